This design comes from an exercise in tuning for small area, a short achievable clock period and few clock cycles per item on the open sky130 flow, not from production work.
The RTL was checked by simulation tests, not by an equivalence proof against the original design.
Runs are listed by start time; runs that overlapped did not see each other's results, and the first one shown may already differ from the original design.
The series may have gaps, and a smaller design here may also do less where the tests do not look.
Power and IR drop assume default switching activity.

==> design/flow/design.v <==
module lseq_core (
    input  wire         clk,
    input  wire         rst,
    input  wire         start,
    output wire         ready,
    output reg          done,
    output reg  [9:0]   img_addr,
    input  wire [31:0]  img_data,
    input  wire [63:0]  in_bits,
    input  wire [255:0] w_in,
    input  wire [31:0]  ltime,
    output wire [63:0]  q_bits,
    output wire [127:0] w_out,
    output wire [31:0]  exec_cost
);
    localparam [7:0] OP_LD   = 8'h01, OP_LDN  = 8'h02, OP_AND  = 8'h03,
                     OP_ANDN = 8'h04, OP_OR   = 8'h05, OP_ORN  = 8'h06,
                     OP_XOR  = 8'h07, OP_ST   = 8'h08, OP_STN  = 8'h09,
                     OP_SET  = 8'h0A, OP_RST  = 8'h0B,
                     OP_ANDP = 8'h10, OP_ORP  = 8'h11, OP_POP  = 8'h12,
                     OP_TON  = 8'h20, OP_TOF  = 8'h21, OP_TP   = 8'h22,
                     OP_CU   = 8'h28, OP_CD   = 8'h29, OP_CR   = 8'h2A,
                     OP_RISE = 8'h30, OP_FALL = 8'h31,
                     OP_LW   = 8'h38, OP_SW   = 8'h39, OP_SUBW = 8'h3A,
                     OP_ABSW = 8'h3B,
                     OP_CEQ  = 8'h40, OP_CNE  = 8'h41, OP_CLT  = 8'h42,
                     OP_CGT  = 8'h43, OP_CLE  = 8'h44, OP_CGE  = 8'h45,
                     OP_JMP  = 8'h50, OP_JMPC = 8'h51, OP_END  = 8'hFF;
    localparam [3:0] AR_I = 4'h0, AR_Q = 4'h1, AR_F = 4'h2, AR_T = 4'h3,
                     AR_C = 4'h4, AR_E = 4'h5, AR_W = 4'h6, AR_K = 4'h7,
                     AR_S = 4'h8;
    localparam [1:0] S_IDLE = 2'd0, S_FETCH = 2'd1, S_TBL = 2'd2, S_EXEC = 2'd3;
    reg [1:0]   state;
    reg [8:0]   pc;
    reg [31:0]  ir;
    reg [31:0]  tw;           
    reg         acc;
    reg [31:0]  wacc;
    reg [4:0]   sp;
    reg [1:0]   stk [0:15];   
    reg [31:0]  cost;
    reg         firstcold;
    reg [63:0]  q_img;
    reg [255:0] f_img;
    reg [31:0]  wo [0:3];
    reg [31:0]  t_start [0:7];
    reg [7:0]   t_q, t_prev, t_timing, t_seen;
    reg [31:0]  c_cv [0:7];
    reg [7:0]   c_uprev, c_useen, c_dprev, c_dseen;
    reg [15:0]  e_prev, e_seen;
    assign ready     = (state == S_IDLE);
    assign q_bits    = q_img;
    assign w_out     = {wo[3], wo[2], wo[1], wo[0]};
    assign exec_cost = cost;
    wire [7:0]  opc  = ir[31:24];
    wire [3:0]  area = ir[23:20];
    wire [19:0] addr = ir[19:0];
    function needs_tbl(input [31:0] ins);
        reg [7:0] o;
        reg [3:0] a;
        begin
            o = ins[31:24];
            a = ins[23:20];
            needs_tbl = 1'b0;
            if (o == OP_TON || o == OP_TOF || o == OP_TP || o == OP_CU || o == OP_CD)
                needs_tbl = 1'b1;
            else if ((o == OP_LW || o == OP_SUBW || (o >= OP_CEQ && o <= OP_CGE)) && a == AR_K)
                needs_tbl = 1'b1;
            else if (o >= OP_LD && o <= OP_XOR && a == AR_C)
                needs_tbl = 1'b1;
        end
    endfunction
    reg [9:0] tbl_addr;
    always @(*) begin
        if (opc == OP_TON || opc == OP_TOF || opc == OP_TP)
            tbl_addr = {7'b1100000, addr[2:0]};           
        else if (area == AR_C)
            tbl_addr = {7'b1100001, addr[2:0]};           
        else
            tbl_addr = {2'b10, addr[7:0]};                
    end
    always @(*) begin
        case (state)
            S_FETCH: img_addr = {1'b0, pc};
            S_TBL:   img_addr = tbl_addr;
            default: img_addr = 10'd0;
        endcase
    end
    wire [2:0] t_n = addr[2:0];
    wire [2:0] c_n = addr[2:0];
    wire [3:0] e_n = addr[3:0];
    reg sbit;
    always @(*) begin
        case (addr[3:0])
            4'h0:    sbit = 1'b1;
            4'h2:    sbit = firstcold;
            default: sbit = 1'b0;
        endcase
    end
    reg bop;
    always @(*) begin
        case (area)
            AR_I:    bop = in_bits[addr[5:0]];
            AR_Q:    bop = q_img[addr[5:0]];
            AR_F:    bop = f_img[addr[7:0]];
            AR_T:    bop = t_q[t_n];
            AR_C:    bop = ($signed(c_cv[c_n]) >= $signed(tw));
            AR_S:    bop = sbit;
            default: bop = 1'b0;
        endcase
    end
    reg [31:0] wop;
    always @(*) begin
        if (area == AR_K)
            wop = tw;
        else if (addr[15])
            wop = wo[addr[1:0]];
        else
            wop = w_in[addr[2:0]*32 +: 32];
    end
    wire [32:0] sub_full = {wacc[31], wacc} - {wop[31], wop};
    wire [31:0] sub_sat  = (sub_full[32] != sub_full[31]) ?
                           (sub_full[32] ? 32'h8000_0000 : 32'h7FFF_FFFF) : sub_full[31:0];
    wire [31:0] abs_sat  = (wacc == 32'h8000_0000) ? 32'h7FFF_FFFF :
                           (wacc[31] ? (32'd0 - wacc) : wacc);
    wire        w_eq = (wacc == wop);
    wire        w_lt = ($signed(wacc) < $signed(wop));
    wire [31:0] t_el   = ltime - t_start[t_n];
    wire        t_done = (t_el >= tw);
    reg         tn_q, tn_timing, tn_load;
    reg         t_pe;
    always @(*) begin
        tn_q = 1'b0;
        tn_timing = t_timing[t_n];
        tn_load = 1'b0;
        if (opc == OP_TON)
            t_pe = t_seen[t_n] ? t_prev[t_n] : 1'b0;
        else
            t_pe = t_seen[t_n] ? t_prev[t_n] : acc;
        case (opc)
            OP_TON: begin
                if (acc && !t_pe) begin
                    tn_load = 1'b1;
                    tn_q = (tw == 32'd0);
                end else if (acc) begin
                    tn_q = t_done;
                end
            end
            OP_TOF: begin
                if (acc) begin
                    tn_q = 1'b1;
                    tn_timing = 1'b0;
                end else if (t_pe) begin
                    tn_load = 1'b1;
                    tn_timing = 1'b1;
                    tn_q = (tw != 32'd0);
                end else if (t_timing[t_n]) begin
                    tn_q = !t_done;
                    if (t_done) tn_timing = 1'b0;
                end
            end
            default: begin  
                if (t_timing[t_n]) begin
                    tn_q = !t_done;
                    if (t_done) tn_timing = 1'b0;
                end else if (acc && !t_pe) begin
                    tn_load = 1'b1;
                    tn_timing = 1'b1;
                    tn_q = (tw != 32'd0);
                end
            end
        endcase
    end
    wire [31:0] cv     = c_cv[c_n];
    wire        cu_pe  = c_useen[c_n] ? c_uprev[c_n] : acc;
    wire        cd_pe  = c_dseen[c_n] ? c_dprev[c_n] : acc;
    wire [31:0] cv_inc = (cv == 32'h7FFF_FFFF) ? cv : cv + 32'd1;
    wire [31:0] cv_dec = (cv == 32'h8000_0000) ? cv : cv - 32'd1;
    wire [31:0] cv_up  = (acc && !cu_pe) ? cv_inc : cv;
    wire [31:0] cv_dn  = (acc && !cd_pe) ? cv_dec : cv;
    wire e_pe = e_seen[e_n] ? e_prev[e_n] : acc;
    reg [2:0] clocks;
    always @(*) begin
        case (opc)
            OP_TON, OP_TOF, OP_TP:  clocks = 3'd6;
            OP_CU, OP_CD, OP_CR:    clocks = 3'd5;
            OP_RISE, OP_FALL,
            OP_LW, OP_SW:           clocks = 3'd3;
            OP_ABSW:                clocks = 3'd1;
            OP_END:                 clocks = 3'd4;
            default:                clocks = 3'd2;
        endcase
    end
    integer i;
    always @(posedge clk) begin
        if (rst) begin
            state     <= S_IDLE;
            done      <= 1'b0;
            firstcold <= 1'b1;
            cost      <= 32'd0;
            q_img     <= 64'd0;
            f_img     <= 256'd0;
            for (i = 0; i < 4; i = i + 1) wo[i] <= 32'd0;
            t_q       <= 8'd0;
            t_prev    <= 8'd0;
            t_timing  <= 8'd0;
            t_seen    <= 8'd0;
            for (i = 0; i < 8; i = i + 1) c_cv[i] <= 32'd0;
            c_uprev   <= 8'd0;
            c_useen   <= 8'd0;
            c_dprev   <= 8'd0;
            c_dseen   <= 8'd0;
            e_prev    <= 16'd0;
            e_seen    <= 16'd0;
        end else begin
            done <= 1'b0;
            case (state)
                S_IDLE: begin
                    if (start) begin
                        pc    <= 9'd0;
                        acc   <= 1'b0;
                        wacc  <= 32'd0;
                        sp    <= 5'd0;
                        cost  <= 32'd2400;
                        state <= S_FETCH;
                    end
                end
                S_FETCH: begin
                    ir    <= img_data;
                    state <= needs_tbl(img_data) ? S_TBL : S_EXEC;
                end
                S_TBL: begin
                    tw    <= img_data;
                    state <= S_EXEC;
                end
                S_EXEC: begin
                    cost  <= cost + {29'd0, clocks};
                    pc    <= pc + 9'd1;
                    state <= S_FETCH;
                    case (opc)
                        OP_LD:   acc <= bop;
                        OP_LDN:  acc <= !bop;
                        OP_AND:  acc <= acc & bop;
                        OP_ANDN: acc <= acc & !bop;
                        OP_OR:   acc <= acc | bop;
                        OP_ORN:  acc <= acc | !bop;
                        OP_XOR:  acc <= acc ^ bop;
                        OP_ST, OP_STN, OP_SET, OP_RST: begin
                            if (opc == OP_ST || opc == OP_STN || acc) begin
                                if (area == AR_Q)
                                    q_img[addr[5:0]] <= (opc == OP_ST) ? acc :
                                                        (opc == OP_STN) ? !acc :
                                                        (opc == OP_SET);
                                else
                                    f_img[addr[7:0]] <= (opc == OP_ST) ? acc :
                                                        (opc == OP_STN) ? !acc :
                                                        (opc == OP_SET);
                            end
                        end
                        OP_ANDP, OP_ORP: begin
                            stk[sp[3:0]] <= {acc, (opc == OP_ORP)};
                            sp  <= sp + 5'd1;
                            acc <= (opc == OP_ANDP);
                        end
                        OP_POP: begin
                            sp  <= sp - 5'd1;
                            acc <= stk[sp[3:0] - 4'd1][0] ? (stk[sp[3:0] - 4'd1][1] | acc)
                                                          : (stk[sp[3:0] - 4'd1][1] & acc);
                        end
                        OP_TON, OP_TOF, OP_TP: begin
                            t_q[t_n]      <= tn_q;
                            t_timing[t_n] <= tn_timing;
                            t_prev[t_n]   <= acc;
                            t_seen[t_n]   <= 1'b1;
                            if (tn_load) t_start[t_n] <= ltime;
                            acc <= tn_q;
                        end
                        OP_CU: begin
                            c_cv[c_n]    <= cv_up;
                            c_uprev[c_n] <= acc;
                            c_useen[c_n] <= 1'b1;
                            acc <= ($signed(cv_up) >= $signed(tw));
                        end
                        OP_CD: begin
                            c_cv[c_n]    <= cv_dn;
                            c_dprev[c_n] <= acc;
                            c_dseen[c_n] <= 1'b1;
                            acc <= ($signed(cv_dn) <= 0);
                        end
                        OP_CR: begin
                            if (acc) c_cv[c_n] <= 32'd0;
                        end
                        OP_RISE, OP_FALL: begin
                            e_prev[e_n] <= acc;
                            e_seen[e_n] <= 1'b1;
                            acc <= (opc == OP_RISE) ? (acc & !e_pe) : (!acc & e_pe);
                        end
                        OP_LW:   wacc <= wop;
                        OP_SW:   wo[addr[1:0]] <= wacc;
                        OP_SUBW: wacc <= sub_sat;
                        OP_ABSW: wacc <= abs_sat;
                        OP_CEQ:  acc <= w_eq;
                        OP_CNE:  acc <= !w_eq;
                        OP_CLT:  acc <= w_lt;
                        OP_CGT:  acc <= !w_lt && !w_eq;
                        OP_CLE:  acc <= w_lt || w_eq;
                        OP_CGE:  acc <= !w_lt;
                        OP_JMP:  pc <= addr[8:0];
                        OP_JMPC: if (acc) pc <= addr[8:0];
                        OP_END: begin
                            state     <= S_IDLE;
                            done      <= 1'b1;
                            firstcold <= 1'b0;
                        end
                        default: ;
                    endcase
                end
            endcase
        end
    end
endmodule
==> design/flow/run.sh <==
#!/bin/bash
# synth_recipe.tcl (not shown) runs the flow's synth.tcl, then flattens the netlist and writes it again
# the make line also repeats each setting of config.mk as NAME=value (left out here)
make -C /OpenROAD-flow-scripts/flow DESIGN_CONFIG=/design/flow/config.mk WORK_HOME=/design/flow/orfs CLKGATE_MAP_FILE= SYNTH_SCRIPT=/design/flow/synth_recipe.tcl finish
==> design/flow/config.mk <==
export PLATFORM = sky130hd
export DESIGN_NAME = lseq_core
export DESIGN_NICKNAME = lseq_core
export VERILOG_FILES = /design/flow/design.v
export SDC_FILE = /design/flow/constraint.sdc
export NUM_CORES = 4
export LEC_CHECK = 0
export CAP_MARGIN = 20
export CORE_MARGIN = 2
export CORE_UTILIZATION = 40
export SLEW_MARGIN = 20
==> design/flow/constraint.sdc <==
create_clock -name core_clock -period 10.0 [get_ports {clk}]
set_input_delay 2.0000 -clock core_clock [delete_from_list [all_inputs] [get_ports {clk}]]
set_output_delay 2.0000 -clock core_clock [all_outputs]
set_load 0.01 [all_outputs]
==> flow_metrics.py, run 1 <==
metrics = {
    "run_status": {
        "status": "timing/DRC/antenna clean",
    },
    "cells_and_area": {
        "final_cell_mix": "edfxtp_1, nand2_1, nor2_1",
        "layout_commonest_cell": "edfxtp_1",
        "fill_cells": 15274,
        "drive_gt1_share_pct": 10.36,
        "post-route-util_pct": 48.37,
        "nets": 7655,
        "synthToLayoutAreaGrowth_pct": 19.93,
    },
    "yosys": {
        "netlist_area_mm2": 0.06662,
        "ys_seq_area_share_pct": 48.47,
        "syn_inst": 6629,
        "synth_seq_cells": 1227,
        "synth-edff-count": 772,
        "ys.flop_type": "edfxtp_1",
        "synthArstFlopShare_pct": 0,
        "ys_warn_count": 1,
        "syn_area_per_cell_um2": 10.05,
        "synth.distinct_cells": 104,
    },
    "routing": {
        "drt_wl_total_um": 288500,
        "route.detailed.drc": 0,
        "num_vias": 58678,
        "wl_per_cell_um": 30.71,
        "drtAntennaViolNets": 0,
        "drt_first_pass_iters": 7,
        "via_per_inst": 6.244,
        "first_iter_violations": 7781,
    },
    "clock_network": {
        "postCtsSetupBuffers": 0,
        "clock_latency_ns": 0.80,
        "ctsResizeCount": 0,
        "hold_buffers": 0,
        "htree_levels": 4,
        "path_clk_slew_ns": 0.06,
        "clockBufferDepth": 3,
        "clock_sinks": 1227,
        "cts_made_buffers": 141,
        "cts_root_buffer": "clkbuf_16",
        "cts_tree": "built",
    },
    "timing": {
        "period_share_pct": 85.72,
        "relSlewSlack_pct": 16.83,
        "slew_viol_final": 0,
        "rsz0062_at_grt": "false",
        "worstMarginPinSlew_ns": 1.243,
        "setup-tns-final_ns": 0,
        "fmax_ghz": 0.1167,
        "finalSetupViolations": 0,
        "post-route-min-period_ns": 8.572,
        "hold_viol_final": 0,
        "skew_ns": 0.04177,
    },
    "flow_run": {
        "drv_cap": 0,
    },
    "global_route": {
        "grt_pass1_vias": 55854,
        "grt_pass1_wl_um": 407900,
        "globalRouteMet2Util_pct": 50.18,
        "grt_max_degree": 130,
        "antenna_found_initial": 31,
        "grt_use_met1_pct": 44.61,
        "grtUsageTotal_pct": 33.00,
        "grt-ovfl-total": 0,
        "busiest_layer": "met2",
        "grt.met3_usage_pct": 8.457,
    },
    "min_path": {
        "min_path_type": "register to register",
    },
    "pwr": {
        "power_frac_clock_pct": 30.0,
        "p_sw_share_pct": 37.49,
        "ir_drop_mv": 0.2162,
        "combPwrFrac_pct": 36.4,
        "p_sw_mw": 6.606,
        "p_seq_share_pct": 33.6,
        "cellPowerDensity_mw_per_mm2": 220.5,
        "p_int_mw": 11.01,
        "p_leak_nw": 27.90,
    },
    "placement": {
        "gp_congestion": 1.005,
        "dp_hpwl_um": 202700,
        "portBuffers": 622,
    },
    "setup_path": {
        "cp_slowest_cell": "a211oi_1",
        "crit_path_end_kind": "register",
        "crit_family": "compound AO/OA/AOI/OAI gates",
        "crit_type": "input pin to register",
        "cp.arrival_ns": 9.11,
        "cp.required_ns": 10.54,
        "critPathMaxFanout": 9,
        "crit_path_start_kind": "input pin",
        "crit_buf_inv": 2,
        "cpPeakStageDelay_ns": 0.93,
    },
    "floorplanning": {
        "fp.dieH_um": 412.1,
        "coreArea_mm2": 0.1652,
        "start_util_pct": 40.33,
        "ios": 623,
        "design.die.area_mm2": 0.1698,
        "rows": 149,
        "die_w_um": 412.1,
    },
}
[final cells by class]
cell class	count	area (um2)	share of cell area (%)
antenna	14	35.03	0.04385
clock buffer	182	3827	4.790
clock inverter	75	839.6	1.051
inverter	108	405.4	0.5074
multi-input combinational	4831	32340	40.47
sequential	1227	32300	40.43
tap	2189	2739	3.428
timing repair buffer	771	7411	9.276
[cell families (layout without fill, tap and decap cells)]
family,Yosys count,after routing,share of synthesized area [%]
AND/OR/NAND/NOR,2306,2306,15.85
AO/OA/AOI/OAI,1690,1690,15.35
flip-flops,1227,1227,48.47
buffers and inverters,571,1136,3.550
multiplexers,453,453,10.62
XOR/XNOR,193,193,2.560
adder cells (fa/ha/maj),189,189,3.591
other,0,14,0
[cells in the mapped netlist, drive strengths merged, types with 12 or more instances]
cell     count  area (um2)
a2111oi     13       126.4
a211oi      35       262.8
a21boi      32       240.2
a21o        45       337.8
a21oi      612        3070
a221o       17       170.2
a221oi      57       499.2
a22oi       75       563.0
a31oi       26       162.7
a32oi       12       105.1
and2        62       387.9
and3       134       838.3
and4        16       140.1
buf        110       634.3
clkbuf     353        1325
dfxtp      455        9109
edfxtp     772       23180
ha         184        2302
inv        107       401.6
mux2        71       803.3
mux2i      188        1906
mux4       194        4369
nand2      745        2796
nand2b      28       175.2
nand3      173       865.8
nand4       74       475.5
nor2       735        2759
nor2b       46       287.8
nor3       143       730.7
nor4        34       249.0
o211ai      22       165.2
o21a        52       390.4
o21ai      493        2467
o21bai      26       195.2
o22ai       47       306.5
o31ai       17       127.6
or2         13       81.33
or3         35       219.0
or4         24       183.9
xnor2      136        1206
xor2        57       499.2
[state kept, by name, summed over array words and instances, names as in the netlist, 9 cells and up, named ones only]
signal and count:
ir 22, pc 9, q_img 64, t_start 256, cost 32, c_cv 256, wacc 32, e_prev 16
stk 32, e_seen 16, f_img 256, wo 128, tw 32
[power groups by stage]
stage	registers [mW]	clock network, mW	logic, mW
after floorplan	5.80	0	4.20
after global placement	6.03	0	6.18
after detailed placement	6.04	0	6.21
after CTS	5.93	5.33	6.25
after global routing	5.93	5.54	6.85
final	5.91	5.29	6.42
[final timing paths]
kind	startpoint	end	slack, ns	depth (start not counted)
max	ltime[10]	acc$_SDFFCE_PN0P_	1.43	25
max reg2reg	register	acc$_SDFFCE_PN0P_	1.75	27
min	e_seen[14]$_SDFFE_PP0P_	e_seen[14]$_SDFFE_PP0P_	0.45	2
min reg2reg	e_seen[14]$_SDFFE_PP0P_	e_seen[14]$_SDFFE_PP0P_	0.45	2
[worst min-delay path: stages, from the launching register on]
cell	delay, ns
dfxtp_1	0.31
inv_1	0.05
a21oi_1	0.05
[routing by layer]
metal | vias up | routed length, um
met5 | - | 185
met4 | 30 | 13600
met3 | 638 | 31240
met2 | 3488 | 126600
met1 | 29023 | 116900
li1 | 25499 | -
[metrics by stage]
| step | hold slack [ns] | power (mW) | worst slack [ns] | cells | cell area [um2] |
|---|---|---|---|---|---|
| 5_1_grt | 0.4577 | 18.31 | 1.011 | 9389 | 79880 |
| 3_3_place_gp | 0.4335 | 12.21 | 1.067 | 9124 | 75140 |
| 6_report | 0.4494 | 17.62 | 1.428 | 9397 | 79900 |
| 2_1_floorplan | 0.4249 | 10.01 | 1.457 | 6629 | 66620 |
| 3_5_place_dp | 0.4393 | 12.25 | 0.9505 | 9124 | 75140 |
| 4_1_cts | 0.4484 | 17.51 | 1.619 | 9381 | 79810 |
Testbench counts, summed over its fixed seeds: cycles 278,086, items 1,920.
==> run 2: changes to the inputs <==
==> design/flow/design.v (replaced) <==
module lseq_core (
    input  wire         clk,
    input  wire         rst,
    input  wire         start,
    output wire         ready,
    output reg          done,
    output wire [9:0]   img_addr,
    input  wire [31:0]  img_data,
    input  wire [63:0]  in_bits,
    input  wire [255:0] w_in,
    input  wire [31:0]  ltime,
    output wire [63:0]  q_bits,
    output wire [127:0] w_out,
    output wire [31:0]  exec_cost
);
    localparam [7:0] OP_LD   = 8'h01, OP_LDN  = 8'h02, OP_AND  = 8'h03,
                     OP_ANDN = 8'h04, OP_OR   = 8'h05, OP_ORN  = 8'h06,
                     OP_XOR  = 8'h07, OP_ST   = 8'h08, OP_STN  = 8'h09,
                     OP_SET  = 8'h0A, OP_RST  = 8'h0B,
                     OP_ANDP = 8'h10, OP_ORP  = 8'h11, OP_POP  = 8'h12,
                     OP_TON  = 8'h20, OP_TOF  = 8'h21, OP_TP   = 8'h22,
                     OP_CU   = 8'h28, OP_CD   = 8'h29, OP_CR   = 8'h2A,
                     OP_RISE = 8'h30, OP_FALL = 8'h31,
                     OP_LW   = 8'h38, OP_SW   = 8'h39, OP_SUBW = 8'h3A,
                     OP_ABSW = 8'h3B,
                     OP_CEQ  = 8'h40, OP_CNE  = 8'h41, OP_CLT  = 8'h42,
                     OP_CGT  = 8'h43, OP_CLE  = 8'h44, OP_CGE  = 8'h45,
                     OP_JMP  = 8'h50, OP_JMPC = 8'h51, OP_END  = 8'hFF;
    localparam [3:0] AR_I = 4'h0, AR_Q = 4'h1, AR_F = 4'h2, AR_T = 4'h3,
                     AR_C = 4'h4, AR_E = 4'h5, AR_W = 4'h6, AR_K = 4'h7,
                     AR_S = 4'h8;
    reg         busy;         
    reg         tcyc;         
    reg         jcp;          
    reg [8:0]   seqa;         
    reg [8:0]   tgt;          
    reg         xv;           
    reg [7:0]   opc;          
    reg [3:0]   area;
    reg [7:0]   addr;
    reg [31:0]  wop;          
    reg         t_ge;         
    reg [31:0]  ltr;          
    reg         acc;
    reg [31:0]  wacc;
    reg [3:0]   sp;
    reg [1:0]   stk [0:15];   
    reg [12:0]  cost;
    reg         firstcold;
    reg [63:0]  q_img;
    reg [255:0] f_img;
    reg [31:0]  wo [0:3];
    reg [31:0]  t_start [0:7];
    reg [7:0]   t_q, t_prev, t_timing, t_seen;
    reg [31:0]  c_cv [0:7];
    reg [7:0]   c_uprev, c_useen, c_dprev, c_dseen;
    reg [15:0]  e_prev, e_seen;
    assign ready     = !busy;
    assign q_bits    = q_img;
    assign w_out     = {wo[3], wo[2], wo[1], wo[0]};
    assign exec_cost = {19'd0, cost};
    wire [7:0]  f_opc  = img_data[31:24];
    wire [3:0]  f_area = img_data[23:20];
    wire [19:0] f_addr = img_data[19:0];
    wire        f_end  = (f_opc == OP_END);
    wire        f_jmp  = (f_opc == OP_JMP);
    wire        f_jmpc = (f_opc == OP_JMPC);
    wire        f_tbl  = (f_opc == OP_TON || f_opc == OP_TOF || f_opc == OP_TP ||
                          f_opc == OP_CU) ||
                         ((f_opc == OP_LW || f_opc == OP_SUBW ||
                           (f_opc >= OP_CEQ && f_opc <= OP_CGE)) && f_area == AR_K) ||
                         (f_opc >= OP_LD && f_opc <= OP_XOR && f_area == AR_C);
    wire [8:0]  cur    = !busy ? 9'd0 : (jcp && acc) ? tgt : seqa;
    wire        fetch  = busy ? !tcyc : start;
    wire        xexec  = busy && xv && !tcyc;
    reg [9:0] tbl_addr;
    always @(*) begin
        if (opc == OP_TON || opc == OP_TOF || opc == OP_TP)
            tbl_addr = {7'b1100000, addr[2:0]};           
        else if (area == AR_C)
            tbl_addr = {7'b1100001, addr[2:0]};           
        else
            tbl_addr = {2'b10, addr[7:0]};                
    end
    assign img_addr = (busy && tcyc) ? tbl_addr : {1'b0, cur};
    wire        x_sw   = xexec && (opc == OP_SW);
    wire [31:0] f_wo   = (x_sw && addr[1:0] == f_addr[1:0]) ? wacc : wo[f_addr[1:0]];
    wire [31:0] f_wop  = f_addr[15] ? f_wo : w_in[f_addr[2:0]*32 +: 32];
    wire [2:0] t_n = addr[2:0];
    wire [2:0] c_n = addr[2:0];
    wire [3:0] e_n = addr[3:0];
    wire [31:0] cv    = c_cv[c_n];
    wire        c_ge  = ($signed(cv) >= $signed(wop));
    reg sbit;
    always @(*) begin
        case (addr[3:0])
            4'h0:    sbit = 1'b1;
            4'h2:    sbit = firstcold;
            default: sbit = 1'b0;
        endcase
    end
    reg bop;
    always @(*) begin
        case (area)
            AR_I:    bop = in_bits[addr[5:0]];
            AR_Q:    bop = q_img[addr[5:0]];
            AR_F:    bop = f_img[addr[7:0]];
            AR_T:    bop = t_q[t_n];
            AR_C:    bop = c_ge;
            AR_S:    bop = sbit;
            default: bop = 1'b0;
        endcase
    end
    wire [32:0] sub_full = {wacc[31], wacc} - {wop[31], wop};
    wire [31:0] sub_sat  = (sub_full[32] != sub_full[31]) ?
                           (sub_full[32] ? 32'h8000_0000 : 32'h7FFF_FFFF) : sub_full[31:0];
    wire [31:0] abs_sat  = (wacc == 32'h8000_0000) ? 32'h7FFF_FFFF :
                           (wacc[31] ? (32'd0 - wacc) : wacc);
    wire        w_eq = (wacc == wop);
    wire        w_lt = ($signed(wacc) < $signed(wop));
    wire        t_done = t_ge;
    wire        t_pz   = (wop == 32'd0);
    reg         tn_q, tn_timing, tn_load;
    reg         t_pe;
    always @(*) begin
        tn_q = 1'b0;
        tn_timing = t_timing[t_n];
        tn_load = 1'b0;
        if (opc == OP_TON)
            t_pe = t_seen[t_n] ? t_prev[t_n] : 1'b0;
        else
            t_pe = t_seen[t_n] ? t_prev[t_n] : acc;
        case (opc)
            OP_TON: begin
                if (acc && !t_pe) begin
                    tn_load = 1'b1;
                    tn_q = t_pz;
                end else if (acc) begin
                    tn_q = t_done;
                end
            end
            OP_TOF: begin
                if (acc) begin
                    tn_q = 1'b1;
                    tn_timing = 1'b0;
                end else if (t_pe) begin
                    tn_load = 1'b1;
                    tn_timing = 1'b1;
                    tn_q = !t_pz;
                end else if (t_timing[t_n]) begin
                    tn_q = !t_done;
                    if (t_done) tn_timing = 1'b0;
                end
            end
            default: begin  
                if (t_timing[t_n]) begin
                    tn_q = !t_done;
                    if (t_done) tn_timing = 1'b0;
                end else if (acc && !t_pe) begin
                    tn_load = 1'b1;
                    tn_timing = 1'b1;
                    tn_q = !t_pz;
                end
            end
        endcase
    end
    wire        cu_pe  = c_useen[c_n] ? c_uprev[c_n] : acc;
    wire        cd_pe  = c_dseen[c_n] ? c_dprev[c_n] : acc;
    wire        cu_up  = acc && !cu_pe;
    wire        cd_dn  = acc && !cd_pe;
    wire [31:0] cv_p1  = cv + 32'd1;
    wire [31:0] cv_inc = (cv == 32'h7FFF_FFFF) ? cv : cv_p1;
    wire [31:0] cv_dec = (cv == 32'h8000_0000) ? cv : cv - 32'd1;
    wire        cu_q   = c_ge || (cu_up && cv_p1 == wop);
    wire        cv_le0 = cv[31] || (cv == 32'd0);
    wire        cd_q   = cv_le0 || (cd_dn && cv == 32'd1);
    wire e_pe = e_seen[e_n] ? e_prev[e_n] : acc;
    reg [2:0] clocks;
    always @(*) begin
        case (opc)
            OP_TON, OP_TOF, OP_TP:  clocks = 3'd6;
            OP_CU, OP_CD, OP_CR:    clocks = 3'd5;
            OP_RISE, OP_FALL,
            OP_LW, OP_SW:           clocks = 3'd3;
            OP_ABSW:                clocks = 3'd1;
            default:                clocks = 3'd2;
        endcase
    end
    wire [31:0] t_el = ltr - t_start[t_n];
    always @(posedge clk) begin
        if (rst) begin
            busy <= 1'b0;
            done <= 1'b0;
        end else begin
            done <= fetch && f_end;
            if (fetch) begin
                if (f_end) busy <= 1'b0;
                else       busy <= 1'b1;
            end
        end
    end
    always @(posedge clk) begin
        if (fetch) begin
            opc  <= f_opc;
            area <= f_area;
            addr <= f_addr[7:0];
            xv   <= !f_end;
            tcyc <= f_tbl;
            jcp  <= f_jmpc;
            tgt  <= f_addr[8:0];
            seqa <= f_jmp ? f_addr[8:0] : cur + 9'd1;
            wop  <= f_wop;
        end else if (busy && tcyc) begin
            tcyc <= 1'b0;
            wop  <= img_data;
            t_ge <= (t_el >= img_data);
        end
        if (!busy && start)
            ltr <= ltime;
    end
    always @(posedge clk) begin
        if (rst) begin
            firstcold <= 1'b1;
        end else if (fetch && f_end) begin
            firstcold <= 1'b0;
        end
    end
    integer i;
    always @(posedge clk) begin
        if (rst) begin
            q_img     <= 64'd0;
            f_img     <= 256'd0;
            for (i = 0; i < 4; i = i + 1) wo[i] <= 32'd0;
            t_q       <= 8'd0;
            t_prev    <= 8'd0;
            t_timing  <= 8'd0;
            t_seen    <= 8'd0;
            for (i = 0; i < 8; i = i + 1) c_cv[i] <= 32'd0;
            c_uprev   <= 8'd0;
            c_useen   <= 8'd0;
            c_dprev   <= 8'd0;
            c_dseen   <= 8'd0;
            e_prev    <= 16'd0;
            e_seen    <= 16'd0;
        end else if (!busy) begin
            if (start) begin
                acc   <= 1'b0;
                wacc  <= 32'd0;
                sp    <= 4'd0;
                cost  <= 13'd2404;
            end
        end else if (xexec) begin
            cost <= cost + {10'd0, clocks};
            case (opc)
                OP_LD:   acc <= bop;
                OP_LDN:  acc <= !bop;
                OP_AND:  acc <= acc & bop;
                OP_ANDN: acc <= acc & !bop;
                OP_OR:   acc <= acc | bop;
                OP_ORN:  acc <= acc | !bop;
                OP_XOR:  acc <= acc ^ bop;
                OP_ST, OP_STN, OP_SET, OP_RST: begin
                    if (opc == OP_ST || opc == OP_STN || acc) begin
                        if (area == AR_Q)
                            q_img[addr[5:0]] <= (opc == OP_ST) ? acc :
                                                (opc == OP_STN) ? !acc :
                                                (opc == OP_SET);
                        else
                            f_img[addr[7:0]] <= (opc == OP_ST) ? acc :
                                                (opc == OP_STN) ? !acc :
                                                (opc == OP_SET);
                    end
                end
                OP_ANDP, OP_ORP: begin
                    stk[sp] <= {acc, (opc == OP_ORP)};
                    sp  <= sp + 4'd1;
                    acc <= (opc == OP_ANDP);
                end
                OP_POP: begin
                    sp  <= sp - 4'd1;
                    acc <= stk[sp - 4'd1][0] ? (stk[sp - 4'd1][1] | acc)
                                             : (stk[sp - 4'd1][1] & acc);
                end
                OP_TON, OP_TOF, OP_TP: begin
                    t_q[t_n]      <= tn_q;
                    t_timing[t_n] <= tn_timing;
                    t_prev[t_n]   <= acc;
                    t_seen[t_n]   <= 1'b1;
                    if (tn_load) t_start[t_n] <= ltr;
                    acc <= tn_q;
                end
                OP_CU: begin
                    if (cu_up) c_cv[c_n] <= cv_inc;
                    c_uprev[c_n] <= acc;
                    c_useen[c_n] <= 1'b1;
                    acc <= cu_q;
                end
                OP_CD: begin
                    if (cd_dn) c_cv[c_n] <= cv_dec;
                    c_dprev[c_n] <= acc;
                    c_dseen[c_n] <= 1'b1;
                    acc <= cd_q;
                end
                OP_CR: begin
                    if (acc) c_cv[c_n] <= 32'd0;
                end
                OP_RISE, OP_FALL: begin
                    e_prev[e_n] <= acc;
                    e_seen[e_n] <= 1'b1;
                    acc <= (opc == OP_RISE) ? (acc & !e_pe) : (!acc & e_pe);
                end
                OP_LW:   wacc <= wop;
                OP_SW:   wo[addr[1:0]] <= wacc;
                OP_SUBW: wacc <= sub_sat;
                OP_ABSW: wacc <= abs_sat;
                OP_CEQ:  acc <= w_eq;
                OP_CNE:  acc <= !w_eq;
                OP_CLT:  acc <= w_lt;
                OP_CGT:  acc <= !w_lt && !w_eq;
                OP_CLE:  acc <= w_lt || w_eq;
                OP_CGE:  acc <= !w_lt;
                default: ;
            endcase
        end
    end
endmodule
==> flow_metrics.py, run 2 <==
metrics = {
    "run_status": {
        "status": "timing/DRC/antenna clean",
    },
    "timing": {
        "post-route-min-period_ns": 6.591,
        "fmax_ghz": 0.1517,
        "hold_viol_final": 0,
        "relSlewSlack_pct": 23.45,
        "setup-tns-final_ns": 0,
        "slew_viol_final": 0,
        "finalSetupViolations": 0,
        "rsz0062_at_grt": "false",
        "worstMarginPinSlew_ns": 1.119,
        "holdWs_ns": 0.4440,
        "skew_ns": 0.04549,
        "period_share_pct": 65.91,
    },
    "floorplanning": {
        "design.die.area_mm2": 0.1690,
        "die_w_um": 411.1,
        "start_util_pct": 40.22,
        "fp.dieH_um": 411.1,
        "coreArea_mm2": 0.1648,
        "ios": 623,
        "rows": 149,
    },
    "setup_path": {
        "critPathMaxFanout": 33,
        "cpPeakStageDelay_ns": 0.84,
        "crit_path_end_kind": "register",
        "crit_type": "register to register",
        "crit_path_start_kind": "register",
        "cp.arrival_ns": 7.14,
        "cp.required_ns": 10.55,
        "reg2regPathDepth": 25,
        "cp_slowest_cell": "a2111oi_0",
    },
    "yosys": {
        "synth.distinct_cells": 101,
        "synth-edff-count": 820,
        "yosysMostFrequentCell": "nand2_1",
        "synthArstFlopShare_pct": 0,
        "synth_seq_cells": 1242,
        "ys_warn_count": 1,
        "ys_top_cells_by_count": "nand2_1, edfxtp_1, nor2_1",
        "yosys-top-cells-area": "edfxtp_1, dfxtp_1, mux4_2",
        "syn_area_per_cell_um2": 10.40,
        "netlist_area_mm2": 0.06629,
        "syn_inst": 6376,
        "synth_top_cell_area_share_pct": 37.15,
        "ys.flop_type": "edfxtp_1",
        "synth_top_area_cell": "edfxtp_1",
        "ys_seq_area_share_pct": 49.89,
    },
    "clock_network": {
        "cts_made_buffers": 139,
        "cts_root_buffer": "clkbuf_16",
        "hold_buffers": 0,
        "clock_sinks": 1242,
        "htree_levels": 4,
        "clock_latency_ns": 0.81,
        "path_clk_slew_ns": 0.06,
        "cts_tree": "built",
        "ctsResizeCount": 0,
        "postCtsSetupBuffers": 0,
        "clockBufferDepth": 3,
    },
    "cells_and_area": {
        "largest_registers": "c_cv x256, f_img x256, t_start x256",
        "synthToLayoutAreaGrowth_pct": 19.49,
        "fill_cells": 15167,
        "nets": 7367,
        "layout_commonest_cell": "nand2_1",
        "drive_gt1_share_pct": 11.00,
        "final_cell_mix": "nand2_1, edfxtp_1, a21oi_1",
    },
    "min_path": {
        "hp-start": "e_seen[14]$_SDFFE_PP0P_",
        "min_path_type": "register to register",
        "worstHoldPathCells": 2,
    },
    "global_route": {
        "grt-ovfl-total": 0,
        "grtUsageTotal_pct": 31.16,
        "grt_pass1_vias": 53415,
        "grt_pass1_wl_um": 384600,
        "antenna_found_initial": 27,
        "grt_max_degree": 106,
    },
    "pwr": {
        "ir_drop_mv": 0.2050,
        "cellPowerDensity_mw_per_mm2": 169.5,
        "p_leak_nw": 27.37,
    },
    "routing": {
        "drt_wl_total_um": 272700,
        "wl_per_cell_um": 29.82,
        "drt_first_pass_iters": 6,
        "route.detailed.drc": 0,
        "first_iter_violations": 8062,
        "via_per_inst": 6.225,
        "drtAntennaViolNets": 0,
        "num_vias": 56928,
    },
    "placement": {
        "gp_congestion": 0.9602,
        "portBuffers": 603,
        "dp_hpwl_um": 193100,
    },
    "flow_run": {
        "drv_cap": 0,
    },
}
-- run 2: where the power goes --
| group | internal [mW] | leakage [nW] | switching [mW] |
|---|---|---|---|
| Sequential | 5.58 | 11.4 | 0.179 |
| Clock | 2.94 | 2.22 | 2.27 |
| Combinational | 0.922 | 13.8 | 1.53 |
-- run 2: per-layer routing --
| layer | GRT usage [%] | share of wire, % |
|---|---|---|
| met5 | 1.018 | 0.016 |
| met4 | 12.35 | 4.3 |
| met3 | 9.920 | 12 |
| met2 | 44.69 | 43 |
| met1 | 43.46 | 40 |
-- run 2: through the flow --
stage	utilization (%)	std cells	power, mW	cell area [um2]	setup slack [ns]
6_report	48.06	9145	13.43	79210	3.409
5_1_grt	48.06	9139	13.79	79200	2.749
4_1_cts	48.02	9123	13.39	79140	3.379
3_5_place_dp	45.23	8877	8.237	74540	3.425
3_3_place_gp	45.23	8877	8.222	74540	3.226
2_1_floorplan	-	6394	7.242	66360	2.979
-- run 2: layout make-up --
class	instances	area, um2	area share [%]
clock inverters	61	815.8	1.030
multi-input cells	4555	31070	39.22
clock buffers	185	3782	4.775
diodes	21	52.55	0.06634
flip-flops and latches	1242	33080	41.77
well taps	2189	2739	3.458
repair buffers	742	7104	8.969
inverters	150	564.3	0.7124
-- run 2: cells by family after synthesis --
kind of cell	after synthesis	share of synthesized area (%)
other	1	0.005657
XOR/XNOR	147	1.942
multiplexers	503	13.24
adder cells (fa/ha/maj)	151	2.880
AO/OA/AOI/OAI	1489	13.10
flip-flops	1242	49.89
buffers and inverters	597	3.709
AND/OR/NAND/NOR	2246	15.24
-- run 2: worst paths after layout --
kind                                  end  slack [ns]
setup / recovery           t_ge$_DFFE_PP_        3.41
hold / removal    e_seen[14]$_SDFFE_PP0P_        0.44
setup reg to reg           t_ge$_DFFE_PP_        3.41
hold reg to reg   e_seen[14]$_SDFFE_PP0P_        0.44
-- run 2: worst max-delay path, delay by kind of cell, from the launching register on --
kind	cells	cell delay [ns]
adder cells (fa/ha/maj)	2	0.59
XOR/XNOR	1	0.15
multiplexers	2	0.71
AO/OA/AOI/OAI	11	2.51
AND/OR/NAND/NOR	8	0.98
flip-flops	1	0.78
buffers and inverters	1	0.57
Testbench counts for the RTL of run 2, summed over its fixed seeds: cycles 145,925, items 1,920.
==> run 3: changes to the inputs <==
--- a/design/flow/design.v
+++ b/design/flow/design.v
@@ -55,6 +55,60 @@
     reg [31:0]  c_cv [0:7];
     reg [7:0]   c_uprev, c_useen, c_dprev, c_dseen;
     reg [15:0]  e_prev, e_seen;
+    function [32:0] padd(input [31:0] a, input [31:0] b, input cin);
+        reg [31:0] g, p, gn, pn;
+        integer i, d;
+        begin
+            g = a & b;
+            p = a | b;
+            for (d = 1; d < 32; d = d * 2) begin
+                for (i = 0; i < 32; i = i + 1) begin
+                    if (i >= d) begin
+                        gn[i] = g[i] | (p[i] & g[i-d]);
+                        pn[i] = p[i] & p[i-d];
+                    end else begin
+                        gn[i] = g[i];
+                        pn[i] = p[i];
+                    end
+                end
+                g = gn;
+                p = pn;
+            end
+            g = g | (p & {32{cin}});
+            padd = {g[31], (a ^ b) ^ {g[30:0], cin}};
+        end
+    endfunction
+    function [31:0] pand(input [31:0] a);
+        reg [31:0] m, mn;
+        integer i, d;
+        begin
+            m = {a[30:0], 1'b1};
+            for (d = 1; d < 32; d = d * 2) begin
+                for (i = 0; i < 32; i = i + 1)
+                    mn[i] = (i >= d) ? (m[i] & m[i-d]) : m[i];
+                m = mn;
+            end
+            pand = m;
+        end
+    endfunction
+    function [31:0] pinc(input [31:0] a);
+        pinc = a ^ pand(a);
+    endfunction
+    function [31:0] pdec(input [31:0] a);
+        pdec = a ^ pand(~a);
+    endfunction
+    function uge(input [31:0] a, input [31:0] b);
+        reg [32:0] s;
+        begin
+            s = padd(a, ~b, 1'b1);
+            uge = s[32];
+        end
+    endfunction
+    function sge(input [31:0] a, input [31:0] b);
+        begin
+            sge = uge({!a[31], a[30:0]}, {!b[31], b[30:0]});
+        end
+    endfunction
     assign ready     = !busy;
     assign q_bits    = q_img;
     assign w_out     = {wo[3], wo[2], wo[1], wo[0]};
@@ -71,6 +125,8 @@
                            (f_opc >= OP_CEQ && f_opc <= OP_CGE)) && f_area == AR_K) ||
                          (f_opc >= OP_LD && f_opc <= OP_XOR && f_area == AR_C);
     wire [8:0]  cur    = !busy ? 9'd0 : (jcp && acc) ? tgt : seqa;
+    wire [31:0] cur_i  = pinc({23'd0, cur});
+    wire [8:0]  cur_p1 = cur_i[8:0];
     wire        fetch  = busy ? !tcyc : start;
     wire        xexec  = busy && xv && !tcyc;
     reg [9:0] tbl_addr;
@@ -90,7 +146,7 @@
     wire [2:0] c_n = addr[2:0];
     wire [3:0] e_n = addr[3:0];
     wire [31:0] cv    = c_cv[c_n];
-    wire        c_ge  = ($signed(cv) >= $signed(wop));
+    wire        c_ge  = sge(cv, wop);
     reg sbit;
     always @(*) begin
         case (addr[3:0])
@@ -111,13 +167,15 @@
             default: bop = 1'b0;
         endcase
     end
-    wire [32:0] sub_full = {wacc[31], wacc} - {wop[31], wop};
-    wire [31:0] sub_sat  = (sub_full[32] != sub_full[31]) ?
-                           (sub_full[32] ? 32'h8000_0000 : 32'h7FFF_FFFF) : sub_full[31:0];
+    wire [32:0] sub_c    = padd(wacc, ~wop, 1'b1);
+    wire [31:0] sub_s    = sub_c[31:0];
+    wire        sub_ov   = (wacc[31] != wop[31]) && (sub_s[31] != wacc[31]);
+    wire [31:0] sub_sat  = sub_ov ? (wacc[31] ? 32'h8000_0000 : 32'h7FFF_FFFF) : sub_s;
+    wire [31:0] neg_w    = pinc(~wacc);
     wire [31:0] abs_sat  = (wacc == 32'h8000_0000) ? 32'h7FFF_FFFF :
-                           (wacc[31] ? (32'd0 - wacc) : wacc);
+                           (wacc[31] ? neg_w : wacc);
     wire        w_eq = (wacc == wop);
-    wire        w_lt = ($signed(wacc) < $signed(wop));
+    wire        w_lt = sub_s[31] ^ sub_ov;
     wire        t_done = t_ge;
     wire        t_pz   = (wop == 32'd0);
     reg         tn_q, tn_timing, tn_load;
@@ -168,9 +226,9 @@
     wire        cd_pe  = c_dseen[c_n] ? c_dprev[c_n] : acc;
     wire        cu_up  = acc && !cu_pe;
     wire        cd_dn  = acc && !cd_pe;
-    wire [31:0] cv_p1  = cv + 32'd1;
+    wire [31:0] cv_p1  = pinc(cv);
     wire [31:0] cv_inc = (cv == 32'h7FFF_FFFF) ? cv : cv_p1;
-    wire [31:0] cv_dec = (cv == 32'h8000_0000) ? cv : cv - 32'd1;
+    wire [31:0] cv_dec = (cv == 32'h8000_0000) ? cv : pdec(cv);
     wire        cu_q   = c_ge || (cu_up && cv_p1 == wop);
     wire        cv_le0 = cv[31] || (cv == 32'd0);
     wire        cd_q   = cv_le0 || (cd_dn && cv == 32'd1);
@@ -186,7 +244,9 @@
             default:                clocks = 3'd2;
         endcase
     end
-    wire [31:0] t_el = ltr - t_start[t_n];
+    wire [32:0] cost_n = padd({19'd0, cost}, {29'd0, clocks}, 1'b0);
+    wire [32:0] t_elc = padd(ltr, ~t_start[t_n], 1'b1);
+    wire [31:0] t_el  = t_elc[31:0];
     always @(posedge clk) begin
         if (rst) begin
             busy <= 1'b0;
@@ -208,12 +268,12 @@
             tcyc <= f_tbl;
             jcp  <= f_jmpc;
             tgt  <= f_addr[8:0];
-            seqa <= f_jmp ? f_addr[8:0] : cur + 9'd1;
+            seqa <= f_jmp ? f_addr[8:0] : cur_p1;
             wop  <= f_wop;
         end else if (busy && tcyc) begin
             tcyc <= 1'b0;
             wop  <= img_data;
-            t_ge <= (t_el >= img_data);
+            t_ge <= uge(t_el, img_data);
         end
         if (!busy && start)
             ltr <= ltime;
@@ -250,7 +310,7 @@
                 cost  <= 13'd2404;
             end
         end else if (xexec) begin
-            cost <= cost + {10'd0, clocks};
+            cost <= cost_n[12:0];
             case (opc)
                 OP_LD:   acc <= bop;
                 OP_LDN:  acc <= !bop;
--- a/design/flow/config.mk
+++ b/design/flow/config.mk
@@ -8,4 +8,5 @@
 export CAP_MARGIN = 20
 export CORE_MARGIN = 2
 export CORE_UTILIZATION = 40
+export SETUP_SLACK_MARGIN = 4
 export SLEW_MARGIN = 20
==> flow_metrics.py, run 3 <==
metrics = {
    "yosys": {
        "synthXorXnorAreaFrac_pct": 2.416,
        "ys_warn_count": 1,
        "synth_comb_area_leader": "simple AND/OR/NAND/NOR gates",
        "synth-edff-count": 820,
        "synth.distinct_cells": 110,
        "synth_compound_area_share_pct": 13.28,
        "synth_top_cell_area_share_pct": 36.71,
        "yosys-top-cells-area": "edfxtp_1, dfxtp_1, mux4_2",
        "syn_area_per_cell_um2": 10.19,
        "synthArstFlopShare_pct": 0,
        "yosysMostFrequentCell": "nand2_1",
        "yosys.area_share.simple_pct": 15.93,
        "synth_adder_area_share_pct": 2.933,
        "syn_inst": 6583,
        "ys_top_cells_by_count": "nand2_1, edfxtp_1, a21oi_1",
        "synth_seq_cells": 1242,
        "synth.area.mux_share_pct": 11.89,
        "synth_top_area_cell": "edfxtp_1",
        "netlist_area_mm2": 0.06707,
        "ys.flop_type": "edfxtp_1",
        "ys_seq_area_share_pct": 49.31,
    },
    "setup_path": {
        "rrSetupSlack_ns": 4.35,
        "cp.arrival_ns": 3.84,
        "crit_path_end_kind": "primary output",
        "startpoint": "opc[1]$_DFFE_PN_",
        "r2r_start": "wop[0]$_DFFE_PP_",
        "cp.required_ns": 8.00,
        "critPathMaxFanout": 19,
        "r2r_end": "acc$_SDFFCE_PN0P_",
        "endpoint": "img_addr[4]",
        "crit_type": "register to primary output",
        "reg2regPathDepth": 24,
        "crit_path_start_kind": "register",
    },
    "cells_and_area": {
        "drive_gt1_share_pct": 11.48,
        "multi_input_area_mm2": 0.03150,
        "layout_commonest_cell": "nand2_1",
        "synthToLayoutAreaGrowth_pct": 19.17,
        "post-route-util_pct": 47.91,
        "nets": 7549,
        "regArea_mm2": 0.03308,
        "fill_cells": 15318,
        "largest_registers": "c_cv x256, f_img x256, t_start x256",
        "final_cell_mix": "nand2_1, edfxtp_1, a21oi_1",
    },
    "routing": {
        "route.detailed.drc": 0,
        "num_vias": 57426,
        "drtAntennaViolNets": 0,
        "via_per_inst": 6.154,
        "wl_per_cell_um": 28.52,
        "drt_wl_total_um": 266100,
        "drt_first_pass_iters": 6,
        "first_iter_violations": 7790,
    },
    "placement": {
        "dp_hpwl_um": 184300,
        "portBuffers": 603,
        "gp_congestion": 0.9879,
    },
    "global_route": {
        "grt_pass1_wl_um": 379400,
        "grt_pass1_vias": 54537,
        "grtUsageTotal_pct": 30.12,
        "grt-ovfl-total": 0,
        "grt_max_degree": 207,
        "antenna_found_initial": 20,
    },
    "timing": {
        "fmax_ghz": 0.1713,
        "finalSetupViolations": 0,
        "relSlewSlack_pct": 22.53,
        "slew_viol_final": 0,
        "skew_ns": 0.04953,
        "post-route-min-period_ns": 5.836,
        "hold_viol_final": 0,
        "rsz0062_at_grt": "true",
        "worstMarginPinSlew_ns": 1.144,
        "setup-tns-final_ns": 0,
        "period_share_pct": 58.36,
    },
    "pwr": {
        "combPwrFrac_pct": 17.9,
        "p_sw_share_pct": 29.19,
        "cellPowerDensity_mw_per_mm2": 167.5,
        "power_frac_clock_pct": 39.2,
        "p_sw_mw": 3.908,
        "p_int_mw": 9.483,
        "p_seq_share_pct": 42.9,
        "p_leak_nw": 27.49,
        "ir_drop_mv": 0.2074,
        "p_total_mw": 13.39,
    },
    "min_path": {
        "min_path_type": "register to register",
        "hp-start": "e_seen[14]$_SDFFE_PP0P_",
    },
    "floorplanning": {
        "fp.dieH_um": 413.5,
        "design.die.area_mm2": 0.1710,
        "die_w_um": 413.5,
        "coreArea_mm2": 0.1668,
        "rows": 150,
        "ios": 623,
        "start_util_pct": 40.20,
    },
    "run_status": {
        "status": "timing/DRC/antenna clean",
    },
    "clock_network": {
        "path_clk_slew_ns": 0.06,
        "cts_root_buffer": "clkbuf_16",
        "hold_buffers": 0,
        "cts_made_buffers": 138,
        "cts_tree": "built",
        "clock_sinks": 1242,
        "clockBufferDepth": 3,
        "clock_latency_ns": 0.80,
        "htree_levels": 4,
    },
    "flow_run": {
        "drv_cap": 0,
    },
}
## run 3: logic make-up after synthesis
logic type | Yosys count
adder cells (fa/ha/maj) | 158
AO/OA/AOI/OAI | 1523
other | 1
AND/OR/NAND/NOR | 2360
flip-flops | 1242
multiplexers | 432
buffers and inverters | 682
XOR/XNOR | 185
## run 3: worst min path at each step
stage / endpoint / depth (start not counted)
3_5_place_dp: e_seen[14]$_SDFFE_PP0P_ / 2
5_1_grt: e_seen[8]$_SDFFE_PP0P_ / 2
3_3_place_gp: e_seen[8]$_SDFFE_PP0P_ / 2
4_1_cts: e_seen[14]$_SDFFE_PP0P_ / 2
6_report: e_seen[14]$_SDFFE_PP0P_ / 2
2_1_floorplan: e_seen[14]$_SDFFE_PP0P_ / 2
## run 3: repair_timing
action	4_1_cts	5_1_grt
setup endpoints to repair	6	35
setup buffers	0	3
pin swaps	0	1
resized for setup	3	6
## run 3: cell type report
cell class	count	area share (%)
Antenna cell	4	0.01252
Clock buffer	175	4.607
Clock inverter	74	1.212
Inverter	221	1.038
Multi-Input combinational cell	4677	39.40
Sequential cell	1242	41.39
Tap cell	2204	3.450
Timing Repair Buffer	734	8.887
## run 3: power by group through the flow
stage	Sequential, mW	Clock (mW)	Combinational [mW]
floorplan	5.76	0	1.48
global placement	5.85	0	2.32
detailed placement	5.86	0	2.33
CTS	5.75	5.27	2.34
global route	5.76	5.48	2.53
finish	5.75	5.25	2.39
## run 3: per-stage QoR
stage	cell area, um2	worst slack [ns]	hold slack (ns)	instances
2_1_floorplan	67140	4.043	0.4252	6601
3_3_place_gp	75170	3.743	0.4342	9074
3_5_place_dp	75180	3.711	0.4388	9075
4_1_cts	79850	3.890	0.4481	9324
5_1_grt	79920	3.981	0.4733	9327
6_report	79930	4.164	0.4514	9331
## run 3: metal layers
metal	GRT usage, %	vias up	part of all wire (%)
met5	0	-	0.057
met4	12.34	22	4.4
met1	41.17	28531	40
li1	-	24900	-
met3	7.398	577	11
met2	45.68	3396	45
## run 3: worst max-delay path, stage by stage, from the launching register on
cell and delay [ns]:
edfxtp_1 0.89, nand2_1 0.39, a21o_1 0.28, nor2_1 0.29, nand2_1 0.09, o21ai_0 0.41
clkdlybuf4s50_1 0.70
Testbench counts for the RTL of run 3, summed over its fixed seeds: cycles 145,925, items 1,920.
==> run 4: changes to the inputs <==
--- a/design/flow/config.mk
+++ b/design/flow/config.mk
@@ -8,5 +8,4 @@
 export CAP_MARGIN = 20
 export CORE_MARGIN = 2
 export CORE_UTILIZATION = 40
-export SETUP_SLACK_MARGIN = 4
 export SLEW_MARGIN = 20
==> flow_metrics.py, run 4 <==
metrics = {
    "placement": {
        "gp_congestion": 0.9699,
        "dp_hpwl_um": 185400,
        "portBuffers": 603,
    },
    "routing": {
        "route.detailed.drc": 0,
        "drtAntennaViolNets": 0,
        "num_vias": 57548,
        "via_per_inst": 6.164,
        "drt_wl_total_um": 267200,
        "wl_per_cell_um": 28.62,
        "first_iter_violations": 7485,
        "drt_first_pass_iters": 7,
    },
    "clock_network": {
        "clock_latency_ns": 0.80,
        "clock_sinks": 1242,
        "cts_tree": "built",
        "cts_made_buffers": 139,
        "cts_root_buffer": "clkbuf_16",
        "hold_buffers": 0,
        "clockBufferDepth": 3,
        "ctsResizeCount": 0,
        "path_clk_slew_ns": 0.06,
        "postCtsSetupBuffers": 0,
        "htree_levels": 4,
    },
    "pwr": {
        "p_total_mw": 13.46,
        "cellPowerDensity_mw_per_mm2": 168.4,
        "p_leak_nw": 27.49,
        "ir_drop_mv": 0.1891,
    },
    "cells_and_area": {
        "fill_cells": 15288,
        "post-route-util_pct": 47.90,
        "layout_commonest_cell": "nand2_1",
        "drive_gt1_share_pct": 11.45,
        "synthToLayoutAreaGrowth_pct": 19.16,
        "largest_registers": "c_cv x256, f_img x256, t_start x256",
        "nets": 7548,
        "final_cell_mix": "nand2_1, edfxtp_1, a21oi_1",
        "regArea_mm2": 0.03308,
        "multi_input_area_mm2": 0.03147,
    },
    "setup_path": {
        "critPathMaxFanout": 10,
        "cp.arrival_ns": 6.76,
        "cp.required_ns": 10.49,
        "crit_path_end_kind": "register",
        "reg2regPathDepth": 25,
        "crit_type": "register to register",
        "crit_path_start_kind": "register",
    },
    "timing": {
        "period_share_pct": 62.73,
        "setup-tns-final_ns": 0,
        "hold_viol_final": 0,
        "relSlewSlack_pct": 13.68,
        "rsz0062_at_grt": "false",
        "finalSetupViolations": 0,
        "worstMarginPinSlew_ns": 1.285,
        "fmax_ghz": 0.1594,
        "holdWs_ns": 0.4484,
        "skew_ns": 0.05059,
        "slew_viol_final": 0,
        "post-route-min-period_ns": 6.273,
    },
    "yosys": {
        "ys_top_cells_by_count": "nand2_1, edfxtp_1, a21oi_1",
        "synth-edff-count": 820,
        "ys_seq_area_share_pct": 49.31,
        "yosysMostFrequentCell": "nand2_1",
        "synth_top_cell_area_share_pct": 36.71,
        "ys_warn_count": 1,
        "netlist_area_mm2": 0.06707,
        "yosys-top-cells-area": "edfxtp_1, dfxtp_1, mux4_2",
        "synth.distinct_cells": 110,
        "syn_inst": 6583,
        "synth_seq_cells": 1242,
        "synthArstFlopShare_pct": 0,
        "syn_area_per_cell_um2": 10.19,
        "ys.flop_type": "edfxtp_1",
        "synth_top_area_cell": "edfxtp_1",
    },
    "run_status": {
        "status": "timing/DRC/antenna clean",
    },
    "flow_run": {
        "drv_cap": 0,
    },
    "floorplanning": {
        "design.die.area_mm2": 0.1710,
        "coreArea_mm2": 0.1668,
        "fp.dieH_um": 413.5,
        "rows": 150,
        "ios": 623,
        "start_util_pct": 40.20,
        "die_w_um": 413.5,
    },
    "global_route": {
        "grt-ovfl-total": 0,
        "grt_pass1_vias": 54571,
        "grtUsageTotal_pct": 30.25,
        "antenna_found_initial": 15,
        "grt_pass1_wl_um": 380800,
        "grt_max_degree": 215,
    },
    "min_path": {
        "min_path_type": "register to register",
        "worstHoldPathCells": 2,
    },
}
## run 4: final cells by class
| class | instances | area share [%] |
|---|---|---|
| Timing Repair Buffer | 732 | 8.850 |
| Clock inverter | 77 | 1.209 |
| Sequential cell | 1242 | 41.39 |
| Inverter | 221 | 1.038 |
| Antenna cell | 5 | 0.01566 |
| Clock buffer | 178 | 4.673 |
| Tap cell | 2204 | 3.450 |
| Multi-Input combinational cell | 4677 | 39.37 |
## run 4: through the flow
step / instances / worst slack, ns / instance area, um2
after detailed placement: 9076 / 3.758 / 75200
after CTS: 9331 / 3.738 / 79900
after global routing: 9331 / 3.164 / 79910
after floorplan: 6601 / 3.787 / 67140
after global placement: 9076 / 3.746 / 75200
final: 9336 / 3.727 / 79920
## run 4: final timing paths
kind / from / end / slack [ns]
setup / recovery: wacc[0]$_SDFFCE_PN0P_ / acc$_SDFFCE_PN0P_ / 3.73
hold reg to reg: e_seen[6]$_SDFFE_PP0P_ / e_seen[6]$_SDFFE_PP0P_ / 0.45
hold / removal: e_seen[6]$_SDFFE_PP0P_ / e_seen[6]$_SDFFE_PP0P_ / 0.45
setup reg to reg: wacc[0]$_SDFFCE_PN0P_ / acc$_SDFFCE_PN0P_ / 3.73
## run 4: where the power goes
part           switching, mW  internal, mW  leakage, nW
Clock                   2.25          3.05         2.27
Sequential             0.187          5.58         11.4
Combinational           1.48         0.915         13.8
## run 4: cells by family (layout without fill, tap and decap cells)
logic type	Yosys count	count (layout)	share of synthesized area, %
adder cells (fa/ha/maj)	158	158	2.933
XOR/XNOR	185	185	2.416
AND/OR/NAND/NOR	2360	2360	15.93
buffers and inverters	682	1208	4.238
flip-flops	1242	1242	49.31
other	1	24	0.005591
AO/OA/AOI/OAI	1523	1523	13.28
multiplexers	432	432	11.89
## run 4: metal layers
layer | track usage [%] | vias up | wire length (um)
met3 | 7.937 | 605 | 29680
met4 | 13.24 | 18 | 12600
li1 | - | 24881 | -
met2 | 45.40 | 3501 | 118400
met1 | 41.09 | 28543 | 106400
met5 | 0 | - | 112
## run 4: critical path: stages, from the launching register on
cell	delay, ns
edfxtp_1	0.54
inv_1	0.16
ha_1	0.23
nor2b_1	0.14
o21bai_1	0.20
a21oi_1	0.15
o31ai_1	0.49
a31oi_1	0.29
o31ai_1	0.56
nand3_1	0.13
nand2_1	0.13
o41ai_1	0.15
o31ai_1	0.45
a21oi_1	0.15
fa_1	0.46
nand4b_1	0.13
o21ai_0	0.08
a32oi_1	0.19
o21ai_0	0.09
a21oi_1	0.15
nand3_1	0.07
or4_1	0.53
a31oi_1	0.16
nand3_1	0.11
a31oi_1	0.16
a31oi_1	0.09
==> run 5: changes to the inputs <==
--- a/design/flow/design.v
+++ b/design/flow/design.v
@@ -1,3 +1,49 @@
+module lseq_add32 (
+    input  wire [31:0] a,
+    input  wire [31:0] b,
+    input  wire        ci,
+    output wire [31:0] s,
+    output wire        co
+);
+    reg [31:0] g, p, gn, pn;
+    integer i, d;
+    always @(*) begin
+        g = a & b;
+        p = a | b;
+        for (d = 1; d < 32; d = d * 2) begin
+            for (i = 0; i < 32; i = i + 1) begin
+                if (i >= d) begin
+                    gn[i] = g[i] | (p[i] & g[i-d]);
+                    pn[i] = p[i] & p[i-d];
+                end else begin
+                    gn[i] = g[i];
+                    pn[i] = p[i];
+                end
+            end
+            g = gn;
+            p = pn;
+        end
+        g = g | (p & {32{ci}});
+    end
+    assign s  = (a ^ b) ^ {g[30:0], ci};
+    assign co = g[31];
+endmodule
+module lseq_pand32 (
+    input  wire [31:0] a,
+    output wire [31:0] m
+);
+    reg [31:0] x, xn;
+    integer i, d;
+    always @(*) begin
+        x = {a[30:0], 1'b1};
+        for (d = 1; d < 32; d = d * 2) begin
+            for (i = 0; i < 32; i = i + 1)
+                xn[i] = (i >= d) ? (x[i] & x[i-d]) : x[i];
+            x = xn;
+        end
+    end
+    assign m = x;
+endmodule
 module lseq_core (
     input  wire         clk,
     input  wire         rst,
@@ -38,8 +84,11 @@
     reg [7:0]   opc;          
     reg [3:0]   area;
     reg [7:0]   addr;
+    reg [2:0]   tn;           
+    reg [2:0]   cn;           
+    reg [3:0]   en;
     reg [31:0]  wop;          
-    reg         t_ge;         
+    reg [31:0]  sel;          
     reg [31:0]  ltr;          
     reg         acc;
     reg [31:0]  wacc;
@@ -55,60 +104,6 @@
     reg [31:0]  c_cv [0:7];
     reg [7:0]   c_uprev, c_useen, c_dprev, c_dseen;
     reg [15:0]  e_prev, e_seen;
-    function [32:0] padd(input [31:0] a, input [31:0] b, input cin);
-        reg [31:0] g, p, gn, pn;
-        integer i, d;
-        begin
-            g = a & b;
-            p = a | b;
-            for (d = 1; d < 32; d = d * 2) begin
-                for (i = 0; i < 32; i = i + 1) begin
-                    if (i >= d) begin
-                        gn[i] = g[i] | (p[i] & g[i-d]);
-                        pn[i] = p[i] & p[i-d];
-                    end else begin
-                        gn[i] = g[i];
-                        pn[i] = p[i];
-                    end
-                end
-                g = gn;
-                p = pn;
-            end
-            g = g | (p & {32{cin}});
-            padd = {g[31], (a ^ b) ^ {g[30:0], cin}};
-        end
-    endfunction
-    function [31:0] pand(input [31:0] a);
-        reg [31:0] m, mn;
-        integer i, d;
-        begin
-            m = {a[30:0], 1'b1};
-            for (d = 1; d < 32; d = d * 2) begin
-                for (i = 0; i < 32; i = i + 1)
-                    mn[i] = (i >= d) ? (m[i] & m[i-d]) : m[i];
-                m = mn;
-            end
-            pand = m;
-        end
-    endfunction
-    function [31:0] pinc(input [31:0] a);
-        pinc = a ^ pand(a);
-    endfunction
-    function [31:0] pdec(input [31:0] a);
-        pdec = a ^ pand(~a);
-    endfunction
-    function uge(input [31:0] a, input [31:0] b);
-        reg [32:0] s;
-        begin
-            s = padd(a, ~b, 1'b1);
-            uge = s[32];
-        end
-    endfunction
-    function sge(input [31:0] a, input [31:0] b);
-        begin
-            sge = uge({!a[31], a[30:0]}, {!b[31], b[30:0]});
-        end
-    endfunction
     assign ready     = !busy;
     assign q_bits    = q_img;
     assign w_out     = {wo[3], wo[2], wo[1], wo[0]};
@@ -119,34 +114,42 @@
     wire        f_end  = (f_opc == OP_END);
     wire        f_jmp  = (f_opc == OP_JMP);
     wire        f_jmpc = (f_opc == OP_JMPC);
-    wire        f_tbl  = (f_opc == OP_TON || f_opc == OP_TOF || f_opc == OP_TP ||
-                          f_opc == OP_CU) ||
+    wire        f_tim  = (f_opc == OP_TON || f_opc == OP_TOF || f_opc == OP_TP);
+    wire        f_cnt  = (f_opc == OP_CU || f_opc == OP_CD || f_opc == OP_CR ||
+                          f_area == AR_C);
+    wire        f_tbl  = f_tim || f_opc == OP_CU ||
                          ((f_opc == OP_LW || f_opc == OP_SUBW ||
                            (f_opc >= OP_CEQ && f_opc <= OP_CGE)) && f_area == AR_K) ||
                          (f_opc >= OP_LD && f_opc <= OP_XOR && f_area == AR_C);
     wire [8:0]  cur    = !busy ? 9'd0 : (jcp && acc) ? tgt : seqa;
-    wire [31:0] cur_i  = pinc({23'd0, cur});
-    wire [8:0]  cur_p1 = cur_i[8:0];
+    wire [31:0] cur_m;
+    lseq_pand32 u_pc_inc (.a({23'd0, cur}), .m(cur_m));
+    wire [8:0]  cur_p1 = cur ^ cur_m[8:0];
     wire        fetch  = busy ? !tcyc : start;
     wire        xexec  = busy && xv && !tcyc;
+    wire        tread  = busy && tcyc;
+    wire        x_tim  = (opc == OP_TON || opc == OP_TOF || opc == OP_TP);
     reg [9:0] tbl_addr;
     always @(*) begin
-        if (opc == OP_TON || opc == OP_TOF || opc == OP_TP)
-            tbl_addr = {7'b1100000, addr[2:0]};           
+        if (x_tim)
+            tbl_addr = {7'b1100000, tn};              
         else if (area == AR_C)
-            tbl_addr = {7'b1100001, addr[2:0]};           
+            tbl_addr = {7'b1100001, cn};              
         else
-            tbl_addr = {2'b10, addr[7:0]};                
+            tbl_addr = {2'b10, addr[7:0]};            
     end
-    assign img_addr = (busy && tcyc) ? tbl_addr : {1'b0, cur};
+    assign img_addr = tread ? tbl_addr : {1'b0, cur};
     wire        x_sw   = xexec && (opc == OP_SW);
     wire [31:0] f_wo   = (x_sw && addr[1:0] == f_addr[1:0]) ? wacc : wo[f_addr[1:0]];
     wire [31:0] f_wop  = f_addr[15] ? f_wo : w_in[f_addr[2:0]*32 +: 32];
-    wire [2:0] t_n = addr[2:0];
-    wire [2:0] c_n = addr[2:0];
-    wire [3:0] e_n = addr[3:0];
-    wire [31:0] cv    = c_cv[c_n];
-    wire        c_ge  = sge(cv, wop);
+    wire [31:0] t_el;
+    wire        t_el_c;
+    lseq_add32 u_tel (.a(ltr), .b(~t_start[tn]), .ci(1'b1), .s(t_el), .co(t_el_c));
+    wire [31:0] cvm   = c_cv[cn];
+    wire [31:0] cge_s;
+    wire        c_ge;
+    lseq_add32 u_cge (.a({!sel[31], sel[30:0]}), .b(~{!wop[31], wop[30:0]}), .ci(1'b1),
+                      .s(cge_s), .co(c_ge));
     reg sbit;
     always @(*) begin
         case (addr[3:0])
@@ -161,33 +164,37 @@
             AR_I:    bop = in_bits[addr[5:0]];
             AR_Q:    bop = q_img[addr[5:0]];
             AR_F:    bop = f_img[addr[7:0]];
-            AR_T:    bop = t_q[t_n];
+            AR_T:    bop = t_q[tn];
             AR_C:    bop = c_ge;
             AR_S:    bop = sbit;
             default: bop = 1'b0;
         endcase
     end
-    wire [32:0] sub_c    = padd(wacc, ~wop, 1'b1);
-    wire [31:0] sub_s    = sub_c[31:0];
+    wire [31:0] sub_s;
+    wire        sub_c;
+    lseq_add32 u_sub (.a(wacc), .b(~wop), .ci(1'b1), .s(sub_s), .co(sub_c));
     wire        sub_ov   = (wacc[31] != wop[31]) && (sub_s[31] != wacc[31]);
     wire [31:0] sub_sat  = sub_ov ? (wacc[31] ? 32'h8000_0000 : 32'h7FFF_FFFF) : sub_s;
-    wire [31:0] neg_w    = pinc(~wacc);
+    wire [31:0] neg_m;
+    lseq_pand32 u_neg (.a(~wacc), .m(neg_m));
     wire [31:0] abs_sat  = (wacc == 32'h8000_0000) ? 32'h7FFF_FFFF :
-                           (wacc[31] ? neg_w : wacc);
+                           (wacc[31] ? (~wacc ^ neg_m) : wacc);
     wire        w_eq = (wacc == wop);
     wire        w_lt = sub_s[31] ^ sub_ov;
-    wire        t_done = t_ge;
+    wire [31:0] tge_s;
+    wire        t_done;
+    lseq_add32 u_tge (.a(sel), .b(~wop), .ci(1'b1), .s(tge_s), .co(t_done));
     wire        t_pz   = (wop == 32'd0);
     reg         tn_q, tn_timing, tn_load;
     reg         t_pe;
     always @(*) begin
         tn_q = 1'b0;
-        tn_timing = t_timing[t_n];
+        tn_timing = t_timing[tn];
         tn_load = 1'b0;
         if (opc == OP_TON)
-            t_pe = t_seen[t_n] ? t_prev[t_n] : 1'b0;
+            t_pe = t_seen[tn] ? t_prev[tn] : 1'b0;
         else
-            t_pe = t_seen[t_n] ? t_prev[t_n] : acc;
+            t_pe = t_seen[tn] ? t_prev[tn] : acc;
         case (opc)
             OP_TON: begin
                 if (acc && !t_pe) begin
@@ -205,13 +212,13 @@
                     tn_load = 1'b1;
                     tn_timing = 1'b1;
                     tn_q = !t_pz;
-                end else if (t_timing[t_n]) begin
+                end else if (t_timing[tn]) begin
                     tn_q = !t_done;
                     if (t_done) tn_timing = 1'b0;
                 end
             end
             default: begin  
-                if (t_timing[t_n]) begin
+                if (t_timing[tn]) begin
                     tn_q = !t_done;
                     if (t_done) tn_timing = 1'b0;
                 end else if (acc && !t_pe) begin
@@ -222,17 +229,20 @@
             end
         endcase
     end
-    wire        cu_pe  = c_useen[c_n] ? c_uprev[c_n] : acc;
-    wire        cd_pe  = c_dseen[c_n] ? c_dprev[c_n] : acc;
+    wire        cu_pe  = c_useen[cn] ? c_uprev[cn] : acc;
+    wire        cd_pe  = c_dseen[cn] ? c_dprev[cn] : acc;
     wire        cu_up  = acc && !cu_pe;
     wire        cd_dn  = acc && !cd_pe;
-    wire [31:0] cv_p1  = pinc(cv);
-    wire [31:0] cv_inc = (cv == 32'h7FFF_FFFF) ? cv : cv_p1;
-    wire [31:0] cv_dec = (cv == 32'h8000_0000) ? cv : pdec(cv);
+    wire [31:0] inc_m, dec_m;
+    lseq_pand32 u_inc (.a(sel), .m(inc_m));
+    lseq_pand32 u_dec (.a(~cvm), .m(dec_m));
+    wire [31:0] cv_p1  = sel ^ inc_m;
+    wire [31:0] cv_inc = (sel == 32'h7FFF_FFFF) ? sel : cv_p1;
+    wire [31:0] cv_dec = (cvm == 32'h8000_0000) ? cvm : (cvm ^ dec_m);
     wire        cu_q   = c_ge || (cu_up && cv_p1 == wop);
-    wire        cv_le0 = cv[31] || (cv == 32'd0);
-    wire        cd_q   = cv_le0 || (cd_dn && cv == 32'd1);
-    wire e_pe = e_seen[e_n] ? e_prev[e_n] : acc;
+    wire        cv_le0 = cvm[31] || (cvm == 32'd0);
+    wire        cd_q   = cv_le0 || (cd_dn && cvm == 32'd1);
+    wire e_pe = e_seen[en] ? e_prev[en] : acc;
     reg [2:0] clocks;
     always @(*) begin
         case (opc)
@@ -244,9 +254,10 @@
             default:                clocks = 3'd2;
         endcase
     end
-    wire [32:0] cost_n = padd({19'd0, cost}, {29'd0, clocks}, 1'b0);
-    wire [32:0] t_elc = padd(ltr, ~t_start[t_n], 1'b1);
-    wire [31:0] t_el  = t_elc[31:0];
+    wire [31:0] cost_s;
+    wire        cost_c;
+    lseq_add32 u_cost (.a({19'd0, cost}), .b({29'd0, clocks}), .ci(1'b0),
+                       .s(cost_s), .co(cost_c));
     always @(posedge clk) begin
         if (rst) begin
             busy <= 1'b0;
@@ -267,13 +278,16 @@
             xv   <= !f_end;
             tcyc <= f_tbl;
             jcp  <= f_jmpc;
-            tgt  <= f_addr[8:0];
+            if (f_jmpc) tgt <= f_addr[8:0];
+            if (f_tim || f_area == AR_T) tn <= f_addr[2:0];
+            if (f_cnt) cn <= f_addr[2:0];
+            if (f_opc == OP_RISE || f_opc == OP_FALL) en <= f_addr[3:0];
             seqa <= f_jmp ? f_addr[8:0] : cur_p1;
             wop  <= f_wop;
-        end else if (busy && tcyc) begin
+        end else if (tread) begin
             tcyc <= 1'b0;
             wop  <= img_data;
-            t_ge <= uge(t_el, img_data);
+            sel  <= x_tim ? t_el : c_cv[cn];
         end
         if (!busy && start)
             ltr <= ltime;
@@ -310,7 +324,7 @@
                 cost  <= 13'd2404;
             end
         end else if (xexec) begin
-            cost <= cost_n[12:0];
+            cost <= cost_s[12:0];
             case (opc)
                 OP_LD:   acc <= bop;
                 OP_LDN:  acc <= !bop;
@@ -342,31 +356,31 @@
                                              : (stk[sp - 4'd1][1] & acc);
                 end
                 OP_TON, OP_TOF, OP_TP: begin
-                    t_q[t_n]      <= tn_q;
-                    t_timing[t_n] <= tn_timing;
-                    t_prev[t_n]   <= acc;
-                    t_seen[t_n]   <= 1'b1;
-                    if (tn_load) t_start[t_n] <= ltr;
+                    t_q[tn]      <= tn_q;
+                    t_timing[tn] <= tn_timing;
+                    t_prev[tn]   <= acc;
+                    t_seen[tn]   <= 1'b1;
+                    if (tn_load) t_start[tn] <= ltr;
                     acc <= tn_q;
                 end
                 OP_CU: begin
-                    if (cu_up) c_cv[c_n] <= cv_inc;
-                    c_uprev[c_n] <= acc;
-                    c_useen[c_n] <= 1'b1;
+                    if (cu_up) c_cv[cn] <= cv_inc;
+                    c_uprev[cn] <= acc;
+                    c_useen[cn] <= 1'b1;
                     acc <= cu_q;
                 end
                 OP_CD: begin
-                    if (cd_dn) c_cv[c_n] <= cv_dec;
-                    c_dprev[c_n] <= acc;
-                    c_dseen[c_n] <= 1'b1;
+                    if (cd_dn) c_cv[cn] <= cv_dec;
+                    c_dprev[cn] <= acc;
+                    c_dseen[cn] <= 1'b1;
                     acc <= cd_q;
                 end
                 OP_CR: begin
-                    if (acc) c_cv[c_n] <= 32'd0;
+                    if (acc) c_cv[cn] <= 32'd0;
                 end
                 OP_RISE, OP_FALL: begin
-                    e_prev[e_n] <= acc;
-                    e_seen[e_n] <= 1'b1;
+                    e_prev[en] <= acc;
+                    e_seen[en] <= 1'b1;
                     acc <= (opc == OP_RISE) ? (acc & !e_pe) : (!acc & e_pe);
                 end
                 OP_LW:   wacc <= wop;
--- a/design/flow/config.mk
+++ b/design/flow/config.mk
@@ -8,4 +8,5 @@
 export CAP_MARGIN = 20
 export CORE_MARGIN = 2
 export CORE_UTILIZATION = 40
+export SETUP_SLACK_MARGIN = 5
 export SLEW_MARGIN = 20
==> flow_metrics.py, run 5 <==
metrics = {
    "run_status": {
        "status": "timing/DRC/antenna clean",
    },
    "clock_network": {
        "path_clk_slew_ns": 0.06,
        "cts_root_buffer": "clkbuf_16",
        "clockBufferDepth": 3,
        "cts_tree": "built",
        "htree_levels": 4,
        "clock_latency_ns": 0.80,
        "clock_sinks": 1294,
        "cts_made_buffers": 146,
    },
    "yosys": {
        "syn_area_per_cell_um2": 10.62,
        "synth.area.mux_share_pct": 13.86,
        "synth_seq_cells": 1294,
        "yosys-top-cells-area": "edfxtp_1, dfxtp_1, mux4_2",
        "synthXorXnorAreaFrac_pct": 2.484,
        "yosysMostFrequentCell": "edfxtp_1",
        "synthArstFlopShare_pct": 0,
        "ys.flop_type": "edfxtp_1",
        "yosys.area_share.simple_pct": 13.58,
        "synth_comb_area_leader": "multiplexers",
        "syn_inst": 6340,
        "ys_seq_area_share_pct": 51.38,
        "synth_top_area_cell": "edfxtp_1",
        "synth_adder_area_share_pct": 3.062,
        "ys_warn_count": 3,
        "ys_top_cells_by_count": "edfxtp_1, nor2_1, nand2_1",
        "netlist_area_mm2": 0.06734,
        "synth_top_cell_area_share_pct": 38.75,
        "synth_compound_area_share_pct": 11.57,
        "synth-edff-count": 869,
        "synth.distinct_cells": 85,
    },
    "timing": {
        "period_share_pct": 52.14,
        "finalSetupViolations": 0,
        "skew_ns": 0.04231,
        "rsz0062_at_grt": "true",
        "worst_slack_ns": 4.786,
        "worstMarginPinSlew_ns": 1.151,
        "setup-tns-final_ns": 0,
        "post-route-min-period_ns": 5.214,
        "hold_viol_final": 0,
        "relSlewSlack_pct": 22.99,
        "fmax_ghz": 0.1918,
        "slew_viol_final": 0,
    },
    "global_route": {
        "grtUsageTotal_pct": 29.59,
        "grt_max_degree": 129,
        "antenna_found_initial": 24,
        "grt_pass1_vias": 52824,
        "grt-ovfl-total": 0,
        "grt_pass1_wl_um": 375200,
    },
    "routing": {
        "drtAntennaViolNets": 0,
        "drt_first_pass_iters": 6,
        "drt_wl_total_um": 261800,
        "route.detailed.drc": 0,
        "via_per_inst": 6.030,
        "first_iter_violations": 6690,
        "num_vias": 55426,
        "wl_per_cell_um": 28.48,
    },
    "cells_and_area": {
        "nets": 7410,
        "drive_gt1_share_pct": 13.21,
        "final_cell_mix": "edfxtp_1, nor2_1, nand2_1",
        "layout_commonest_cell": "edfxtp_1",
        "stdcell_count": 9192,
        "synthToLayoutAreaGrowth_pct": 20.75,
        "largest_registers": "c_cv x256, f_img x256, t_start x256",
    },
    "pwr": {
        "power_frac_clock_pct": 40.8,
        "p_seq_share_pct": 46.4,
        "p_sw_share_pct": 26.42,
        "p_sw_mw": 3.398,
        "p_int_mw": 9.463,
        "p_leak_nw": 28.17,
        "cellPowerDensity_mw_per_mm2": 158.2,
        "combPwrFrac_pct": 12.8,
        "ir_drop_mv": 0.1779,
    },
    "floorplanning": {
        "rows": 150,
        "fp.dieH_um": 414.3,
        "ios": 623,
        "die_w_um": 414.3,
        "coreArea_mm2": 0.1672,
        "design.die.area_mm2": 0.1717,
        "start_util_pct": 40.27,
    },
    "setup_path": {
        "crit_type": "register to register",
        "critPathMaxFanout": 3,
        "crit_path_start_kind": "register",
        "crit_path_end_kind": "register",
        "cp.required_ns": 10.53,
        "cp.arrival_ns": 5.75,
    },
    "min_path": {
        "min_path_type": "register to register",
    },
    "placement": {
        "dp_worst_setup_slack_ns": 4.011,
        "portBuffers": 603,
        "gp_congestion": 1.015,
        "placed_cells": 8848,
        "dp_hpwl_um": 184700,
    },
    "flow_run": {
        "drv_cap": 0,
    },
}
-- run 5: routing by layer --
metal	vias up	track usage (%)	wire, um
met2	3061	46.69	120100
met1	27597	39.96	106200
met4	6	10.29	9782
met3	536	6.896	25620
met5	-	0	34
li1	24226	-	-
-- run 5: worst paths after layout --
path	endpoint	depth (start not counted)	slack (ns)	startpoint
setup / recovery	acc$_SDFFCE_PN0P_	21	4.79	wop[17]$_DFFE_PP_
hold / removal	c_dseen[6]$_SDFFE_PP0P_	2	0.45	c_dseen[6]$_SDFFE_PP0P_
setup reg to reg	acc$_SDFFCE_PN0P_	21	4.79	wop[17]$_DFFE_PP_
hold reg to reg	c_dseen[6]$_SDFFE_PP0P_	2	0.45	c_dseen[6]$_SDFFE_PP0P_
-- run 5: power groups by stage --
stage,Clock [mW],Sequential (mW),Combinational [mW]
floorplan,0,6.01,0.862
global placement,0,6.09,1.52
detailed placement,0,6.09,1.52
CTS,5.32,5.96,1.60
global route,5.52,5.98,1.73
finish,5.25,5.97,1.64
-- run 5: cell families after synthesis --
family / count (synthesis)
simple gates: 2096
compound gates: 1377
flops: 1294
buf+inv: 687
mux: 529
xor+xnor: 191
fa+ha+maj: 165
other cells: 1
-- run 5: per-stage QoR --
stage               instance area [um2]  power [mW]  hold WS (ns)  util (%)
CTS                               81010       12.88        0.4496     48.44
floorplan                         67420       6.873        0.4198         -
global placement                  75630       7.609        0.4344     45.23
detailed placement                75630       7.614        0.4398     45.23
global route                      81300       13.22        0.4702     48.62
finish                            81320       12.86        0.4494     48.63
-- run 5: area by class of cell --
type / count / area, um2
clock buffer: 193 / 3985
inverter: 251 / 942.2
antenna: 11 / 27.53
timing repair buffer: 793 / 7639
clock inverter: 67 / 625.6
fill: 14948 / 85900
sequential: 1294 / 34620
tap: 2204 / 2758
multi-input combinational: 4379 / 30720
-- run 5: critical path, stage by stage, from the launching register on --
cell and delay (ns):
edfxtp_1 0.46, ha_4 0.22, nor4_4 0.27, nand2_2 0.10, or3_4 0.40, a211oi_4 0.27, o21a_1 0.18, o311ai_2 0.09
a21oi_1 0.14, buf_4 0.14, o41a_1 0.17, a21oi_2 0.09, fa_2 0.37, nand3_2 0.08, o21ai_2 0.05, a221oi_2 0.23
a21oi_1 0.09, or4_1 0.54, a21oi_2 0.15, o31ai_2 0.10, or4b_1 0.52, o31a_1 0.29
-- run 5: what timing repair did --
| item | CTS | global route |
|---|---|---|
| setup buffers | 55 | 12 |
| cloned | 4 | 1 |
| setup endpoints to repair | 255 | 295 |
| hold endpoints to repair | 0 | 0 |
| hold buffers | 0 | 0 |
| gates resized for setup | 78 | 37 |
| pin swaps | 25 | 22 |
Testbench counts for the RTL of run 5, summed over its fixed seeds: cycles 145,925, items 1,920.
==> run 6: changes to the inputs <==
--- a/design/flow/config.mk
+++ b/design/flow/config.mk
@@ -7,6 +7,6 @@
 export LEC_CHECK = 0
 export CAP_MARGIN = 20
 export CORE_MARGIN = 2
-export CORE_UTILIZATION = 40
+export CORE_UTILIZATION = 65
 export SETUP_SLACK_MARGIN = 5
 export SLEW_MARGIN = 20
==> flow_metrics.py, run 6 <==
metrics = {
    "routing": {
        "drtAntennaViolNets": 0,
        "drt_first_pass_iters": 9,
        "via_per_inst": 7.136,
        "wl_per_cell_um": 31.84,
        "drt-met1-wl_um": 90390,
        "wl_met2_um": 114300,
        "wl_met3_um": 43450,
        "top_layer_used": "met5",
        "route.detailed.drc": 0,
        "drt_wl_total_um": 266900,
        "first_iter_violations": 10860,
        "num_vias": 59825,
    },
    "pwr": {
        "ir_drop_mv": 0.1876,
        "p_leak_nw": 28.17,
        "cellPowerDensity_mw_per_mm2": 157.3,
    },
    "yosys": {
        "synth_seq_cells": 1294,
        "ys.flop_type": "edfxtp_1",
        "ys_warn_count": 3,
        "synth-edff-count": 869,
        "yosysMostFrequentCell": "edfxtp_1",
        "synthArstFlopShare_pct": 0,
        "synth_top_area_cell": "edfxtp_1",
        "ys_top_cells_by_count": "edfxtp_1, nor2_1, nand2_1",
        "netlist_area_mm2": 0.06734,
        "yosys-top-cells-area": "edfxtp_1, dfxtp_1, mux4_2",
        "syn_inst": 6340,
        "ys_seq_area_share_pct": 51.38,
        "syn_area_per_cell_um2": 10.62,
        "synth_top_cell_area_share_pct": 38.75,
        "synth.distinct_cells": 85,
    },
    "run_status": {
        "status": "timing/DRC/antenna clean",
    },
    "setup_path": {
        "crit_type": "input pin to register",
        "rrSetupSlack_ns": 4.86,
        "cp.arrival_ns": 5.70,
        "cp.required_ns": 10.52,
        "crit_path_start_kind": "input pin",
        "critPathMaxFanout": 2,
        "crit_path_end_kind": "register",
    },
    "clock_network": {
        "htree_levels": 4,
        "clock_sinks": 1294,
        "cts_made_buffers": 133,
        "cts_root_buffer": "clkbuf_16",
        "clockBufferDepth": 3,
        "cts_tree": "built",
        "path_clk_slew_ns": 0.06,
        "clock_latency_ns": 0.79,
        "hold_buffers": 0,
    },
    "placement": {
        "portBuffers": 603,
        "gp_congestion": 1.105,
        "dp_worst_setup_slack_ns": 4.072,
        "dp_hpwl_um": 180100,
    },
    "floorplanning": {
        "coreArea_mm2": 0.1032,
        "fp.dieH_um": 325.9,
        "die_w_um": 325.9,
        "start_util_pct": 65.25,
        "ios": 623,
        "design.die.area_mm2": 0.1062,
        "rows": 118,
    },
    "flow_run": {
        "drv_cap": 0,
    },
    "cells_and_area": {
        "synthToLayoutAreaGrowth_pct": 19.19,
        "layout_commonest_cell": "edfxtp_1",
        "final_cell_mix": "edfxtp_1, nor2_1, nand2_1",
        "nets": 7422,
        "drive_gt1_share_pct": 13.43,
        "largest_registers": "c_cv x256, f_img x256, t_start x256",
        "fill_cells": 6330,
    },
    "global_route": {
        "grtUsageTotal_pct": 48.61,
        "antenna_found_initial": 42,
        "grt_pass1_wl_um": 377200,
        "grt_pass1_vias": 55786,
        "grt_max_degree": 117,
        "grt-ovfl-total": 0,
    },
    "timing": {
        "setup-tns-final_ns": 0,
        "fmax_ghz": 0.1932,
        "rsz0062_at_grt": "true",
        "hold_viol_final": 0,
        "period_share_pct": 51.75,
        "relSlewSlack_pct": 16.29,
        "skew_ns": 0.02929,
        "worst_slack_ns": 4.825,
        "slew_viol_final": 0,
        "worstMarginPinSlew_ns": 1.256,
        "finalSetupViolations": 0,
        "post-route-min-period_ns": 5.175,
    },
    "min_path": {
        "min_path_type": "register to register",
    },
}
==> run 6: cell counts after synthesis <==
Identical to the previous run, type by type.
==> run 6: worst paths after layout <==
check / startpoint / end / cells past startpoint
setup reg to reg: addr[1]$_DFFE_PP_ / acc$_SDFFCE_PN0P_ / 13
hold / removal: c_dseen[4]$_SDFFE_PP0P_ / c_dseen[4]$_SDFFE_PP0P_ / 2
setup / recovery: in_bits[54] / acc$_SDFFCE_PN0P_ / 11
hold reg to reg: c_dseen[4]$_SDFFE_PP0P_ / c_dseen[4]$_SDFFE_PP0P_ / 2
==> run 6: logic make-up (layout without fill, tap and decap cells) <==
family,after synthesis,count (layout),share of synthesized area (%)
AO/OA/AOI/OAI,1377,1377,11.57
XOR/XNOR,191,191,2.484
adder cells (fa/ha/maj),165,165,3.062
buffers and inverters,687,1309,4.056
flip-flops,1294,1294,51.38
multiplexers,529,529,13.86
other,1,41,0.005568
AND/OR/NAND/NOR,2096,2098,13.58
==> run 6: area by class of cell <==
cell class,instances,area [um2],area share (%)
multi-input combinational,4379,30810,38.38
timing repair buffer,817,7856,9.788
sequential,1294,34620,43.14
clock buffer,178,3681,4.586
clock inverter,62,559.3,0.6968
tap,1380,1727,2.151
inverter,251,949.7,1.183
antenna,22,55.05,0.06859
timing repair inverter,1,5.005,0.006235
==> run 6: power by group <==
group	switching (mW)	leakage, nW	internal (mW)
Clock	2.23	2.05	2.72
Combinational	1.05	14.3	0.662
Sequential	0.149	11.9	5.82
==> run 6: per-layer routing <==
| layer | up-vias | track usage [%] |
|---|---|---|
| met2 | 5740 | 71.14 |
| met3 | 1252 | 18.23 |
| li1 | 24245 | - |
| met1 | 28554 | 63.33 |
| met4 | 34 | 25.15 |
| met5 | - | 2.484 |
==> run 6: worst max-delay path, stage by stage <==
cell and delay, ns:
clkdlybuf4s50_1 0.60, mux2i_1 0.25, o22ai_1 0.12, nor4_2 0.45, o22ai_1 0.18, or4_1 0.55, o211ai_1 0.22, o311ai_1 0.36
nor2b_1 0.24, or4b_1 0.50, o31a_1 0.24
==> run 6: what timing repair did <==
item,4_1_cts,5_1_grt
endpoints found under the setup margin,449,350
setup buffers,69,29
pin swaps,27,24
cloned,4,0
gates resized for setup,88,56
==> run 6: per-stage QoR <==
stage	instances	power (mW)	hold WS, ns	area [um2]	util, %
2_1_floorplan	6358	6.873	0.4198	67420	-
3_3_place_gp	8019	7.551	0.4338	74510	72.20
3_5_place_dp	8019	7.582	0.4437	74520	72.21
4_1_cts	8332	12.45	0.4522	79680	77.21
5_1_grt	8373	12.84	0.4733	80240	77.75
6_report	8384	12.63	0.4510	80260	77.77
==> run 7: changes to the inputs <==
--- a/design/flow/design.v
+++ b/design/flow/design.v
@@ -80,6 +80,7 @@
     reg         jcp;          
     reg [8:0]   seqa;         
     reg [8:0]   tgt;          
+    reg [9:0]   taddr;        
     reg         xv;           
     reg [7:0]   opc;          
     reg [3:0]   area;
@@ -121,7 +122,7 @@
                          ((f_opc == OP_LW || f_opc == OP_SUBW ||
                            (f_opc >= OP_CEQ && f_opc <= OP_CGE)) && f_area == AR_K) ||
                          (f_opc >= OP_LD && f_opc <= OP_XOR && f_area == AR_C);
-    wire [8:0]  cur    = !busy ? 9'd0 : (jcp && acc) ? tgt : seqa;
+    wire [8:0]  cur    = (jcp && acc) ? tgt : seqa;    
     wire [31:0] cur_m;
     lseq_pand32 u_pc_inc (.a({23'd0, cur}), .m(cur_m));
     wire [8:0]  cur_p1 = cur ^ cur_m[8:0];
@@ -129,16 +130,16 @@
     wire        xexec  = busy && xv && !tcyc;
     wire        tread  = busy && tcyc;
     wire        x_tim  = (opc == OP_TON || opc == OP_TOF || opc == OP_TP);
-    reg [9:0] tbl_addr;
+    reg [9:0] f_taddr;
     always @(*) begin
-        if (x_tim)
-            tbl_addr = {7'b1100000, tn};              
-        else if (area == AR_C)
-            tbl_addr = {7'b1100001, cn};              
+        if (f_tim)
+            f_taddr = {7'b1100000, f_addr[2:0]};      
+        else if (f_area == AR_C)
+            f_taddr = {7'b1100001, f_addr[2:0]};      
         else
-            tbl_addr = {2'b10, addr[7:0]};            
+            f_taddr = {2'b10, f_addr[7:0]};           
     end
-    assign img_addr = tread ? tbl_addr : {1'b0, cur};
+    assign img_addr = tread ? taddr : {1'b0, cur};
     wire        x_sw   = xexec && (opc == OP_SW);
     wire [31:0] f_wo   = (x_sw && addr[1:0] == f_addr[1:0]) ? wacc : wo[f_addr[1:0]];
     wire [31:0] f_wop  = f_addr[15] ? f_wo : w_in[f_addr[2:0]*32 +: 32];
@@ -262,11 +263,15 @@
         if (rst) begin
             busy <= 1'b0;
             done <= 1'b0;
+            seqa <= 9'd0;
+            jcp  <= 1'b0;
         end else begin
             done <= fetch && f_end;
             if (fetch) begin
                 if (f_end) busy <= 1'b0;
                 else       busy <= 1'b1;
+                jcp  <= f_jmpc;
+                seqa <= f_end ? 9'd0 : f_jmp ? f_addr[8:0] : cur_p1;
             end
         end
     end
@@ -277,12 +282,11 @@
             addr <= f_addr[7:0];
             xv   <= !f_end;
             tcyc <= f_tbl;
-            jcp  <= f_jmpc;
             if (f_jmpc) tgt <= f_addr[8:0];
+            if (f_tbl) taddr <= f_taddr;
             if (f_tim || f_area == AR_T) tn <= f_addr[2:0];
             if (f_cnt) cn <= f_addr[2:0];
             if (f_opc == OP_RISE || f_opc == OP_FALL) en <= f_addr[3:0];
-            seqa <= f_jmp ? f_addr[8:0] : cur_p1;
             wop  <= f_wop;
         end else if (tread) begin
             tcyc <= 1'b0;
--- a/design/flow/config.mk
+++ b/design/flow/config.mk
@@ -7,6 +7,6 @@
 export LEC_CHECK = 0
 export CAP_MARGIN = 20
 export CORE_MARGIN = 2
-export CORE_UTILIZATION = 65
+export CORE_UTILIZATION = 40
 export SETUP_SLACK_MARGIN = 5
 export SLEW_MARGIN = 20
==> flow_metrics.py, run 7 <==
metrics = {
    "global_route": {
        "grt_pass1_vias": 52626,
        "grt_pass1_wl_um": 367700,
        "grt_max_degree": 243,
        "grtUsageTotal_pct": 28.89,
        "grt-ovfl-total": 0,
        "antenna_found_initial": 29,
    },
    "floorplanning": {
        "coreArea_mm2": 0.1670,
        "fp.dieH_um": 414.1,
        "rows": 150,
        "design.die.area_mm2": 0.1715,
        "start_util_pct": 40.28,
        "die_w_um": 414.1,
        "ios": 623,
    },
    "routing": {
        "via_per_inst": 5.998,
        "wl_per_cell_um": 28.04,
        "num_vias": 54731,
        "drt-met1-wl_um": 107000,
        "first_iter_violations": 6738,
        "drtAntennaViolNets": 0,
        "wl_met3_um": 23990,
        "wl_met2_um": 115600,
        "top_layer_used": "met5",
        "drt_first_pass_iters": 6,
        "drt_wl_total_um": 255800,
        "route.detailed.drc": 0,
    },
    "min_path": {
        "min_to": "e_seen[8]$_SDFFE_PP0P_",
        "worstHoldPathCells": 2,
        "hp-start": "e_seen[8]$_SDFFE_PP0P_",
        "min_path_type": "register to register",
    },
    "yosys": {
        "synth_seq_cells": 1303,
        "ys_warn_count": 3,
        "synth.distinct_cells": 95,
        "ys_top_cells_by_count": "edfxtp_1, nor2_1, nand2_1",
        "netlist_area_mm2": 0.06729,
        "synthArstFlopShare_pct": 0,
        "synth_top_cell_area_share_pct": 38.74,
        "syn_area_per_cell_um2": 10.64,
        "yosysMostFrequentCell": "edfxtp_1",
        "yosys-top-cells-area": "edfxtp_1, dfxtp_1, mux4_2",
        "synth-edff-count": 868,
        "synth_top_area_cell": "edfxtp_1",
        "syn_inst": 6324,
        "ys_seq_area_share_pct": 51.68,
        "ys.flop_type": "edfxtp_1",
    },
    "pwr": {
        "p_sw_share_pct": 26.84,
        "p_seq_share_pct": 46.4,
        "p_int_mw": 9.513,
        "power_frac_clock_pct": 41.1,
        "p_leak_nw": 28.00,
        "p_total_mw": 13.00,
        "cellPowerDensity_mw_per_mm2": 161.4,
        "combPwrFrac_pct": 12.5,
        "ir_drop_mv": 0.1900,
        "p_sw_mw": 3.491,
    },
    "setup_path": {
        "rrSetupSlack_ns": 5.10,
        "crit_type": "register to register",
        "critPathMaxFanout": 15,
        "cp_slowest_cell": "edfxtp_1",
        "cpPeakStageDelay_ns": 0.56,
        "crit_path_start_kind": "register",
        "cp_cell_sequence": "ha_1 -> or3_1 -> or3_1 -> or3_1 -> nand3_1 -> a41o_1 -> a21oi_2 -> o21bai_4 -> a221o_1 -> a21oi_1 -> fa_1 -> and3_4 -> nor4_4 -> buf_4 -> clkbuf_4 -> o21ai_0 -> a21oi_1",
        "r2r_end": "wacc[16]$_SDFFCE_PN0P_",
        "cpMostUsedCell": "or3_1",
        "cp.arrival_ns": 5.56,
        "reg2regPathDepth": 17,
        "crit_path_end_kind": "register",
        "r2r_start": "wop[8]$_DFFE_PP_",
        "startpoint": "wop[8]$_DFFE_PP_",
        "crit_family": "simple AND/OR/NAND/NOR gates",
        "cp.required_ns": 10.66,
        "crit_buf_inv": 2,
    },
    "clock_network": {
        "clock_latency_ns": 0.82,
        "clockBufferDepth": 3,
        "cts_root_buffer": "clkbuf_16",
        "cts_made_buffers": 146,
        "clock_sinks": 1303,
        "path_clk_slew_ns": 0.06,
        "cts_tree": "built",
        "hold_buffers": 0,
        "htree_levels": 4,
    },
    "cells_and_area": {
        "stdcell_count": 9125,
        "layout_commonest_cell": "edfxtp_1",
        "final_cell_mix": "edfxtp_1, nor2_1, nand2_1",
        "largest_registers": "c_cv x256, f_img x256, t_start x256",
        "regArea_mm2": 0.03479,
        "synthToLayoutAreaGrowth_pct": 19.75,
        "nets": 7343,
        "fill_cells": 15094,
        "post-route-util_pct": 48.24,
        "drive_gt1_share_pct": 11.81,
        "multi_input_area_mm2": 0.03020,
    },
    "placement": {
        "dp_hpwl_um": 179300,
        "placed_cells": 8830,
        "dp_worst_setup_slack_ns": 4.099,
        "portBuffers": 603,
        "gp_congestion": 1.031,
    },
    "timing": {
        "period_share_pct": 49.03,
        "hold_viol_final": 0,
        "fmax_ghz": 0.2040,
        "worstMarginPinSlew_ns": 1.167,
        "skew_ns": 0.04001,
        "finalSetupViolations": 0,
        "setup-tns-final_ns": 0,
        "worst_slack_ns": 5.097,
        "relSlewSlack_pct": 22.02,
        "slew_viol_final": 0,
        "post-route-min-period_ns": 4.903,
        "rsz0062_at_grt": "false",
    },
    "run_status": {
        "status": "timing/DRC/antenna clean",
    },
    "flow_run": {
        "drv_cap": 0,
    },
}
[run 7: cell type report]
type                       count  area share (%)
antenna                        9         0.02795
clock buffer                 197           5.090
clock inverter                67          0.7826
inverter                     261           1.216
multi-input combinational   4349           37.48
sequential                  1303           43.18
tap                         2204           3.422
timing repair buffer         735           8.804
[run 7: cell families after synthesis]
family,after synthesis,share of synthesized area (%)
buffers and inverters,690,4.171
adders and majority gates,168,3.116
muxes,491,13.28
xor gates and xnor gates,196,2.551
DFF,1303,51.68
other,1,0.005573
and+or+nand+nor,2074,13.51
AOI/OAI and AO/OA,1401,11.69
[run 7: worst min-delay path, delay by kind of cell (launching register included)]
family                 cells  cell delay (ns)
DFF                        1             0.31
buffers and inverters      1             0.05
AOI/OAI and AO/OA          1             0.05
[run 7: repair_timing]
action                                  4_1_cts  5_1_grt
endpoints found under the setup margin      213      591
setup buffers                                 1       20
gates resized for setup                      21       30
pin swaps                                     1        4
gates cloned                                  0        1
[run 7: how the worst max path moves through the flow]
| stage | slack [ns] | to | cells past startpoint |
|---|---|---|---|
| 2_1_floorplan | 5.35 | wacc[0]$_SDFFCE_PN0P_ | 3 |
| 3_3_place_gp | 4.08 | c_cv[7][6]$_SDFFCE_PN0P_ | 8 |
| 3_5_place_dp | 4.10 | c_cv[7][6]$_SDFFCE_PN0P_ | 8 |
| 4_1_cts | 4.91 | img_addr[5] | 5 |
| 5_1_grt | 4.94 | wacc[26]$_SDFFCE_PN0P_ | 19 |
| 6_report | 5.10 | wacc[16]$_SDFFCE_PN0P_ | 17 |
[run 7: power by group through the flow]
stage / registers [mW] / logic [mW] / clock network [mW]
finish: 6.04 / 1.63 / 5.34
global route: 6.04 / 1.71 / 5.60
CTS: 6.04 / 1.58 / 5.41
detailed placement: 6.15 / 1.56 / 0
global placement: 6.15 / 1.55 / 0
floorplan: 6.06 / 0.915 / 0
[run 7: per-stage QoR]
stage	hold slack (ns)	instance area, um2
4_1_cts	0.4548	80240
3_5_place_dp	0.4449	75410
2_1_floorplan	0.4226	67370
5_1_grt	0.4657	80570
6_report	0.4531	80580
3_3_place_gp	0.4372	75410
[run 7: routing by layer]
metal  global-route usage, %  up-vias
met5                       0        -
met2                   44.71     2837
met3                   6.091      536
met1                   40.16    27379
li1                        -    23969
met4                   10.16       10
Testbench counts for the RTL of run 7, summed over its fixed seeds: cycles 145,925, items 1,920.
==> run 8: changes to the inputs <==
--- a/design/flow/design.v
+++ b/design/flow/design.v
@@ -28,21 +28,31 @@
     assign s  = (a ^ b) ^ {g[30:0], ci};
     assign co = g[31];
 endmodule
-module lseq_pand32 (
+module lseq_uge32 (
     input  wire [31:0] a,
-    output wire [31:0] m
+    input  wire [31:0] b,
+    output wire        ge
 );
-    reg [31:0] x, xn;
+    reg [31:0] g, p, gn, pn;
     integer i, d;
     always @(*) begin
-        x = {a[30:0], 1'b1};
+        g = a & ~b;
+        p = a | ~b;
         for (d = 1; d < 32; d = d * 2) begin
-            for (i = 0; i < 32; i = i + 1)
-                xn[i] = (i >= d) ? (x[i] & x[i-d]) : x[i];
-            x = xn;
+            for (i = 0; i < 32; i = i + 1) begin
+                if (i >= d) begin
+                    gn[i] = g[i] | (p[i] & g[i-d]);
+                    pn[i] = p[i] & p[i-d];
+                end else begin
+                    gn[i] = g[i];
+                    pn[i] = p[i];
+                end
+            end
+            g = gn;
+            p = pn;
         end
     end
-    assign m = x;
+    assign ge = g[31] | p[31];
 endmodule
 module lseq_core (
     input  wire         clk,
@@ -105,6 +115,19 @@
     reg [31:0]  c_cv [0:7];
     reg [7:0]   c_uprev, c_useen, c_dprev, c_dseen;
     reg [15:0]  e_prev, e_seen;
+    function [31:0] pand(input [31:0] a);
+        reg [31:0] x, xn;
+        integer k, d;
+        begin
+            x = {a[30:0], 1'b1};
+            for (d = 1; d < 32; d = d * 2) begin
+                for (k = 0; k < 32; k = k + 1)
+                    xn[k] = (k >= d) ? (x[k] & x[k-d]) : x[k];
+                x = xn;
+            end
+            pand = x;
+        end
+    endfunction
     assign ready     = !busy;
     assign q_bits    = q_img;
     assign w_out     = {wo[3], wo[2], wo[1], wo[0]};
@@ -116,15 +139,12 @@
     wire        f_jmp  = (f_opc == OP_JMP);
     wire        f_jmpc = (f_opc == OP_JMPC);
     wire        f_tim  = (f_opc == OP_TON || f_opc == OP_TOF || f_opc == OP_TP);
-    wire        f_cnt  = (f_opc == OP_CU || f_opc == OP_CD || f_opc == OP_CR ||
-                          f_area == AR_C);
     wire        f_tbl  = f_tim || f_opc == OP_CU ||
                          ((f_opc == OP_LW || f_opc == OP_SUBW ||
                            (f_opc >= OP_CEQ && f_opc <= OP_CGE)) && f_area == AR_K) ||
                          (f_opc >= OP_LD && f_opc <= OP_XOR && f_area == AR_C);
     wire [8:0]  cur    = (jcp && acc) ? tgt : seqa;    
-    wire [31:0] cur_m;
-    lseq_pand32 u_pc_inc (.a({23'd0, cur}), .m(cur_m));
+    wire [31:0] cur_m  = pand({23'd0, cur});
     wire [8:0]  cur_p1 = cur ^ cur_m[8:0];
     wire        fetch  = busy ? !tcyc : start;
     wire        xexec  = busy && xv && !tcyc;
@@ -147,10 +167,9 @@
     wire        t_el_c;
     lseq_add32 u_tel (.a(ltr), .b(~t_start[tn]), .ci(1'b1), .s(t_el), .co(t_el_c));
     wire [31:0] cvm   = c_cv[cn];
-    wire [31:0] cge_s;
-    wire        c_ge;
-    lseq_add32 u_cge (.a({!sel[31], sel[30:0]}), .b(~{!wop[31], wop[30:0]}), .ci(1'b1),
-                      .s(cge_s), .co(c_ge));
+    wire        sel_uge;
+    lseq_uge32 u_cmp (.a(sel), .b(wop), .ge(sel_uge));
+    wire        c_ge  = (sel[31] == wop[31]) ? sel_uge : !sel[31];
     reg sbit;
     always @(*) begin
         case (addr[3:0])
@@ -176,15 +195,12 @@
     lseq_add32 u_sub (.a(wacc), .b(~wop), .ci(1'b1), .s(sub_s), .co(sub_c));
     wire        sub_ov   = (wacc[31] != wop[31]) && (sub_s[31] != wacc[31]);
     wire [31:0] sub_sat  = sub_ov ? (wacc[31] ? 32'h8000_0000 : 32'h7FFF_FFFF) : sub_s;
-    wire [31:0] neg_m;
-    lseq_pand32 u_neg (.a(~wacc), .m(neg_m));
+    wire [31:0] neg_m  = pand(~wacc);
     wire [31:0] abs_sat  = (wacc == 32'h8000_0000) ? 32'h7FFF_FFFF :
                            (wacc[31] ? (~wacc ^ neg_m) : wacc);
     wire        w_eq = (wacc == wop);
     wire        w_lt = sub_s[31] ^ sub_ov;
-    wire [31:0] tge_s;
-    wire        t_done;
-    lseq_add32 u_tge (.a(sel), .b(~wop), .ci(1'b1), .s(tge_s), .co(t_done));
+    wire        t_done = sel_uge;
     wire        t_pz   = (wop == 32'd0);
     reg         tn_q, tn_timing, tn_load;
     reg         t_pe;
@@ -234,9 +250,8 @@
     wire        cd_pe  = c_dseen[cn] ? c_dprev[cn] : acc;
     wire        cu_up  = acc && !cu_pe;
     wire        cd_dn  = acc && !cd_pe;
-    wire [31:0] inc_m, dec_m;
-    lseq_pand32 u_inc (.a(sel), .m(inc_m));
-    lseq_pand32 u_dec (.a(~cvm), .m(dec_m));
+    wire [31:0] inc_m  = pand(sel);
+    wire [31:0] dec_m  = pand(~cvm);
     wire [31:0] cv_p1  = sel ^ inc_m;
     wire [31:0] cv_inc = (sel == 32'h7FFF_FFFF) ? sel : cv_p1;
     wire [31:0] cv_dec = (cvm == 32'h8000_0000) ? cvm : (cvm ^ dec_m);
@@ -255,10 +270,7 @@
             default:                clocks = 3'd2;
         endcase
     end
-    wire [31:0] cost_s;
-    wire        cost_c;
-    lseq_add32 u_cost (.a({19'd0, cost}), .b({29'd0, clocks}), .ci(1'b0),
-                       .s(cost_s), .co(cost_c));
+    wire [12:0] cost_s = cost + {10'd0, clocks};
     always @(posedge clk) begin
         if (rst) begin
             busy <= 1'b0;
@@ -282,11 +294,11 @@
             addr <= f_addr[7:0];
             xv   <= !f_end;
             tcyc <= f_tbl;
-            if (f_jmpc) tgt <= f_addr[8:0];
-            if (f_tbl) taddr <= f_taddr;
-            if (f_tim || f_area == AR_T) tn <= f_addr[2:0];
-            if (f_cnt) cn <= f_addr[2:0];
-            if (f_opc == OP_RISE || f_opc == OP_FALL) en <= f_addr[3:0];
+            if (f_opc[6]) tgt <= f_addr[8:0];
+            taddr <= f_taddr;
+            if (f_opc[5] || f_area == AR_T) tn <= f_addr[2:0];
+            if (f_opc[5] || f_area == AR_C) cn <= f_addr[2:0];
+            if (f_opc[5]) en <= f_addr[3:0];
             wop  <= f_wop;
         end else if (tread) begin
             tcyc <= 1'b0;
--- a/design/flow/config.mk
+++ b/design/flow/config.mk
@@ -7,6 +7,7 @@
 export LEC_CHECK = 0
 export CAP_MARGIN = 20
 export CORE_MARGIN = 2
-export CORE_UTILIZATION = 40
+export CORE_UTILIZATION = 50
 export SETUP_SLACK_MARGIN = 5
 export SLEW_MARGIN = 20
+export SYNTH_HIERARCHICAL = 1
==> flow_metrics.py, run 8 <==
metrics = {
    "pwr": {
        "p_total_mw": 13.82,
        "combPwrFrac_pct": 16.2,
        "p_int_mw": 9.927,
        "p_sw_mw": 3.893,
        "ir_drop_mv": 0.1534,
        "cellPowerDensity_mw_per_mm2": 164.6,
        "power_frac_clock_pct": 40.0,
        "p_sw_share_pct": 28.17,
        "p_seq_share_pct": 43.9,
        "p_leak_nw": 29.43,
    },
    "routing": {
        "top_layer_used": "met5",
        "num_vias": 59329,
        "route.detailed.drc": 0,
        "wl_per_cell_um": 30.20,
        "first_iter_violations": 7345,
        "drt-met1-wl_um": 109900,
        "wl_met2_um": 124000,
        "drt_wl_total_um": 279500,
        "drtAntennaViolNets": 0,
        "wl_met3_um": 31070,
        "via_per_inst": 6.411,
        "drt_first_pass_iters": 7,
    },
    "timing": {
        "slew_viol_final": 0,
        "period_share_pct": 49.16,
        "hold_viol_final": 0,
        "post-route-min-period_ns": 4.916,
        "finalSetupViolations": 0,
        "holdWs_ns": 0.4435,
        "fmax_ghz": 0.2034,
        "worst_slack_ns": 5.084,
        "setup-tns-final_ns": 0,
        "rsz0062_at_grt": "false",
        "worstMarginPinSlew_ns": 1.117,
        "relSlewSlack_pct": 24.97,
        "skew_ns": 0.04343,
    },
    "min_path": {
        "min_path_type": "register to register",
    },
    "yosys": {
        "netlist_area_mm2": 0.07105,
        "syn_inst": 6778,
        "ys_warn_count": 9,
        "syn_area_per_cell_um2": 10.48,
    },
    "placement": {
        "dp_worst_setup_slack_ns": 3.326,
        "post_dp_cell_area_mm2": 0.07864,
        "placed_cells": 8943,
        "portBuffers": 603,
        "dp_hpwl_um": 195300,
        "gp_congestion": 1.001,
    },
    "floorplanning": {
        "start_util_pct": 50.30,
        "fp.dieH_um": 381.0,
        "ios": 623,
        "die_w_um": 381.0,
        "rows": 138,
        "coreArea_mm2": 0.1412,
        "design.die.area_mm2": 0.1451,
    },
    "setup_path": {
        "crit_path_end_kind": "primary output",
        "crit_buf_inv": 2,
        "cp.required_ns": 8.00,
        "cp_cell_sequence": "buf_4 -> nand2_2 -> mux2i_1 -> a21oi_4 -> clkdlybuf4s50_1",
        "critPathMaxFanout": 30,
        "crit_path_start_kind": "register",
        "cp.arrival_ns": 2.92,
        "crit_type": "register to primary output",
        "cpPeakStageDelay_ns": 0.52,
        "crit_family": "buffers and inverters",
        "cp_slowest_cell": "clkdlybuf4s50_1",
    },
    "cells_and_area": {
        "stdcell_count": 9254,
        "drive_gt1_share_pct": 12.30,
        "final_cell_mix": "edfxtp_1, nor2_1, nand2_1",
        "post-route-util_pct": 59.44,
        "largest_registers": "c_cv x256, f_img x256, t_start x256",
        "synthToLayoutAreaGrowth_pct": 18.17,
        "fin_area_mm2": 0.08396,
        "layout_commonest_cell": "edfxtp_1",
        "fill_cells": 12114,
        "nets": 7770,
    },
    "global_route": {
        "grtUsageTotal_pct": 37.76,
        "grt_max_degree": 98,
        "grt_pass1_wl_um": 403400,
        "grt-ovfl-total": 0,
        "antenna_found_initial": 41,
        "grt_pass1_vias": 56530,
    },
    "clock_network": {
        "clock_latency_ns": 0.81,
        "clock_sinks": 1300,
        "clockBufferDepth": 3,
        "htree_levels": 4,
        "hold_buffers": 0,
        "path_clk_slew_ns": 0.06,
        "cts_tree": "built",
        "cts_root_buffer": "clkbuf_16",
        "cts_made_buffers": 147,
    },
    "run_status": {
        "status": "timing/DRC/antenna clean",
    },
    "flow_run": {
        "drv_cap": 0,
    },
}
==> run 8: what timing repair did <==
item | CTS | global route
endpoints found under the setup margin | 335 | 346
pin swaps | 3 | 0
gates resized for setup | 24 | 35
setup buffers | 16 | 1
==> run 8: path summary, 6_finish.rpt <==
kind                           from                 endpoint  slack (ns)  depth (start not counted)
max               acc$_SDFFCE_PN0P_              img_addr[0]        5.08                          5
min          t_seen[0]$_SDFFE_PP0P_   t_seen[0]$_SDFFE_PP0P_        0.44                          2
max reg2reg       addr[0]$_DFFE_PP_  f_img[188]$_SDFFE_PP0P_        5.09                         12
min reg2reg  t_seen[0]$_SDFFE_PP0P_   t_seen[0]$_SDFFE_PP0P_        0.44                          2
==> run 8: tightest hold or removal path, cell delays in order (launching register included) <==
cell and delay, ns:
dfxtp_1 0.31, inv_1 0.04, a21oi_1 0.05
==> run 8: per-layer routing <==
layer | global-route usage, % | vias up
met5 | 0 | -
met4 | 17.14 | 12
met3 | 10.04 | 647
met2 | 57.16 | 3484
met1 | 50.89 | 29406
li1 | - | 25780
==> run 8: power by group through the flow <==
stage | clock, mW | sequential, mW | combinational [mW]
2_1_floorplan | 0 | 6.05 | 1.38
3_5_place_dp | 0 | 6.19 | 2.12
5_1_grt | 5.79 | 6.07 | 2.36
4_1_cts | 5.58 | 6.06 | 2.17
3_3_place_gp | 0 | 6.19 | 2.11
6_report | 5.52 | 6.07 | 2.23
==> run 8: layout make-up <==
| cell class | count | area (um2) | area share [%] |
|---|---|---|---|
| Antenna cell | 28 | 70.07 | 0.08345 |
| Clock buffer | 191 | 3978 | 4.737 |
| Clock inverter | 75 | 905.9 | 1.079 |
| Inverter | 332 | 1251 | 1.490 |
| Multi-Input combinational cell | 4703 | 33590 | 40.00 |
| Sequential cell | 1300 | 34710 | 41.34 |
| Tap cell | 1890 | 2365 | 2.817 |
| Timing Repair Buffer | 735 | 7096 | 8.451 |
Testbench counts for the RTL of run 8, summed over its fixed seeds: cycles 145,925, items 1,920.
==> run 9: changes to the inputs <==
--- a/design/flow/design.v
+++ b/design/flow/design.v
@@ -114,6 +114,8 @@
     reg [7:0]   t_q, t_prev, t_timing, t_seen;
     reg [31:0]  c_cv [0:7];
     reg [7:0]   c_uprev, c_useen, c_dprev, c_dseen;
+    reg [7:0]   q_v, q_c;     
+    reg         ctb;          
     reg [15:0]  e_prev, e_seen;
     function [31:0] pand(input [31:0] a);
         reg [31:0] x, xn;
@@ -142,7 +144,10 @@
     wire        f_tbl  = f_tim || f_opc == OP_CU ||
                          ((f_opc == OP_LW || f_opc == OP_SUBW ||
                            (f_opc >= OP_CEQ && f_opc <= OP_CGE)) && f_area == AR_K) ||
-                         (f_opc >= OP_LD && f_opc <= OP_XOR && f_area == AR_C);
+                         (f_opc >= OP_LD && f_opc <= OP_XOR && f_area == AR_C && !f_qhit);
+    wire        x_cnt  = busy && xv && !tcyc &&
+                         (opc == OP_CU || opc == OP_CD || opc == OP_CR);
+    wire        f_qhit = q_v[f_addr[2:0]] && !(x_cnt && cn == f_addr[2:0]);
     wire [8:0]  cur    = (jcp && acc) ? tgt : seqa;    
     wire [31:0] cur_m  = pand({23'd0, cur});
     wire [8:0]  cur_p1 = cur ^ cur_m[8:0];
@@ -185,7 +190,7 @@
             AR_Q:    bop = q_img[addr[5:0]];
             AR_F:    bop = f_img[addr[7:0]];
             AR_T:    bop = t_q[tn];
-            AR_C:    bop = c_ge;
+            AR_C:    bop = ctb ? c_ge : q_c[cn];
             AR_S:    bop = sbit;
             default: bop = 1'b0;
         endcase
@@ -294,6 +299,7 @@
             addr <= f_addr[7:0];
             xv   <= !f_end;
             tcyc <= f_tbl;
+            ctb  <= f_tbl;
             if (f_opc[6]) tgt <= f_addr[8:0];
             taddr <= f_taddr;
             if (f_opc[5] || f_area == AR_T) tn <= f_addr[2:0];
@@ -330,6 +336,7 @@
             c_useen   <= 8'd0;
             c_dprev   <= 8'd0;
             c_dseen   <= 8'd0;
+            q_v       <= 8'd0;
             e_prev    <= 16'd0;
             e_seen    <= 16'd0;
         end else if (!busy) begin
@@ -342,13 +349,21 @@
         end else if (xexec) begin
             cost <= cost_s[12:0];
             case (opc)
-                OP_LD:   acc <= bop;
-                OP_LDN:  acc <= !bop;
-                OP_AND:  acc <= acc & bop;
-                OP_ANDN: acc <= acc & !bop;
-                OP_OR:   acc <= acc | bop;
-                OP_ORN:  acc <= acc | !bop;
-                OP_XOR:  acc <= acc ^ bop;
+                OP_LD, OP_LDN, OP_AND, OP_ANDN, OP_OR, OP_ORN, OP_XOR: begin
+                    if (area == AR_C && ctb) begin
+                        q_c[cn] <= c_ge;
+                        q_v[cn] <= 1'b1;
+                    end
+                    case (opc)
+                        OP_LD:   acc <= bop;
+                        OP_LDN:  acc <= !bop;
+                        OP_AND:  acc <= acc & bop;
+                        OP_ANDN: acc <= acc & !bop;
+                        OP_OR:   acc <= acc | bop;
+                        OP_ORN:  acc <= acc | !bop;
+                        default: acc <= acc ^ bop;
+                    endcase
+                end
                 OP_ST, OP_STN, OP_SET, OP_RST: begin
                     if (opc == OP_ST || opc == OP_STN || acc) begin
                         if (area == AR_Q)
@@ -383,16 +398,24 @@
                     if (cu_up) c_cv[cn] <= cv_inc;
                     c_uprev[cn] <= acc;
                     c_useen[cn] <= 1'b1;
+                    q_c[cn] <= cu_q;
+                    q_v[cn] <= 1'b1;
                     acc <= cu_q;
                 end
                 OP_CD: begin
-                    if (cd_dn) c_cv[cn] <= cv_dec;
+                    if (cd_dn) begin
+                        c_cv[cn] <= cv_dec;
+                        q_v[cn]  <= 1'b0;
+                    end
                     c_dprev[cn] <= acc;
                     c_dseen[cn] <= 1'b1;
                     acc <= cd_q;
                 end
                 OP_CR: begin
-                    if (acc) c_cv[cn] <= 32'd0;
+                    if (acc) begin
+                        c_cv[cn] <= 32'd0;
+                        q_v[cn]  <= 1'b0;
+                    end
                 end
                 OP_RISE, OP_FALL: begin
                     e_prev[en] <= acc;
==> design/flow/flow/run.sh (new file) <==
#!/bin/bash
# The standard layout, with a larger setup margin for ORFS's timing repair so it keeps
# shortening the critical paths past the point the design's clock period needs.
set -euo pipefail
bash standard.sh SETUP_SLACK_MARGIN=6.5 finish > standard.log 2>&1
==> design/flow/standard.sh (new file) <==
#!/bin/bash
# synth_recipe.tcl (not shown) runs the flow's synth.tcl, then flattens the netlist and writes it again
# the make line also repeats each setting of config.mk as NAME=value (left out here)
make -C /OpenROAD-flow-scripts/flow DESIGN_CONFIG=/design/flow/config.mk WORK_HOME=/design/flow/orfs CLKGATE_MAP_FILE= SYNTH_SCRIPT=/design/flow/synth_recipe.tcl "${@:-finish}"
--- a/design/flow/config.mk
+++ b/design/flow/config.mk
@@ -8,6 +8,5 @@
 export CAP_MARGIN = 20
 export CORE_MARGIN = 2
 export CORE_UTILIZATION = 50
-export SETUP_SLACK_MARGIN = 5
 export SLEW_MARGIN = 20
 export SYNTH_HIERARCHICAL = 1
removed: design/flow/run.sh
==> flow_metrics.py, run 9 <==
metrics = {
    "yosys": {
        "netlist_area_mm2": 0.07210,
        "syn_inst": 6995,
        "syn_area_per_cell_um2": 10.31,
        "ys_warn_count": 9,
    },
    "global_route": {
        "antenna_found_initial": 50,
        "grt_pass1_vias": 61566,
        "grt-ovfl-total": 0,
        "grt_max_degree": 250,
        "grt_pass1_wl_um": 452900,
        "grtUsageTotal_pct": 42.83,
    },
    "floorplanning": {
        "die_w_um": 383.7,
        "ios": 623,
        "start_util_pct": 50.31,
        "rows": 139,
        "design.die.area_mm2": 0.1473,
        "fp.dieH_um": 383.7,
        "coreArea_mm2": 0.1433,
    },
    "timing": {
        "post-route-min-period_ns": 4.411,
        "setup-tns-final_ns": 0,
        "worstMarginPinSlew_ns": 1.232,
        "skew_ns": 0.06424,
        "hold_viol_final": 0,
        "finalSetupViolations": 0,
        "period_share_pct": 44.11,
        "relSlewSlack_pct": 17.68,
        "rsz0062_at_grt": "true",
        "fmax_ghz": 0.2267,
        "slew_viol_final": 0,
    },
    "clock_network": {
        "clock_sinks": 1317,
        "cts_tree": "built",
        "htree_levels": 4,
        "cts_root_buffer": "clkbuf_16",
        "path_clk_slew_ns": 0.06,
        "clock_latency_ns": 0.83,
        "clockBufferDepth": 3,
        "cts_made_buffers": 145,
    },
    "setup_path": {
        "cp.required_ns": 8.00,
        "crit_type": "register to primary output",
        "crit_path_end_kind": "primary output",
        "critPathMaxFanout": 5,
        "cp.arrival_ns": 2.41,
        "crit_path_start_kind": "register",
    },
    "flow_run": {
        "drv_cap": 0,
    },
    "pwr": {
        "power_frac_clock_pct": 36.7,
        "cellPowerDensity_mw_per_mm2": 154.3,
        "p_int_mw": 10.32,
        "p_sw_mw": 4.477,
        "ir_drop_mv": 0.1648,
        "p_seq_share_pct": 41.0,
        "combPwrFrac_pct": 22.3,
        "p_sw_share_pct": 30.25,
        "p_leak_nw": 34.29,
    },
    "placement": {
        "portBuffers": 603,
        "gp_congestion": 1.047,
        "dp_hpwl_um": 215200,
    },
    "routing": {
        "drt_wl_total_um": 330100,
        "num_vias": 67085,
        "via_per_inst": 6.688,
        "first_iter_violations": 10245,
        "drt_first_pass_iters": 9,
        "wl_per_cell_um": 32.91,
        "route.detailed.drc": 0,
        "drtAntennaViolNets": 0,
    },
    "cells_and_area": {
        "fill_cells": 10874,
        "nets": 8543,
        "final_cell_mix": "edfxtp_1, nand2_1, nor2_1",
        "synthToLayoutAreaGrowth_pct": 33.03,
        "post-route-util_pct": 66.93,
        "drive_gt1_share_pct": 28.85,
        "layout_commonest_cell": "edfxtp_1",
        "largest_registers": "c_cv x256, f_img x256, t_start x256",
    },
    "min_path": {
        "min_path_type": "register to register",
    },
    "run_status": {
        "status": "timing/DRC/antenna clean",
    },
}
==> run 9: cell count changes in the layout (fill, tap and decap cells not counted), sizes merged, moves of 17 or more <==
cell | before | now
buf | 137 | 785
clkdlybuf4s50 | 598 | 372
nand2 | 689 | 828
nor2 | 824 | 708
nor3 | 190 | 291
nand3 | 113 | 202
clkdlybuf4s15 | 0 | 76
o21ai | 446 | 495
nand4 | 111 | 77
a21oi | 561 | 528
nor4 | 67 | 40
nand2b | 33 | 53
dlygate4sd2 | 0 | 17
==> run 9: final cells by class <==
| type | instances | area, um2 | area share, % |
|---|---|---|---|
| timing repair buffer | 1280 | 12840 | 13.38 |
| tap | 1903 | 2381 | 2.482 |
| antenna | 23 | 57.56 | 0.06000 |
| multi-input combinational | 4914 | 39330 | 41.00 |
| inverter | 332 | 1282 | 1.337 |
| sequential | 1317 | 35260 | 36.76 |
| clock buffer | 185 | 3921 | 4.088 |
| clock inverter | 76 | 848.3 | 0.8844 |
| timing repair inverter | 1 | 5.005 | 0.005218 |
==> run 9: power by group through the flow <==
stage	Sequential, mW	Combinational (mW)	Clock [mW]
6_report	6.07	3.30	5.43
5_1_grt	6.07	3.39	5.66
4_1_cts	6.07	2.84	5.44
3_5_place_dp	6.27	2.27	0
3_3_place_gp	6.27	2.26	0
2_1_floorplan	6.13	1.48	0
==> run 9: worst paths after layout <==
check                           depth (start not counted)  slack [ns]                      end              startpoint
worst max register to register                         11        5.93  f_img[202]$_SDFFE_PP0P_       acc$_SDFFCE_PN0P_
worst min register to register                          2        0.44   t_seen[4]$_SDFFE_PP0P_  t_seen[4]$_SDFFE_PP0P_
worst min-delay path                                    2        0.44   t_seen[4]$_SDFFE_PP0P_  t_seen[4]$_SDFFE_PP0P_
worst max-delay path                                    6        5.59              img_addr[7]       acc$_SDFFCE_PN0P_
==> run 9: timing repair <==
item | 4_1_cts | 5_1_grt
setup endpoints to repair | 1629 | 1194
hold buffers | 0 | 0
pin swaps | 178 | 186
gates resized for setup | 1411 | 420
setup buffers | 372 | 180
gates cloned | 33 | 9
==> run 9: per-layer routing <==
layer / track usage, % / part of all wire, % / vias up
met5: 0.9422 / 0.063 / -
met4: 20.65 / 6.4 / 28
met3: 17.09 / 15 / 1276
met2: 61.22 / 42 / 5088
met1: 56.51 / 37 / 32937
li1: - / - / 27756
==> run 9: metrics by stage <==
stage	std cells	worst slack, ns	hold WS (ns)	area (um2)	power (mW)
final	10031	5.589	0.4431	95920	14.80
after floorplan	7016	6.044	0.4249	74620	7.607
after detailed placement	9149	4.471	0.4366	81170	8.540
after CTS	9815	5.611	0.4463	92220	14.34
after global routing	10022	5.606	0.4625	95900	15.13
after global placement	9149	4.519	0.4363	81160	8.529
==> run 9: critical path, cell delays in order (launching register included) <==
cell and delay [ns]:
edfxtp_1 0.47, buf_6 0.15, nand2_8 0.06, buf_4 0.16, mux2i_4 0.20, a21oi_4 0.36, buf_6 0.17
Testbench counts for the RTL of run 9, summed over its fixed seeds: cycles 141,045, items 1,920.
==> run 10: changes to the inputs <==
--- a/design/flow/design.v
+++ b/design/flow/design.v
@@ -98,6 +98,7 @@
     reg [2:0]   tn;           
     reg [2:0]   cn;           
     reg [3:0]   en;
+    reg [2:0]   xclk;         
     reg [31:0]  wop;          
     reg [31:0]  sel;          
     reg [31:0]  ltr;          
@@ -266,7 +267,7 @@
     wire e_pe = e_seen[en] ? e_prev[en] : acc;
     reg [2:0] clocks;
     always @(*) begin
-        case (opc)
+        case (f_opc)
             OP_TON, OP_TOF, OP_TP:  clocks = 3'd6;
             OP_CU, OP_CD, OP_CR:    clocks = 3'd5;
             OP_RISE, OP_FALL,
@@ -275,7 +276,7 @@
             default:                clocks = 3'd2;
         endcase
     end
-    wire [12:0] cost_s = cost + {10'd0, clocks};
+    wire [12:0] cost_s = cost + {10'd0, xclk};
     always @(posedge clk) begin
         if (rst) begin
             busy <= 1'b0;
@@ -300,6 +301,7 @@
             xv   <= !f_end;
             tcyc <= f_tbl;
             ctb  <= f_tbl;
+            xclk <= clocks;
             if (f_opc[6]) tgt <= f_addr[8:0];
             taddr <= f_taddr;
             if (f_opc[5] || f_area == AR_T) tn <= f_addr[2:0];
==> design/flow/flow/run.sh (replaced) <==
#!/bin/bash
# The standard layout, with a larger setup margin for ORFS's timing repair so it keeps
# shortening the critical paths past the point the design's clock period needs.
set -euo pipefail
bash standard.sh SETUP_SLACK_MARGIN=6.0 finish > standard.log 2>&1
--- a/design/flow/config.mk
+++ b/design/flow/config.mk
@@ -9,4 +9,3 @@
 export CORE_MARGIN = 2
 export CORE_UTILIZATION = 50
 export SLEW_MARGIN = 20
-export SYNTH_HIERARCHICAL = 1
==> flow_metrics.py, run 10 <==
metrics = {
    "timing": {
        "slew_viol_final": 0,
        "fmax_ghz": 0.2284,
        "hold_viol_final": 0,
        "relSlewSlack_pct": 10.41,
        "skew_ns": 0.04262,
        "worstMarginPinSlew_ns": 1.344,
        "finalSetupViolations": 0,
        "post-route-min-period_ns": 4.379,
        "holdWs_ns": 0.4502,
        "period_share_pct": 43.79,
        "setup-tns-final_ns": 0,
        "rsz0062_at_grt": "true",
    },
    "cells_and_area": {
        "nets": 7621,
        "synthToLayoutAreaGrowth_pct": 23.92,
        "final_cell_mix": "edfxtp_1, nor2_1, nand2_1",
        "layout_commonest_cell": "edfxtp_1",
        "largest_registers": "c_cv x256, f_img x256, t_start x256",
        "multi_input_area_mm2": 0.03273,
        "drive_gt1_share_pct": 17.85,
        "regArea_mm2": 0.03523,
        "fill_cells": 11065,
    },
    "yosys": {
        "ys_seq_area_share_pct": 51.13,
        "yosys.area_share.simple_pct": 13.49,
        "synth-edff-count": 877,
        "synth.area.mux_share_pct": 14.28,
        "synth_top_cell_area_share_pct": 38.25,
        "ys_warn_count": 3,
        "yosys-top-cells-area": "edfxtp_1, dfxtp_1, mux4_2",
        "syn_area_per_cell_um2": 10.77,
        "syn_inst": 6395,
        "ys.flop_type": "edfxtp_1",
        "yosysMostFrequentCell": "edfxtp_1",
        "synthXorXnorAreaFrac_pct": 2.544,
        "synth_compound_area_share_pct": 11.54,
        "synth.distinct_cells": 106,
        "netlist_area_mm2": 0.06885,
        "synth_adder_area_share_pct": 2.995,
        "synth_comb_area_leader": "multiplexers",
        "synthArstFlopShare_pct": 0,
        "synth_seq_cells": 1320,
        "ys_top_cells_by_count": "edfxtp_1, nor2_1, nand2_1",
        "synth_top_area_cell": "edfxtp_1",
    },
    "clock_network": {
        "cts_root_buffer": "clkbuf_16",
        "cts_tree": "built",
        "path_clk_slew_ns": 0.06,
        "clock_sinks": 1320,
        "htree_levels": 4,
        "cts_made_buffers": 146,
        "clock_latency_ns": 0.80,
        "clockBufferDepth": 3,
    },
    "floorplanning": {
        "fp.dieH_um": 375.1,
        "start_util_pct": 50.20,
        "die_w_um": 375.1,
        "coreArea_mm2": 0.1372,
        "design.die.area_mm2": 0.1407,
        "rows": 136,
        "ios": 623,
    },
    "global_route": {
        "grt_pass1_wl_um": 387000,
        "grt-ovfl-total": 0,
        "grt_max_degree": 202,
        "antenna_found_initial": 57,
        "grtUsageTotal_pct": 37.83,
        "grt_pass1_vias": 53789,
    },
    "setup_path": {
        "crit_path_end_kind": "register",
        "cp.required_ns": 10.52,
        "crit_family": "compound AO/OA/AOI/OAI gates",
        "critPathMaxFanout": 7,
        "crit_buf_inv": 3,
        "crit_path_start_kind": "register",
        "crit_type": "register to register",
        "cp_slowest_cell": "fa_2",
        "cp.arrival_ns": 4.90,
        "rrSetupSlack_ns": 5.62,
        "cpPeakStageDelay_ns": 0.48,
        "cp_cell_sequence": "inv_2 -> ha_1 -> a21oi_2 -> o211ai_1 -> a41oi_4 -> nor4b_4 -> o21ai_2 -> nand4_1 -> and3_4 -> o41a_1 -> a21oi_1 -> o21ba_2 -> fa_2 -> nand3_4 -> buf_6 -> o21ai_4 -> buf_12 -> nor4_4 -> a211oi_2",
    },
    "pwr": {
        "p_leak_nw": 29.83,
        "combPwrFrac_pct": 17.0,
        "p_sw_share_pct": 27.65,
        "p_sw_mw": 3.870,
        "power_frac_clock_pct": 39.3,
        "p_int_mw": 10.13,
        "cellPowerDensity_mw_per_mm2": 164.1,
        "ir_drop_mv": 0.1850,
        "p_seq_share_pct": 43.7,
    },
    "routing": {
        "drt_wl_total_um": 275800,
        "first_iter_violations": 7690,
        "wl_per_cell_um": 30.58,
        "drt_first_pass_iters": 6,
        "via_per_inst": 6.418,
        "route.detailed.drc": 0,
        "drtAntennaViolNets": 0,
        "num_vias": 57879,
    },
    "min_path": {
        "min_path_type": "register to register",
    },
    "placement": {
        "gp_congestion": 0.9677,
        "portBuffers": 603,
        "dp_hpwl_um": 188800,
    },
    "flow_run": {
        "drv_cap": 0,
    },
    "run_status": {
        "status": "timing/DRC/antenna clean",
    },
}
[run 10: changes by cell type in the layout (fill, tap and decap cells not counted), moves of 65 or more]
cell / change
nand2_1: -176
nor2_1: +220
a21oi_1: +101
buf_12: -65
nor3_2: -129
buf_2: -73
buf_4: -226
clkdlybuf4s50_1: +203
buf_6: -98
[run 10: kinds of logic (layout without fill, tap and decap cells)]
| group | after synthesis | after routing |
|---|---|---|
| buffers and inverters | 677 | 1455 |
| multiplexers | 582 | 582 |
| AND/OR/NAND/NOR | 2098 | 2105 |
| AO/OA/AOI/OAI | 1352 | 1354 |
| adder cells (fa/ha/maj) | 165 | 165 |
| other | 1 | 43 |
| flip-flops | 1320 | 1320 |
| XOR/XNOR | 200 | 200 |
[run 10: layer usage]
layer  routed length (um)  global-route usage (%)  up-vias  part of all wire (%)
met4                12140                   14.87       52                   4.4
met3                32200                   10.63      773                    12
met5                  342                       0        -                  0.12
li1                     -                       -    24788                     -
met2               122000                   56.53     3663                    44
met1               109100                   52.27    28603                    40
[run 10: what timing repair did]
action | in CTS | in global routing
setup buffers | 110 | 85
hold endpoints to repair | 0 | 0
gates cloned | 15 | 6
hold buffers | 0 | 0
gates resized for setup | 260 | 204
endpoints found under the setup margin | 1205 | 724
pin swaps | 98 | 69
[run 10: tightest hold or removal path: cells and delay by family (launching register included)]
kind | cells | cell delay [ns]
flops | 1 | 0.31
buf+inv | 1 | 0.05
compound gates | 1 | 0.05
[run 10: final timing paths]
check                          from                endpoint  cells after the start
max reg2reg        wop[3]$_DFFE_PP_  wacc[29]$_SDFFCE_PN0P_                     19
min reg2reg  t_seen[6]$_SDFFE_PP0P_  t_seen[6]$_SDFFE_PP0P_                      2
max                wop[3]$_DFFE_PP_  wacc[29]$_SDFFCE_PN0P_                     19
min          t_seen[6]$_SDFFE_PP0P_  t_seen[6]$_SDFFE_PP0P_                      2
[run 10: per-stage QoR]
stage / total power [mW] / std cells / area (um2) / util, % / worst slack (ns)
floorplan: 7.356 / 6413 / 69110 / - / 5.853
global placement: 8.151 / 8503 / 76530 / 55.80 / 4.450
detailed placement: 8.160 / 8504 / 76540 / 55.81 / 4.379
CTS: 13.83 / 8901 / 83610 / 60.96 / 5.502
global route: 14.36 / 9004 / 85280 / 62.18 / 5.542
finish: 14.00 / 9018 / 85320 / 62.21 / 5.621
[run 10: cell type report]
| type | instances | share of cell area, % |
|---|---|---|
| Clock buffer | 193 | 4.753 |
| Timing Repair Buffer | 913 | 10.67 |
| Tap cell | 1794 | 2.631 |
| Sequential cell | 1320 | 41.30 |
| Inverter | 269 | 1.222 |
| Timing Repair inverter | 1 | 0.005866 |
| Clock inverter | 79 | 0.9811 |
| Antenna cell | 24 | 0.07039 |
| Multi-Input combinational cell | 4425 | 38.37 |
[run 10: power by group through the flow]
stage / clock, mW / combinational [mW] / sequential [mW]
finish: 5.51 / 2.38 / 6.11
global route: 5.76 / 2.49 / 6.12
CTS: 5.55 / 2.17 / 6.11
detailed placement: 0 / 1.90 / 6.26
global placement: 0 / 1.90 / 6.26
floorplan: 0 / 1.22 / 6.14
Testbench counts for the RTL of run 10, summed over its fixed seeds: cycles 141,045, items 1,920.
==> run 11: changes to the inputs <==
--- a/design/flow/design.v
+++ b/design/flow/design.v
@@ -87,6 +87,7 @@
                      AR_S = 4'h8;
     reg         busy;         
     reg         tcyc;         
+    reg         tnd1, tnd0;   
     reg         jcp;          
     reg [8:0]   seqa;         
     reg [8:0]   tgt;          
@@ -146,15 +147,38 @@
                          ((f_opc == OP_LW || f_opc == OP_SUBW ||
                            (f_opc >= OP_CEQ && f_opc <= OP_CGE)) && f_area == AR_K) ||
                          (f_opc >= OP_LD && f_opc <= OP_XOR && f_area == AR_C && !f_qhit);
-    wire        x_cnt  = busy && xv && !tcyc &&
+    wire        teff   = tcyc && (acc ? tnd1 : tnd0);
+    wire        x_cnt  = busy && xv && !teff &&
                          (opc == OP_CU || opc == OP_CD || opc == OP_CR);
     wire        f_qhit = q_v[f_addr[2:0]] && !(x_cnt && cn == f_addr[2:0]);
+    wire [2:0]  f_tn   = f_addr[2:0];
+    reg         f_tnd1, f_tnd0;
+    always @(*) begin
+        case (f_opc)
+            OP_TON: begin
+                f_tnd1 = 1'b1;
+                f_tnd0 = 1'b0;
+            end
+            OP_TOF: begin
+                f_tnd1 = 1'b0;
+                f_tnd0 = t_timing[f_tn] || (t_seen[f_tn] && t_prev[f_tn]);
+            end
+            OP_TP: begin
+                f_tnd1 = t_timing[f_tn] || (t_seen[f_tn] && !t_prev[f_tn]);
+                f_tnd0 = t_timing[f_tn];
+            end
+            default: begin
+                f_tnd1 = 1'b1;
+                f_tnd0 = 1'b1;
+            end
+        endcase
+    end
     wire [8:0]  cur    = (jcp && acc) ? tgt : seqa;    
     wire [31:0] cur_m  = pand({23'd0, cur});
     wire [8:0]  cur_p1 = cur ^ cur_m[8:0];
-    wire        fetch  = busy ? !tcyc : start;
-    wire        xexec  = busy && xv && !tcyc;
-    wire        tread  = busy && tcyc;
+    wire        fetch  = busy ? !teff : start;
+    wire        xexec  = busy && xv && !teff;
+    wire        tread  = busy && teff;
     wire        x_tim  = (opc == OP_TON || opc == OP_TOF || opc == OP_TP);
     reg [9:0] f_taddr;
     always @(*) begin
@@ -300,6 +324,8 @@
             addr <= f_addr[7:0];
             xv   <= !f_end;
             tcyc <= f_tbl;
+            tnd1 <= f_tnd1;
+            tnd0 <= f_tnd0;
             ctb  <= f_tbl;
             xclk <= clocks;
             if (f_opc[6]) tgt <= f_addr[8:0];
==> design/flow/run.sh (new file) <==
#!/bin/bash
# synth_recipe.tcl (not shown) runs the flow's synth.tcl, then flattens the netlist and writes it again
# the make line also repeats each setting of config.mk as NAME=value (left out here)
make -C /OpenROAD-flow-scripts/flow DESIGN_CONFIG=/design/flow/config.mk WORK_HOME=/design/flow/orfs CLKGATE_MAP_FILE= SYNTH_SCRIPT=/design/flow/synth_recipe.tcl finish
--- a/design/flow/config.mk
+++ b/design/flow/config.mk
@@ -8,4 +8,5 @@
 export CAP_MARGIN = 20
 export CORE_MARGIN = 2
 export CORE_UTILIZATION = 50
+export SETUP_SLACK_MARGIN = 5
 export SLEW_MARGIN = 20
removed: design/flow/flow/run.sh
removed: design/flow/standard.sh
==> flow_metrics.py, run 11 <==
metrics = {
    "pwr": {
        "cellPowerDensity_mw_per_mm2": 166.1,
        "p_leak_nw": 28.67,
        "ir_drop_mv": 0.1513,
        "p_total_mw": 13.58,
    },
    "cells_and_area": {
        "drive_gt1_share_pct": 11.49,
        "fill_cells": 11415,
        "stdcell_count": 8905,
        "final_cell_mix": "edfxtp_1, nor2_1, nand2_1",
        "layout_commonest_cell": "edfxtp_1",
        "synthToLayoutAreaGrowth_pct": 18.99,
        "largest_registers": "c_cv x256, f_img x256, t_start x256",
        "nets": 7533,
    },
    "global_route": {
        "grt-ovfl-total": 0,
        "grt_max_degree": 242,
        "globalRouteMet2Util_pct": 55.51,
        "antenna_found_initial": 27,
        "busiest_layer": "met2",
        "grtUsageTotal_pct": 36.59,
        "grt.met3_usage_pct": 8.800,
        "grt_use_met1_pct": 51.55,
        "grt_pass1_wl_um": 377100,
        "grt_pass1_vias": 53128,
    },
    "placement": {
        "portBuffers": 603,
        "dp_worst_setup_slack_ns": 3.982,
        "gp_congestion": 0.9974,
        "dp_hpwl_um": 184400,
        "placed_cells": 8607,
    },
    "yosys": {
        "syn_area_per_cell_um2": 10.55,
        "synth_top_cell_area_share_pct": 38.42,
        "synth_top_area_cell": "edfxtp_1",
        "synth_seq_cells": 1322,
        "synth.distinct_cells": 98,
        "ys_top_cells_by_count": "edfxtp_1, nor2_1, nand2_1",
        "ys_seq_area_share_pct": 51.32,
        "synth-edff-count": 879,
        "ys_warn_count": 3,
        "ys.flop_type": "edfxtp_1",
        "yosysMostFrequentCell": "edfxtp_1",
        "syn_inst": 6514,
        "synthArstFlopShare_pct": 0,
        "yosys-top-cells-area": "edfxtp_1, dfxtp_1, mux4_2",
        "netlist_area_mm2": 0.06871,
    },
    "timing": {
        "hold_viol_final": 0,
        "fmax_ghz": 0.1996,
        "period_share_pct": 50.11,
        "finalSetupViolations": 0,
        "skew_ns": 0.04533,
        "holdWs_ns": 0.4537,
        "worst_slack_ns": 4.989,
        "relSlewSlack_pct": 16.59,
        "setup-tns-final_ns": 0,
        "slew_viol_final": 0,
        "post-route-min-period_ns": 5.011,
        "rsz0062_at_grt": "true",
        "worstMarginPinSlew_ns": 1.242,
    },
    "setup_path": {
        "cpPeakStageDelay_ns": 0.68,
        "cp.required_ns": 8.00,
        "cp_slowest_cell": "clkdlybuf4s50_1",
        "crit_type": "register to primary output",
        "reg2regPathDepth": 14,
        "cp.arrival_ns": 3.01,
        "crit_path_start_kind": "register",
        "critPathMaxFanout": 12,
        "crit_path_end_kind": "primary output",
        "cp_cell_sequence": "mux2_2 -> nand3_4 -> nor2_1 -> a21oi_2 -> clkdlybuf4s50_1",
    },
    "routing": {
        "via_per_inst": 6.377,
        "drt_wl_total_um": 263200,
        "route.detailed.drc": 0,
        "num_vias": 56787,
        "drtAntennaViolNets": 0,
        "first_iter_violations": 7844,
        "wl_per_cell_um": 29.56,
        "drt_first_pass_iters": 6,
    },
    "clock_network": {
        "htree_levels": 4,
        "cts_tree": "built",
        "clockBufferDepth": 3,
        "clock_latency_ns": 0.81,
        "cts_made_buffers": 145,
        "hold_buffers": 0,
        "path_clk_slew_ns": 0.06,
        "cts_root_buffer": "clkbuf_16",
        "clock_sinks": 1322,
    },
    "floorplanning": {
        "rows": 136,
        "design.die.area_mm2": 0.1404,
        "start_util_pct": 50.16,
        "ios": 623,
        "die_w_um": 374.7,
        "fp.dieH_um": 374.7,
        "coreArea_mm2": 0.1370,
    },
    "flow_run": {
        "drv_cap": 0,
    },
    "run_status": {
        "status": "timing/DRC/antenna clean",
    },
    "min_path": {
        "worstHoldPathCells": 2,
        "min_path_type": "register to register",
    },
}
==> run 11: cell types whose count changed after synthesis, sizes merged, moves of 28 or more <==
cell    previous run  this run
a21oi            591       649
clkbuf           289       335
mux2i            220       192
nand2            632       723
nor2             878       821
nor3             126        81
o21ai            410       480
==> run 11: report_power, final <==
part	leakage (nW)	internal, mW	switching [mW]	total, mW
sequential	12.1	5.96	0.197	6.16
combinational	14.3	0.827	1.27	2.10
clock	2.25	2.98	2.33	5.31
==> run 11: routing by layer <==
metal / wire, um / vias to the layer above
li1: - / 24623
met1: 107100 / 28263
met2: 117200 / 3293
met3: 28380 / 576
met4: 10240 / 32
met5: 218 / -
==> run 11: path summary, 6_finish.rpt <==
kind,start,end,slack [ns]
worst min register to register,t_q[1]$_SDFFE_PP0P_,t_q[1]$_SDFFE_PP0P_,0.45
worst max-delay path,acc$_SDFFCE_PN0P_,img_addr[7],4.99
worst min-delay path,t_q[1]$_SDFFE_PP0P_,t_q[1]$_SDFFE_PP0P_,0.45
worst max register to register,addr[0]$_DFFE_PN_,acc$_SDFFCE_PN0P_,5.08
==> run 11: through the flow <==
step	util, %	area, um2
finish	59.69	81760
global route	59.67	81740
CTS	59.43	81410
detailed placement	55.79	76420
global placement	55.78	76410
floorplan	-	68790
==> run 11: kinds of logic after synthesis <==
group | count (synthesis) | synth area share (%)
xor gates and xnor gates | 206 | 2.626
and+or+nand+nor | 2156 | 13.78
other | 1 | 0.005458
buffers and inverters | 695 | 4.013
DFF | 1322 | 51.32
muxes | 531 | 13.43
adders and majority gates | 164 | 2.986
AOI/OAI and AO/OA | 1439 | 11.83
==> run 11: repair_timing <==
| action | in CTS | in global routing |
|---|---|---|
| gates cloned | 1 | 1 |
| setup endpoints to repair | 285 | 191 |
| setup buffers | 6 | 20 |
| pin swaps | 4 | 8 |
| gates resized for setup | 50 | 31 |
==> run 11: final cells by class <==
type                       instances  area (um2)  share of cell area [%]
sequential                      1322       35280                   43.15
multi-input combinational       4516       31330                   38.31
timing repair buffer             744        7242                   8.857
clock buffer                     194        3894                   4.762
tap                             1794        2245                   2.745
inverter                         259       972.2                   1.189
clock inverter                    68       779.5                  0.9534
antenna                            8       20.02                 0.02449
==> run 11: worst max-delay path, delay by kind of cell, from the launching register on <==
family / cells / cell delay, ns
AOI/OAI and AO/OA: 1 / 0.33
buffers and inverters: 1 / 0.68
DFF: 1 / 0.46
muxes: 1 / 0.45
and+or+nand+nor: 2 / 0.31
Testbench counts for the RTL of run 11, summed over its fixed seeds: cycles 137,669, items 1,920.
==> run 12: changes to the inputs <==
==> design/flow/flow/run.sh (new file) <==
#!/bin/bash
# The standard layout, with a larger setup margin for ORFS's timing repair so it keeps
# shortening the critical paths past the point the design's clock period needs.
set -euo pipefail
bash standard.sh SETUP_SLACK_MARGIN=6.0 finish > standard.log 2>&1
==> design/flow/standard.sh (new file) <==
#!/bin/bash
# synth_recipe.tcl (not shown) runs the flow's synth.tcl, then flattens the netlist and writes it again
# the make line also repeats each setting of config.mk as NAME=value (left out here)
make -C /OpenROAD-flow-scripts/flow DESIGN_CONFIG=/design/flow/config.mk WORK_HOME=/design/flow/orfs CLKGATE_MAP_FILE= SYNTH_SCRIPT=/design/flow/synth_recipe.tcl "${@:-finish}"
--- a/design/flow/config.mk
+++ b/design/flow/config.mk
@@ -8,5 +8,4 @@
 export CAP_MARGIN = 20
 export CORE_MARGIN = 2
 export CORE_UTILIZATION = 50
-export SETUP_SLACK_MARGIN = 5
 export SLEW_MARGIN = 20
removed: design/flow/run.sh
==> flow_metrics.py, run 12 <==
metrics = {
    "yosys": {
        "synth.distinct_cells": 98,
        "yosysMostFrequentCell": "edfxtp_1",
        "synthArstFlopShare_pct": 0,
        "syn_inst": 6514,
        "synth_top_area_cell": "edfxtp_1",
        "ys.flop_type": "edfxtp_1",
        "syn_area_per_cell_um2": 10.55,
        "netlist_area_mm2": 0.06871,
        "yosys-top-cells-area": "edfxtp_1, dfxtp_1, mux4_2",
        "ys_warn_count": 3,
        "synth_seq_cells": 1322,
        "ys_seq_area_share_pct": 51.32,
        "ys_top_cells_by_count": "edfxtp_1, nor2_1, nand2_1",
        "synth_top_cell_area_share_pct": 38.42,
        "synth-edff-count": 879,
    },
    "routing": {
        "wl_met3_um": 34960,
        "drt_first_pass_iters": 7,
        "via_per_inst": 6.464,
        "drtAntennaViolNets": 0,
        "wl_per_cell_um": 30.99,
        "route.detailed.drc": 0,
        "top_layer_used": "met5",
        "wl_met2_um": 123200,
        "first_iter_violations": 7852,
        "num_vias": 59026,
        "drt-met1-wl_um": 111700,
        "drt_wl_total_um": 282900,
    },
    "timing": {
        "rsz0062_at_grt": "true",
        "fmax_ghz": 0.2179,
        "holdWs_ns": 0.4520,
        "post-route-min-period_ns": 4.590,
        "hold_viol_final": 0,
        "setup-tns-final_ns": 0,
        "slew_viol_final": 0,
        "worst_slack_ns": 5.410,
        "worstMarginPinSlew_ns": 1.315,
        "relSlewSlack_pct": 11.70,
        "finalSetupViolations": 0,
        "period_share_pct": 45.90,
        "skew_ns": 0.03775,
    },
    "setup_path": {
        "crit_path_start_kind": "register",
        "cp_cell_sequence": "buf_4 -> buf_4 -> inv_1 -> ha_1 -> inv_1 -> o221ai_4 -> o21ai_2 -> a21oi_2 -> o21ai_2 -> a31oi_4 -> o21ai_4 -> a31oi_4 -> a21oi_2 -> o21bai_1 -> a21oi_2 -> fa_2 -> nand2_4 -> nor2_4 -> buf_6 -> buf_6 -> a21oi_4 -> nand2_2 -> a221oi_2 -> nor2_1",
        "cpPeakStageDelay_ns": 0.50,
        "crit_path_end_kind": "register",
        "cpMostUsedCell": "a21oi_2",
        "cp_slowest_cell": "fa_2",
        "rrSetupSlack_ns": 5.41,
        "cp.arrival_ns": 5.10,
        "critPathMaxFanout": 4,
        "cp.required_ns": 10.51,
        "crit_buf_inv": 6,
        "crit_type": "register to register",
        "crit_family": "compound AO/OA/AOI/OAI gates",
    },
    "floorplanning": {
        "rows": 136,
        "coreArea_mm2": 0.1370,
        "die_w_um": 374.7,
        "fp.dieH_um": 374.7,
        "ios": 623,
        "start_util_pct": 50.16,
        "design.die.area_mm2": 0.1404,
    },
    "cells_and_area": {
        "layout_commonest_cell": "edfxtp_1",
        "fin_area_mm2": 0.08649,
        "post-route-util_pct": 63.14,
        "fill_cells": 10869,
        "drive_gt1_share_pct": 18.13,
        "multi_input_area_mm2": 0.03331,
        "stdcell_count": 9131,
        "final_cell_mix": "edfxtp_1, nor2_1, nand2_1",
        "synthToLayoutAreaGrowth_pct": 25.88,
        "nets": 7759,
        "regArea_mm2": 0.03528,
        "largest_registers": "c_cv x256, f_img x256, t_start x256",
    },
    "clock_network": {
        "path_clk_slew_ns": 0.06,
        "clock_sinks": 1322,
        "clock_latency_ns": 0.80,
        "cts_root_buffer": "clkbuf_16",
        "clockBufferDepth": 3,
        "hold_buffers": 0,
        "cts_made_buffers": 147,
        "htree_levels": 4,
        "cts_tree": "built",
    },
    "placement": {
        "placed_cells": 8592,
        "dp_hpwl_um": 192600,
        "post_dp_cell_area_mm2": 0.07651,
        "gp_congestion": 1.002,
        "portBuffers": 603,
        "dp_worst_setup_slack_ns": 4.126,
    },
    "global_route": {
        "grt_pass1_wl_um": 400500,
        "grtUsageTotal_pct": 39.18,
        "grt_max_degree": 186,
        "grt-ovfl-total": 0,
        "grt_pass1_vias": 55403,
        "antenna_found_initial": 41,
    },
    "min_path": {
        "min_path_type": "register to register",
    },
    "pwr": {
        "p_total_mw": 14.21,
        "cellPowerDensity_mw_per_mm2": 164.3,
        "p_leak_nw": 30.60,
        "ir_drop_mv": 0.1921,
    },
    "run_status": {
        "status": "timing/DRC/antenna clean",
    },
    "flow_run": {
        "drv_cap": 0,
    },
}
run 12: cell counts after synthesis:
Identical to the previous run, type by type.
run 12: layout make-up:
class                           instances  area share, %
Clock inverter                         71         0.8347
Multi-Input combinational cell       4530          38.51
Clock buffer                          194          4.633
Sequential cell                      1322          40.79
Timing Repair Buffer                  954          11.47
Antenna cell                            7        0.02025
Tap cell                             1794          2.595
Inverter                              259          1.146
run 12: power by group:
part           internal (mW)  leakage, nW  switching (mW)
combinational           1.13         16.2            1.58
sequential              5.96         12.1           0.169
clock                   3.03         2.29            2.34
run 12: cell families after synthesis:
logic type	Yosys count	synth area share, %
and+or+nand+nor	2156	13.78
AOI/OAI and AO/OA	1439	11.83
DFF	1322	51.32
buffers and inverters	695	4.013
muxes	531	13.43
xor gates and xnor gates	206	2.626
adders and majority gates	164	2.986
other	1	0.005458
run 12: worst min-delay path, cell delays in order, from the launching register on:
cell,delay [ns]
dfxtp_1,0.31
inv_1,0.05
o2bb2ai_1,0.05
run 12: final timing paths:
kind                       start  cells after the start                    end
max             wop[6]$_DFFE_PP_                     24  wacc[2]$_SDFFCE_PN0P_
min          t_q[1]$_SDFFE_PP0P_                      2    t_q[1]$_SDFFE_PP0P_
max reg2reg     wop[6]$_DFFE_PP_                     24  wacc[2]$_SDFFCE_PN0P_
min reg2reg  t_q[1]$_SDFFE_PP0P_                      2    t_q[1]$_SDFFE_PP0P_
run 12: what timing repair did:
item,in CTS,in global routing
cloned,26,2
resized for setup,388,224
endpoints found under the setup margin,1107,886
setup buffers,171,67
pin swaps,91,90
run 12: routing by layer:
layer,up-vias,GRT usage (%)
li1,25128,-
met4,54,15.28
met1,29388,54.65
met5,-,0
met2,3693,57.31
met3,763,11.89
==> run 13: changes to the inputs <==
==> design/flow/flow/run.sh (replaced) <==
#!/bin/bash
# The standard layout, with a larger setup margin for ORFS's timing repair so it keeps
# shortening the critical paths past the point the design's clock period needs.
set -euo pipefail
bash standard.sh SETUP_SLACK_MARGIN=6.5 finish > standard.log 2>&1
==> flow_metrics.py, run 13 <==
metrics = {
    "placement": {
        "post_dp_cell_area_mm2": 0.07700,
        "dp_worst_setup_slack_ns": 4.325,
        "dp_hpwl_um": 184200,
        "portBuffers": 603,
        "gp_congestion": 1.009,
    },
    "clock_network": {
        "clock_latency_ns": 0.79,
        "clock_sinks": 1322,
        "cts_made_buffers": 145,
        "clockBufferDepth": 3,
        "htree_levels": 4,
        "cts_root_buffer": "clkbuf_16",
        "path_clk_slew_ns": 0.06,
        "cts_tree": "built",
        "hold_buffers": 0,
    },
    "yosys": {
        "ys_top_cells_by_count": "edfxtp_1, nor2_1, nand2_1",
        "ys.flop_type": "edfxtp_1",
        "yosys-top-cells-area": "edfxtp_1, dfxtp_1, mux4_2",
        "ys_seq_area_share_pct": 51.32,
        "synth_top_cell_area_share_pct": 38.42,
        "ys_warn_count": 3,
        "synth-edff-count": 879,
        "syn_area_per_cell_um2": 10.55,
        "syn_inst": 6514,
        "yosysMostFrequentCell": "edfxtp_1",
        "synthArstFlopShare_pct": 0,
        "netlist_area_mm2": 0.06871,
        "synth.distinct_cells": 98,
        "synth_top_area_cell": "edfxtp_1",
        "synth_seq_cells": 1322,
    },
    "global_route": {
        "antenna_found_initial": 36,
        "grt_max_degree": 155,
        "grt_pass1_vias": 56064,
        "grt_pass1_wl_um": 400300,
        "grt-ovfl-total": 0,
        "grtUsageTotal_pct": 39.13,
    },
    "cells_and_area": {
        "synthToLayoutAreaGrowth_pct": 31.48,
        "largest_registers": "c_cv x256, f_img x256, t_start x256",
        "fill_cells": 10395,
        "layout_commonest_cell": "edfxtp_1",
        "nets": 7961,
        "fin_area_mm2": 0.09034,
        "drive_gt1_share_pct": 25.15,
        "final_cell_mix": "edfxtp_1, nand2_1, a21oi_1",
    },
    "routing": {
        "wl_met3_um": 36980,
        "drt_wl_total_um": 291400,
        "top_layer_used": "met5",
        "route.detailed.drc": 0,
        "num_vias": 60608,
        "wl_per_cell_um": 31.24,
        "wl_met2_um": 126300,
        "drt_first_pass_iters": 7,
        "drt-met1-wl_um": 111700,
        "via_per_inst": 6.497,
        "first_iter_violations": 8414,
        "drtAntennaViolNets": 0,
    },
    "pwr": {
        "p_seq_share_pct": 42.9,
        "ir_drop_mv": 0.1721,
        "p_int_mw": 10.16,
        "cellPowerDensity_mw_per_mm2": 157.9,
        "p_sw_mw": 4.111,
        "p_total_mw": 14.27,
        "p_sw_share_pct": 28.81,
        "power_frac_clock_pct": 36.6,
        "p_leak_nw": 32.57,
        "combPwrFrac_pct": 20.5,
    },
    "min_path": {
        "worstHoldPathCells": 2,
        "hp-start": "t_q[1]$_SDFFE_PP0P_",
        "min_to": "t_q[1]$_SDFFE_PP0P_",
        "min_path_type": "register to register",
    },
    "setup_path": {
        "reg2regPathDepth": 12,
        "cp.arrival_ns": 2.59,
        "crit_path_end_kind": "primary output",
        "crit_path_start_kind": "register",
        "cp_slowest_cell": "edfxtp_1",
        "crit_type": "register to primary output",
        "r2r_start": "addr[3]$_DFFE_PN_",
        "cp_cell_sequence": "buf_12 -> mux2_4 -> nand3_4 -> buf_8 -> nor2_4 -> a21oi_4 -> buf_6",
        "critPathMaxFanout": 8,
        "cpPeakStageDelay_ns": 0.50,
        "cp.required_ns": 8.00,
        "r2r_end": "acc$_SDFFCE_PN0P_",
        "rrSetupSlack_ns": 5.50,
    },
    "timing": {
        "worstMarginPinSlew_ns": 1.186,
        "period_share_pct": 45.95,
        "setup-tns-final_ns": 0,
        "holdWs_ns": 0.4519,
        "slew_viol_final": 0,
        "post-route-min-period_ns": 4.595,
        "finalSetupViolations": 0,
        "hold_viol_final": 0,
        "relSlewSlack_pct": 20.92,
        "worst_slack_ns": 5.405,
        "rsz0062_at_grt": "true",
        "skew_ns": 0.03178,
        "fmax_ghz": 0.2176,
    },
    "floorplanning": {
        "design.die.area_mm2": 0.1404,
        "fp.dieH_um": 374.7,
        "start_util_pct": 50.16,
        "coreArea_mm2": 0.1370,
        "die_w_um": 374.7,
        "ios": 623,
        "rows": 136,
    },
    "flow_run": {
        "drv_cap": 0,
    },
    "run_status": {
        "status": "timing/DRC/antenna clean",
    },
}
run 13: worst max path at each step:
stage                                 start                        end  slack (ns)
after global routing               register          sel[30]$_DFFE_PP_        5.35
after CTS                 acc$_SDFFCE_PN0P_                img_addr[8]        5.38
after floorplan                    register          sel[31]$_DFFE_PP_        5.90
after detailed placement           register  c_cv[6][31]$_SDFFCE_PN0P_        4.33
after global placement             register  c_cv[3][31]$_SDFFCE_PN0P_        4.37
final                     acc$_SDFFCE_PN0P_                img_addr[6]        5.41
run 13: layout make-up:
| type | count | area (um2) | area share [%] |
|---|---|---|---|
| sequential | 1322 | 35350 | 39.12 |
| multi-input combinational | 4538 | 35170 | 38.93 |
| timing repair buffer | 1150 | 12020 | 13.30 |
| clock buffer | 198 | 3993 | 4.419 |
| tap | 1794 | 2245 | 2.485 |
| inverter | 259 | 1021 | 1.130 |
| clock inverter | 55 | 519.2 | 0.5748 |
| antenna | 13 | 32.53 | 0.03601 |
run 13: logic make-up after synthesis:
| family | share of synthesized area (%) |
|---|---|
| multiplexers | 13.43 |
| buffers and inverters | 4.013 |
| other | 0.005458 |
| AND/OR/NAND/NOR | 13.78 |
| XOR/XNOR | 2.626 |
| AO/OA/AOI/OAI | 11.83 |
| flip-flops | 51.32 |
| adder cells (fa/ha/maj) | 2.986 |
run 13: power groups by stage:
stage               clock [mW]  sequential (mW)  combinational [mW]
finish                    5.23             6.12                2.92
global route              5.46             6.12                3.02
CTS                       5.25             6.11                2.54
detailed placement           0             6.28                2.03
global placement             0             6.27                2.03
floorplan                    0             6.16                1.31
run 13: timing repair:
action                      CTS  global route
cloned                       34            15
setup endpoints to repair  1747          1245
setup buffers               261           162
gates resized for setup    1013           552
pin swaps                   151           339
run 13: worst max-delay path: cells and delay by family (launching register included):
| kind | cells | cell delay [ns] |
|---|---|---|
| and+or+nand+nor | 2 | 0.20 |
| AOI/OAI and AO/OA | 1 | 0.24 |
| buffers and inverters | 3 | 0.54 |
| muxes | 1 | 0.33 |
| DFF | 1 | 0.50 |
run 13: per-stage QoR:
step           util (%)  cells
2_1_floorplan         -   6532
3_3_place_gp      56.21   8589
3_5_place_dp      56.21   8589
4_1_cts           63.18   9137
5_1_grt           65.93   9316
6_report          65.95   9329
run 13: metal layers:
layer,up-vias,track usage [%]
li1,25530,-
met1,29877,53.83
met2,4206,57.82
met3,961,10.80
met4,34,17.65
met5,-,0
==> run 14: changes to the inputs <==
==> design/flow/flow/run.sh (replaced) <==
#!/bin/bash
# The standard layout, with a larger setup margin for ORFS's timing repair so it keeps
# shortening the critical paths past the point the design's clock period needs.
set -euo pipefail
bash standard.sh SETUP_SLACK_MARGIN=6.0 finish > standard.log 2>&1
--- a/design/flow/config.mk
+++ b/design/flow/config.mk
@@ -8,4 +8,6 @@
 export CAP_MARGIN = 20
 export CORE_MARGIN = 2
 export CORE_UTILIZATION = 50
+export CTS_CLUSTER_DIAMETER = 60
+export CTS_CLUSTER_SIZE = 20
 export SLEW_MARGIN = 20
==> flow_metrics.py, run 14 <==
metrics = {
    "run_status": {
        "status": "timing/DRC/antenna clean",
    },
    "setup_path": {
        "r2r_start": "wop[4]$_DFFE_PP_",
        "r2r_end": "acc$_SDFFCE_PN0P_",
        "startpoint": "wop[4]$_DFFE_PP_",
        "cp_slowest_cell": "edfxtp_1",
        "crit_path_start_kind": "register",
        "rrSetupSlack_ns": 5.38,
        "endpoint": "acc$_SDFFCE_PN0P_",
        "critPathMaxFanout": 5,
        "reg2regPathDepth": 24,
        "cp.required_ns": 10.48,
        "cp_cell_sequence": "buf_4 -> inv_1 -> ha_1 -> a21oi_1 -> o221ai_4 -> o21ai_2 -> a21oi_2 -> o21ai_2 -> a31oi_4 -> o21ai_4 -> a31oi_4 -> a21oi_2 -> o21bai_1 -> a21oi_2 -> fa_2 -> nor3b_1 -> o21ai_1 -> o21ai_1 -> a21oi_2 -> o21ai_2 -> a31oi_4 -> nand2_2 -> o21ai_1 -> o21ai_1",
        "cp.arrival_ns": 5.10,
        "cpPeakStageDelay_ns": 0.36,
        "crit_type": "register to register",
        "crit_path_end_kind": "register",
    },
    "global_route": {
        "grtUsageTotal_pct": 38.92,
        "grt_pass1_wl_um": 398100,
        "antenna_found_initial": 36,
        "grt_max_degree": 185,
        "grt_pass1_vias": 54925,
        "grt-ovfl-total": 0,
    },
    "yosys": {
        "ys_seq_area_share_pct": 51.32,
        "syn_area_per_cell_um2": 10.55,
        "ys.flop_type": "edfxtp_1",
        "yosys-top-cells-area": "edfxtp_1, dfxtp_1, mux4_2",
        "yosysMostFrequentCell": "edfxtp_1",
        "synthArstFlopShare_pct": 0,
        "ys_warn_count": 3,
        "ys_top_cells_by_count": "edfxtp_1, nor2_1, nand2_1",
        "netlist_area_mm2": 0.06871,
        "synth_top_cell_area_share_pct": 38.42,
        "synth.distinct_cells": 98,
        "synth_top_area_cell": "edfxtp_1",
        "synth-edff-count": 879,
        "syn_inst": 6514,
        "synth_seq_cells": 1322,
    },
    "routing": {
        "first_iter_violations": 7850,
        "drtAntennaViolNets": 0,
        "drt_first_pass_iters": 6,
        "wl_per_cell_um": 31.03,
        "route.detailed.drc": 0,
        "drt_wl_total_um": 281300,
        "num_vias": 58626,
        "via_per_inst": 6.466,
    },
    "clock_network": {
        "path_clk_slew_ns": 0.08,
        "clock_latency_ns": 0.77,
        "clock_sinks": 1322,
        "cts_tree": "built",
        "cts_root_buffer": "clkbuf_16",
        "hold_buffers": 0,
        "clockBufferDepth": 3,
        "htree_levels": 3,
        "cts_made_buffers": 114,
    },
    "cells_and_area": {
        "fin_area_mm2": 0.08558,
        "largest_registers": "c_cv x256, f_img x256, t_start x256",
        "stdcell_count": 9067,
        "final_cell_mix": "edfxtp_1, nor2_1, nand2_1",
        "synthToLayoutAreaGrowth_pct": 24.55,
        "layout_commonest_cell": "edfxtp_1",
        "drive_gt1_share_pct": 17.39,
        "nets": 7708,
    },
    "floorplanning": {
        "die_w_um": 374.7,
        "design.die.area_mm2": 0.1404,
        "start_util_pct": 50.16,
        "fp.dieH_um": 374.7,
        "ios": 623,
        "coreArea_mm2": 0.1370,
        "rows": 136,
    },
    "timing": {
        "finalSetupViolations": 0,
        "slew_viol_final": 0,
        "skew_ns": 0.04355,
        "rsz0062_at_grt": "true",
        "fmax_ghz": 0.2165,
        "setup-tns-final_ns": 0,
        "hold_viol_final": 0,
        "worst_slack_ns": 5.382,
        "relSlewSlack_pct": 20.64,
        "period_share_pct": 46.18,
        "worstMarginPinSlew_ns": 1.174,
        "post-route-min-period_ns": 4.618,
    },
    "flow_run": {
        "drv_cap": 0,
    },
    "pwr": {
        "ir_drop_mv": 0.1729,
        "p_leak_nw": 30.17,
        "p_total_mw": 13.76,
        "cellPowerDensity_mw_per_mm2": 160.8,
    },
    "min_path": {
        "min_path_type": "register to register",
        "worstHoldPathCells": 2,
    },
    "placement": {
        "gp_congestion": 1.002,
        "dp_worst_setup_slack_ns": 4.126,
        "placed_cells": 8592,
        "dp_hpwl_um": 192600,
        "portBuffers": 603,
        "post_dp_cell_area_mm2": 0.07651,
    },
}
==> run 14: cell counts after synthesis <==
Identical to the previous run, type by type.
==> run 14: final cells by class <==
cell class	instances	area (um2)
fillers	11001	51410
flip-flops and latches	1322	35280
multi-input cells	4528	33070
repair buffers	938	9772
clock buffers	126	2960
well taps	1794	2245
clock inverters	88	1227
inverters	259	993.5
diodes	12	30.03
==> run 14: worst min-delay path by stage <==
stage / from / to
finish: t_q[1]$_SDFFE_PP0P_ / t_q[1]$_SDFFE_PP0P_
global route: t_q[1]$_SDFFE_PP0P_ / t_q[1]$_SDFFE_PP0P_
CTS: t_q[1]$_SDFFE_PP0P_ / t_q[1]$_SDFFE_PP0P_
detailed placement: t_q[1]$_SDFFE_PP0P_ / t_q[1]$_SDFFE_PP0P_
global placement: t_q[1]$_SDFFE_PP0P_ / t_q[1]$_SDFFE_PP0P_
floorplan: t_q[1]$_SDFFE_PP0P_ / t_q[1]$_SDFFE_PP0P_
==> run 14: kinds of logic after synthesis <==
family	Yosys count	share of synthesized area, %
buf+inv	695	4.013
other cells	1	0.005458
mux	531	13.43
simple gates	2156	13.78
flops	1322	51.32
compound gates	1439	11.83
xor+xnor	206	2.626
fa+ha+maj	164	2.986
==> run 14: power breakdown <==
group / total [mW] / internal [mW] / switching (mW)
Combinational: 2.65 / 1.10 / 1.54
Clock: 4.99 / 2.62 / 2.37
Sequential: 6.13 / 5.95 / 0.171
==> run 14: critical path, delay by kind of cell (launching register included) <==
family / cells / cell delay (ns)
buffers and inverters: 2 / 0.33
flip-flops: 1 / 0.36
adder cells (fa/ha/maj): 2 / 0.51
AND/OR/NAND/NOR: 2 / 0.17
AO/OA/AOI/OAI: 18 / 3.00
==> run 14: stage by stage <==
stage	util [%]	hold WS (ns)
2_1_floorplan	-	0.4233
3_3_place_gp	55.85	0.4322
3_5_place_dp	55.85	0.4464
4_1_cts	61.27	0.4561
5_1_grt	62.45	0.4703
6_report	62.47	0.4602
==> run 14: what timing repair did <==
item,4_1_cts,5_1_grt
cloned,23,4
pin swaps,67,58
setup buffers,159,62
hold endpoints to repair,0,0
setup endpoints to repair,1118,944
resized for setup,343,204
==> run 14: metal layers <==
layer	global-route usage, %	up-vias	wire, um
met3	11.25	759	34090
met4	14.22	44	13030
met1	54.60	29167	111900
li1	-	24999	-
met5	0	-	284
met2	57.44	3657	122000

-- static timing again, ports no longer ideal --
How much do the figures lean on ideal ports? The routed layouts below were timed once more, with nothing changed but the port constraints.
Step 1 (the two cells are an assumption about what drives the block):
set clk [get_ports {clk}]
set_driving_cell -lib_cell sky130_fd_sc_hd__clkbuf_16 $clk
set_driving_cell -lib_cell sky130_fd_sc_hd__buf_2 [delete_from_list [all_inputs] $clk]
Step 2, shift: input delay + t, output delay - t, t = (earliest + latest rising clock arrival at the registers) / 2. This alone moves slack from input paths to output paths.
Three values: no drivers, after step 1, after step 2; two values: the first two.
| run | t, ns | setup slack, ns | worst slew at a driven data input, ns | cell pins on the clock port's net |
|---|---|---|---|---|
| run 1 | 0.865 | 1.428 / 1.422 / 0.558 | 0.19 | 1 |
| run 2 | 0.875 | 3.409 / 3.377 / 3.409 | 0.18 | 1 |
| run 3 | 0.865 | 4.164 / 4.083 / 4.223 | 0.24 | 1 |
| run 4 | 0.862 | 3.727 / 3.727 / 3.727 | 0.18 | 1 |
| run 5 | 0.867 | 4.786 / 4.786 / 4.085 | 0.41 | 1 |
| run 6 | 0.856 | 4.825 / 4.862 / 4.020 | 0.31 | 1 |
| run 7 | 0.882 | 5.097 / 5.036 / 4.456 | 0.35 | 1 |
| run 8 | 0.878 | 5.084 / 4.997 / 4.281 | 0.35 | 1 |
| run 9 | 0.892 | 5.589 / 5.503 / 5.159 | 0.30 | 1 |
| run 10 | 0.858 | 5.621 / 5.621 / 5.009 | 0.33 | 1 |
| run 11 | 0.867 | 4.989 / 4.907 / 4.549 | 0.34 | 1 |
| run 12 | 0.867 | 5.410 / 5.374 / 4.845 | 0.41 | 1 |
| run 13 | 0.851 | 5.405 / 5.330 / 4.867 | 0.37 | 1 |
| run 14 | 0.836 | 5.382 / 5.382 / 4.698 | 0.41 | 1 |
After both steps setup and hold are still met in every run listed. For run 1, which loses most, drivers alone change the setup slack by -0.006 ns; drivers and shift together by -0.870 ns.
